From an optimization exercise on the open Yosys and OpenROAD flow, aimed at small area; shortcuts taken in it are not production practice.
RTL that was checked went through simulation tests only; none was proved equivalent to the original.
The runs stand in the order in which they began. Some may have run side by side, so a run need not build on the results above it, and the first need not be the original design.
Some runs may be left out. An edit can pass the tests and still lose a function that they never use.
Only the layout flow was run in runs 2, 3 and 16; the RTL was not checked for function there. The flow treats the clock pin as an ideal source, which a real chip does not have.

## design/flow/constraint.sdc

```tcl
create_clock -name core_clock -period 12.0 [get_ports {clk}]
set_input_delay 2.4000 -clock core_clock [delete_from_list [all_inputs] [get_ports {clk}]]
set_output_delay 2.4000 -clock core_clock [all_outputs]
set_load 0.01 [all_outputs]
```

## design/flow/run.sh

```bash
#!/bin/bash
# synth_recipe.tcl (not shown) runs the flow's synth.tcl, then flattens the netlist and writes it again
# the make line also repeats each setting of config.mk as NAME=value (left out here)
make -C /OpenROAD-flow-scripts/flow DESIGN_CONFIG=/design/flow/config.mk WORK_HOME=/design/flow/orfs CLKGATE_MAP_FILE= SYNTH_SCRIPT=/design/flow/synth_recipe.tcl finish
```

## design/flow/design.v

```verilog
module mtr_sinc3 #(
    parameter NCH = 16,
    parameter W   = 28
) (
    input  wire             clk,
    input  wire             rst,        
    input  wire [1:0]       osr_sel,    
    input  wire             bit_en,     
    input  wire [NCH-1:0]   mi,         
    output reg              smp_valid,
    output wire [NCH*W-1:0] smp_data
);
    localparam NP = NCH / 2;    
    localparam WA = 25;         
    localparam WB = 27;         
    localparam WC = 28;         
    localparam WH = 22;         
    reg [1:0] osr_q;
    always @(posedge clk) begin
        if (rst)
            osr_q <= osr_sel;
    end
    reg [8:0] last_bit;
    always @(*) begin
        case (osr_q)
            2'd0:    last_bit = 9'd63;
            2'd1:    last_bit = 9'd127;
            2'd2:    last_bit = 9'd255;
            default: last_bit = 9'd511;
        endcase
    end
    reg            ph;
    reg            pend;
    reg            proc_b;
    reg  [NCH-1:0] xq;
    reg  [NP-1:0]  xqb;
    wire           proc_a = pend & ~ph;
    wire           proc   = proc_a | proc_b;
    always @(posedge clk) begin
        if (rst) begin
            ph     <= 1'b0;
            pend   <= 1'b0;
            proc_b <= 1'b0;
        end else begin
            ph     <= ~ph;
            pend   <= bit_en | (pend & ~proc_a);
            proc_b <= proc_a;
        end
    end
    integer k;
    always @(posedge clk) begin
        if (!rst && bit_en)
            xq <= mi;
        if (proc_a)
            for (k = 0; k < NP; k = k + 1)
                xqb[k] <= xq[2*k+1];
    end
    reg  [8:0]    bit_i;
    reg  [WH-1:0] h_a;
    reg           p0;       
    wire          first = (bit_i == 9'd0);
    wire          last  = (bit_i == last_bit);
    reg  [WH-1:0] i_s;      
    reg  [WH-1:0] kc;       
    reg  [WH-1:0] kb;       
    always @(*) begin
        case (osr_q)
            2'd0: begin
                i_s = {{(WH-9){1'b0}}, bit_i} << 9;
                kc  = ({{(WH-9){1'b0}}, 9'd65}  - {{(WH-10){1'b0}}, bit_i, 1'b0}) << 14;
                kb  = ({{(WH-9){1'b0}}, 9'd63}  + {{(WH-10){1'b0}}, bit_i, 1'b0}) << 14;
            end
            2'd1: begin
                i_s = {{(WH-9){1'b0}}, bit_i} << 6;
                kc  = ({{(WH-9){1'b0}}, 9'd129} - {{(WH-10){1'b0}}, bit_i, 1'b0}) << 12;
                kb  = ({{(WH-9){1'b0}}, 9'd127} + {{(WH-10){1'b0}}, bit_i, 1'b0}) << 12;
            end
            2'd2: begin
                i_s = {{(WH-9){1'b0}}, bit_i} << 3;
                kc  = ({{(WH-10){1'b0}}, 10'd257} - {{(WH-10){1'b0}}, bit_i, 1'b0}) << 10;
                kb  = ({{(WH-10){1'b0}}, 10'd255} + {{(WH-10){1'b0}}, bit_i, 1'b0}) << 10;
            end
            default: begin
                i_s = {{(WH-9){1'b0}}, bit_i};
                kc  = ({{(WH-10){1'b0}}, 10'd513} - {{(WH-10){1'b0}}, bit_i, 1'b0}) << 8;
                kb  = ({{(WH-11){1'b0}}, 11'd511} + {{(WH-10){1'b0}}, bit_i, 1'b0}) << 8;
            end
        endcase
    end
    wire [WH-1:0] h_c = kc + h_a;                     
    wire [WH-1:0] h_b = kb - {h_a[WH-2:0], 1'b0};     
    always @(posedge clk) begin
        if (rst) begin
            bit_i <= 9'd0;
            h_a   <= {WH{1'b0}};
            p0    <= 1'b1;
        end else if (proc_b) begin
            p0 <= 1'b0;
            if (last) begin
                bit_i <= 9'd0;
                h_a   <= {WH{1'b0}};
            end else begin
                bit_i <= bit_i + 9'd1;
                h_a   <= h_a + i_s;
            end
        end
    end
    always @(posedge clk) begin
        if (rst)
            smp_valid <= 1'b0;
        else
            smp_valid <= proc_b & last;
    end
    wire          start = proc & first;
    wire          keep  = ~start;                
    wire          shift = start & ~p0;           
    wire [WH-1:0] ga = proc ? h_a : {WH{1'b0}};
    wire [WH-1:0] gb = proc ? h_b : {WH{1'b0}};
    wire [WH-1:0] gc = proc ? h_c : {WH{1'b0}};
    genvar p;
    generate
        for (p = 0; p < NP; p = p + 1) begin : g_pair
            reg  [WA-1:0] a1, a2;
            reg  [WB-1:0] b1, b2;
            reg  [WC-1:0] c1, c2;
            wire x = ph ? xqb[p] : xq[2*p];
            wire [WA-1:0] a_in = a1 & {WA{keep}};
            wire [WB-1:0] b_in = ({{(WB-WA){1'b0}}, a1} & {WB{shift}}) | (b1 & {WB{keep}});
            wire [WC-1:0] c_in = ({1'b0, b1} & {WC{shift}}) | (c1 & {WC{keep}});
            wire [WA-1:0] a_sum;
            wire [WB-1:0] b_sum;
            wire [WC-1:0] c_sum;
            mtr_sinc3_rca #(.W(WA), .WX(WH-2)) u_add_a (.a(a_in), .b(ga[WH-3:0] & {(WH-2){x}}), .s(a_sum));
            mtr_sinc3_rca #(.W(WB), .WX(WH-1)) u_add_b (.a(b_in), .b(gb[WH-2:0] & {(WH-1){x}}), .s(b_sum));
            mtr_sinc3_rca #(.W(WC), .WX(WH-1)) u_add_c (.a(c_in), .b(gc[WH-2:0] & {(WH-1){x}}), .s(c_sum));
            always @(posedge clk) begin
                a2 <= a_sum;
                b2 <= b_sum;
                c2 <= c_sum;
                a1 <= a2;
                b1 <= b2;
                c1 <= c2;
            end
            assign smp_data[(2*p)*W   +: W] = c1;
            assign smp_data[(2*p+1)*W +: W] = c2;
        end
    endgenerate
endmodule
module mtr_sinc3_rca #(
    parameter W  = 28,
    parameter WX = 21
) (
    input  wire [W-1:0]  a,
    input  wire [WX-1:0] b,
    output wire [W-1:0]  s
);
    wire [W:0] c;
    assign c[0] = 1'b0;
    genvar i;
    generate
        for (i = 0; i < W; i = i + 1) begin : g_bit
            if (i < WX) begin : g_fa
                assign s[i]   = a[i] ^ b[i] ^ c[i];
                assign c[i+1] = (a[i] & b[i]) | (a[i] & c[i]) | (b[i] & c[i]);
            end else begin : g_ha
                assign s[i]   = a[i] ^ c[i];
                assign c[i+1] = a[i] & c[i];
            end
        end
    endgenerate
endmodule
```

## design/flow/config.mk

```make
export PLATFORM = sky130hd
export DESIGN_NAME = mtr_sinc3
export DESIGN_NICKNAME = mtr_sinc3
export VERILOG_FILES = /design/flow/design.v
export SDC_FILE = /design/flow/constraint.sdc
export NUM_CORES = 4
export LEC_CHECK = 0
export CAP_MARGIN = 20
export CORE_MARGIN = 2
export CORE_UTILIZATION = 30
export PLACE_DENSITY = 0.5
export SLEW_MARGIN = 20
```

==> results of run 1 <==
==> cells in the mapped netlist, types with 3 or more instances <==
library cell,instances
nor3b_1,312
nor3_1,20
or3_1,6
mux2_2,11
inv_1,447
a31oi_1,6
and3_1,9
or2_2,4
xnor2_2,4
edfxtp_1,26
o21bai_1,3
xnor2_1,50
fa_1,466
mux2i_1,22
nor2b_1,7
nand3_1,108
a21o_1,17
o32ai_1,3
xor2_1,27
and2_1,198
o21a_1,8
nor2_1,190
ha_1,192
buf_1,24
a311o_1,3
clkbuf_1,182
dfxtp_1,1315
o21ai_0,130
o31ai_1,7
nand2_1,422
a21oi_1,368
buf_2,47
nand4_1,3
nand2b_1,108
a21boi_0,3
a211oi_1,9
nor4_1,7
o22ai_1,3
==> layout make-up <==
type	instances	area, sq um	area share, %
Multi-Input combinational cell	2765	24320	36.07
Inverter	448	1687	2.502
Clock buffer	216	4378	6.494
Clock inverter	58	813.3	1.206
Timing Repair Buffer	633	6171	9.154
Antenna cell	1	2.502	0.003712
Tap cell	2340	2928	4.343
Sequential cell	1341	27120	40.23
==> logic make-up after synthesis <==
kind of cell             count (synthesis)  synth area share (%)
XOR/XNOR                                81                 1.385
flip-flops                            1341                 50.78
multiplexers                            33                0.6446
adder cells (fa/ha/maj)                658                 21.98
AND/OR/NAND/NOR                       1404                 14.11
AO/OA/AOI/OAI                          589                 6.071
buffers and inverters                  701                 5.039
==> registers in the layout, summed over array words and instances (netlist names) <==
| register | count |
|---|---|
| osr_q | 2 |
| g_pair.c2 | 224 |
| smp_valid | 1 |
| g_pair.a2 | 200 |
| xq | 16 |
| p0 | 1 |
| g_pair.c1 | 224 |
| proc_b | 1 |
| h_a | 21 |
| g_pair.b2 | 216 |
| ph | 1 |
| g_pair.a1 | 200 |
| bit_i | 9 |
| xqb | 8 |
| g_pair.b1 | 216 |
| pend | 1 |
==> worst max-delay path, delay by kind of cell (launching register included) <==
family,cells,cell delay [ns]
fa+ha+maj,25,9.71
simple gates,5,0.89
xor+xnor,1,0.12
buf+inv,4,0.49
flops,1,0.34
==> through the flow <==
| stage | hold WS, ns | setup WS, ns | TNS (ns) | cells |
|---|---|---|---|---|
| finish | 0.2994 | 0.2907 | 0 | 7802 |
| global route | 0.3077 | -0.05509 | -0.05509 | 7801 |
| CTS | 0.2935 | 0.0001039 | 0 | 7801 |
| detailed placement | 0.3121 | -0.7816 | -27.16 | 7526 |
| global placement | 0.3097 | -0.6268 | -19.60 | 7526 |
| floorplan | 0.3096 | 0.02544 | 0 | 4807 |
==> what timing repair did <==
item / CTS / global route
resized for setup: 107 / 128
cloned: 1 / 0
pin swaps: 15 / 18
endpoints found under the setup margin: 86 / 73
==> final timing paths <==
check	cells after the start	startpoint	slack, ns	endpoint
worst min register to register	0	g_pair[1].a2[16]	0.30	g_pair[1].a1[16]
worst max-delay path	35	bit_i[5]	0.29	g_pair[4].a2[24]
worst min-delay path	0	g_pair[1].a2[16]	0.30	g_pair[1].a1[16]
worst max register to register	35	bit_i[5]	0.29	g_pair[4].a2[24]
==> routing by layer <==
metal	up-vias	global-route usage (%)	share of wire, %
met2	890	33.99	49
met5	-	0	0.0072
met1	17710	24.50	41
met3	279	2.987	4.3
met4	2	9.629	5.1
li1	16490	-	-
==> impl_metrics.py, run 1 <==
metrics = {
    "critical_path": {
        "slowest_stage": "fa_1",
        "path_max_fanout": 30,
        "required_ns": 12.69,
        "path_class": "reg -> reg",
        "max_stage_delay_ns": 0.49,
        "arrival_ns": 12.40,
        "crit_top_cell": "fa_1",
        "cp-start-kind": "flip-flop",
        "end_kind": "flip-flop",
    },
    "job": {
        "maxCapViolations": 0,
    },
    "cts": {
        "cts_buffer_depth": 3,
        "cts_sinks": 1341,
        "path_clk_slew_ns": 0.06,
        "clock_latency_ns": 0.81,
        "cts_hold_buffers": 0,
        "numCtsBuffers": 151,
        "htreeDepth": 4,
        "cts_tree": "done",
        "cts_root_buffer": "clkbuf_16",
        "cts_setup_buffers": 0,
    },
    "synthesis": {
        "async_flop_share_pct": 0,
        "synthTopCellsByArea": "dfxtp_1 49%, fa_1 17%, ha_1 4.5%",
        "ys_types": 69,
        "synth_area_leader_cell": "dfxtp_1",
        "syn_area_per_cell_sq_um": 11.10,
        "netlist_instances": 4807,
        "synth_top_flop_cell": "dfxtp_1",
        "synth_area_sq_mm": 0.05338,
        "synth_edf_count": 26,
        "yosysTopAreaCellShare_pct": 49.32,
        "yosysSeqAreaShare_pct": 50.78,
        "yosys_warnings": 1,
        "ys_ff_latch": 1341,
    },
    "grt": {
        "grt_start_max_net_pins": 192,
        "overflow": 0,
        "grt_pass1_wl_mm": 259.5,
        "antenna_found_initial": 4,
        "grt_pass1_vias": 36700,
        "track_usage_pct": 19.90,
    },
    "finish": {
        "drive_gt1_share_pct": 12.74,
        "final_nets": 6019,
        "design_area_sq_mm": 0.06741,
        "layout.cells.most_common": "dfxtp_1",
        "final_cell_mix": "1307 x dfxtp_1, 469 x clkdlybuf4s50_1, 440 x inv_1, 420 x nand2_1, 368 x a21oi_1",
        "area_delta_synth_final_pct": 26.29,
        "fin_util_pct": 38.20,
        "nFillCells": 17440,
    },
    "die": {
        "fp.dieArea_sq_mm": 0.1813,
        "rows": 154,
        "start_util_pct": 30.24,
        "core_area_sq_mm": 0.1765,
        "fp.dieH_microns": 425.8,
        "num_io_pins": 470,
        "die_x_microns": 425.8,
    },
    "timing": {
        "maxSlewViolCount": 0,
        "slew_headroom_pct": 21.55,
        "worstMarginPinSlew_ns": 1.175,
        "fin_crit_ns": 11.71,
        "max_freq_ghz": 0.08540,
        "clock_skew_ns": 0.04086,
        "finalSetupViolCount": 0,
        "finalHoldViolations": 0,
        "rsz0062_at_grt": "true",
        "timing.final.crit_share_pct": 97.58,
    },
    "placement": {
        "hpwl_mm": 133.9,
        "place_congestion": 0.9187,
        "placed_cell_area_sq_mm": 0.06160,
        "io_buffer_count": 469,
    },
    "detailed_routing": {
        "remaining_drc_errors": 0,
        "drtPass1Iterations": 5,
        "wire_per_inst_microns": 23.17,
        "drt_iter0_markers": 2332,
        "ant_nets": 0,
        "finalWirelength_mm": 180.7,
        "via_per_inst": 4.533,
        "vias": 35370,
    },
    "min_path": {
        "worstHoldPathType": "reg -> reg",
    },
    "outcome": {
        "run_status": "complete, no violations",
    },
}
Power of run 1 is not shown: the default activity estimate is doubtful for this run.
==> run 2, diff against run 1 <==
--- a/design/flow/design.v
+++ b/design/flow/design.v
@@ -114,32 +114,32 @@
     wire          start = proc & first;
     wire          keep  = ~start;                
     wire          shift = start & ~p0;           
-    wire [WH-1:0] ga = proc ? h_a : {WH{1'b0}};
-    wire [WH-1:0] gb = proc ? h_b : {WH{1'b0}};
-    wire [WH-1:0] gc = proc ? h_c : {WH{1'b0}};
+    wire [WH-1:0] ga = h_a;
+    wire [WH-1:0] gb = h_b;
+    wire [WH-1:0] gc = h_c;
     genvar p;
     generate
         for (p = 0; p < NP; p = p + 1) begin : g_pair
-            reg  [WA-1:0] a1, a2;
-            reg  [WB-1:0] b1, b2;
+            reg  [WA-1:0] a1n, a2n;
+            reg  [WB-1:0] b1n, b2n;
             reg  [WC-1:0] c1, c2;
-            wire x = ph ? xqb[p] : xq[2*p];
-            wire [WA-1:0] a_in = a1 & {WA{keep}};
-            wire [WB-1:0] b_in = ({{(WB-WA){1'b0}}, a1} & {WB{shift}}) | (b1 & {WB{keep}});
-            wire [WC-1:0] c_in = ({1'b0, b1} & {WC{shift}}) | (c1 & {WC{keep}});
-            wire [WA-1:0] a_sum;
-            wire [WB-1:0] b_sum;
+            wire x = proc & (ph ? xqb[p] : xq[2*p]);
+            wire [WA-1:0] an_in = a1n | {WA{~keep}};
+            wire [WB-1:0] bn_in = ~(({{(WB-WA){1'b0}}, ~a1n} & {WB{shift}}) | (~b1n & {WB{keep}}));
+            wire [WC-1:0] c_in  = ({1'b0, ~b1n} & {WC{shift}}) | (c1 & {WC{keep}});
+            wire [WA-1:0] an_sum;
+            wire [WB-1:0] bn_sum;
             wire [WC-1:0] c_sum;
-            mtr_sinc3_rca #(.W(WA), .WX(WH-2)) u_add_a (.a(a_in), .b(ga[WH-3:0] & {(WH-2){x}}), .s(a_sum));
-            mtr_sinc3_rca #(.W(WB), .WX(WH-1)) u_add_b (.a(b_in), .b(gb[WH-2:0] & {(WH-1){x}}), .s(b_sum));
-            mtr_sinc3_rca #(.W(WC), .WX(WH-1)) u_add_c (.a(c_in), .b(gc[WH-2:0] & {(WH-1){x}}), .s(c_sum));
+            mtr_sinc3_rca #(.W(WA)) u_add_a (.a(an_in), .b({{(WA-WH+2){1'b1}}, ~(ga[WH-3:0] & {(WH-2){x}})}), .ci(1'b1), .s(an_sum));
+            mtr_sinc3_rca #(.W(WB)) u_add_b (.a(bn_in), .b({{(WB-WH+1){1'b1}}, ~(gb[WH-2:0] & {(WH-1){x}})}), .ci(1'b1), .s(bn_sum));
+            mtr_sinc3_rca #(.W(WC)) u_add_c (.a(c_in), .b({{(WC-WH+1){1'b0}}, gc[WH-2:0] & {(WH-1){x}}}), .ci(1'b0), .s(c_sum));
             always @(posedge clk) begin
-                a2 <= a_sum;
-                b2 <= b_sum;
-                c2 <= c_sum;
-                a1 <= a2;
-                b1 <= b2;
-                c1 <= c2;
+                a2n <= an_sum;
+                b2n <= bn_sum;
+                c2  <= c_sum;
+                a1n <= a2n;
+                b1n <= b2n;
+                c1  <= c2;
             end
             assign smp_data[(2*p)*W   +: W] = c1;
             assign smp_data[(2*p+1)*W +: W] = c2;
@@ -147,25 +147,20 @@
     endgenerate
 endmodule
 module mtr_sinc3_rca #(
-    parameter W  = 28,
-    parameter WX = 21
+    parameter W = 28
 ) (
-    input  wire [W-1:0]  a,
-    input  wire [WX-1:0] b,
-    output wire [W-1:0]  s
+    input  wire [W-1:0] a,
+    input  wire [W-1:0] b,
+    input  wire         ci,
+    output wire [W-1:0] s
 );
     wire [W:0] c;
-    assign c[0] = 1'b0;
+    assign c[0] = ci;
     genvar i;
     generate
         for (i = 0; i < W; i = i + 1) begin : g_bit
-            if (i < WX) begin : g_fa
-                assign s[i]   = a[i] ^ b[i] ^ c[i];
-                assign c[i+1] = (a[i] & b[i]) | (a[i] & c[i]) | (b[i] & c[i]);
-            end else begin : g_ha
-                assign s[i]   = a[i] ^ c[i];
-                assign c[i+1] = a[i] & c[i];
-            end
+            assign s[i]   = a[i] ^ b[i] ^ c[i];
+            assign c[i+1] = (a[i] & b[i]) | (a[i] & c[i]) | (b[i] & c[i]);
         end
     endgenerate
 endmodule
--- a/design/flow/config.mk
+++ b/design/flow/config.mk
@@ -7,6 +7,7 @@
 export LEC_CHECK = 0
 export CAP_MARGIN = 20
 export CORE_MARGIN = 2
-export CORE_UTILIZATION = 30
-export PLACE_DENSITY = 0.5
+export CORE_UTILIZATION = 60
+export CTS_BUF_LIST = sky130_fd_sc_hd__clkbuf_4 sky130_fd_sc_hd__clkbuf_8
+export PLACE_DENSITY = 0.75
 export SLEW_MARGIN = 20
==> impl_metrics.py, run 2 <==
metrics = {
    "outcome": {
        "run_status": "complete, no violations",
    },
    "detailed_routing": {
        "vias": 35900,
        "drt_iter0_markers": 3307,
        "finalWirelength_mm": 148.4,
        "via_per_inst": 5.457,
        "wire_per_inst_microns": 22.56,
        "ant_nets": 0,
        "remaining_drc_errors": 0,
        "drtPass1Iterations": 6,
    },
    "cts": {
        "cts_root_buffer": "clkbuf_8",
        "cts_sinks": 1341,
        "cts_tree": "done",
        "htreeDepth": 4,
        "path_clk_slew_ns": 0.06,
        "cts_hold_buffers": 0,
        "numCtsBuffers": 205,
        "clock_latency_ns": 0.88,
        "cts_buffer_depth": 3,
    },
    "timing": {
        "finalSetupViolCount": 0,
        "finalHoldViolations": 0,
        "timing.final.ws_setup_ns": 0.2369,
        "whs_ns": 0.2922,
        "timing.final.crit_share_pct": 98.03,
        "maxSlewViolCount": 0,
        "fin_crit_ns": 11.76,
        "worstMarginPinSlew_ns": 1.261,
        "max_freq_ghz": 0.08501,
        "slew_headroom_pct": 15.92,
        "clock_skew_ns": 0.05019,
    },
    "synthesis": {
        "yosys_warnings": 1,
        "synth_area_sq_mm": 0.05202,
        "synth_area_leader_cell": "dfxtp_1",
        "synthTopCellsByArea": "dfxtp_1 51%, fa_1 18%, ha_1 4.6%",
        "async_flop_share_pct": 0,
        "netlist_instances": 4689,
        "synthTopCellsByCount": "1315 x dfxtp_1, 473 x inv_1, 466 x fa_1",
        "synth_top_flop_cell": "dfxtp_1",
        "synthMostInstantiatedCell": "dfxtp_1",
        "yosysTopAreaCellShare_pct": 50.60,
        "ys_types": 68,
        "synth_edf_count": 26,
        "syn_area_per_cell_sq_um": 11.09,
        "yosysSeqAreaShare_pct": 52.11,
        "ys_ff_latch": 1341,
    },
    "critical_path": {
        "end_kind": "flip-flop",
        "crit_top_cell": "fa_2",
        "path_class": "reg -> reg",
        "required_ns": 12.76,
        "path_max_fanout": 6,
        "slowest_stage": "fa_2",
        "arrival_ns": 12.52,
        "cp-start-kind": "flip-flop",
        "max_stage_delay_ns": 0.50,
    },
    "placement": {
        "place_congestion": 0.9811,
        "io_buffer_count": 469,
        "dp_slack_ns": -0.2815,
        "hpwl_mm": 105.2,
    },
    "finish": {
        "drive_gt1_share_pct": 13.93,
        "nFillCells": 5741,
        "final_cell_mix": "1312 x dfxtp_1, 472 x inv_1, 469 x clkdlybuf4s50_1, 404 x nand2_1, 305 x fa_1",
        "layout.cells.most_common": "dfxtp_1",
        "area_delta_synth_final_pct": 22.68,
        "final_nets": 5958,
        "top_regs": "g_pair.c1: 224 flops, g_pair.c2: 224 flops",
    },
    "die": {
        "fp.dieH_microns": 298.5,
        "fp.dieArea_sq_mm": 0.08907,
        "core_area_sq_mm": 0.08555,
        "die_x_microns": 298.5,
        "start_util_pct": 60.81,
        "rows": 107,
        "num_io_pins": 470,
    },
    "min_path": {
        "worstHoldPathType": "reg -> reg",
    },
    "grt": {
        "grt_start_max_net_pins": 112,
        "grt_pass1_vias": 36470,
        "antenna_found_initial": 2,
        "overflow": 0,
        "track_usage_pct": 33.07,
        "grt_pass1_wl_mm": 219.9,
    },
    "job": {
        "maxCapViolations": 0,
    },
}
## run 2: cell count changes after synthesis, sizes merged, moves of 18 or more
cell    before  now
nand2      422  404
nand3      108   12
a21oi      370  206
o31ai        8   57
or3          6  185
and2       198   14
o21ai      132  236
nor3        20  174
clkbuf     182  239
inv        447  474
nor2       191  272
nand2b     108  154
nor3b      312    0
buf         71   12
## run 2: worst max-delay path, delay by kind of cell, from the launching register on
family | cells | cell delay (ns)
AND/OR/NAND/NOR | 2 | 0.26
AO/OA/AOI/OAI | 2 | 0.27
adder cells (fa/ha/maj) | 29 | 10.25
flip-flops | 1 | 0.33
buffers and inverters | 5 | 0.52
## run 2: worst paths after layout
| check | slack, ns | depth (start not counted) | to | from |
|---|---|---|---|---|
| setup / recovery | 0.24 | 38 | g_pair[4].c2[26] | bit_i[0] |
| hold reg to reg | 0.29 | 0 | g_pair[5].a1n[17] | g_pair[5].a2n[17] |
| hold / removal | 0.29 | 0 | g_pair[5].a1n[17] | g_pair[5].a2n[17] |
| setup reg to reg | 0.24 | 38 | g_pair[4].c2[26] | bit_i[0] |
## run 2: per-layer routing
metal | wire length [microns] | track usage, %
met1 | 59560 | 44.59
met2 | 66670 | 50.24
met3 | 14400 | 7.728
met4 | 7781 | 16.99
met5 | 0 | 0
## run 2: repair_timing
item                                    in CTS  in global routing
pin swaps                                    5                 12
resized for setup                           46                105
setup buffers                                9                  4
gates cloned                                 2                  3
endpoints found under the setup margin      33                 66
## run 2: area by class of cell
cell class                      count  area, sq um  area share (%)
Clock buffer                      324         4059           6.360
Inverter                          474         1779           2.788
Antenna cell                        2        5.005        0.007842
Sequential cell                  1341        27110           42.48
Clock inverter                     37        356.6          0.5587
Timing Repair Buffer              634         6196           9.708
Tap cell                         1144         1431           2.243
Multi-Input combinational cell   2623        22880           35.85
## run 2: metrics by stage
stage          instances  setup TNS (ns)  instance area, sq um  utilization, %
4_1_cts             6570        -0.09682                 63410           74.13
3_3_place_gp        6198         -0.8744                 58750           68.68
5_1_grt             6578         -0.1905                 63820           74.60
6_report            6579               0                 63820           74.60
2_1_floorplan       4689               0                 52180               -
3_5_place_dp        6198          -4.647                 58760           68.68
## run 2: logic make-up after synthesis
family	count (synthesis)	synth area share [%]
flip-flops	1341	52.11
AO/OA/AOI/OAI	603	6.698
adder cells (fa/ha/maj)	658	22.55
buffers and inverters	725	5.248
AND/OR/NAND/NOR	1251	11.41
XOR/XNOR	91	1.575
multiplexers	20	0.4065
Power of run 2 is not shown: the default activity estimate is doubtful for this run.
==> run 3, diff against run 2 <==
==> design/flow/config.mk (replaced) <==
export PLATFORM = sky130hd
export DESIGN_NAME = mtr_sinc3
export DESIGN_NICKNAME = mtr_sinc3
export VERILOG_FILES = /design/flow/design.v
export SDC_FILE = /design/flow/constraint.sdc
export NUM_CORES = 4
export LEC_CHECK = 0
export CAP_MARGIN = 20
export CORE_MARGIN = 2
export CORE_UTILIZATION = 70
export CTS_BUF_LIST = sky130_fd_sc_hd__clkbuf_2 sky130_fd_sc_hd__clkbuf_4
export CTS_CLUSTER_SIZE = 30
export PLACE_DENSITY = 0.85
export SLEW_MARGIN = 20
==> impl_metrics.py, run 3 <==
metrics = {
    "outcome": {
        "run_status": "complete, no violations",
    },
    "detailed_routing": {
        "wire_per_inst_microns": 24.51,
        "drt_iter0_markers": 4207,
        "finalWirelength_mm": 162.1,
        "drtPass1Iterations": 8,
        "ant_nets": 0,
        "via_per_inst": 5.838,
        "vias": 38610,
        "remaining_drc_errors": 0,
    },
    "synthesis": {
        "synth_area_sq_mm": 0.05202,
        "ys_types": 68,
        "synth_area_leader_cell": "dfxtp_1",
        "syn_area_per_cell_sq_um": 11.09,
        "ys_ff_latch": 1341,
        "netlist_instances": 4689,
        "synthTopCellsByCount": "1315 x dfxtp_1, 473 x inv_1, 466 x fa_1",
        "synth_edf_count": 26,
        "async_flop_share_pct": 0,
        "synth_top_flop_cell": "dfxtp_1",
        "yosysTopAreaCellShare_pct": 50.60,
        "synthTopCellsByArea": "dfxtp_1 51%, fa_1 18%, ha_1 4.6%",
        "yosys_warnings": 1,
        "synthMostInstantiatedCell": "dfxtp_1",
        "yosysSeqAreaShare_pct": 52.11,
    },
    "min_path": {
        "worstHoldPathType": "reg -> reg",
        "whs_endpoint": "g_pair[4].b1n[14]",
        "holdPathStages": 0,
        "hp-start": "g_pair[4].b2n[14]",
    },
    "critical_path": {
        "path_class": "reg -> reg",
        "path_max_fanout": 33,
        "crit_top_cell": "fa_1",
        "critPathTopFamily": "adder cells",
        "reg2reg_depth": 37,
        "arrival_ns": 12.79,
        "crit_buf_inv": 6,
        "slowest_stage": "fa_1",
        "max_stage_delay_ns": 0.49,
        "end_kind": "flip-flop",
        "reg2reg_from": "bit_i[0]",
        "cp-start-kind": "flip-flop",
        "rrSetupSlack_ns": 0.25,
        "r2r_end": "g_pair[2].b2n[26]",
        "required_ns": 13.03,
    },
    "timing": {
        "fin_crit_ns": 11.75,
        "rsz0062_at_grt": "true",
        "finalHoldViolations": 0,
        "timing.final.ws_setup_ns": 0.2452,
        "timing.final.crit_share_pct": 97.96,
        "clock_skew_ns": 0.1271,
        "max_freq_ghz": 0.08507,
        "maxSlewViolCount": 0,
        "worstMarginPinSlew_ns": 1.302,
        "finalSetupViolCount": 0,
        "slew_headroom_pct": 13.21,
    },
    "cts": {
        "cts_sinks": 1341,
        "htreeDepth": 5,
        "clock_latency_ns": 1.21,
        "numCtsBuffers": 336,
        "cts_buffer_depth": 4,
        "cts_tree": "done",
        "path_clk_slew_ns": 0.07,
        "cts_root_buffer": "clkbuf_4",
    },
    "grt": {
        "overflow": 0,
        "grt_pass1_vias": 40000,
        "grt_start_max_net_pins": 79,
        "track_usage_pct": 41.97,
        "gr-usage-met3_pct": 13.76,
        "grt_pass1_wl_mm": 239.1,
        "grtUsageMet2_pct": 62.91,
        "antenna_found_initial": 9,
        "busiest_layer": "met2",
        "grtUsageMet1_pct": 52.68,
    },
    "finish": {
        "nFillCells": 3590,
        "fin_cells": 6614,
        "top_regs": "g_pair.c1: 224 flops, g_pair.c2: 224 flops",
        "layout.cells.most_common": "dfxtp_1",
        "drive_gt1_share_pct": 15.64,
        "design_area_sq_mm": 0.06311,
        "final_nets": 6093,
        "final_cell_mix": "1312 x dfxtp_1, 472 x inv_1, 471 x clkbuf_4, 469 x clkdlybuf4s50_1, 404 x nand2_1",
        "area_delta_synth_final_pct": 21.32,
    },
    "placement": {
        "io_buffer_count": 469,
        "place_congestion": 1.029,
        "placed_cell_area_sq_mm": 0.05854,
        "placed_cells": 6024,
        "dp_slack_ns": -0.3682,
        "hpwl_mm": 109.0,
    },
    "job": {
        "maxCapViolations": 0,
    },
    "die": {
        "fp.dieH_microns": 276.6,
        "die_x_microns": 276.6,
        "num_io_pins": 470,
        "start_util_pct": 71.06,
        "core_area_sq_mm": 0.07321,
        "rows": 99,
        "fp.dieArea_sq_mm": 0.07651,
    },
}
-- run 3: cell counts after synthesis --
No cell type changed its count.
-- run 3: worst max path at each step --
stage	startpoint	endpoint	slack, ns	cells after the start
2_1_floorplan	bit_i[3]	g_pair[6].c2[26]	0.008	37
5_1_grt	bit_i[1]	g_pair[6].b2n[26]	-0.03	38
6_report	bit_i[0]	g_pair[2].b2n[26]	0.25	37
3_5_place_dp	bit_i[0]	g_pair[2].c2[26]	-0.37	38
3_3_place_gp	bit_i[0]	g_pair[6].c2[26]	-0.21	37
4_1_cts	bit_i[0]	g_pair[6].c2[27]	0.004	38
-- run 3: repair_timing --
item | CTS | global route
setup buffers | 7 | 3
hold buffers | 0 | 0
gates cloned | 1 | 0
resized for setup | 39 | 97
pin swaps | 5 | 8
endpoints found under the setup margin | 37 | 65
-- run 3: layout make-up --
type	instances	area [sq um]	area share, %
Tap cell	959	1200	1.901
Sequential cell	1341	27110	42.96
Clock buffer	471	3536	5.603
Multi-Input combinational cell	2623	22860	36.23
Inverter	474	1779	2.819
Timing Repair Buffer	638	6108	9.679
Clock inverter	93	475.5	0.7534
Antenna cell	15	37.54	0.05948
-- run 3: per-layer routing --
| layer | share of wire [%] | wire length, microns | vias up |
|---|---|---|---|
| met5 | 0.079 | 128 | - |
| met3 | 13 | 20540 | 602 |
| met2 | 44 | 71840 | 2475 |
| met1 | 36 | 58290 | 18900 |
| met4 | 7.0 | 11320 | 10 |
| li1 | - | - | 16630 |
-- run 3: cell families after synthesis --
group           count (synthesis)  synth area share, %
fa+ha+maj                     658                22.55
flops                        1341                52.11
simple gates                 1251                11.41
mux                            20               0.4065
buf+inv                       725                5.248
xor+xnor                       91                1.575
compound gates                603                6.698
-- run 3: per-stage QoR --
step	utilization, %	TNS (ns)	hold slack (ns)
floorplan	-	0	0.3096
global placement	79.96	-2.110	0.3096
detailed placement	79.97	-6.993	0.3121
CTS	85.73	0	0.2428
global route	86.17	-0.07816	0.2344
finish	86.21	0	0.2571
Power of run 3 is not shown: the default activity estimate is doubtful for this run.
==> run 4, diff against run 3 <==
==> design/flow/design.v (replaced) <==
module mtr_sinc3 #(
    parameter NCH = 16,
    parameter W   = 28
) (
    input  wire             clk,
    input  wire             rst,        
    input  wire [1:0]       osr_sel,    
    input  wire             bit_en,     
    input  wire [NCH-1:0]   mi,         
    output reg              smp_valid,
    output wire [NCH*W-1:0] smp_data
);
    localparam NP = NCH / 2;    
    localparam WA = 25;         
    localparam WB = 27;         
    localparam WC = 28;         
    localparam WH = 21;         
    reg [1:0] osr_q;
    always @(posedge clk) begin
        if (rst)
            osr_q <= osr_sel;
    end
    reg            ph;
    reg            pend;
    reg            proc_b;
    reg  [NCH-1:0] xq;
    reg  [NP-1:0]  xqb;
    wire           proc_a = pend & ~ph;
    wire           proc   = proc_a | proc_b;
    always @(posedge clk) begin
        if (rst) begin
            ph     <= 1'b0;
            pend   <= 1'b0;
            proc_b <= 1'b0;
        end else begin
            ph     <= ~ph;
            pend   <= bit_en | (pend & ~proc_a);
            proc_b <= proc_a;
        end
    end
    integer k;
    always @(posedge clk) begin
        if (!rst && bit_en)
            xq <= mi;
        if (proc_a)
            for (k = 0; k < NP; k = k + 1)
                xqb[k] <= xq[2*k+1];
    end
    reg  [14:0]   u;
    reg  [WH-1:0] h_a, h_b, h_c;
    reg           p0;       
    wire [1:0]    osr_i = rst ? osr_sel : osr_q;
    reg  [14:0]   s_step;   
    reg  [14:0]   u_last;   
    reg  [WH-1:0] hi_m;     
    reg           x_m;      
    reg  [WH-1:0] hb0, hc0;
    always @(*) begin
        case (osr_i)
            2'd0: begin
                s_step = 15'd512; u_last = 15'd32256; hi_m = {{(WH-15){1'b1}}, 15'd0}; x_m = u[14];
                hb0 = 21'd63 << 14; hc0 = 21'd65 << 14;
            end
            2'd1: begin
                s_step = 15'd64;  u_last = 15'd8128;  hi_m = {{(WH-13){1'b1}}, 13'd0}; x_m = u[12];
                hb0 = 21'd127 << 12; hc0 = 21'd129 << 12;
            end
            2'd2: begin
                s_step = 15'd8;   u_last = 15'd2040;  hi_m = {{(WH-11){1'b1}}, 11'd0}; x_m = u[10];
                hb0 = 21'd255 << 10; hc0 = 21'd257 << 10;
            end
            default: begin
                s_step = 15'd1;   u_last = 15'd511;   hi_m = {{(WH-9){1'b1}}, 9'd0};   x_m = u[8];
                hb0 = 21'd511 << 8; hc0 = 21'd513 << 8;
            end
        endcase
    end
    reg           first;    
    reg           last;     
    wire [WH-1:0] d_b = ({{(WH-16){1'b0}}, u, 1'b0} & ~hi_m) | ({WH{~x_m}} & hi_m);
    wire [WH-1:0] d_c = {{(WH-15){1'b0}}, u} | hi_m;
    wire [14:0]   u_n;
    wire [WH-1:0] h_a_n, h_b_n, h_c_n;
    mtr_sinc3_rca #(.W(15)) u_add_u (.a(u),   .b(s_step),                        .ci(1'b0), .s(u_n));
    mtr_sinc3_rca #(.W(WH)) u_add_ha (.a(h_a), .b({{(WH-15){1'b0}}, u}),        .ci(1'b0), .s(h_a_n));
    mtr_sinc3_rca #(.W(WH)) u_add_hb (.a(h_b), .b(~d_b),                         .ci(1'b1), .s(h_b_n));
    mtr_sinc3_rca #(.W(WH)) u_add_hc (.a(h_c), .b(d_c),                          .ci(1'b0), .s(h_c_n));
    always @(posedge clk) begin
        if (rst || (proc_b && last)) begin
            first <= 1'b1;
            last  <= 1'b0;
            u   <= 15'd0;
            h_a <= {WH{1'b0}};
            h_b <= hb0;
            h_c <= hc0;
        end else if (proc_b) begin
            first <= 1'b0;
            last  <= (u_n == u_last);
            u   <= u_n;
            h_a <= h_a_n;
            h_b <= h_b_n;
            h_c <= h_c_n;
        end
    end
    always @(posedge clk) begin
        if (rst)
            p0 <= 1'b1;
        else if (proc_b)
            p0 <= 1'b0;
    end
    always @(posedge clk) begin
        if (rst)
            smp_valid <= 1'b0;
        else
            smp_valid <= proc_b & last;
    end
    wire          start = proc & first;
    wire          keep  = ~start;                
    wire          shift = start & ~p0;           
    wire [WH-1:0] ga = h_a;
    wire [WH-1:0] gb = h_b;
    wire [WH-1:0] gc = h_c;
    genvar p;
    generate
        for (p = 0; p < NP; p = p + 1) begin : g_pair
            reg  [WA-1:0] a1n, a2n;
            reg  [WB-1:0] b1n, b2n;
            reg  [WC-1:0] c1, c2;
            wire x = proc & (ph ? xqb[p] : xq[2*p]);
            wire [WA-1:0] an_in = a1n | {WA{~keep}};
            wire [WB-1:0] bn_in = ~(({{(WB-WA){1'b0}}, ~a1n} & {WB{shift}}) | (~b1n & {WB{keep}}));
            wire [WC-1:0] c_in  = ({1'b0, ~b1n} & {WC{shift}}) | (c1 & {WC{keep}});
            wire [WA-1:0] an_sum;
            wire [WB-1:0] bn_sum;
            wire [WC-1:0] c_sum;
            mtr_sinc3_rca #(.W(WA)) u_add_a (.a(an_in), .b({{(WA-WH+1){1'b1}}, ~(ga[WH-2:0] & {(WH-1){x}})}), .ci(1'b1), .s(an_sum));
            mtr_sinc3_rca #(.W(WB)) u_add_b (.a(bn_in), .b({{(WB-WH){1'b1}}, ~(gb & {WH{x}})}), .ci(1'b1), .s(bn_sum));
            mtr_sinc3_rca #(.W(WC)) u_add_c (.a(c_in), .b({{(WC-WH){1'b0}}, gc & {WH{x}}}), .ci(1'b0), .s(c_sum));
            always @(posedge clk) begin
                a2n <= an_sum;
                b2n <= bn_sum;
                c2  <= c_sum;
                a1n <= a2n;
                b1n <= b2n;
                c1  <= c2;
            end
            assign smp_data[(2*p)*W   +: W] = c1;
            assign smp_data[(2*p+1)*W +: W] = c2;
        end
    endgenerate
endmodule
module mtr_sinc3_rca #(
    parameter W = 28
) (
    input  wire [W-1:0] a,
    input  wire [W-1:0] b,
    input  wire         ci,
    output wire [W-1:0] s
);
    wire [W:0] c;
    assign c[0] = ci;
    genvar i;
    generate
        for (i = 0; i < W; i = i + 1) begin : g_bit
            assign s[i]   = a[i] ^ b[i] ^ c[i];
            assign c[i+1] = (a[i] & b[i]) | (a[i] & c[i]) | (b[i] & c[i]);
        end
    endgenerate
endmodule
==> design/flow/flow/run.sh (new file) <==
#!/bin/bash
# Layout flow: the standard ORFS flow (standard.sh, with the standard
# synthesis unchanged), with two changes: minimum-size port buffers, and a
# clock tree of clkbuf_16 buffers with larger sink clusters and no dummy
# loads. The make output goes to make_finish.log; ORFS keeps each step's own
# log under orfs/logs/.
set -euo pipefail
bash standard.sh \
  "BUFFER_PORTS_ARGS=-buffer_cell sky130_fd_sc_hd__buf_1" \
  "CTS_ARGS=-sink_clustering_enable -repair_clock_nets -dont_use_dummy_load -buf_list {sky130_fd_sc_hd__clkbuf_16} -sink_clustering_size 24 -sink_clustering_max_diameter 80" \
  finish > make_finish.log 2>&1
==> design/flow/standard.sh (new file) <==
#!/bin/bash
# synth_recipe.tcl (not shown) runs the flow's synth.tcl, then flattens the netlist and writes it again
# the make line also repeats each setting of config.mk as NAME=value (left out here)
make -C /OpenROAD-flow-scripts/flow DESIGN_CONFIG=/design/flow/config.mk WORK_HOME=/design/flow/orfs CLKGATE_MAP_FILE= SYNTH_SCRIPT=/design/flow/synth_recipe.tcl "${@:-finish}"
==> design/flow/config.mk (replaced) <==
export PLATFORM = sky130hd
export DESIGN_NAME = mtr_sinc3
export DESIGN_NICKNAME = mtr_sinc3
export VERILOG_FILES = /design/flow/design.v
export SDC_FILE = /design/flow/constraint.sdc
export NUM_CORES = 4
export LEC_CHECK = 0
export ABC_AREA = 1
export CAP_MARGIN = 20
export CORE_MARGIN = 2
export CORE_UTILIZATION = 55
export PLACE_DENSITY = 0.7
export SLEW_MARGIN = 20
removed: design/flow/run.sh
==> impl_metrics.py, run 4 <==
metrics = {
    "outcome": {
        "run_status": "complete, no violations",
    },
    "synthesis": {
        "yosys.area_share.xor_xnor_pct": 0.4540,
        "synth_edf_count": 65,
        "synth_area_sq_mm": 0.05208,
        "yosysSeqAreaShare_pct": 54.64,
        "syn_area_per_cell_sq_um": 11.27,
        "synth_mux_area_share_pct": 0.1730,
        "synth_comb_area_leader": "adder cells",
        "yosys_warnings": 1,
        "synth_top_flop_cell": "dfxtp_1",
        "synth-simple-area-share_pct": 8.958,
        "synth-compound-area-share_pct": 5.035,
        "yosysTopAreaCellShare_pct": 50.89,
        "synth_area_leader_cell": "dfxtp_1",
        "netlist_instances": 4620,
        "ys_types": 34,
        "synthAdderAreaFrac_pct": 23.73,
        "synthTopCellsByCount": "1324 x dfxtp_1, 673 x inv_1, 671 x nand2_1",
        "synthMostInstantiatedCell": "dfxtp_1",
        "ys_ff_latch": 1389,
        "async_flop_share_pct": 0,
        "synthTopCellsByArea": "dfxtp_1 51%, fa_1 20%, inv_1 4.9%",
    },
    "timing": {
        "max_freq_ghz": 0.08571,
        "timing.final.crit_share_pct": 97.23,
        "clock_skew_ns": 0.07183,
        "finalSetupViolCount": 0,
        "fin_crit_ns": 11.67,
        "finalHoldViolations": 0,
        "maxSlewViolCount": 0,
        "worstMarginPinSlew_ns": 1.122,
        "slew_headroom_pct": 25.19,
    },
    "grt": {
        "grt_pass1_vias": 32820,
        "overflow": 0,
        "grt_start_max_net_pins": 128,
        "track_usage_pct": 26.90,
        "grt_pass1_wl_mm": 198.3,
        "antenna_found_initial": 4,
    },
    "min_path": {
        "holdPathStages": 0,
        "whs_endpoint": "g_pair[5].b1n[9]",
        "hp-start": "g_pair[5].b2n[9]",
        "worstHoldPathType": "reg -> reg",
    },
    "cts": {
        "htreeDepth": 3,
        "numCtsBuffers": 70,
        "cts_hold_buffers": 0,
        "cts_root_buffer": "clkbuf_16",
        "path_clk_slew_ns": 0.09,
        "cts_tree": "done",
        "clock_latency_ns": 0.67,
        "cts_sinks": 1389,
        "cts_buffer_depth": 3,
    },
    "die": {
        "core_area_sq_mm": 0.09361,
        "fp.dieArea_sq_mm": 0.09718,
        "die_x_microns": 311.7,
        "start_util_pct": 55.64,
        "num_io_pins": 470,
        "rows": 112,
        "fp.dieH_microns": 311.7,
    },
    "critical_path": {
        "path_class": "reg -> reg",
        "max_stage_delay_ns": 0.47,
        "rrSetupSlack_ns": 0.33,
        "cp-start-kind": "flip-flop",
        "slowest_stage": "fa_1",
        "crit_top_cell": "fa_1",
        "arrival_ns": 12.18,
        "end_kind": "flip-flop",
        "required_ns": 12.51,
        "path_max_fanout": 9,
        "reg2reg_from": "pend",
        "cp-startpoint": "pend",
        "reg2reg_depth": 35,
        "r2r_end": "g_pair[1].c2[26]",
    },
    "finish": {
        "fin_util_pct": 61.19,
        "top_regs": "g_pair.c1: 224 flops, g_pair.c2: 224 flops",
        "final_cell_mix": "1323 x dfxtp_1, 672 x inv_1, 669 x nand2_1, 469 x buf_1, 456 x fa_1",
        "final_nets": 5726,
        "layout.cells.most_common": "dfxtp_1",
        "drive_gt1_share_pct": 7.924,
        "area_delta_synth_final_pct": 9.970,
        "nFillCells": 7671,
    },
    "placement": {
        "place_congestion": 0.8818,
        "io_buffer_count": 469,
        "hpwl_mm": 94.89,
    },
    "job": {
        "maxCapViolations": 0,
    },
    "detailed_routing": {
        "remaining_drc_errors": 0,
        "finalWirelength_mm": 131.5,
        "drtPass1Iterations": 6,
        "wire_per_inst_microns": 20.95,
        "ant_nets": 0,
        "drt_iter0_markers": 2873,
        "via_per_inst": 5.149,
        "vias": 32330,
    },
}
## run 4: cell types whose count changed in the layout (fill, tap and decap cells not counted), moves of 168 or more
cell,previous run,this run
clkbuf_4,471,0
buf_1,0,469
clkdlybuf4s50_1,469,0
nand2_1,404,669
inv_1,472,672
o22ai_1,5,200
or3_1,185,0
nor3_1,173,2
a21oi_1,206,38
## run 4: cell families after synthesis
family / Yosys count
muxes: 8
xor gates and xnor gates: 27
buffers and inverters: 919
DFF: 1389
AOI/OAI and AO/OA: 473
adders and majority gates: 680
and+or+nand+nor: 1124
## run 4: layout make-up
cell class | instances | area (sq um) | share of cell area (%)
antenna | 1 | 2.502 | 0.004369
clock buffer | 70 | 1752 | 3.058
inverter | 697 | 2626 | 4.585
multi-input combinational | 2314 | 20180 | 35.24
sequential | 1389 | 28460 | 49.69
tap | 1254 | 1569 | 2.739
timing repair buffer | 553 | 2681 | 4.681
## run 4: worst max path at each step
stage          cells after the start          endpoint
3_5_place_dp                      34  g_pair[3].c2[26]
4_1_cts                           34  g_pair[6].c2[26]
6_report                          35  g_pair[1].c2[26]
2_1_floorplan                     38  g_pair[6].c2[26]
5_1_grt                           36  g_pair[5].c2[27]
3_3_place_gp                      34  g_pair[5].c2[26]
## run 4: critical path: cells and delay by family (launching register included)
family | cells | cell delay (ns)
buf+inv | 3 | 0.22
compound gates | 1 | 0.17
simple gates | 4 | 0.67
fa+ha+maj | 27 | 10.12
flops | 1 | 0.36
## run 4: stage by stage
stage	hold slack (ns)	std cells	TNS, ns	worst slack [ns]	cell area, sq um
finish	0.2901	6278	0	0.3324	57280
global route	0.3119	6277	-0.01395	-0.01322	57270
CTS	0.2989	6260	0	0.0008056	56790
detailed placement	0.3121	6190	-0.9179	-0.1211	55010
global placement	0.3096	6190	0	0.06108	55010
floorplan	0.3096	4620	0	0.3792	52080
## run 4: routing by layer
layer / global-route usage (%) / wire length [microns] / share of wire [%] / vias up
met1: 37.17 / 56060 / 43 / 16140
li1: - / - / - / 14830
met4: 9.987 / 4753 / 3.6 / 2
met2: 42.58 / 60690 / 46 / 1145
met3: 4.892 / 9998 / 7.6 / 207
met5: 0 / 8 / 0.0061 / -
## run 4: timing repair
action / 4_1_cts / 5_1_grt
cloned: 0 / 6
pin swaps: 0 / 11
setup buffers: 0 / 10
setup endpoints to repair: 12 / 47
resized for setup: 9 / 83
Power of run 4 is not shown: the default activity estimate is doubtful for this run.
==> run 5, diff against run 4 <==
--- a/design/flow/design.v
+++ b/design/flow/design.v
@@ -42,9 +42,8 @@
     always @(posedge clk) begin
         if (!rst && bit_en)
             xq <= mi;
-        if (proc_a)
-            for (k = 0; k < NP; k = k + 1)
-                xqb[k] <= xq[2*k+1];
+        for (k = 0; k < NP; k = k + 1)
+            xqb[k] <= xq[2*k+1];
     end
     reg  [14:0]   u;
     reg  [WH-1:0] h_a, h_b, h_c;
@@ -114,9 +113,18 @@
         else
             smp_valid <= proc_b & last;
     end
-    wire          start = proc & first;
-    wire          keep  = ~start;                
-    wire          shift = start & ~p0;           
+    wire          pend_nx   = ~rst & (bit_en | (pend & ~proc_a));
+    wire          proc_nx   = ~rst & ((pend_nx & ph) | proc_a);
+    wire          first_nx  = (rst | (proc_b & last)) | (first & ~proc_b);
+    wire          p0_nx     = rst | (p0 & ~proc_b);
+    reg           proc_q, start_q, shift_q;
+    always @(posedge clk) begin
+        proc_q  <= proc_nx;
+        start_q <= proc_nx & first_nx;
+        shift_q <= proc_nx & first_nx & ~p0_nx;
+    end
+    wire          keep  = ~start_q;              
+    wire          shift = shift_q;               
     wire [WH-1:0] ga = h_a;
     wire [WH-1:0] gb = h_b;
     wire [WH-1:0] gc = h_c;
@@ -126,7 +134,7 @@
             reg  [WA-1:0] a1n, a2n;
             reg  [WB-1:0] b1n, b2n;
             reg  [WC-1:0] c1, c2;
-            wire x = proc & (ph ? xqb[p] : xq[2*p]);
+            wire x = proc_q & (ph ? xqb[p] : xq[2*p]);
             wire [WA-1:0] an_in = a1n | {WA{~keep}};
             wire [WB-1:0] bn_in = ~(({{(WB-WA){1'b0}}, ~a1n} & {WB{shift}}) | (~b1n & {WB{keep}}));
             wire [WC-1:0] c_in  = ({1'b0, ~b1n} & {WC{shift}}) | (c1 & {WC{keep}});
==> impl_metrics.py, run 5 <==
metrics = {
    "critical_path": {
        "path_class": "reg -> reg",
        "arrival_ns": 12.13,
        "max_stage_delay_ns": 0.55,
        "critPathTopFamily": "adder cells",
        "reg2reg_depth": 36,
        "rrSetupSlack_ns": 0.39,
        "end_kind": "flip-flop",
        "crit_buf_inv": 5,
        "path_max_fanout": 10,
        "required_ns": 12.52,
        "r2r_end": "g_pair[0].c2[26]",
        "crit_top_cell": "fa_1",
        "slowest_stage": "fa_1",
        "reg2reg_from": "ph",
        "cp-start-kind": "flip-flop",
    },
    "grt": {
        "overflow": 0,
        "track_usage_pct": 28.54,
        "grt_pass1_wl_mm": 205.0,
        "grt_start_max_net_pins": 107,
        "antenna_found_initial": 7,
        "grt_pass1_vias": 32590,
    },
    "timing": {
        "clock_skew_ns": 0.06291,
        "max_freq_ghz": 0.08616,
        "fin_tns_setup_ns": 0,
        "finalSetupViolCount": 0,
        "worstMarginPinSlew_ns": 1.200,
        "timing.final.crit_share_pct": 96.72,
        "finalHoldViolations": 0,
        "timing.final.ws_setup_ns": 0.3941,
        "maxSlewViolCount": 0,
        "fin_crit_ns": 11.61,
        "slew_headroom_pct": 20.03,
    },
    "detailed_routing": {
        "wl_met3_mm": 12.23,
        "finalWirelength_mm": 138.0,
        "wl_met2_mm": 60.93,
        "vias": 32470,
        "remaining_drc_errors": 0,
        "via_per_inst": 5.172,
        "drt_iter0_markers": 3034,
        "drtPass1Iterations": 5,
        "ant_nets": 0,
        "wire_per_inst_microns": 21.98,
        "top_layer": "met5",
        "wl_met1_mm": 58.60,
    },
    "placement": {
        "io_buffer_count": 469,
        "hpwl_mm": 97.85,
        "dp_slack_ns": 0.1397,
        "place_congestion": 0.9021,
    },
    "cts": {
        "htreeDepth": 3,
        "cts_hold_buffers": 0,
        "cts_sinks": 1392,
        "cts_tree": "done",
        "clock_latency_ns": 0.66,
        "cts_buffer_depth": 3,
        "path_clk_slew_ns": 0.09,
        "cts_root_buffer": "clkbuf_16",
        "numCtsBuffers": 69,
    },
    "synthesis": {
        "yosys_warnings": 1,
        "synth_area_sq_mm": 0.05203,
        "synth_edf_count": 57,
        "syn_area_per_cell_sq_um": 11.23,
        "yosysSeqAreaShare_pct": 54.65,
        "synthMostInstantiatedCell": "dfxtp_1",
        "netlist_instances": 4632,
        "ys_ff_latch": 1392,
        "ys_types": 32,
        "synthTopCellsByCount": "1335 x dfxtp_1, 693 x nand2_1, 660 x inv_1",
        "yosysTopAreaCellShare_pct": 51.36,
        "synth_top_flop_cell": "dfxtp_1",
        "synth_area_leader_cell": "dfxtp_1",
        "synthTopCellsByArea": "dfxtp_1 51%, fa_1 20%, nand2_1 5.0%",
        "async_flop_share_pct": 0,
    },
    "die": {
        "die_x_microns": 311.6,
        "fp.dieArea_sq_mm": 0.09708,
        "rows": 112,
        "fp.dieH_microns": 311.6,
        "start_util_pct": 55.67,
        "core_area_sq_mm": 0.09347,
        "num_io_pins": 470,
    },
    "job": {
        "maxCapViolations": 0,
    },
    "min_path": {
        "holdPathStages": 0,
        "hp-start": "g_pair[2].a2n[10]",
        "whs_endpoint": "g_pair[2].a1n[10]",
        "worstHoldPathType": "reg -> reg",
    },
    "finish": {
        "final_nets": 5724,
        "layout.cells.most_common": "dfxtp_1",
        "fin_util_pct": 60.74,
        "final_cell_mix": "1333 x dfxtp_1, 690 x nand2_1, 658 x inv_1, 503 x fa_1, 469 x buf_1",
        "drive_gt1_share_pct": 6.732,
        "area_delta_synth_final_pct": 9.116,
        "top_regs": "g_pair.c1: 224 flops, g_pair.c2: 224 flops",
    },
    "outcome": {
        "run_status": "complete, no violations",
    },
}
==> run 5: cell types whose count changed after synthesis, moves of 9 or more <==
cell | before | now
inv_1 | 673 | 660
o21ai_0 | 185 | 226
o21ai_1 | 48 | 4
o22a_1 | 0 | 16
dfxtp_1 | 1324 | 1335
clkbuf_1 | 61 | 112
nand2_1 | 671 | 693
o22ai_1 | 200 | 185
buf_4 | 5 | 14
buf_2 | 120 | 55
==> run 5: what timing repair did <==
| item | in CTS | in global routing |
|---|---|---|
| setup buffers | 0 | 4 |
| resized for setup | 0 | 18 |
| setup endpoints to repair | 0 | 18 |
==> run 5: kinds of logic (layout without fill, tap and decap cells) <==
logic type | count (synthesis) | count (layout) | share of synthesized area, %
other | 0 | 2 | 0
AOI/OAI and AO/OA | 470 | 470 | 5.091
and+or+nand+nor | 1155 | 1155 | 9.227
xor gates and xnor gates | 26 | 26 | 0.4377
adders and majority gates | 680 | 680 | 23.75
DFF | 1392 | 1392 | 54.65
buffers and inverters | 909 | 1298 | 6.837
==> run 5: through the flow <==
step	hold slack, ns	cells	instance area, sq um
finish	0.2713	6277	56770
CTS	0.2809	6271	56690
global placement	0.3095	6201	54940
global route	0.2854	6275	56770
floorplan	0.3096	4632	52030
detailed placement	0.3121	6202	54970
==> run 5: cell type report <==
class / count / area, sq um
fillers: 7673 / 36700
well taps: 1254 / 1569
diodes: 2 / 5.005
inverters: 686 / 2596
multi-input cells: 2331 / 20070
flip-flops and latches: 1392 / 28440
repair buffers: 543 / 2361
clock buffers: 69 / 1727
==> run 5: worst max-delay path by stage <==
| stage | start | end | cells past startpoint |
|---|---|---|---|
| after global placement | ph | g_pair[4].c2[27] | 37 |
| after CTS | ph | g_pair[4].c2[26] | 36 |
| after global routing | h_c[0] | g_pair[5].c2[27] | 35 |
| after detailed placement | ph | g_pair[4].c2[26] | 36 |
| after floorplan | ph | g_pair[1].c2[26] | 37 |
| final | ph | g_pair[0].c2[26] | 36 |
==> run 5: routing by layer <==
metal | vias to the layer above | track usage (%)
li1 | 14830 | -
met1 | 16140 | 40.33
met2 | 1244 | 43.31
met3 | 243 | 5.863
met4 | 8 | 11.42
met5 | - | 0
Power of run 5 is not shown: the default activity estimate is doubtful for this run.
==> run 6, diff against run 5 <==
--- a/design/flow/flow/run.sh
+++ b/design/flow/flow/run.sh
@@ -7,5 +7,5 @@
 set -euo pipefail
 bash standard.sh \
   "BUFFER_PORTS_ARGS=-buffer_cell sky130_fd_sc_hd__buf_1" \
-  "CTS_ARGS=-sink_clustering_enable -repair_clock_nets -dont_use_dummy_load -buf_list {sky130_fd_sc_hd__clkbuf_16} -sink_clustering_size 24 -sink_clustering_max_diameter 80" \
+  "CTS_ARGS=-sink_clustering_enable -repair_clock_nets -dont_use_dummy_load -buf_list {sky130_fd_sc_hd__clkbuf_16} -sink_clustering_size 28 -sink_clustering_max_diameter 80" \
   finish > make_finish.log 2>&1
--- a/design/flow/config.mk
+++ b/design/flow/config.mk
@@ -8,6 +8,6 @@
 export ABC_AREA = 1
 export CAP_MARGIN = 20
 export CORE_MARGIN = 2
-export CORE_UTILIZATION = 55
-export PLACE_DENSITY = 0.7
+export CORE_UTILIZATION = 65
+export PLACE_DENSITY = 0.8
 export SLEW_MARGIN = 20
==> impl_metrics.py, run 6 <==
metrics = {
    "finish": {
        "final_cell_mix": "1332 x dfxtp_1, 688 x nand2_1, 659 x inv_1, 502 x fa_1, 469 x buf_1",
        "drive_gt1_share_pct": 6.343,
        "seq_area_sq_mm": 0.02845,
        "layout.cells.most_common": "dfxtp_1",
        "area_delta_synth_final_pct": 7.883,
        "top_regs": "g_pair.c1: 224 flops, g_pair.c2: 224 flops",
        "multiInputGateArea_sq_mm": 0.02008,
        "nFillCells": 5511,
        "final_nets": 5701,
        "design_area_sq_mm": 0.05613,
    },
    "min_path": {
        "holdPathStages": 0,
        "whs_endpoint": "g_pair[2].b1n[12]",
        "worstHoldPathType": "reg -> reg",
        "hp-start": "g_pair[2].b2n[12]",
    },
    "cts": {
        "cts_setup_buffers": 0,
        "clock_latency_ns": 0.67,
        "cts_hold_buffers": 0,
        "path_clk_slew_ns": 0.11,
        "htreeDepth": 2,
        "cts_tree": "done",
        "numCtsBuffers": 57,
        "cts_sinks": 1392,
        "cts_buffer_depth": 3,
        "cts_root_buffer": "clkbuf_16",
    },
    "timing": {
        "worstMarginPinSlew_ns": 1.224,
        "timing.final.crit_share_pct": 97.29,
        "fin_tns_setup_ns": 0,
        "maxSlewViolCount": 0,
        "fin_crit_ns": 11.67,
        "clock_skew_ns": 0.04572,
        "slew_headroom_pct": 18.38,
        "finalHoldViolations": 0,
        "whs_ns": 0.2890,
        "finalSetupViolCount": 0,
        "rsz0062_at_grt": "true",
        "max_freq_ghz": 0.08565,
    },
    "critical_path": {
        "path_max_fanout": 52,
        "cp-start-kind": "flip-flop",
        "end_kind": "flip-flop",
        "path_class": "reg -> reg",
        "rrSetupSlack_ns": 0.33,
        "max_stage_delay_ns": 0.48,
        "required_ns": 12.56,
        "reg2reg_from": "shift_q",
        "critPathTopFamily": "adder cells",
        "r2r_end": "g_pair[6].b2n[26]",
        "reg2reg_depth": 32,
        "crit_buf_inv": 5,
        "crit_top_cell": "fa_1",
        "slowest_stage": "fa_1",
        "arrival_ns": 12.23,
    },
    "synthesis": {
        "yosysSeqAreaShare_pct": 54.65,
        "synthTopCellsByCount": "1335 x dfxtp_1, 693 x nand2_1, 660 x inv_1",
        "syn_area_per_cell_sq_um": 11.23,
        "synth-compound-area-share_pct": 5.091,
        "async_flop_share_pct": 0,
        "synth_edf_count": 57,
        "synth_top_flop_cell": "dfxtp_1",
        "synth-simple-area-share_pct": 9.227,
        "ys_ff_latch": 1392,
        "synth_mux_area_share_pct": 0,
        "netlist_instances": 4632,
        "yosysTopAreaCellShare_pct": 51.36,
        "synth_area_leader_cell": "dfxtp_1",
        "synth_area_sq_mm": 0.05203,
        "synthAdderAreaFrac_pct": 23.75,
        "yosys.area_share.xor_xnor_pct": 0.4377,
        "yosys_warnings": 1,
        "synthMostInstantiatedCell": "dfxtp_1",
        "synth_comb_area_leader": "adder cells",
        "ys_types": 32,
        "synthTopCellsByArea": "dfxtp_1 51%, fa_1 20%, nand2_1 5.0%",
    },
    "grt": {
        "antenna_found_initial": 6,
        "overflow": 0,
        "track_usage_pct": 32.29,
        "grt_start_max_net_pins": 141,
        "grt_pass1_wl_mm": 197.7,
        "grt_pass1_vias": 33610,
    },
    "die": {
        "fp.dieH_microns": 286.9,
        "rows": 103,
        "fp.dieArea_sq_mm": 0.08233,
        "die_x_microns": 286.9,
        "start_util_pct": 65.76,
        "num_io_pins": 470,
        "core_area_sq_mm": 0.07913,
    },
    "outcome": {
        "run_status": "complete, no violations",
    },
    "placement": {
        "place_congestion": 0.9390,
        "io_buffer_count": 469,
        "hpwl_mm": 95.29,
        "placed_cell_area_sq_mm": 0.05465,
    },
    "detailed_routing": {
        "remaining_drc_errors": 0,
        "finalWirelength_mm": 132.2,
        "via_per_inst": 5.461,
        "vias": 33030,
        "ant_nets": 0,
        "drt_iter0_markers": 3111,
        "wire_per_inst_microns": 21.85,
        "drtPass1Iterations": 5,
    },
    "job": {
        "maxCapViolations": 0,
    },
}
[run 6: cell type report]
class                      count  share of cell area [%]
antenna                        1                0.004458
clock buffer                  57                   2.541
multi-input combinational   2331                   35.78
inverter                     686                   4.614
timing repair buffer         532                   4.043
sequential                  1392                   50.68
tap                         1050                   2.340
[run 6: timing repair]
| item | CTS | global route |
|---|---|---|
| pin swaps | 0 | 1 |
| setup endpoints to repair | 2 | 30 |
| gates resized for setup | 1 | 21 |
[run 6: worst reg2reg max path: cells and delay by family (launching register included)]
kind            cells  cell delay (ns)
compound gates      1             0.13
xor+xnor            1             0.12
fa+ha+maj          25             9.80
buf+inv             5             1.12
flops               1             0.37
[run 6: metrics by stage]
step	utilization, %	std cells	setup slack, ns
2_1_floorplan	-	4632	0.9247
3_3_place_gp	69.04	5990	0.1995
3_5_place_dp	69.06	5991	0.007918
4_1_cts	70.87	6048	0.04384
5_1_grt	70.94	6048	-0.03005
6_report	70.94	6049	0.3251
[run 6: logic make-up after synthesis]
group                      after synthesis
AOI/OAI and AO/OA                      470
xor gates and xnor gates                26
adders and majority gates              680
buffers and inverters                  909
DFF                                   1392
and+or+nand+nor                       1155
[run 6: worst max-delay path by stage]
stage                     startpoint                 to  slack [ns]  depth (start not counted)
after floorplan                   ph   g_pair[1].c2[26]        0.92                         37
after global placement            ph   g_pair[4].c2[26]        0.20                         36
after detailed placement          ph   g_pair[4].c2[27]       0.008                         37
after CTS                         ph   g_pair[1].c2[27]        0.04                         37
after global routing         shift_q  g_pair[6].b2n[26]       -0.03                         32
final                        shift_q  g_pair[6].b2n[26]        0.33                         32
[run 6: metal layers]
| metal | share of wire (%) | routed length (microns) | track usage, % |
|---|---|---|---|
| met1 | 39 | 51310 | 43.77 |
| met2 | 46 | 60180 | 50.31 |
| met3 | 9.7 | 12780 | 6.063 |
| met4 | 5.9 | 7827 | 16.24 |
| met5 | 0.042 | 55 | 0 |
Power of run 6 is not shown: the default activity estimate is doubtful for this run.
==> run 7, diff against run 6 <==
--- a/design/flow/flow/run.sh
+++ b/design/flow/flow/run.sh
@@ -7,5 +7,5 @@
 set -euo pipefail
 bash standard.sh \
   "BUFFER_PORTS_ARGS=-buffer_cell sky130_fd_sc_hd__buf_1" \
-  "CTS_ARGS=-sink_clustering_enable -repair_clock_nets -dont_use_dummy_load -buf_list {sky130_fd_sc_hd__clkbuf_16} -sink_clustering_size 28 -sink_clustering_max_diameter 80" \
+  "CTS_ARGS=-sink_clustering_enable -repair_clock_nets -dont_use_dummy_load -buf_list {sky130_fd_sc_hd__clkbuf_16} -sink_clustering_size 30 -sink_clustering_max_diameter 70" \
   finish > make_finish.log 2>&1
--- a/design/flow/config.mk
+++ b/design/flow/config.mk
@@ -8,6 +8,6 @@
 export ABC_AREA = 1
 export CAP_MARGIN = 20
 export CORE_MARGIN = 2
-export CORE_UTILIZATION = 65
-export PLACE_DENSITY = 0.8
+export CORE_UTILIZATION = 72
+export PLACE_DENSITY = 0.86
 export SLEW_MARGIN = 20
==> impl_metrics.py, run 7 <==
metrics = {
    "outcome": {
        "run_status": "complete, no violations",
    },
    "finish": {
        "fin_util_pct": 78.24,
        "final_nets": 5687,
        "final_cell_mix": "1332 x dfxtp_1, 689 x nand2_1, 658 x inv_1, 505 x fa_1, 469 x buf_1",
        "layout.cells.most_common": "dfxtp_1",
        "area_delta_synth_final_pct": 7.491,
        "design_area_sq_mm": 0.05593,
        "drive_gt1_share_pct": 6.059,
        "top_regs": "g_pair.c1: 224 flops, g_pair.c2: 224 flops",
    },
    "die": {
        "rows": 98,
        "fp.dieArea_sq_mm": 0.07443,
        "fp.dieH_microns": 272.8,
        "die_x_microns": 272.8,
        "core_area_sq_mm": 0.07149,
        "num_io_pins": 470,
        "start_util_pct": 72.79,
    },
    "critical_path": {
        "reg2reg_depth": 33,
        "rrSetupSlack_ns": 0.35,
        "cp-startpoint": "h_c[0]",
        "crit_buf_inv": 5,
        "max_stage_delay_ns": 0.48,
        "path_max_fanout": 8,
        "crit_top_cell": "fa_1",
        "path_class": "reg -> reg",
        "end_kind": "flip-flop",
        "required_ns": 12.54,
        "arrival_ns": 12.19,
        "r2r_end": "g_pair[4].c2[26]",
        "slowest_stage": "fa_1",
        "reg2reg_from": "h_c[0]",
        "cp-start-kind": "flip-flop",
        "critPathTopFamily": "adder cells",
    },
    "timing": {
        "worstMarginPinSlew_ns": 1.325,
        "clock_skew_ns": 0.05419,
        "timing.final.crit_share_pct": 97.08,
        "finalSetupViolCount": 0,
        "max_freq_ghz": 0.08584,
        "finalHoldViolations": 0,
        "maxSlewViolCount": 0,
        "slew_headroom_pct": 11.64,
        "fin_crit_ns": 11.65,
        "timing.final.ws_setup_ns": 0.3499,
    },
    "synthesis": {
        "synth_edf_count": 57,
        "ys_types": 32,
        "synthMostInstantiatedCell": "dfxtp_1",
        "async_flop_share_pct": 0,
        "netlist_instances": 4632,
        "yosysTopAreaCellShare_pct": 51.36,
        "synthTopCellsByArea": "dfxtp_1 51%, fa_1 20%, nand2_1 5.0%",
        "yosys_warnings": 1,
        "synth_area_leader_cell": "dfxtp_1",
        "synth_top_flop_cell": "dfxtp_1",
        "yosysSeqAreaShare_pct": 54.65,
        "syn_area_per_cell_sq_um": 11.23,
        "synth_area_sq_mm": 0.05203,
        "ys_ff_latch": 1392,
        "synthTopCellsByCount": "1335 x dfxtp_1, 693 x nand2_1, 660 x inv_1",
    },
    "cts": {
        "cts_sinks": 1392,
        "numCtsBuffers": 57,
        "clock_latency_ns": 0.68,
        "htreeDepth": 2,
        "cts_root_buffer": "clkbuf_16",
        "cts_buffer_depth": 3,
        "cts_tree": "done",
        "path_clk_slew_ns": 0.11,
    },
    "placement": {
        "place_congestion": 0.9212,
        "io_buffer_count": 469,
        "dp_slack_ns": 0.1312,
        "hpwl_mm": 94.59,
        "placed_cell_area_sq_mm": 0.05440,
    },
    "detailed_routing": {
        "via_per_inst": 5.696,
        "drt_iter0_markers": 3826,
        "remaining_drc_errors": 0,
        "wire_per_inst_microns": 22.64,
        "finalWirelength_mm": 134.5,
        "ant_nets": 0,
        "vias": 33850,
        "drtPass1Iterations": 7,
    },
    "grt": {
        "overflow": 0,
        "track_usage_pct": 36.39,
        "grt_start_max_net_pins": 119,
        "grt_pass1_vias": 34300,
        "antenna_found_initial": 6,
        "grt_pass1_wl_mm": 201.1,
    },
    "job": {
        "maxCapViolations": 0,
    },
    "min_path": {
        "hp-start": "g_pair[7].b2n[13]",
        "worstHoldPathType": "reg -> reg",
        "holdPathStages": 0,
        "whs_endpoint": "g_pair[7].b1n[13]",
    },
}
[run 7: cell types whose count changed in the layout (fill, tap and decap cells not counted), sizes merged]
| cell | before | now |
|---|---|---|
| diode | 1 | 9 |
| buf | 532 | 518 |
[run 7: worst max-delay path by stage]
| stage | end | slack, ns | cells after the start |
|---|---|---|---|
| 2_1_floorplan | g_pair[1].c2[26] | 0.92 | 37 |
| 3_3_place_gp | g_pair[4].c2[26] | 0.30 | 36 |
| 3_5_place_dp | g_pair[4].c2[26] | 0.13 | 36 |
| 4_1_cts | g_pair[6].c2[27] | 0.01 | 37 |
| 5_1_grt | g_pair[2].c2[27] | -0.005 | 37 |
| 6_report | g_pair[4].c2[26] | 0.35 | 33 |
[run 7: cells by family (layout without fill, tap and decap cells)]
family	after synthesis	after routing	share of synthesized area [%]
buffers and inverters	909	1261	6.837
AND/OR/NAND/NOR	1155	1155	9.227
XOR/XNOR	26	26	0.4377
other	0	9	0
AO/OA/AOI/OAI	470	470	5.091
flip-flops	1392	1392	54.65
adder cells (fa/ha/maj)	680	680	23.75
[run 7: repair_timing]
action                     4_1_cts  5_1_grt
hold endpoints to repair         0        0
hold buffers                     0        0
setup endpoints to repair        1       38
setup buffers                    0        0
gates resized for setup          1       24
pin swaps                        0        2
[run 7: cell type report]
type	instances	area, sq um
Sequential cell	1392	28450
Multi-Input combinational cell	2331	20080
Fill cell	4080	15560
Inverter	686	2592
Timing Repair Buffer	518	2173
Clock buffer	57	1426
Tap cell	950	1189
Antenna cell	9	22.52
[run 7: layer usage]
metal / up-vias / track usage (%) / wire length [microns]
met5: - / 0 / 48
met4: 8 / 18.55 / 7971
met3: 404 / 10.75 / 16060
met2: 1898 / 55.56 / 60940
met1: 16800 / 47.78 / 49520
li1: 14750 / - / -
[run 7: through the flow]
step                      hold WS, ns  cells   TNS [ns]
final                          0.2879   5943          0
after detailed placement       0.3121   5876          0
after global placement         0.3095   5876          0
after CTS                      0.2937   5933          0
after global routing           0.2875   5934  -0.006438
after floorplan                0.3096   4632          0
Power of run 7 is not shown: the default activity estimate is doubtful for this run.
==> run 8, diff against run 7 <==
--- a/design/flow/design.v
+++ b/design/flow/design.v
@@ -47,7 +47,6 @@
     end
     reg  [14:0]   u;
     reg  [WH-1:0] h_a, h_b, h_c;
-    reg           p0;       
     wire [1:0]    osr_i = rst ? osr_sel : osr_q;
     reg  [14:0]   s_step;   
     reg  [14:0]   u_last;   
@@ -103,12 +102,6 @@
     end
     always @(posedge clk) begin
         if (rst)
-            p0 <= 1'b1;
-        else if (proc_b)
-            p0 <= 1'b0;
-    end
-    always @(posedge clk) begin
-        if (rst)
             smp_valid <= 1'b0;
         else
             smp_valid <= proc_b & last;
@@ -116,41 +109,39 @@
     wire          pend_nx   = ~rst & (bit_en | (pend & ~proc_a));
     wire          proc_nx   = ~rst & ((pend_nx & ph) | proc_a);
     wire          first_nx  = (rst | (proc_b & last)) | (first & ~proc_b);
-    wire          p0_nx     = rst | (p0 & ~proc_b);
-    reg           proc_q, start_q, shift_q;
+    reg           proc_q, start_q, move_q, clr_q;
     always @(posedge clk) begin
         proc_q  <= proc_nx;
         start_q <= proc_nx & first_nx;
-        shift_q <= proc_nx & first_nx & ~p0_nx;
+        move_q  <= start_q & ~rst;
+        clr_q   <= rst;
     end
-    wire          keep  = ~start_q;              
-    wire          shift = shift_q;               
-    wire [WH-1:0] ga = h_a;
-    wire [WH-1:0] gb = h_b;
-    wire [WH-1:0] gc = h_c;
+    wire          clr   = rst | clr_q;
+    wire          mv    = move_q & ~clr;         
+    wire          hold  = ~move_q & ~clr;
+    wire [WH-1:0] ga = first ? h_b : h_a;
+    wire [WH-1:0] gb = first ? h_c : h_b;
+    wire [WH-1:0] gc = first ? {WH{1'b0}} : h_c;
     genvar p;
     generate
         for (p = 0; p < NP; p = p + 1) begin : g_pair
-            reg  [WA-1:0] a1n, a2n;
-            reg  [WB-1:0] b1n, b2n;
+            reg  [WA-1:0] a1, a2;
+            reg  [WB-1:0] b1, b2;
             reg  [WC-1:0] c1, c2;
             wire x = proc_q & (ph ? xqb[p] : xq[2*p]);
-            wire [WA-1:0] an_in = a1n | {WA{~keep}};
-            wire [WB-1:0] bn_in = ~(({{(WB-WA){1'b0}}, ~a1n} & {WB{shift}}) | (~b1n & {WB{keep}}));
-            wire [WC-1:0] c_in  = ({1'b0, ~b1n} & {WC{shift}}) | (c1 & {WC{keep}});
-            wire [WA-1:0] an_sum;
-            wire [WB-1:0] bn_sum;
+            wire [WA-1:0] a_sum;
+            wire [WB-1:0] b_sum;
             wire [WC-1:0] c_sum;
-            mtr_sinc3_rca #(.W(WA)) u_add_a (.a(an_in), .b({{(WA-WH+1){1'b1}}, ~(ga[WH-2:0] & {(WH-1){x}})}), .ci(1'b1), .s(an_sum));
-            mtr_sinc3_rca #(.W(WB)) u_add_b (.a(bn_in), .b({{(WB-WH){1'b1}}, ~(gb & {WH{x}})}), .ci(1'b1), .s(bn_sum));
-            mtr_sinc3_rca #(.W(WC)) u_add_c (.a(c_in), .b({{(WC-WH){1'b0}}, gc & {WH{x}}}), .ci(1'b0), .s(c_sum));
+            mtr_sinc3_add #(.W(WA), .WX(WH-1)) u_add_a (.a(a1), .b(ga[WH-2:0] & {(WH-1){x}}), .s(a_sum));
+            mtr_sinc3_add #(.W(WB), .WX(WH))   u_add_b (.a(b1), .b(gb & {WH{x}}),             .s(b_sum));
+            mtr_sinc3_add #(.W(WC), .WX(WH))   u_add_c (.a(c1), .b(gc & {WH{x}}),             .s(c_sum));
             always @(posedge clk) begin
-                a2n <= an_sum;
-                b2n <= bn_sum;
-                c2  <= c_sum;
-                a1n <= a2n;
-                b1n <= b2n;
-                c1  <= c2;
+                a2 <= a_sum;
+                b2 <= b_sum;
+                c2 <= c_sum;
+                a1 <= a2 & {WA{hold}};
+                b1 <= ({{(WB-WA){1'b0}}, a2} & {WB{mv}}) | (b2 & {WB{hold}});
+                c1 <= ({1'b0, b2} & {WC{mv}}) | (c2 & {WC{hold}});
             end
             assign smp_data[(2*p)*W   +: W] = c1;
             assign smp_data[(2*p+1)*W +: W] = c2;
@@ -175,3 +166,26 @@
         end
     endgenerate
 endmodule
+module mtr_sinc3_add #(
+    parameter W  = 28,
+    parameter WX = 21
+) (
+    input  wire [W-1:0]  a,
+    input  wire [WX-1:0] b,
+    output wire [W-1:0]  s
+);
+    wire [W:0] c;
+    assign c[0] = 1'b0;
+    genvar i;
+    generate
+        for (i = 0; i < W; i = i + 1) begin : g_bit
+            if (i < WX) begin : g_fa
+                assign s[i]   = a[i] ^ b[i] ^ c[i];
+                assign c[i+1] = (a[i] & b[i]) | (a[i] & c[i]) | (b[i] & c[i]);
+            end else begin : g_ha
+                assign s[i]   = a[i] ^ c[i];
+                assign c[i+1] = a[i] & c[i];
+            end
+        end
+    endgenerate
+endmodule
--- a/design/flow/flow/run.sh
+++ b/design/flow/flow/run.sh
@@ -7,5 +7,5 @@
 set -euo pipefail
 bash standard.sh \
   "BUFFER_PORTS_ARGS=-buffer_cell sky130_fd_sc_hd__buf_1" \
-  "CTS_ARGS=-sink_clustering_enable -repair_clock_nets -dont_use_dummy_load -buf_list {sky130_fd_sc_hd__clkbuf_16} -sink_clustering_size 30 -sink_clustering_max_diameter 70" \
+  "CTS_ARGS=-sink_clustering_enable -repair_clock_nets -dont_use_dummy_load -buf_list {sky130_fd_sc_hd__clkbuf_16} -sink_clustering_size 28 -sink_clustering_max_diameter 80" \
   finish > make_finish.log 2>&1
==> design/flow/config.mk (replaced) <==
export PLATFORM = sky130hd
export DESIGN_NAME = mtr_sinc3
export DESIGN_NICKNAME = mtr_sinc3
export VERILOG_FILES = /design/flow/design.v
export SDC_FILE = /design/flow/constraint.sdc
export NUM_CORES = 4
export LEC_CHECK = 0
export CAP_MARGIN = 20
export CORE_MARGIN = 2
export CORE_UTILIZATION = 65
export PLACE_DENSITY = 0.8
export SLEW_MARGIN = 20
==> impl_metrics.py, run 8 <==
metrics = {
    "outcome": {
        "run_status": "complete, no violations",
    },
    "timing": {
        "fin_crit_ns": 11.46,
        "worstMarginPinSlew_ns": 1.248,
        "timing.final.crit_share_pct": 95.46,
        "maxSlewViolCount": 0,
        "finalSetupViolCount": 0,
        "finalHoldViolations": 0,
        "slew_headroom_pct": 15.14,
        "fin_tns_setup_ns": 0,
        "clock_skew_ns": 0.08495,
        "max_freq_ghz": 0.08729,
        "rsz0062_at_grt": "false",
    },
    "die": {
        "core_area_sq_mm": 0.07759,
        "num_io_pins": 470,
        "rows": 102,
        "start_util_pct": 65.75,
        "fp.dieArea_sq_mm": 0.08074,
        "die_x_microns": 284.2,
        "fp.dieH_microns": 284.2,
    },
    "critical_path": {
        "reg2reg_depth": 34,
        "required_ns": 12.57,
        "crit_end": "g_pair[1].c2[27]",
        "r2r_end": "g_pair[1].c2[27]",
        "path_class": "reg -> reg",
        "rrSetupSlack_ns": 0.54,
        "reg2reg_from": "ph",
        "cp-start-kind": "flip-flop",
        "arrival_ns": 12.02,
        "cp-startpoint": "ph",
        "slowest_stage": "dfxtp_2",
        "max_stage_delay_ns": 0.52,
        "end_kind": "flip-flop",
        "crit_top_cell": "fa_1",
        "path_max_fanout": 23,
    },
    "synthesis": {
        "synth_top_flop_cell": "dfxtp_1",
        "synthTopCellsByCount": "1335 x dfxtp_1, 548 x nor2_1, 521 x fa_1",
        "netlist_instances": 3799,
        "synth_area_leader_cell": "dfxtp_1",
        "async_flop_share_pct": 0,
        "ys_ff_latch": 1392,
        "yosysSeqAreaShare_pct": 55.74,
        "synth_edf_count": 57,
        "yosys_warnings": 1,
        "syn_area_per_cell_sq_um": 13.43,
        "synth_area_sq_mm": 0.05102,
        "synthMostInstantiatedCell": "dfxtp_1",
        "yosysTopAreaCellShare_pct": 52.39,
        "ys_types": 40,
        "synthTopCellsByArea": "dfxtp_1 52%, fa_1 20%, a22o_1 7.1%",
    },
    "finish": {
        "seq_area_sq_mm": 0.02844,
        "top_regs": "g_pair.c1: 224 flops, g_pair.c2: 224 flops",
        "drive_gt1_share_pct": 4.888,
        "layout.cells.most_common": "dfxtp_1",
        "area_delta_synth_final_pct": 8.957,
        "final_cell_mix": "1332 x dfxtp_1, 548 x nor2_1, 521 x fa_1, 468 x buf_1, 416 x a22o_1",
        "nFillCells": 5231,
        "multiInputGateArea_sq_mm": 0.02159,
        "design_area_sq_mm": 0.05559,
        "final_nets": 4925,
    },
    "detailed_routing": {
        "drt_iter0_markers": 2988,
        "wire_per_inst_microns": 25.02,
        "vias": 30660,
        "ant_nets": 0,
        "finalWirelength_mm": 131.5,
        "via_per_inst": 5.833,
        "drtPass1Iterations": 5,
        "remaining_drc_errors": 0,
    },
    "cts": {
        "numCtsBuffers": 57,
        "cts_setup_buffers": 0,
        "cts_buffer_depth": 3,
        "htreeDepth": 2,
        "path_clk_slew_ns": 0.10,
        "cts_sinks": 1392,
        "clock_latency_ns": 0.68,
        "cts_root_buffer": "clkbuf_16",
        "cts_tree": "done",
    },
    "job": {
        "maxCapViolations": 0,
    },
    "grt": {
        "antenna_found_initial": 5,
        "grt_pass1_vias": 31000,
        "grt_pass1_wl_mm": 196.2,
        "grt_start_max_net_pins": 233,
        "busiest_layer": "met2",
        "grtUsageMet1_pct": 46.30,
        "grtUsageMet2_pct": 48.95,
        "track_usage_pct": 32.70,
        "gr-usage-met3_pct": 8.266,
        "overflow": 0,
    },
    "placement": {
        "placed_cell_area_sq_mm": 0.05413,
        "place_congestion": 0.8924,
        "hpwl_mm": 93.46,
        "io_buffer_count": 469,
    },
    "min_path": {
        "worstHoldPathType": "reg -> reg",
    },
}
## run 8: cell count changes after synthesis, moves of 16 or more
cell,before,now
nor2_1,286,548
or2_2,153,1
nand2_1,693,45
mux2i_1,0,72
o22a_1,16,0
xor2_1,1,27
inv_1,660,101
buf_1,40,12
o22ai_1,185,0
a22o_1,0,416
a21oi_1,37,11
xnor2_1,25,4
o21ai_0,226,12
and2_1,0,234
## run 8: per-layer routing
| metal | part of all wire, % | wire, microns | up-vias |
|---|---|---|---|
| li1 | - | - | 13280 |
| met1 | 41 | 53610 | 15670 |
| met2 | 45 | 58840 | 1444 |
| met3 | 10 | 13100 | 268 |
| met4 | 4.5 | 5933 | 6 |
| met5 | 0.033 | 44 | - |
## run 8: repair_timing
item | CTS | global route
hold endpoints to repair | 0 | 0
hold buffers | 0 | 0
resized for setup | 0 | 1
endpoints found under the setup margin | 0 | 1
## run 8: cell families (layout without fill, tap and decap cells)
family | after synthesis | count (layout) | synth area share, %
and+or+nand+nor | 861 | 861 | 7.623
xor gates and xnor gates | 31 | 31 | 0.5322
adders and majority gates | 688 | 688 | 24.54
buffers and inverters | 294 | 709 | 2.347
DFF | 1392 | 1392 | 55.74
other | 0 | 3 | 0
AOI/OAI and AO/OA | 451 | 451 | 7.539
muxes | 82 | 82 | 1.678
## run 8: final cells by class
cell class                 count  share of cell area [%]
inverter                     102                  0.6933
tap                         1040                   2.341
antenna                        3                 0.01351
multi-input combinational   2113                   38.84
timing repair buffer         550                   4.380
sequential                  1392                   51.17
clock buffer                  57                   2.566
## run 8: how the worst min path moves through the flow
stage / cells past startpoint / slack [ns] / to / startpoint
floorplan: 0 / 0.32 / xqb[0] / xq[1]
global placement: 0 / 0.33 / xqb[4] / xq[9]
detailed placement: 0 / 0.33 / xqb[7] / xq[15]
CTS: 0 / 0.31 / xqb[2] / xq[5]
global route: 0 / 0.33 / xqb[2] / xq[5]
finish: 0 / 0.32 / xqb[2] / xq[5]
## run 8: critical path: cells and delay by family, from the launching register on
| kind | cells | cell delay [ns] |
|---|---|---|
| xor gates and xnor gates | 1 | 0.16 |
| adders and majority gates | 26 | 9.45 |
| DFF | 1 | 0.52 |
| muxes | 1 | 0.40 |
| buffers and inverters | 4 | 0.61 |
| and+or+nand+nor | 2 | 0.24 |
## run 8: stage by stage
step | hold WS [ns] | setup slack (ns) | utilization, % | cells
final | 0.3204 | 0.5444 | 71.64 | 5257
after global routing | 0.3280 | 0.1508 | 71.63 | 5255
after CTS | 0.3051 | 0.3731 | 71.59 | 5253
after detailed placement | 0.3269 | 0.3629 | 69.75 | 5196
after global placement | 0.3254 | 0.5085 | 69.70 | 5194
after floorplan | 0.3233 | 0.9484 | - | 3799
Power of run 8 is not shown: the default activity estimate is doubtful for this run.
==> run 9, diff against run 8 <==
--- a/design/flow/flow/run.sh
+++ b/design/flow/flow/run.sh
@@ -7,5 +7,5 @@
 set -euo pipefail
 bash standard.sh \
   "BUFFER_PORTS_ARGS=-buffer_cell sky130_fd_sc_hd__buf_1" \
-  "CTS_ARGS=-sink_clustering_enable -repair_clock_nets -dont_use_dummy_load -buf_list {sky130_fd_sc_hd__clkbuf_16} -sink_clustering_size 28 -sink_clustering_max_diameter 80" \
+  "CTS_ARGS=-sink_clustering_enable -repair_clock_nets -dont_use_dummy_load -buf_list {sky130_fd_sc_hd__clkbuf_16} -sink_clustering_size 30 -sink_clustering_max_diameter 70" \
   finish > make_finish.log 2>&1
--- a/design/flow/config.mk
+++ b/design/flow/config.mk
@@ -7,6 +7,6 @@
 export LEC_CHECK = 0
 export CAP_MARGIN = 20
 export CORE_MARGIN = 2
-export CORE_UTILIZATION = 65
-export PLACE_DENSITY = 0.8
+export CORE_UTILIZATION = 72
+export PLACE_DENSITY = 0.86
 export SLEW_MARGIN = 20
==> impl_metrics.py, run 9 <==
metrics = {
    "synthesis": {
        "synth_top_flop_cell": "dfxtp_1",
        "synthTopCellsByArea": "dfxtp_1 52%, fa_1 20%, a22o_1 7.1%",
        "synth_area_leader_cell": "dfxtp_1",
        "yosys_warnings": 1,
        "syn_area_per_cell_sq_um": 13.43,
        "yosysSeqAreaShare_pct": 55.74,
        "async_flop_share_pct": 0,
        "ys_ff_latch": 1392,
        "synth_area_sq_mm": 0.05102,
        "yosysTopAreaCellShare_pct": 52.39,
        "synthMostInstantiatedCell": "dfxtp_1",
        "netlist_instances": 3799,
        "synth_edf_count": 57,
        "ys_types": 40,
        "synthTopCellsByCount": "1335 x dfxtp_1, 548 x nor2_1, 521 x fa_1",
    },
    "detailed_routing": {
        "ant_nets": 0,
        "finalWirelength_mm": 131.3,
        "drtPass1Iterations": 6,
        "wire_per_inst_microns": 25.56,
        "via_per_inst": 6.032,
        "remaining_drc_errors": 0,
        "vias": 30980,
        "drt_iter0_markers": 2840,
    },
    "finish": {
        "layout.cells.most_common": "dfxtp_1",
        "design_area_sq_mm": 0.05528,
        "area_delta_synth_final_pct": 8.361,
        "final_cell_mix": "1333 x dfxtp_1, 548 x nor2_1, 521 x fa_1, 469 x buf_1, 416 x a22o_1",
        "top_regs": "g_pair.c1: 224 flops, g_pair.c2: 224 flops",
        "seq_area_sq_mm": 0.02844,
        "fin_util_pct": 78.81,
        "final_nets": 4905,
        "multiInputGateArea_sq_mm": 0.02159,
        "drive_gt1_share_pct": 4.435,
        "nFillCells": 3953,
    },
    "critical_path": {
        "end_kind": "flip-flop",
        "cp-startpoint": "ph",
        "arrival_ns": 12.09,
        "path_max_fanout": 21,
        "reg2reg_from": "ph",
        "reg2reg_depth": 31,
        "cp-start-kind": "flip-flop",
        "path_class": "reg -> reg",
        "r2r_end": "g_pair[1].b2[26]",
        "max_stage_delay_ns": 0.49,
        "rrSetupSlack_ns": 0.46,
        "required_ns": 12.56,
        "crit_top_cell": "fa_1",
        "crit_end": "g_pair[1].b2[26]",
        "slowest_stage": "fa_1",
    },
    "placement": {
        "hpwl_mm": 92.10,
        "place_congestion": 0.9270,
        "placed_cell_area_sq_mm": 0.05383,
        "io_buffer_count": 469,
    },
    "grt": {
        "grt_pass1_vias": 31840,
        "overflow": 0,
        "grt_pass1_wl_mm": 197.4,
        "track_usage_pct": 36.48,
        "antenna_found_initial": 2,
        "grt_start_max_net_pins": 242,
    },
    "timing": {
        "fin_tns_setup_ns": 0,
        "finalSetupViolCount": 0,
        "fin_crit_ns": 11.54,
        "timing.final.crit_share_pct": 96.15,
        "rsz0062_at_grt": "false",
        "clock_skew_ns": 0.08085,
        "max_freq_ghz": 0.08667,
        "finalHoldViolations": 0,
        "slew_headroom_pct": 16.50,
        "maxSlewViolCount": 0,
        "worstMarginPinSlew_ns": 1.228,
    },
    "cts": {
        "path_clk_slew_ns": 0.10,
        "htreeDepth": 2,
        "clock_latency_ns": 0.67,
        "cts_tree": "done",
        "cts_root_buffer": "clkbuf_16",
        "post_cts_resized": 0,
        "cts_setup_buffers": 0,
        "cts_buffer_depth": 3,
        "cts_hold_buffers": 0,
        "cts_sinks": 1392,
        "numCtsBuffers": 55,
    },
    "die": {
        "fp.dieArea_sq_mm": 0.07300,
        "start_util_pct": 72.73,
        "rows": 97,
        "fp.dieH_microns": 270.2,
        "num_io_pins": 470,
        "core_area_sq_mm": 0.07015,
        "die_x_microns": 270.2,
    },
    "min_path": {
        "worstHoldPathType": "reg -> reg",
        "hp-start": "xq[5]",
    },
    "job": {
        "maxCapViolations": 0,
    },
    "outcome": {
        "run_status": "complete, no violations",
    },
}
[run 9: cell type report]
type                       count  area share, %
timing repair buffer         532          4.185
antenna                        2       0.009053
tap                          940          2.128
sequential                  1392          51.45
clock buffer                  55          2.490
multi-input combinational   2113          39.05
inverter                     102         0.6971
[run 9: how the worst min path moves through the flow]
stage / endpoint / cells after the start / slack (ns)
6_report: xqb[2] / 0 / 0.35
5_1_grt: xqb[2] / 0 / 0.36
4_1_cts: xqb[7] / 0 / 0.35
3_5_place_dp: xqb[7] / 0 / 0.33
3_3_place_gp: xqb[7] / 0 / 0.33
2_1_floorplan: xqb[0] / 0 / 0.32
[run 9: per-layer routing]
metal | track usage, % | part of all wire, %
met1 | 49.82 | 39
met2 | 55.66 | 46
met3 | 8.499 | 9.7
met4 | 18.17 | 5.6
met5 | 0 | 0.0076
[run 9: kinds of logic after synthesis]
| family | after synthesis | synth area share [%] |
|---|---|---|
| xor gates and xnor gates | 31 | 0.5322 |
| buffers and inverters | 294 | 2.347 |
| adders and majority gates | 688 | 24.54 |
| AOI/OAI and AO/OA | 451 | 7.539 |
| muxes | 82 | 1.678 |
| and+or+nand+nor | 861 | 7.623 |
| DFF | 1392 | 55.74 |
[run 9: critical path, delay by kind of cell (launching register included)]
kind                     cells  cell delay, ns
XOR/XNOR                     1            0.15
adder cells (fa/ha/maj)     25            9.72
buffers and inverters        2            0.53
flip-flops                   1            0.41
multiplexers                 1            0.42
AND/OR/NAND/NOR              2            0.23
[run 9: metrics by stage]
stage                     hold WS, ns  setup WS, ns  instances
after floorplan                0.3233        0.9484       3799
after global placement         0.3274        0.7588       5075
after detailed placement       0.3269        0.4837       5076
after CTS                      0.3515        0.4590       5131
after global routing           0.3561       0.06813       5134
final                          0.3507        0.4619       5136
Power of run 9 is not shown: the default activity estimate is doubtful for this run.
==> run 10, diff against run 9 <==
--- a/design/flow/design.v
+++ b/design/flow/design.v
@@ -46,58 +46,68 @@
             xqb[k] <= xq[2*k+1];
     end
     reg  [14:0]   u;
-    reg  [WH-1:0] h_a, h_b, h_c;
+    reg  [WH-1:0] gn_a, gn_b, gn_c;    
+    wire [WH-1:0] g_a = ~gn_a;
+    wire [WH-1:0] g_b = ~gn_b;
+    wire [WH-1:0] g_c = ~gn_c;
+    reg           first;    
+    reg           last;     
     wire [1:0]    osr_i = rst ? osr_sel : osr_q;
     reg  [14:0]   s_step;   
     reg  [14:0]   u_last;   
     reg  [WH-1:0] hi_m;     
     reg           x_m;      
-    reg  [WH-1:0] hb0, hc0;
+    reg  [WH-1:0] hb0, hc0, hb1, hc1;    
     always @(*) begin
         case (osr_i)
             2'd0: begin
                 s_step = 15'd512; u_last = 15'd32256; hi_m = {{(WH-15){1'b1}}, 15'd0}; x_m = u[14];
-                hb0 = 21'd63 << 14; hc0 = 21'd65 << 14;
+                hb0 = 21'd63 << 14;  hc0 = 21'd65 << 14;  hb1 = 21'd65 << 14;  hc1 = 21'd63 << 14;
             end
             2'd1: begin
                 s_step = 15'd64;  u_last = 15'd8128;  hi_m = {{(WH-13){1'b1}}, 13'd0}; x_m = u[12];
-                hb0 = 21'd127 << 12; hc0 = 21'd129 << 12;
+                hb0 = 21'd127 << 12; hc0 = 21'd129 << 12; hb1 = 21'd129 << 12; hc1 = 21'd127 << 12;
             end
             2'd2: begin
                 s_step = 15'd8;   u_last = 15'd2040;  hi_m = {{(WH-11){1'b1}}, 11'd0}; x_m = u[10];
-                hb0 = 21'd255 << 10; hc0 = 21'd257 << 10;
+                hb0 = 21'd255 << 10; hc0 = 21'd257 << 10; hb1 = 21'd257 << 10; hc1 = 21'd255 << 10;
             end
             default: begin
                 s_step = 15'd1;   u_last = 15'd511;   hi_m = {{(WH-9){1'b1}}, 9'd0};   x_m = u[8];
-                hb0 = 21'd511 << 8; hc0 = 21'd513 << 8;
+                hb0 = 21'd511 << 8;  hc0 = 21'd513 << 8;  hb1 = 21'd513 << 8;  hc1 = 21'd511 << 8;
             end
         endcase
     end
-    reg           first;    
-    reg           last;     
     wire [WH-1:0] d_b = ({{(WH-16){1'b0}}, u, 1'b0} & ~hi_m) | ({WH{~x_m}} & hi_m);
     wire [WH-1:0] d_c = {{(WH-15){1'b0}}, u} | hi_m;
     wire [14:0]   u_n;
-    wire [WH-1:0] h_a_n, h_b_n, h_c_n;
-    mtr_sinc3_rca #(.W(15)) u_add_u (.a(u),   .b(s_step),                        .ci(1'b0), .s(u_n));
-    mtr_sinc3_rca #(.W(WH)) u_add_ha (.a(h_a), .b({{(WH-15){1'b0}}, u}),        .ci(1'b0), .s(h_a_n));
-    mtr_sinc3_rca #(.W(WH)) u_add_hb (.a(h_b), .b(~d_b),                         .ci(1'b1), .s(h_b_n));
-    mtr_sinc3_rca #(.W(WH)) u_add_hc (.a(h_c), .b(d_c),                          .ci(1'b0), .s(h_c_n));
-    always @(posedge clk) begin
-        if (rst || (proc_b && last)) begin
+    wire [WH-1:0] g_a_n, g_b_n, g_c_n;
+    mtr_sinc3_rca #(.W(15)) u_add_u  (.a(u),   .b(s_step),                  .ci(1'b0), .s(u_n));
+    mtr_sinc3_rca #(.W(WH)) u_add_ga (.a(g_a), .b({{(WH-15){1'b0}}, u}),   .ci(1'b0), .s(g_a_n));
+    mtr_sinc3_rca #(.W(WH)) u_add_gb (.a(g_b), .b(~d_b),                    .ci(1'b1), .s(g_b_n));
+    mtr_sinc3_rca #(.W(WH)) u_add_gc (.a(g_c), .b(d_c),                     .ci(1'b0), .s(g_c_n));
+    wire          wrap = rst | (proc_b & last);
+    always @(posedge clk) begin
+        if (wrap) begin
+            u     <= 15'd0;
+            gn_a  <= ~hb0;
+            gn_b  <= ~hc0;
+            gn_c  <= {WH{1'b1}};
             first <= 1'b1;
             last  <= 1'b0;
-            u   <= 15'd0;
-            h_a <= {WH{1'b0}};
-            h_b <= hb0;
-            h_c <= hc0;
         end else if (proc_b) begin
+            u     <= u_n;
             first <= 1'b0;
             last  <= (u_n == u_last);
-            u   <= u_n;
-            h_a <= h_a_n;
-            h_b <= h_b_n;
-            h_c <= h_c_n;
+            if (first) begin
+                gn_a <= {WH{1'b1}};
+                gn_b <= ~hb1;
+                gn_c <= ~hc1;
+            end else begin
+                gn_a <= ~g_a_n;
+                gn_b <= ~g_b_n;
+                gn_c <= ~g_c_n;
+            end
         end
     end
     always @(posedge clk) begin
@@ -119,9 +129,9 @@
     wire          clr   = rst | clr_q;
     wire          mv    = move_q & ~clr;         
     wire          hold  = ~move_q & ~clr;
-    wire [WH-1:0] ga = first ? h_b : h_a;
-    wire [WH-1:0] gb = first ? h_c : h_b;
-    wire [WH-1:0] gc = first ? {WH{1'b0}} : h_c;
+    wire [WH-1:0] ga = g_a;
+    wire [WH-1:0] gb = g_b;
+    wire [WH-1:0] gc = g_c;
     genvar p;
     generate
         for (p = 0; p < NP; p = p + 1) begin : g_pair
==> impl_metrics.py, run 10 <==
metrics = {
    "critical_path": {
        "max_stage_delay_ns": 0.53,
        "reg2reg_from": "ph",
        "cp-start-kind": "flip-flop",
        "crit_end": "g_pair[4].c2[27]",
        "cp-startpoint": "ph",
        "r2r_end": "g_pair[4].c2[27]",
        "crit_top_cell": "fa_1",
        "arrival_ns": 12.13,
        "path_class": "reg -> reg",
        "end_kind": "flip-flop",
        "reg2reg_depth": 33,
        "slowest_stage": "dfxtp_1",
        "path_max_fanout": 15,
        "rrSetupSlack_ns": 0.44,
        "required_ns": 12.57,
    },
    "timing": {
        "timing.final.crit_share_pct": 96.35,
        "max_freq_ghz": 0.08649,
        "slew_headroom_pct": 15.04,
        "finalHoldViolations": 0,
        "maxSlewViolCount": 0,
        "rsz0062_at_grt": "false",
        "worstMarginPinSlew_ns": 1.274,
        "fin_crit_ns": 11.56,
        "finalSetupViolCount": 0,
        "clock_skew_ns": 0.06843,
        "fin_tns_setup_ns": 0,
        "whs_ns": 0.3388,
    },
    "cts": {
        "cts_hold_buffers": 0,
        "path_clk_slew_ns": 0.12,
        "cts_root_buffer": "clkbuf_16",
        "cts_setup_buffers": 0,
        "cts_sinks": 1392,
        "post_cts_resized": 0,
        "numCtsBuffers": 55,
        "cts_tree": "done",
        "clock_latency_ns": 0.67,
        "htreeDepth": 2,
        "cts_buffer_depth": 3,
    },
    "detailed_routing": {
        "drtPass1Iterations": 7,
        "ant_nets": 0,
        "vias": 30880,
        "drt_iter0_markers": 3263,
        "via_per_inst": 6.065,
        "wire_per_inst_microns": 26.39,
        "remaining_drc_errors": 0,
        "finalWirelength_mm": 134.4,
    },
    "grt": {
        "track_usage_pct": 37.03,
        "grt_start_max_net_pins": 261,
        "grt_pass1_vias": 30840,
        "overflow": 0,
        "grt_pass1_wl_mm": 197.1,
        "antenna_found_initial": 7,
    },
    "synthesis": {
        "async_flop_share_pct": 0,
        "yosysSeqAreaShare_pct": 55.97,
        "synth_top_flop_cell": "dfxtp_1",
        "ys_types": 48,
        "synthMostInstantiatedCell": "dfxtp_1",
        "synth_edf_count": 56,
        "yosysTopAreaCellShare_pct": 52.66,
        "synth_area_leader_cell": "dfxtp_1",
        "synthTopCellsByCount": "1336 x dfxtp_1, 517 x nor2_1, 513 x fa_1",
        "ys_ff_latch": 1392,
        "synth_area_sq_mm": 0.05079,
        "netlist_instances": 3822,
        "yosys_warnings": 1,
        "syn_area_per_cell_sq_um": 13.29,
        "synthTopCellsByArea": "dfxtp_1 53%, fa_1 20%, a22o_1 7.2%",
    },
    "placement": {
        "place_congestion": 0.9361,
        "io_buffer_count": 469,
        "hpwl_mm": 91.13,
    },
    "finish": {
        "final_nets": 4848,
        "final_cell_mix": "1336 x dfxtp_1, 517 x nor2_1, 513 x fa_1, 469 x buf_1, 416 x a22o_1",
        "nFillCells": 4109,
        "multiInputGateArea_sq_mm": 0.02091,
        "drive_gt1_share_pct": 3.233,
        "top_regs": "g_pair.c1: 224 flops, g_pair.c2: 224 flops",
        "seq_area_sq_mm": 0.02843,
        "layout.cells.most_common": "dfxtp_1",
        "area_delta_synth_final_pct": 7.305,
    },
    "die": {
        "start_util_pct": 72.65,
        "core_area_sq_mm": 0.06991,
        "fp.dieH_microns": 269.6,
        "fp.dieArea_sq_mm": 0.07268,
        "rows": 97,
        "die_x_microns": 269.6,
        "num_io_pins": 470,
    },
    "job": {
        "maxCapViolations": 0,
    },
    "outcome": {
        "run_status": "complete, no violations",
    },
    "min_path": {
        "worstHoldPathType": "reg -> reg",
    },
}
==> run 10: cell count changes after synthesis, moves of 11 or more <==
cell / change
or3_1: +11
nor2_1: -31
a21oi_1: +12
o21ai_0: +14
inv_1: +12
buf_2: +24
buf_1: +21
mux2i_1: -56
==> run 10: cell type report <==
cell class,instances,share of cell area [%]
well taps,940,2.158
flip-flops and latches,1392,52.16
multi-input cells,2069,38.37
repair buffers,514,3.963
diodes,7,0.03214
clock buffers,55,2.525
inverters,115,0.7921
==> run 10: metal layers <==
metal,wire [microns],track usage (%),vias up
li1,-,-,13110
met2,60480,56.26,1723
met1,49790,49.69,15690
met4,8207,18.90,12
met5,83,0,-
met3,15820,9.832,356
==> run 10: cell families after synthesis <==
family                   share of synthesized area, %
flip-flops                                      55.97
AND/OR/NAND/NOR                                 7.566
adder cells (fa/ha/maj)                         24.34
AO/OA/AOI/OAI                                   8.105
buffers and inverters                           2.922
XOR/XNOR                                       0.5346
multiplexers                                   0.5642
==> run 10: stage by stage <==
step           util [%]  setup WS [ns]  instance area [sq um]  std cells
3_5_place_dp      75.92         0.5020                  53070       5029
4_1_cts           77.89         0.4090                  54450       5084
5_1_grt           77.93        0.09420                  54480       5085
3_3_place_gp      75.92         0.7355                  53070       5029
2_1_floorplan         -         0.9887                  50790       3822
6_report          77.96         0.4381                  54500       5092
==> run 10: how the worst min path moves through the flow <==
stage,startpoint,endpoint,slack (ns),cells past startpoint
after floorplan,g_pair[0].b1[0],g_pair[0].b2[0],0.31,0
after global placement,g_pair[7].b1[0],g_pair[7].b2[0],0.31,0
after detailed placement,g_pair[4].b1[0],g_pair[4].b2[0],0.31,0
after CTS,g_pair[4].b1[0],g_pair[4].b2[0],0.34,0
after global routing,g_pair[4].b1[0],g_pair[4].b2[0],0.34,0
final,g_pair[4].b1[0],g_pair[4].b2[0],0.34,0
==> run 10: critical path: cells and delay by family (launching register included) <==
family                   cells  cell delay (ns)
multiplexers                 1             0.44
AND/OR/NAND/NOR              2             0.37
flip-flops                   1             0.53
XOR/XNOR                     1             0.16
buffers and inverters        2             0.15
adder cells (fa/ha/maj)     27             9.79
Power of run 10 is not shown: the default activity estimate is doubtful for this run.
==> run 11, diff against run 10 <==
==> design/flow/flow/run.sh (replaced) <==
#!/bin/bash
# Layout flow: the standard ORFS flow (standard.sh, with the standard
# synthesis unchanged), with three changes: minimum-size port buffers, the
# synthesis buffers removed at floorplan (the resizer adds back what the
# layout needs), and a clock tree of clkbuf_16 buffers with larger sink
# clusters and no dummy loads. The make output goes to make_finish.log; ORFS
# keeps each step's own log under orfs/logs/.
set -euo pipefail
bash standard.sh \
  "BUFFER_PORTS_ARGS=-buffer_cell sky130_fd_sc_hd__buf_1" \
  "CTS_ARGS=-sink_clustering_enable -repair_clock_nets -dont_use_dummy_load -buf_list {sky130_fd_sc_hd__clkbuf_16} -sink_clustering_size 30 -sink_clustering_max_diameter 70" \
  "REMOVE_ABC_BUFFERS=1" \
  finish > make_finish.log 2>&1
--- a/design/flow/config.mk
+++ b/design/flow/config.mk
@@ -8,5 +8,6 @@
 export CAP_MARGIN = 20
 export CORE_MARGIN = 2
 export CORE_UTILIZATION = 72
+export GPL_TIMING_DRIVEN = 0
 export PLACE_DENSITY = 0.86
 export SLEW_MARGIN = 20
==> impl_metrics.py, run 11 <==
metrics = {
    "finish": {
        "area_delta_synth_final_pct": 9.206,
        "drive_gt1_share_pct": 5.707,
        "diodes": 0,
        "final_cell_mix": "1333 x dfxtp_1, 517 x nor2_1, 490 x fa_1, 468 x buf_1, 416 x a22o_1",
        "fin_util_pct": 79.34,
        "final_nets": 4926,
        "layout.cells.most_common": "dfxtp_1",
        "top_regs": "g_pair.c1: 224 flops, g_pair.c2: 224 flops",
        "fin_cells": 5163,
    },
    "synthesis": {
        "async_flop_share_pct": 0,
        "ys_types": 48,
        "synth_top_flop_cell": "dfxtp_1",
        "yosysTopAreaCellShare_pct": 52.66,
        "synthTopCellsByCount": "1336 x dfxtp_1, 517 x nor2_1, 513 x fa_1",
        "synth_area_sq_mm": 0.05079,
        "ys_ff_latch": 1392,
        "yosysSeqAreaShare_pct": 55.97,
        "synthTopCellsByArea": "dfxtp_1 53%, fa_1 20%, a22o_1 7.2%",
        "synth_area_leader_cell": "dfxtp_1",
        "syn_area_per_cell_sq_um": 13.29,
        "netlist_instances": 3822,
        "synthMostInstantiatedCell": "dfxtp_1",
        "yosys_warnings": 1,
        "synth_edf_count": 56,
    },
    "cts": {
        "path_clk_slew_ns": 0.11,
        "clock_latency_ns": 0.67,
        "cts_buffer_depth": 3,
        "cts_tree": "done",
        "htreeDepth": 2,
        "cts_hold_buffers": 0,
        "cts_sinks": 1392,
        "cts_root_buffer": "clkbuf_16",
        "numCtsBuffers": 55,
    },
    "detailed_routing": {
        "remaining_drc_errors": 0,
        "drtPass1Iterations": 6,
        "via_per_inst": 5.979,
        "finalWirelength_mm": 124.6,
        "vias": 30870,
        "drt_iter0_markers": 2634,
        "wire_per_inst_microns": 24.14,
        "ant_nets": 0,
    },
    "critical_path": {
        "slowest_stage": "fa_1",
        "arrival_ns": 12.33,
        "cp-startpoint": "ph",
        "reg2reg_from": "ph",
        "path_max_fanout": 6,
        "max_stage_delay_ns": 0.49,
        "path_class": "reg -> reg",
        "end_kind": "flip-flop",
        "cp-start-kind": "flip-flop",
        "required_ns": 12.57,
        "crit_top_cell": "fa_1",
    },
    "job": {
        "maxCapViolations": 0,
    },
    "grt": {
        "grt_start_max_net_pins": 51,
        "track_usage_pct": 34.55,
        "grt_pass1_wl_mm": 191.5,
        "antenna_found_initial": 4,
        "grt_pass1_vias": 32620,
        "overflow": 0,
    },
    "placement": {
        "hpwl_mm": 87.80,
        "dp_slack_ns": -0.5604,
        "place_congestion": 0.8332,
        "placed_cells": 5095,
        "io_buffer_count": 469,
    },
    "timing": {
        "rsz0062_at_grt": "false",
        "maxSlewViolCount": 0,
        "finalSetupViolCount": 0,
        "finalHoldViolations": 0,
        "max_freq_ghz": 0.08501,
        "clock_skew_ns": 0.08578,
        "timing.final.crit_share_pct": 98.03,
        "fin_crit_ns": 11.76,
        "timing.final.ws_setup_ns": 0.2367,
        "slew_headroom_pct": 31.23,
        "worstMarginPinSlew_ns": 1.032,
    },
    "min_path": {
        "hp-start": "g_pair[6].b1[0]",
        "worstHoldPathType": "reg -> reg",
    },
    "die": {
        "fp.dieH_microns": 269.6,
        "core_area_sq_mm": 0.06991,
        "start_util_pct": 72.65,
        "die_x_microns": 269.6,
        "fp.dieArea_sq_mm": 0.07268,
        "num_io_pins": 470,
        "rows": 97,
    },
    "outcome": {
        "run_status": "complete, no violations",
    },
}
## run 11: changes by cell type in the layout (fill, tap and decap cells not counted), sizes merged
cell and delta:
buf +72, diode -7, clkbuf +3, nand2 +3
## run 11: final timing paths
kind	to	slack (ns)	cells past startpoint
worst max-delay path	g_pair[7].c2[27]	0.24	34
worst min-delay path	g_pair[6].b2[0]	0.34	0
worst max register to register	g_pair[7].c2[27]	0.24	34
worst min register to register	g_pair[6].b2[0]	0.34	0
## run 11: what timing repair did
action                     CTS  global route
cloned                       0             4
setup endpoints to repair   29            16
pin swaps                    0             5
setup buffers                0             9
resized for setup           15            24
hold endpoints to repair     0             0
## run 11: area by class of cell
type                    count  area, sq um
flip-flops and latches   1392        28440
multi-input cells        2072        21130
fillers                  3802        14440
repair buffers            589         2917
clock buffers              55         1376
well taps                 940         1176
inverters                 115        431.7
## run 11: critical path, delay by kind of cell, from the launching register on
kind | cells | cell delay, ns
buffers and inverters | 3 | 0.43
flip-flops | 1 | 0.45
adder cells (fa/ha/maj) | 27 | 10.05
AND/OR/NAND/NOR | 2 | 0.18
XOR/XNOR | 1 | 0.16
multiplexers | 1 | 0.41
## run 11: kinds of logic (layout without fill, tap and decap cells)
| logic type | after synthesis | after routing | synth area share [%] |
|---|---|---|---|
| XOR/XNOR | 31 | 31 | 0.5346 |
| adder cells (fa/ha/maj) | 680 | 680 | 24.34 |
| flip-flops | 1392 | 1392 | 55.97 |
| buffers and inverters | 361 | 759 | 2.922 |
| multiplexers | 26 | 26 | 0.5642 |
| AO/OA/AOI/OAI | 494 | 494 | 8.105 |
| AND/OR/NAND/NOR | 838 | 841 | 7.566 |
## run 11: per-layer routing
metal  vias to the layer above  global-route usage [%]  wire length (microns)
met5                         -                       0                     29
met4                         4                   14.40                   6038
met3                       314                   5.584                   9051
met2                      1494                   58.27                  62270
met1                     15810                   44.94                  47250
li1                      13240                       -                      -
## run 11: per-stage QoR
stage | instance area (sq um) | hold WS (ns) | setup TNS (ns)
floorplan | 49740 | 0.3096 | -
finish | 55460 | 0.3378 | 0
detailed placement | 53810 | 0.3128 | -4.413
CTS | 55250 | 0.3386 | 0
global route | 55460 | 0.3444 | 0
global placement | 52670 | 0.3105 | -
Power of run 11 is not shown: the default activity estimate is doubtful for this run.
==> run 12, diff against run 11 <==
--- a/design/flow/config.mk
+++ b/design/flow/config.mk
@@ -8,6 +8,5 @@
 export CAP_MARGIN = 20
 export CORE_MARGIN = 2
 export CORE_UTILIZATION = 72
-export GPL_TIMING_DRIVEN = 0
 export PLACE_DENSITY = 0.86
 export SLEW_MARGIN = 20
==> impl_metrics.py, run 12 <==
metrics = {
    "synthesis": {
        "synthTopCellsByCount": "1336 x dfxtp_1, 517 x nor2_1, 513 x fa_1",
        "synth_mux_area_share_pct": 0.5642,
        "yosysSeqAreaShare_pct": 55.97,
        "netlist_instances": 3822,
        "synth_edf_count": 56,
        "synth-compound-area-share_pct": 8.105,
        "async_flop_share_pct": 0,
        "synth_area_sq_mm": 0.05079,
        "ys_types": 48,
        "synth_area_leader_cell": "dfxtp_1",
        "yosysTopAreaCellShare_pct": 52.66,
        "ys_ff_latch": 1392,
        "synthTopCellsByArea": "dfxtp_1 53%, fa_1 20%, a22o_1 7.2%",
        "syn_area_per_cell_sq_um": 13.29,
        "synth_comb_area_leader": "adder cells",
        "yosys_warnings": 1,
        "synth_top_flop_cell": "dfxtp_1",
        "synthMostInstantiatedCell": "dfxtp_1",
        "synthAdderAreaFrac_pct": 24.34,
        "yosys.area_share.xor_xnor_pct": 0.5346,
        "synth-simple-area-share_pct": 7.566,
    },
    "placement": {
        "hpwl_mm": 82.06,
        "placed_cell_area_sq_mm": 0.05295,
        "place_congestion": 0.8571,
        "placed_cells": 5015,
        "io_buffer_count": 469,
    },
    "critical_path": {
        "rrSetupSlack_ns": 0.38,
        "cp-start-kind": "flip-flop",
        "path_max_fanout": 14,
        "slowest_stage": "fa_1",
        "reg2reg_depth": 33,
        "r2r_end": "g_pair[4].c2[27]",
        "path_class": "reg -> reg",
        "crit_top_cell": "fa_1",
        "max_stage_delay_ns": 0.52,
        "arrival_ns": 12.19,
        "reg2reg_from": "ph",
        "required_ns": 12.57,
        "end_kind": "flip-flop",
    },
    "die": {
        "rows": 97,
        "die_x_microns": 269.6,
        "fp.dieH_microns": 269.6,
        "fp.dieArea_sq_mm": 0.07268,
        "num_io_pins": 470,
        "core_area_sq_mm": 0.06991,
        "start_util_pct": 72.65,
    },
    "finish": {
        "area_delta_synth_final_pct": 7.043,
        "top_regs": "g_pair.c1: 224 flops, g_pair.c2: 224 flops",
        "fin_util_pct": 77.77,
        "final_nets": 4834,
        "design_area_sq_mm": 0.05436,
        "seq_area_sq_mm": 0.02843,
        "nFillCells": 4160,
        "final_cell_mix": "1334 x dfxtp_1, 517 x nor2_1, 513 x fa_1, 469 x buf_1, 416 x a22o_1",
        "layout.cells.most_common": "dfxtp_1",
        "fin_cells": 5073,
        "multiInputGateArea_sq_mm": 0.02091,
        "drive_gt1_share_pct": 2.929,
    },
    "timing": {
        "maxSlewViolCount": 0,
        "timing.final.crit_share_pct": 96.84,
        "fin_crit_ns": 11.62,
        "finalSetupViolCount": 0,
        "worstMarginPinSlew_ns": 1.247,
        "max_freq_ghz": 0.08605,
        "finalHoldViolations": 0,
        "clock_skew_ns": 0.07151,
        "fin_tns_setup_ns": 0,
        "rsz0062_at_grt": "false",
        "slew_headroom_pct": 16.84,
    },
    "cts": {
        "cts_buffer_depth": 3,
        "path_clk_slew_ns": 0.11,
        "cts_root_buffer": "clkbuf_16",
        "clock_latency_ns": 0.68,
        "cts_hold_buffers": 0,
        "cts_tree": "done",
        "numCtsBuffers": 56,
        "cts_sinks": 1392,
        "htreeDepth": 2,
        "cts_setup_buffers": 0,
    },
    "detailed_routing": {
        "remaining_drc_errors": 0,
        "vias": 29920,
        "ant_nets": 0,
        "drt_iter0_markers": 2516,
        "wire_per_inst_microns": 23.27,
        "via_per_inst": 5.898,
        "finalWirelength_mm": 118.1,
        "drtPass1Iterations": 5,
    },
    "min_path": {
        "worstHoldPathType": "reg -> reg",
        "whs_endpoint": "g_pair[1].b2[0]",
        "hp-start": "g_pair[1].b1[0]",
        "holdPathStages": 0,
    },
    "grt": {
        "grt_pass1_vias": 31620,
        "grt_start_max_net_pins": 253,
        "antenna_found_initial": 3,
        "overflow": 0,
        "track_usage_pct": 33.01,
        "grt_pass1_wl_mm": 183.8,
    },
    "outcome": {
        "run_status": "complete, no violations",
    },
    "job": {
        "maxCapViolations": 0,
    },
}
[run 12: cell counts after synthesis]
Identical to the previous run, type by type.
[run 12: logic make-up (layout without fill, tap and decap cells)]
logic type,count (synthesis),count (layout)
AOI/OAI and AO/OA,494,494
xor gates and xnor gates,31,31
adders and majority gates,680,680
buffers and inverters,361,670
DFF,1392,1392
muxes,26,26
other,0,2
and+or+nand+nor,838,838
[run 12: area by class of cell]
type                    count  area share (%)
diodes                      2        0.009206
clock buffers              56           2.578
inverters                 115          0.7940
multi-input cells        2069           38.46
flip-flops and latches   1392           52.29
well taps                 940           2.163
repair buffers            499           3.705
[run 12: worst max-delay path by stage]
stage	to	slack [ns]	from	depth (start not counted)
6_report	g_pair[4].c2[27]	0.38	ph	33
5_1_grt	g_pair[3].c2[27]	0.02	ph	33
3_3_place_gp	g_pair[4].c2[27]	0.42	ph	33
4_1_cts	g_pair[4].c2[27]	0.25	ph	33
3_5_place_dp	g_pair[4].c2[27]	0.20	ph	33
2_1_floorplan	g_pair[0].b1[0]	-21.08	rst	2
[run 12: per-layer routing]
metal / vias up / wire length (microns) / track usage [%]
li1: 13080 / - / -
met4: 2 / 6152 / 15.20
met2: 1310 / 58100 / 54.68
met5: - / 13 / 0
met3: 308 / 9503 / 6.100
met1: 15230 / 44300 / 42.69
[run 12: critical path: cells and delay by family, from the launching register on]
| kind | cells | cell delay [ns] |
|---|---|---|
| and+or+nand+nor | 2 | 0.16 |
| DFF | 1 | 0.44 |
| buffers and inverters | 3 | 0.40 |
| muxes | 1 | 0.39 |
| xor gates and xnor gates | 1 | 0.16 |
| adders and majority gates | 26 | 9.99 |
[run 12: timing repair]
item                                    CTS  global route
gates resized for setup                   0             1
endpoints found under the hold margin     0             0
endpoints found under the setup margin    0             6
[run 12: per-stage QoR]
step / hold slack [ns] / worst slack (ns)
2_1_floorplan: 0.3096 / -21.08
3_3_place_gp: 0.3101 / 0.4162
3_5_place_dp: 0.3121 / 0.1965
4_1_cts: 0.3282 / 0.2502
5_1_grt: 0.3440 / 0.02160
6_report: 0.3262 / 0.3788
Power of run 12 is not shown: the default activity estimate is doubtful for this run.
==> run 13, diff against run 12 <==
--- a/design/flow/config.mk
+++ b/design/flow/config.mk
@@ -7,6 +7,6 @@
 export LEC_CHECK = 0
 export CAP_MARGIN = 20
 export CORE_MARGIN = 2
-export CORE_UTILIZATION = 72
-export PLACE_DENSITY = 0.86
+export CORE_UTILIZATION = 78
+export PLACE_DENSITY = 0.9
 export SLEW_MARGIN = 20
==> impl_metrics.py, run 13 <==
metrics = {
    "detailed_routing": {
        "finalWirelength_mm": 121.1,
        "via_per_inst": 6.092,
        "vias": 30340,
        "remaining_drc_errors": 0,
        "ant_nets": 0,
        "drtPass1Iterations": 6,
        "drt_iter0_markers": 2762,
        "wire_per_inst_microns": 24.31,
    },
    "job": {
        "maxCapViolations": 0,
    },
    "min_path": {
        "worstHoldPathType": "reg -> reg",
        "holdPathStages": 0,
        "whs_endpoint": "g_pair[5].b2[0]",
        "hp-start": "g_pair[5].b1[0]",
    },
    "critical_path": {
        "reg2reg_from": "ph",
        "path_max_fanout": 7,
        "cp-start-kind": "flip-flop",
        "slowest_stage": "fa_1",
        "arrival_ns": 12.25,
        "crit_top_cell": "fa_1",
        "max_stage_delay_ns": 0.53,
        "r2r_end": "g_pair[1].c2[27]",
        "required_ns": 12.52,
        "rrSetupSlack_ns": 0.28,
        "end_kind": "flip-flop",
        "path_class": "reg -> reg",
        "reg2reg_depth": 33,
    },
    "synthesis": {
        "yosys_warnings": 1,
        "synth_area_sq_mm": 0.05079,
        "synth-compound-area-share_pct": 8.105,
        "synthTopCellsByCount": "1336 x dfxtp_1, 517 x nor2_1, 513 x fa_1",
        "netlist_instances": 3822,
        "synthTopCellsByArea": "dfxtp_1 53%, fa_1 20%, a22o_1 7.2%",
        "ys_ff_latch": 1392,
        "synth_comb_area_leader": "adder cells",
        "synthAdderAreaFrac_pct": 24.34,
        "synth-simple-area-share_pct": 7.566,
        "yosysSeqAreaShare_pct": 55.97,
        "synth_top_flop_cell": "dfxtp_1",
        "async_flop_share_pct": 0,
        "yosys.area_share.xor_xnor_pct": 0.5346,
        "syn_area_per_cell_sq_um": 13.29,
        "ys_types": 48,
        "synth_mux_area_share_pct": 0.5642,
        "synth_edf_count": 56,
        "synthMostInstantiatedCell": "dfxtp_1",
        "synth_area_leader_cell": "dfxtp_1",
        "yosysTopAreaCellShare_pct": 52.66,
    },
    "grt": {
        "overflow": 0,
        "antenna_found_initial": 2,
        "track_usage_pct": 36.76,
        "grt_pass1_vias": 32280,
        "grt_start_max_net_pins": 239,
        "grt_pass1_wl_mm": 186.3,
    },
    "placement": {
        "io_buffer_count": 469,
        "hpwl_mm": 83.18,
        "place_congestion": 0.8486,
    },
    "die": {
        "fp.dieH_microns": 259.2,
        "num_io_pins": 470,
        "start_util_pct": 78.78,
        "die_x_microns": 259.2,
        "core_area_sq_mm": 0.06446,
        "fp.dieArea_sq_mm": 0.06717,
        "rows": 93,
    },
    "timing": {
        "timing.final.crit_share_pct": 97.68,
        "fin_tns_setup_ns": 0,
        "clock_skew_ns": 0.04600,
        "rsz0062_at_grt": "false",
        "worstMarginPinSlew_ns": 1.125,
        "slew_headroom_pct": 25.02,
        "max_freq_ghz": 0.08531,
        "fin_crit_ns": 11.72,
        "finalSetupViolCount": 0,
        "finalHoldViolations": 0,
        "maxSlewViolCount": 0,
    },
    "cts": {
        "clock_latency_ns": 0.66,
        "cts_root_buffer": "clkbuf_16",
        "cts_setup_buffers": 0,
        "path_clk_slew_ns": 0.11,
        "cts_tree": "done",
        "numCtsBuffers": 53,
        "htreeDepth": 2,
        "cts_sinks": 1392,
        "cts_buffer_depth": 3,
    },
    "finish": {
        "layout.cells.most_common": "dfxtp_1",
        "top_regs": "g_pair.c1: 224 flops, g_pair.c2: 224 flops",
        "final_nets": 4826,
        "area_delta_synth_final_pct": 6.654,
        "drive_gt1_share_pct": 2.741,
        "final_cell_mix": "1334 x dfxtp_1, 517 x nor2_1, 513 x fa_1, 469 x buf_1, 416 x a22o_1",
    },
    "outcome": {
        "run_status": "complete, no violations",
    },
}
==> run 13: cell count changes in the layout (fill, tap and decap cells not counted), sizes merged <==
cell	change
buf	-5
clkbuf	-3
==> run 13: how the worst max path moves through the flow <==
stage | startpoint | end | slack, ns | cells past startpoint
2_1_floorplan | rst | g_pair[0].b1[0] | -21.08 | 2
6_report | ph | g_pair[1].c2[27] | 0.28 | 33
4_1_cts | ph | g_pair[1].c2[27] | 0.15 | 33
3_3_place_gp | ph | g_pair[5].c2[27] | 0.45 | 33
3_5_place_dp | ph | g_pair[5].c2[27] | 0.22 | 33
5_1_grt | ph | g_pair[2].c2[27] | 0.001 | 34
==> run 13: routing by layer <==
layer  track usage, %  part of all wire, %  vias to the layer above
met3            6.219                  7.9                      415
met1            47.20                   36                    15310
met4            19.83                  6.3                        0
li1                 -                    -                    13040
met2            60.58                   49                     1567
met5                0                    0                        -
==> run 13: critical path, delay by kind of cell (launching register included) <==
family                   cells  cell delay, ns
XOR/XNOR                     1            0.16
adder cells (fa/ha/maj)     27           10.28
buffers and inverters        2            0.17
flip-flops                   1            0.45
multiplexers                 1            0.39
AND/OR/NAND/NOR              2            0.17
==> run 13: layout make-up <==
| class | count | area, sq um |
|---|---|---|
| Antenna cell | 2 | 5.005 |
| Timing Repair Buffer | 494 | 1998 |
| Sequential cell | 1392 | 28430 |
| Inverter | 115 | 431.7 |
| Clock buffer | 53 | 1326 |
| Fill cell | 3200 | 10300 |
| Multi-Input combinational cell | 2069 | 20910 |
| Tap cell | 855 | 1070 |
==> run 13: stage by stage <==
step	area, sq um	hold WS, ns	worst slack, ns	std cells	util (%)
3_3_place_gp	52830	0.3104	0.4453	4925	81.96
2_1_floorplan	49740	0.3096	-21.08	3576	-
4_1_cts	54160	0.3350	0.1480	4978	84.02
5_1_grt	54170	0.3404	0.001392	4980	84.03
3_5_place_dp	52830	0.3121	0.2198	4925	81.96
6_report	54170	0.3326	0.2780	4980	84.03
==> run 13: cell families after synthesis <==
family                   after synthesis
flip-flops                          1392
AND/OR/NAND/NOR                      838
buffers and inverters                361
AO/OA/AOI/OAI                        494
adder cells (fa/ha/maj)              680
XOR/XNOR                              31
multiplexers                          26
==> run 13: timing repair <==
action,CTS,global route
gates resized for setup,0,1
endpoints found under the setup margin,0,8
hold buffers,0,0
Power of run 13 is not shown: the default activity estimate is doubtful for this run.
==> run 14, diff against run 13 <==
--- a/design/flow/config.mk
+++ b/design/flow/config.mk
@@ -7,6 +7,6 @@
 export LEC_CHECK = 0
 export CAP_MARGIN = 20
 export CORE_MARGIN = 2
-export CORE_UTILIZATION = 78
-export PLACE_DENSITY = 0.9
+export CORE_UTILIZATION = 84
+export PLACE_DENSITY = 0.94
 export SLEW_MARGIN = 20
==> impl_metrics.py, run 14 <==
metrics = {
    "synthesis": {
        "synth_edf_count": 56,
        "synth-compound-area-share_pct": 8.105,
        "yosysSeqAreaShare_pct": 55.97,
        "synth_top_flop_cell": "dfxtp_1",
        "synth_area_sq_mm": 0.05079,
        "ys_ff_latch": 1392,
        "synthAdderAreaFrac_pct": 24.34,
        "synth-simple-area-share_pct": 7.566,
        "synth_area_leader_cell": "dfxtp_1",
        "yosys_warnings": 1,
        "synthMostInstantiatedCell": "dfxtp_1",
        "synthTopCellsByArea": "dfxtp_1 53%, fa_1 20%, a22o_1 7.2%",
        "syn_area_per_cell_sq_um": 13.29,
        "async_flop_share_pct": 0,
        "synth_comb_area_leader": "adder cells",
        "ys_types": 48,
        "synthTopCellsByCount": "1336 x dfxtp_1, 517 x nor2_1, 513 x fa_1",
        "yosys.area_share.xor_xnor_pct": 0.5346,
        "synth_mux_area_share_pct": 0.5642,
        "yosysTopAreaCellShare_pct": 52.66,
        "netlist_instances": 3822,
    },
    "cts": {
        "numCtsBuffers": 54,
        "cts_tree": "done",
        "path_clk_slew_ns": 0.11,
        "clock_latency_ns": 0.69,
        "htreeDepth": 2,
        "cts_buffer_depth": 3,
        "cts_sinks": 1392,
        "cts_hold_buffers": 0,
        "cts_root_buffer": "clkbuf_16",
    },
    "detailed_routing": {
        "wire_per_inst_microns": 28.28,
        "vias": 32340,
        "ant_nets": 0,
        "finalWirelength_mm": 138.9,
        "drtPass1Iterations": 8,
        "remaining_drc_errors": 0,
        "via_per_inst": 6.582,
        "drt_iter0_markers": 3954,
    },
    "grt": {
        "grt_pass1_vias": 35290,
        "antenna_found_initial": 2,
        "track_usage_pct": 45.69,
        "grt_pass1_wl_mm": 211.7,
        "grt_start_max_net_pins": 237,
        "overflow": 0,
    },
    "critical_path": {
        "required_ns": 12.57,
        "path_class": "reg -> reg",
        "max_stage_delay_ns": 0.53,
        "reg2reg_depth": 34,
        "crit_top_cell": "fa_1",
        "arrival_ns": 12.32,
        "rrSetupSlack_ns": 0.25,
        "slowest_stage": "fa_1",
        "path_max_fanout": 5,
        "r2r_end": "g_pair[0].c2[27]",
        "end_kind": "flip-flop",
        "cp-start-kind": "flip-flop",
        "reg2reg_from": "ph",
    },
    "timing": {
        "timing.final.crit_share_pct": 97.92,
        "whs_ns": 0.3265,
        "maxSlewViolCount": 0,
        "worstMarginPinSlew_ns": 1.318,
        "clock_skew_ns": 0.06607,
        "fin_crit_ns": 11.75,
        "max_freq_ghz": 0.08511,
        "finalHoldViolations": 0,
        "finalSetupViolCount": 0,
        "fin_tns_setup_ns": 0,
        "slew_headroom_pct": 12.11,
    },
    "finish": {
        "final_cell_mix": "1334 x dfxtp_1, 517 x nor2_1, 499 x fa_1, 469 x buf_1, 416 x a22o_1",
        "fin_cells": 4914,
        "area_delta_synth_final_pct": 6.637,
        "design_area_sq_mm": 0.05416,
        "layout.cells.most_common": "dfxtp_1",
        "drive_gt1_share_pct": 3.221,
        "top_regs": "g_pair.c1: 224 flops, g_pair.c2: 224 flops",
        "final_nets": 4832,
    },
    "min_path": {
        "holdPathStages": 0,
        "worstHoldPathType": "reg -> reg",
        "hp-start": "g_pair[5].b1[0]",
        "whs_endpoint": "g_pair[5].b2[0]",
    },
    "die": {
        "fp.dieH_microns": 249.9,
        "fp.dieArea_sq_mm": 0.06245,
        "start_util_pct": 84.62,
        "core_area_sq_mm": 0.06002,
        "die_x_microns": 249.9,
        "rows": 90,
        "num_io_pins": 470,
    },
    "placement": {
        "placed_cell_area_sq_mm": 0.05276,
        "placed_cells": 4857,
        "io_buffer_count": 469,
        "hpwl_mm": 91.31,
        "place_congestion": 0.8901,
    },
    "outcome": {
        "run_status": "complete, no violations",
    },
    "job": {
        "maxCapViolations": 0,
    },
}
[run 14: cell count changes in the layout (fill, tap and decap cells not counted), sizes merged]
cell and delta:
buf +5, clkbuf +1, diode +1
[run 14: repair_timing]
item	4_1_cts	5_1_grt
setup buffers	0	0
resized for setup	0	17
setup endpoints to repair	0	21
[run 14: cell type report]
type | instances | area [sq um]
repair buffers | 499 | 2018
diodes | 3 | 7.507
well taps | 782 | 978.4
fillers | 2124 | 5862
inverters | 115 | 431.7
flip-flops and latches | 1392 | 28430
multi-input cells | 2069 | 20940
clock buffers | 54 | 1351
[run 14: cells by family (layout without fill, tap and decap cells)]
family / count (synthesis) / count (layout)
compound gates: 494 / 494
xor+xnor: 31 / 31
fa+ha+maj: 680 / 680
buf+inv: 361 / 668
flops: 1392 / 1392
mux: 26 / 26
other cells: 0 / 3
simple gates: 838 / 838
[run 14: metal layers]
metal	GRT usage, %	part of all wire (%)	vias to the layer above
li1	-	-	13050
met1	54.01	32	16040
met2	74.00	48	2434
met3	10.37	10	816
met4	34.03	9.3	0
met5	0	0	-
[run 14: stage by stage]
stage,setup slack (ns),utilization (%)
after detailed placement,0.1315,87.90
final,0.2498,90.23
after CTS,0.02038,90.15
after floorplan,-21.08,-
after global routing,-0.003776,90.23
after global placement,0.4429,87.90
[run 14: worst max-delay path by stage]
stage,to,from,slack (ns),cells after the start
finish,g_pair[0].c2[27],ph,0.25,34
global route,g_pair[0].c2[27],ph,-0.004,34
CTS,g_pair[4].c2[27],ph,0.02,34
detailed placement,g_pair[0].c2[27],ph,0.13,34
global placement,g_pair[4].c2[27],ph,0.44,34
floorplan,g_pair[0].b1[0],rst,-21.08,2
[run 14: critical path, delay by kind of cell (launching register included)]
family                   cells  cell delay [ns]
adder cells (fa/ha/maj)     27            10.15
buffers and inverters        3             0.32
multiplexers                 1             0.39
AND/OR/NAND/NOR              2             0.21
XOR/XNOR                     1             0.18
flip-flops                   1             0.41
Power of run 14 is not shown: the default activity estimate is doubtful for this run.
==> run 15, diff against run 14 <==
--- a/design/flow/design.v
+++ b/design/flow/design.v
@@ -46,70 +46,57 @@
             xqb[k] <= xq[2*k+1];
     end
     reg  [14:0]   u;
-    reg  [WH-1:0] gn_a, gn_b, gn_c;    
-    wire [WH-1:0] g_a = ~gn_a;
-    wire [WH-1:0] g_b = ~gn_b;
-    wire [WH-1:0] g_c = ~gn_c;
+    reg  [WH-2:0] h_a;
+    reg  [WH-9:0] w_b, v_c;
     reg           first;    
     reg           last;     
     wire [1:0]    osr_i = rst ? osr_sel : osr_q;
     reg  [14:0]   s_step;   
     reg  [14:0]   u_last;   
-    reg  [WH-1:0] hi_m;     
-    reg           x_m;      
-    reg  [WH-1:0] hb0, hc0, hb1, hc1;    
+    reg  [WH-9:0] rs_hi;    
+    reg  [WH-9:0] wb0;      
+    reg  [WH-2:0] k0;       
     always @(*) begin
         case (osr_i)
-            2'd0: begin
-                s_step = 15'd512; u_last = 15'd32256; hi_m = {{(WH-15){1'b1}}, 15'd0}; x_m = u[14];
-                hb0 = 21'd63 << 14;  hc0 = 21'd65 << 14;  hb1 = 21'd65 << 14;  hc1 = 21'd63 << 14;
-            end
-            2'd1: begin
-                s_step = 15'd64;  u_last = 15'd8128;  hi_m = {{(WH-13){1'b1}}, 13'd0}; x_m = u[12];
-                hb0 = 21'd127 << 12; hc0 = 21'd129 << 12; hb1 = 21'd129 << 12; hc1 = 21'd127 << 12;
-            end
-            2'd2: begin
-                s_step = 15'd8;   u_last = 15'd2040;  hi_m = {{(WH-11){1'b1}}, 11'd0}; x_m = u[10];
-                hb0 = 21'd255 << 10; hc0 = 21'd257 << 10; hb1 = 21'd257 << 10; hc1 = 21'd255 << 10;
-            end
-            default: begin
-                s_step = 15'd1;   u_last = 15'd511;   hi_m = {{(WH-9){1'b1}}, 9'd0};   x_m = u[8];
-                hb0 = 21'd511 << 8;  hc0 = 21'd513 << 8;  hb1 = 21'd513 << 8;  hc1 = 21'd511 << 8;
-            end
+            2'd0: begin s_step = 15'd512; u_last = 15'd32256; rs_hi = 13'd128; wb0 = 13'd4160; k0 = 20'd63  << 14; end
+            2'd1: begin s_step = 15'd64;  u_last = 15'd8128;  rs_hi = 13'd32;  wb0 = 13'd2064; k0 = 20'd127 << 12; end
+            2'd2: begin s_step = 15'd8;   u_last = 15'd2040;  rs_hi = 13'd8;   wb0 = 13'd1028; k0 = 20'd255 << 10; end
+            default: begin s_step = 15'd1; u_last = 15'd511;  rs_hi = 13'd2;   wb0 = 13'd513;  k0 = 20'd511 << 8;  end
         endcase
     end
-    wire [WH-1:0] d_b = ({{(WH-16){1'b0}}, u, 1'b0} & ~hi_m) | ({WH{~x_m}} & hi_m);
-    wire [WH-1:0] d_c = {{(WH-15){1'b0}}, u} | hi_m;
     wire [14:0]   u_n;
-    wire [WH-1:0] g_a_n, g_b_n, g_c_n;
-    mtr_sinc3_rca #(.W(15)) u_add_u  (.a(u),   .b(s_step),                  .ci(1'b0), .s(u_n));
-    mtr_sinc3_rca #(.W(WH)) u_add_ga (.a(g_a), .b({{(WH-15){1'b0}}, u}),   .ci(1'b0), .s(g_a_n));
-    mtr_sinc3_rca #(.W(WH)) u_add_gb (.a(g_b), .b(~d_b),                    .ci(1'b1), .s(g_b_n));
-    mtr_sinc3_rca #(.W(WH)) u_add_gc (.a(g_c), .b(d_c),                     .ci(1'b0), .s(g_c_n));
+    wire [WH-2:0] h_a_n;
+    wire [WH-9:0] w_b_n, v_c_n;
+    mtr_sinc3_rca #(.W(15))   u_add_u  (.a(u),   .b(s_step),               .ci(1'b0), .s(u_n));
+    mtr_sinc3_rca #(.W(WH-1)) u_add_ha (.a(h_a), .b({{(WH-16){1'b0}}, u}), .ci(1'b0), .s(h_a_n));
+    mtr_sinc3_rca #(.W(WH-8)) u_add_wb (.a(w_b), .b(rs_hi),                .ci(1'b0), .s(w_b_n));
+    mtr_sinc3_rca #(.W(WH-8)) u_add_vc (.a(v_c), .b(~rs_hi),               .ci(1'b1), .s(v_c_n));
     wire          wrap = rst | (proc_b & last);
     always @(posedge clk) begin
         if (wrap) begin
             u     <= 15'd0;
-            gn_a  <= ~hb0;
-            gn_b  <= ~hc0;
-            gn_c  <= {WH{1'b1}};
+            h_a   <= {(WH-1){1'b0}};
+            w_b   <= wb0;
+            v_c   <= {(WH-8){1'b0}};
             first <= 1'b1;
             last  <= 1'b0;
         end else if (proc_b) begin
             u     <= u_n;
+            h_a   <= h_a_n;
             first <= 1'b0;
             last  <= (u_n == u_last);
             if (first) begin
-                gn_a <= {WH{1'b1}};
-                gn_b <= ~hb1;
-                gn_c <= ~hc1;
+                v_c <= wb0 - rs_hi;               
             end else begin
-                gn_a <= ~g_a_n;
-                gn_b <= ~g_b_n;
-                gn_c <= ~g_c_n;
+                w_b <= w_b_n;
+                v_c <= v_c_n;
             end
         end
     end
+    wire [WH-1:0] g_a = {1'b0, h_a | (k0 & {(WH-1){first}})};
+    wire [WH-1:0] g_b, g_c;
+    mtr_sinc3_rca #(.W(WH)) u_add_gb (.a({w_b, 8'd0}), .b(~{h_a, 1'b0}),      .ci(1'b1), .s(g_b));
+    mtr_sinc3_rca #(.W(WH)) u_add_gc (.a({1'b0, h_a}), .b({v_c, 8'd0}),       .ci(1'b0), .s(g_c));
     always @(posedge clk) begin
         if (rst)
             smp_valid <= 1'b0;
--- a/design/flow/config.mk
+++ b/design/flow/config.mk
@@ -7,6 +7,6 @@
 export LEC_CHECK = 0
 export CAP_MARGIN = 20
 export CORE_MARGIN = 2
-export CORE_UTILIZATION = 84
-export PLACE_DENSITY = 0.94
+export CORE_UTILIZATION = 78
+export PLACE_DENSITY = 0.9
 export SLEW_MARGIN = 20
==> impl_metrics.py, run 15 <==
metrics = {
    "critical_path": {
        "required_ns": 12.55,
        "reg2reg_depth": 33,
        "end_kind": "flip-flop",
        "rrSetupSlack_ns": 0.37,
        "path_max_fanout": 30,
        "crit_top_cell": "fa_1",
        "slowest_stage": "mux2_2",
        "cp-start-kind": "flip-flop",
        "max_stage_delay_ns": 0.53,
        "reg2reg_from": "ph",
        "r2r_end": "g_pair[0].c2[27]",
        "path_class": "reg -> reg",
        "arrival_ns": 12.18,
    },
    "synthesis": {
        "synth_top_flop_cell": "dfxtp_1",
        "synthTopCellsByCount": "1348 x dfxtp_1, 510 x fa_1, 416 x a22o_1",
        "yosys_warnings": 1,
        "synth_edf_count": 29,
        "netlist_instances": 3709,
        "async_flop_share_pct": 0,
        "syn_area_per_cell_sq_um": 13.61,
        "synth_area_sq_mm": 0.05049,
        "yosysSeqAreaShare_pct": 55.17,
        "synth_area_leader_cell": "dfxtp_1",
        "ys_ff_latch": 1377,
        "yosysTopAreaCellShare_pct": 53.45,
        "synthMostInstantiatedCell": "dfxtp_1",
        "synthTopCellsByArea": "dfxtp_1 53%, fa_1 20%, a22o_1 7.2%",
        "ys_types": 44,
    },
    "timing": {
        "fin_crit_ns": 11.63,
        "clock_skew_ns": 0.05640,
        "finalHoldViolations": 0,
        "slew_headroom_pct": 20.85,
        "timing.final.crit_share_pct": 96.90,
        "worstMarginPinSlew_ns": 1.187,
        "whs_ns": 0.3338,
        "maxSlewViolCount": 0,
        "finalSetupViolCount": 0,
        "fin_tns_setup_ns": 0,
        "max_freq_ghz": 0.08600,
    },
    "finish": {
        "design_area_sq_mm": 0.05400,
        "area_delta_synth_final_pct": 6.938,
        "nFillCells": 3263,
        "final_cell_mix": "1345 x dfxtp_1, 510 x fa_1, 469 x buf_1, 416 x a22o_1, 300 x nor2_1",
        "top_regs": "g_pair.c1: 224 flops, g_pair.c2: 224 flops",
        "layout.cells.most_common": "dfxtp_1",
        "fin_cells": 4907,
        "drive_gt1_share_pct": 2.618,
        "final_nets": 4765,
    },
    "die": {
        "fp.dieArea_sq_mm": 0.06678,
        "start_util_pct": 78.61,
        "num_io_pins": 470,
        "die_x_microns": 258.4,
        "core_area_sq_mm": 0.06423,
        "fp.dieH_microns": 258.4,
        "rows": 93,
    },
    "detailed_routing": {
        "via_per_inst": 6.030,
        "drt_iter0_markers": 2855,
        "ant_nets": 0,
        "remaining_drc_errors": 0,
        "wire_per_inst_microns": 24.05,
        "finalWirelength_mm": 118.0,
        "vias": 29590,
        "drtPass1Iterations": 6,
    },
    "min_path": {
        "hp-start": "g_pair[5].b1[0]",
        "worstHoldPathType": "reg -> reg",
        "whs_endpoint": "g_pair[5].b2[0]",
        "holdPathStages": 0,
    },
    "placement": {
        "place_congestion": 0.8630,
        "placed_cells": 4850,
        "io_buffer_count": 469,
        "hpwl_mm": 83.25,
        "placed_cell_area_sq_mm": 0.05260,
    },
    "job": {
        "maxCapViolations": 0,
    },
    "cts": {
        "cts_sinks": 1377,
        "path_clk_slew_ns": 0.11,
        "clock_latency_ns": 0.68,
        "htreeDepth": 2,
        "cts_hold_buffers": 0,
        "cts_root_buffer": "clkbuf_16",
        "numCtsBuffers": 53,
        "cts_buffer_depth": 3,
        "cts_tree": "done",
    },
    "grt": {
        "overflow": 0,
        "grt_start_max_net_pins": 257,
        "track_usage_pct": 36.19,
        "antenna_found_initial": 9,
        "grt_pass1_vias": 31540,
        "grt_pass1_wl_mm": 184.9,
    },
    "outcome": {
        "run_status": "complete, no violations",
    },
}
[run 15: worst max path at each step]
stage / end / startpoint / slack, ns / depth (start not counted)
4_1_cts: g_pair[6].c2[27] / ph / 0.1 / 33
6_report: g_pair[0].c2[27] / ph / 0.37 / 33
3_5_place_dp: g_pair[1].c2[27] / ph / 0.11 / 33
3_3_place_gp: g_pair[4].c2[27] / ph / 0.52 / 33
5_1_grt: g_pair[0].c2[27] / ph / -0.03 / 33
2_1_floorplan: g_pair[0].b1[0] / rst / -21.08 / 2
[run 15: final cells by class]
cell class                 count  area, sq um  share of cell area, %
timing repair buffer         493         2012                  3.726
inverter                     136        510.5                 0.9454
antenna                        3        7.507                0.01390
sequential                  1377        27870                  51.61
tap                          855         1070                  1.981
clock buffer                  53         1326                  2.456
multi-input combinational   1990        21200                  39.27
[run 15: per-stage QoR]
step,util (%),setup WS [ns]
floorplan,-,-21.08
global placement,81.89,0.5230
detailed placement,81.89,0.1065
CTS,83.96,0.09662
global route,84.06,-0.03274
finish,84.06,0.3723
[run 15: cell families (layout without fill, tap and decap cells)]
family | count (synthesis) | after routing | synth area share [%]
flops | 1377 | 1377 | 55.17
simple gates | 758 | 758 | 7.774
other cells | 0 | 3 | 0
xor+xnor | 31 | 31 | 0.5377
compound gates | 466 | 466 | 7.979
buf+inv | 342 | 682 | 2.882
fa+ha+maj | 693 | 693 | 24.76
mux | 42 | 42 | 0.9020
[run 15: repair_timing]
item,CTS,global route
endpoints found under the hold margin,0,0
setup endpoints to repair,0,21
gates resized for setup,0,9
setup buffers,0,0
[run 15: layer usage]
metal | up-vias | GRT usage (%) | wire length, microns | part of all wire (%)
met4 | 4 | 15.69 | 5888 | 5.0
met1 | 15030 | 49.46 | 46140 | 39
li1 | 12920 | - | - | -
met2 | 1304 | 57.45 | 56960 | 48
met3 | 337 | 7.062 | 8999 | 7.6
met5 | - | 0 | 24 | 0.020
[run 15: worst max-delay path, delay by kind of cell (launching register included)]
family,cells,cell delay (ns)
AND/OR/NAND/NOR,2,0.35
XOR/XNOR,1,0.15
flip-flops,1,0.48
multiplexers,1,0.53
buffers and inverters,3,0.50
adder cells (fa/ha/maj),26,9.48
Power of run 15 is not shown: the default activity estimate is doubtful for this run.
==> run 16, diff against run 15 <==
--- a/design/flow/design.v
+++ b/design/flow/design.v
@@ -55,13 +55,20 @@
     reg  [14:0]   u_last;   
     reg  [WH-9:0] rs_hi;    
     reg  [WH-9:0] wb0;      
+    reg  [WH-9:0] vc0;      
+    reg  [WH-9:0] wb1;      
+    reg  [WH-9:0] vc1;      
     reg  [WH-2:0] k0;       
     always @(*) begin
         case (osr_i)
-            2'd0: begin s_step = 15'd512; u_last = 15'd32256; rs_hi = 13'd128; wb0 = 13'd4160; k0 = 20'd63  << 14; end
-            2'd1: begin s_step = 15'd64;  u_last = 15'd8128;  rs_hi = 13'd32;  wb0 = 13'd2064; k0 = 20'd127 << 12; end
-            2'd2: begin s_step = 15'd8;   u_last = 15'd2040;  rs_hi = 13'd8;   wb0 = 13'd1028; k0 = 20'd255 << 10; end
-            default: begin s_step = 15'd1; u_last = 15'd511;  rs_hi = 13'd2;   wb0 = 13'd513;  k0 = 20'd511 << 8;  end
+            2'd0: begin s_step = 15'd512; u_last = 15'd32256; rs_hi = 13'd128; k0 = 20'd63  << 14;
+                         wb1 = 13'd4160; vc1 = 13'd4032; wb0 = 13'd4032;  vc0 = -13'd4032; end   
+            2'd1: begin s_step = 15'd64;  u_last = 15'd8128;  rs_hi = 13'd32;  k0 = 20'd127 << 12;
+                         wb1 = 13'd2064; vc1 = 13'd2032; wb0 = 13'd6128;  vc0 = -13'd2032; end
+            2'd2: begin s_step = 15'd8;   u_last = 15'd2040;  rs_hi = 13'd8;   k0 = 20'd255 << 10;
+                         wb1 = 13'd1028; vc1 = 13'd1020; wb0 = 13'd3068;  vc0 = -13'd1020; end
+            default: begin s_step = 15'd1; u_last = 15'd511;  rs_hi = 13'd2;   k0 = 20'd511 << 8;
+                         wb1 = 13'd513;  vc1 = 13'd511;  wb0 = 13'd1535;  vc0 = -13'd511;  end
         endcase
     end
     wire [14:0]   u_n;
@@ -75,25 +82,27 @@
     always @(posedge clk) begin
         if (wrap) begin
             u     <= 15'd0;
-            h_a   <= {(WH-1){1'b0}};
+            h_a   <= k0;
             w_b   <= wb0;
-            v_c   <= {(WH-8){1'b0}};
+            v_c   <= vc0;
             first <= 1'b1;
             last  <= 1'b0;
         end else if (proc_b) begin
             u     <= u_n;
-            h_a   <= h_a_n;
             first <= 1'b0;
             last  <= (u_n == u_last);
             if (first) begin
-                v_c <= wb0 - rs_hi;               
+                h_a <= {(WH-1){1'b0}};
+                w_b <= wb1;
+                v_c <= vc1;
             end else begin
+                h_a <= h_a_n;
                 w_b <= w_b_n;
                 v_c <= v_c_n;
             end
         end
     end
-    wire [WH-1:0] g_a = {1'b0, h_a | (k0 & {(WH-1){first}})};
+    wire [WH-1:0] g_a = {1'b0, h_a};
     wire [WH-1:0] g_b, g_c;
     mtr_sinc3_rca #(.W(WH)) u_add_gb (.a({w_b, 8'd0}), .b(~{h_a, 1'b0}),      .ci(1'b1), .s(g_b));
     mtr_sinc3_rca #(.W(WH)) u_add_gc (.a({1'b0, h_a}), .b({v_c, 8'd0}),       .ci(1'b0), .s(g_c));
==> impl_metrics.py, run 16 <==
metrics = {
    "cts": {
        "cts_tree": "done",
        "path_clk_slew_ns": 0.11,
        "cts_root_buffer": "clkbuf_16",
        "cts_buffer_depth": 3,
        "clock_latency_ns": 0.66,
        "cts_sinks": 1376,
        "cts_setup_buffers": 0,
        "numCtsBuffers": 54,
        "htreeDepth": 2,
    },
    "timing": {
        "worstMarginPinSlew_ns": 1.078,
        "rsz0062_at_grt": "false",
        "maxSlewViolCount": 0,
        "slew_headroom_pct": 28.15,
        "timing.final.crit_share_pct": 96.32,
        "finalSetupViolCount": 0,
        "fin_crit_ns": 11.56,
        "clock_skew_ns": 0.05311,
        "fin_tns_setup_ns": 0,
        "max_freq_ghz": 0.08652,
        "finalHoldViolations": 0,
    },
    "outcome": {
        "run_status": "complete, no violations",
    },
    "synthesis": {
        "synth_area_sq_mm": 0.05043,
        "async_flop_share_pct": 0,
        "synth_edf_count": 61,
        "yosys_warnings": 1,
        "synth_top_flop_cell": "dfxtp_1",
        "ys_ff_latch": 1376,
        "syn_area_per_cell_sq_um": 13.71,
        "ys_types": 50,
        "synthMostInstantiatedCell": "dfxtp_1",
        "yosysTopAreaCellShare_pct": 52.20,
        "synthTopCellsByArea": "dfxtp_1 52%, fa_1 20%, a22o_1 7.2%",
        "yosysSeqAreaShare_pct": 55.83,
        "synth_area_leader_cell": "dfxtp_1",
        "synthTopCellsByCount": "1315 x dfxtp_1, 510 x fa_1, 416 x a22o_1",
        "netlist_instances": 3679,
    },
    "critical_path": {
        "path_class": "reg -> reg",
        "critPathTopFamily": "adder cells",
        "required_ns": 12.55,
        "cp-start-kind": "flip-flop",
        "arrival_ns": 12.11,
        "end_kind": "flip-flop",
        "slowest_stage": "ha_1",
        "crit_buf_inv": 1,
        "max_stage_delay_ns": 0.69,
        "crit_top_cell": "fa_1",
        "path_max_fanout": 9,
    },
    "finish": {
        "area_delta_synth_final_pct": 7.095,
        "fin_util_pct": 84.09,
        "final_nets": 4738,
        "layout.cells.most_common": "dfxtp_1",
        "drive_gt1_share_pct": 2.486,
        "final_cell_mix": "1313 x dfxtp_1, 510 x fa_1, 469 x buf_1, 416 x a22o_1, 279 x nor2_1",
        "multiInputGateArea_sq_mm": 0.02091,
        "seq_area_sq_mm": 0.02816,
        "top_regs": "g_pair.c1: 224 flops, g_pair.c2: 224 flops",
        "nFillCells": 3256,
    },
    "placement": {
        "io_buffer_count": 469,
        "place_congestion": 0.8850,
        "hpwl_mm": 82.55,
    },
    "min_path": {
        "worstHoldPathType": "reg -> reg",
    },
    "detailed_routing": {
        "via_per_inst": 6.030,
        "ant_nets": 0,
        "finalWirelength_mm": 117.1,
        "wire_per_inst_microns": 24.01,
        "drt_iter0_markers": 2679,
        "drtPass1Iterations": 5,
        "remaining_drc_errors": 0,
        "vias": 29420,
    },
    "grt": {
        "overflow": 0,
        "grt_start_max_net_pins": 244,
        "grt_pass1_wl_mm": 184.4,
        "grt_pass1_vias": 31590,
        "antenna_found_initial": 5,
        "track_usage_pct": 36.19,
    },
    "die": {
        "die_x_microns": 258.3,
        "start_util_pct": 78.52,
        "core_area_sq_mm": 0.06423,
        "rows": 93,
        "fp.dieH_microns": 258.3,
        "fp.dieArea_sq_mm": 0.06671,
        "num_io_pins": 470,
    },
    "job": {
        "maxCapViolations": 0,
    },
}
==> run 16: changes by cell type after synthesis, moves of 5 or more <==
cell and delta:
and3_1 +9, dfxtp_1 -33, inv_1 -9, clkinv_1 +12, buf_2 -16, nor2_1 -21, a21oi_4 -5, o21ai_0 +5
edfxtp_1 +32, a21oi_1 -5, mux2i_1 -16, clkbuf_1 +27, buf_4 -10
==> run 16: cell families (layout without fill, tap and decap cells) <==
kind of cell    after synthesis  count (layout)  share of synthesized area [%]
buf+inv                     343             686                          2.779
mux                          25              25                         0.5235
other cells                   0               2                              0
flops                      1376            1376                          55.83
fa+ha+maj                   693             693                          24.78
compound gates              465             465                          7.817
simple gates                745             745                          7.711
xor+xnor                     32              32                         0.5557
==> run 16: metal layers <==
layer	GRT usage, %	up-vias	wire (microns)
met5	0	-	28
met4	14.35	4	5386
met3	7.453	308	9371
met2	58.45	1372	56320
met1	48.99	14890	46030
li1	-	12840	-
==> run 16: area by class of cell <==
type / count / share of cell area, %
multi-input combinational: 1960 / 38.71
tap: 855 / 1.981
sequential: 1376 / 52.14
clock buffer: 54 / 2.502
timing repair buffer: 494 / 3.702
inverter: 138 / 0.9590
antenna: 2 / 0.009266
==> run 16: path summary, 6_finish.rpt <==
kind | start | end | slack, ns | cells after the start
min | xq[1] | xqb[0] | 0.33 | 0
min reg2reg | xq[1] | xqb[0] | 0.33 | 0
max reg2reg | h_a[1] | g_pair[2].b2[26] | 0.44 | 28
max | h_a[1] | g_pair[2].b2[26] | 0.44 | 28
==> run 16: stage by stage <==
stage | hold slack (ns) | setup WS (ns) | cell area, sq um | std cells
after floorplan | 0.3096 | -21.08 | 49550 | 3474
after global placement | 0.3099 | 0.4690 | 52620 | 4823
after detailed placement | 0.3144 | 0.1038 | 52620 | 4823
after CTS | 0.3364 | 0.1024 | 53970 | 4877
after global routing | 0.3404 | 0.001466 | 54010 | 4878
final | 0.3334 | 0.4422 | 54010 | 4879
==> run 16: repair_timing <==
action                     CTS  global route
setup endpoints to repair    0            17
gates resized for setup      0             8
hold buffers                 0             0
Power of run 16 is not shown: the default activity estimate is doubtful for this run.

[separate check: timing with driven ports]
No port has a modelled driver above. Below, the same layouts with a new extraction and two added sets of constraints.
Step 1 assumes that a clkbuf_16 drives the clock port and a buf_2 every other input.
Step 2 adds t to the input delays and takes it off the output delays; t is the mean of the earliest and latest rising clock arrival at the registers after step 1. Input paths then give back, and output paths get back, about the clock's delay inside the block.
a / b / c = ideal ports / drivers / drivers and shift; a / b = the first two.
run | t (ns) | setup slack, ns | worst setup path at the end | clock arrival spread, ns | worst register clock-pin slew, ns
run 1 | 0.867 | 0.291 / 0.291 / 0.291 | register to register | 0.041 / 0.041 | 0.07 / 0.07
run 2 | 0.934 | 0.237 / 0.237 / 0.237 | register to register | 0.065 / 0.066 | 0.07 / 0.07
run 3 | 1.210 | 0.245 / 0.245 / 0.245 | register to register | 0.133 / 0.133 | 0.09 / 0.09
run 4 | 0.704 | 0.332 / 0.332 / 0.332 | register to register | 0.072 / 0.072 | 0.10 / 0.10
run 5 | 0.701 | 0.394 / 0.394 / 0.394 | register to register | 0.064 / 0.064 | 0.10 / 0.10
run 6 | 0.712 | 0.325 / 0.325 / 0.325 | register to register | 0.047 / 0.048 | 0.11 / 0.11
run 7 | 0.726 | 0.350 / 0.350 / 0.350 | register to register | 0.054 / 0.054 | 0.12 / 0.12
run 8 | 0.703 | 0.544 / 0.544 / 0.544 | register to register | 0.085 / 0.086 | 0.11 / 0.11
run 9 | 0.703 | 0.462 / 0.462 / 0.462 | register to register | 0.082 / 0.081 | 0.12 / 0.12
run 10 | 0.710 | 0.438 / 0.438 / 0.438 | register to register | 0.070 / 0.069 | 0.12 / 0.12
run 11 | 0.702 | 0.237 / 0.237 / 0.237 | register to register | 0.086 / 0.086 | 0.12 / 0.12
run 12 | 0.711 | 0.379 / 0.379 / 0.379 | register to register | 0.072 / 0.072 | 0.11 / 0.11
run 13 | 0.705 | 0.278 / 0.278 / 0.278 | register to register | 0.050 / 0.050 | 0.11 / 0.11
run 14 | 0.726 | 0.250 / 0.250 / 0.250 | register to register | 0.070 / 0.069 | 0.12 / 0.12
run 15 | 0.715 | 0.372 / 0.372 / 0.372 | register to register | 0.062 / 0.061 | 0.12 / 0.12
run 16 | 0.699 | 0.442 / 0.442 / 0.442 | register to register | 0.054 / 0.054 | 0.11 / 0.11
After both steps every run listed still meets setup and hold.
